This design comes from an exercise in tuning for small area and a short achievable clock period on the open sky130 flow, not from production work.
The RTL was checked by simulation tests, not by an equivalence proof against the original design.
Runs are listed by start time; runs that overlapped did not see each other's results, and the first one shown may already differ from the original design.
Not every run is shown, and edits may drop behaviour that the tests do not exercise.

$ cat design/flow/design.v
module skl_lane_fma (
    input  wire        clk,
    input  wire        rst,        
    input  wire        in_valid,
    input  wire [1:0]  op,         
    input  wire [31:0] a,
    input  wire [31:0] b,
    input  wire [31:0] c,
    output reg         out_valid,
    output reg  [31:0] result
);
    localparam [31:0] QNAN = 32'h7FC00000;
    reg [31:0] xa, xb, xc;
    always @(*) begin
        xa = a;
        xb = b;
        xc = c;
        case (op)
            2'd1: xc = 32'h80000000;               
            2'd2: xb = 32'h3F800000;               
            2'd3: begin xb = 32'h3F800000; xc = {~c[31], c[30:0]}; end
            default: ;
        endcase
    end
    wire       sa = xa[31], sb = xb[31], sc = xc[31];
    wire [7:0] ea = xa[30:23], eb = xb[30:23], ec = xc[30:23];
    wire [22:0] fa = xa[22:0], fb = xb[22:0], fc = xc[22:0];
    wire a_nan = (ea == 8'hFF) && (fa != 0);
    wire b_nan = (eb == 8'hFF) && (fb != 0);
    wire c_nan = (ec == 8'hFF) && (fc != 0);
    wire a_inf = (ea == 8'hFF) && (fa == 0);
    wire b_inf = (eb == 8'hFF) && (fb == 0);
    wire c_inf = (ec == 8'hFF) && (fc == 0);
    wire a_zero = (ea == 8'h00) && (fa == 0);
    wire b_zero = (eb == 8'h00) && (fb == 0);
    wire c_zero = (ec == 8'h00) && (fc == 0);
    wire sp = sa ^ sb;
    wire p_inf = a_inf | b_inf;
    wire p_zero = a_zero | b_zero;
    wire s0_nan = a_nan | b_nan | c_nan
                | (a_inf & b_zero) | (b_inf & a_zero)
                | (p_inf & c_inf & (sp != sc));
    wire s0_inf = p_inf | c_inf;
    wire s0_inf_sign = p_inf ? sp : sc;
    wire [23:0] ma = {ea != 0, fa};
    wire [23:0] mb = {eb != 0, fb};
    wire [23:0] mc = {ec != 0, fc};
    wire [9:0]  Ea = (ea == 0) ? 10'd1 : {2'b00, ea};
    wire [9:0]  Eb = (eb == 0) ? 10'd1 : {2'b00, eb};
    wire [9:0]  Ec = (ec == 0) ? 10'd1 : {2'b00, ec};
    wire signed [11:0] cpos = $signed({2'b00, Ec}) - $signed({2'b00, Ea})
                            - $signed({2'b00, Eb}) + 12'sd153;
    wire anchor_c = p_zero | (!c_zero && (cpos > 12'sd54));
    wire signed [11:0] s0_base = anchor_c ? ($signed({2'b00, Ec}) - 12'sd204)
                                          : ($signed({2'b00, Ea}) + $signed({2'b00, Eb}) - 12'sd303);
    reg        s1_valid;
    reg        s1_nan, s1_inf, s1_inf_sign;
    reg        s1_sp, s1_sc, s1_anchor, s1_pzero, s1_czero;
    reg [23:0] s1_ma, s1_mb, s1_mc;
    reg signed [11:0] s1_cpos, s1_base;
    always @(posedge clk) begin
        if (rst) s1_valid <= 1'b0;
        else     s1_valid <= in_valid;
        s1_nan      <= s0_nan;
        s1_inf      <= s0_inf;
        s1_inf_sign <= s0_inf_sign;
        s1_sp       <= sp;
        s1_sc       <= sc;
        s1_anchor   <= anchor_c;
        s1_pzero    <= p_zero;
        s1_czero    <= c_zero;
        s1_ma       <= ma;
        s1_mb       <= mb;
        s1_mc       <= mc;
        s1_cpos     <= cpos;
        s1_base     <= s0_base;
    end
    wire [47:0] prod = s1_ma * s1_mb;
    wire signed [11:0] cpos_c = s1_cpos < -12'sd26 ? -12'sd26 : s1_cpos;
    wire [11:0]  csh_w = cpos_c + 12'sd26;
    wire [6:0]   csh = csh_w[6:0];                  
    wire [104:0] cbig = {81'd0, s1_mc} << csh;
    reg [78:0] p_ext, c_ext;
    always @(*) begin
        if (s1_anchor) begin
            p_ext = {78'd0, |prod};
            c_ext = {1'b0, s1_mc, 54'd0};
        end else begin
            p_ext = {28'd0, prod, 3'd0};
            c_ext = {cbig[104:27], |cbig[26:0]};
        end
    end
    reg        s2_valid;
    reg        s2_nan, s2_inf, s2_inf_sign;
    reg        s2_sp, s2_sc, s2_zero;
    reg [78:0] s2_p, s2_c;
    reg signed [11:0] s2_base;
    always @(posedge clk) begin
        if (rst) s2_valid <= 1'b0;
        else     s2_valid <= s1_valid;
        s2_nan      <= s1_nan;
        s2_inf      <= s1_inf;
        s2_inf_sign <= s1_inf_sign;
        s2_sp       <= s1_sp;
        s2_sc       <= s1_sc;
        s2_zero     <= s1_pzero & s1_czero;
        s2_p        <= p_ext;
        s2_c        <= c_ext;
        s2_base     <= s1_base;
    end
    wire        eff_sub = s2_sp ^ s2_sc;
    wire [79:0] sum_add = {1'b0, s2_p} + {1'b0, s2_c};
    wire [79:0] sum_sub = {1'b0, s2_p} - {1'b0, s2_c};
    wire        sub_neg = sum_sub[79];
    wire [78:0] sub_mag = sub_neg ? (~sum_sub[78:0] + 79'd1) : sum_sub[78:0];
    wire [78:0] mag     = eff_sub ? sub_mag : sum_add[78:0];
    wire        mag_sign = eff_sub ? (s2_sp ^ sub_neg) : s2_sp;
    reg [6:0] lz;
    integer i;
    always @(*) begin
        lz = 7'd79;
        for (i = 0; i < 79; i = i + 1)
            if (mag[i]) lz = 7'd78 - i[6:0];
    end
    reg        s3_valid;
    reg        s3_nan, s3_inf, s3_inf_sign;
    reg        s3_zero_in, s3_sp, s3_sc, s3_sign;
    reg [78:0] s3_mag;
    reg [6:0]  s3_lz;
    reg signed [11:0] s3_base;
    always @(posedge clk) begin
        if (rst) s3_valid <= 1'b0;
        else     s3_valid <= s2_valid;
        s3_nan      <= s2_nan;
        s3_inf      <= s2_inf;
        s3_inf_sign <= s2_inf_sign;
        s3_zero_in  <= s2_zero;
        s3_sp       <= s2_sp;
        s3_sc       <= s2_sc;
        s3_sign     <= mag_sign;
        s3_mag      <= mag;
        s3_lz       <= lz;
        s3_base     <= s2_base;
    end
    wire signed [11:0] lim     = s3_base + 12'sd204;
    wire               tiny    = lim < 0;           
    wire               is_norm = $signed({5'd0, s3_lz}) <= lim;
    wire [6:0]         lsh     = is_norm ? s3_lz : lim[6:0];
    wire signed [11:0] exp_n   = s3_base + 12'sd205 - $signed({5'd0, s3_lz});
    wire [78:0]        nrm     = s3_mag << lsh;
    wire        guard  = nrm[54];
    wire        sticky = |nrm[53:0];
    wire        lsb    = nrm[55];
    wire        rnd_up = guard & (sticky | lsb);
    wire [7:0]  exp_f  = is_norm ? exp_n[7:0] : 8'd0;
    wire [30:0] pk = {exp_f, nrm[77:55]} + {30'd0, rnd_up};
    wire        ovf    = is_norm && (exp_n >= 12'sd255);
    wire        mag_zero = (s3_mag == 79'd0);
    reg [31:0] res;
    always @(*) begin
        if (s3_nan)
            res = QNAN;
        else if (s3_inf)
            res = {s3_inf_sign, 8'hFF, 23'd0};
        else if (mag_zero)
            res = {(s3_zero_in | (s3_sp == s3_sc)) ? (s3_sp & s3_sc) : 1'b0, 31'd0};
        else if (tiny)
            res = {s3_sign, 31'd0};
        else if (ovf)
            res = {s3_sign, 8'hFF, 23'd0};
        else
            res = {s3_sign, pk};
    end
    always @(posedge clk) begin
        if (rst) out_valid <= 1'b0;
        else     out_valid <= s3_valid;
        result <= res;
    end
endmodule
$ cat design/flow/run.sh
#!/bin/bash
# synth_recipe.tcl (not shown) runs the flow's synth.tcl, then flattens the netlist and writes it again
# the make line also repeats each setting of config.mk as NAME=value (left out here)
make -C /OpenROAD-flow-scripts/flow DESIGN_CONFIG=/design/flow/config.mk WORK_HOME=/design/flow/orfs CLKGATE_MAP_FILE= SYNTH_SCRIPT=/design/flow/synth_recipe.tcl finish
$ cat design/flow/config.mk
export PLATFORM = sky130hd
export DESIGN_NAME = skl_lane_fma
export DESIGN_NICKNAME = skl_lane_fma
export VERILOG_FILES = /design/flow/design.v
export SDC_FILE = /design/flow/constraint.sdc
export NUM_CORES = 4
export LEC_CHECK = 0
export CAP_MARGIN = 20
export CORE_MARGIN = 2
export CORE_UTILIZATION = 40
export PLACE_DENSITY = 0.6
export SLEW_MARGIN = 20
$ cat design/flow/constraint.sdc
create_clock -name core_clock -period 9.0 [get_ports {clk}]
set_input_delay 1.8000 -clock core_clock [delete_from_list [all_inputs] [get_ports {clk}]]
set_output_delay 1.8000 -clock core_clock [all_outputs]
set_load 0.01 [all_outputs]
==> results of run 1 <==
[repair_timing]
item                                    in CTS  in global routing
endpoints found under the setup margin       0                  5
gates resized for setup                      0                 21
endpoints found under the hold margin        0                  0
[layer usage]
metal / track usage / wire length, um
met3: 0.0242 / 8230
met5: 0 / 0
met1: 0.349 / 72100
met4: 0.0916 / 6500
met2: 0.411 / 73500
[sequential cells by signal, summed over array words and instances, names as in the netlist, 7 cells and up]
register / cells
s3_lz: 7
result: 32
s1_mb: 24
s1_cpos: 11
s1_mc: 24
s2_base: 10
s2_p: 49
s3_mag: 79
s3_base: 10
s1_base: 10
s2_c: 79
s1_ma: 24
[worst max path at each step]
stage / startpoint / endpoint / slack [ns]
global route: s1_mb[8]$_DFF_P_ / s2_p[0]$_SDFF_PN0_ / -0.03
detailed placement: s1_ma[7]$_DFF_P_ / s2_p[0]$_SDFF_PN0_ / 0.11
floorplan: s1_mb[8]$_DFF_P_ / s2_p[0]$_SDFF_PN0_ / 0.66
finish: s1_mb[8]$_DFF_P_ / s2_p[0]$_SDFF_PN0_ / 0.48
global placement: s1_ma[7]$_DFF_P_ / s2_p[0]$_SDFF_PN0_ / 0.26
CTS: s1_ma[7]$_DFF_P_ / s2_p[0]$_SDFF_PN0_ / 0.04
[metrics by stage]
stage,cell area [um^2],cells
after floorplan,49600,5931
after global placement,52700,7509
after detailed placement,52700,7509
after CTS,54200,7586
after global routing,54300,7586
final,54300,7586
[synth_stat cells, types with 18 or more instances]
master and instances:
a31oi_1 49, nor2b_1 77, mux4_2 94, a211oi_1 35
o211ai_1 19, o21a_1 39, a211o_1 18, mux2_2 20
and4_1 18, nor3_1 141, a21oi_1 279, buf_2 45
nand4_1 70, nor2_1 378, buf_1 26, ha_1 342
nand2_1 675, or2_2 38, nor4_1 90, xor2_1 88
o31ai_1 25, and3_1 48, nand3_1 104, a21o_1 64
dfxtp_1 380, inv_1 721, mux2i_1 240, o21ai_0 170
nand2b_1 45, or3_1 43, xnor2_1 173, a41oi_1 18
o22ai_1 29, clkbuf_1 221, fa_1 487, o21bai_1 36
and2_1 260, or4_1 21
[layout make-up]
cell class                      count  area [um^2]  area share
Clock buffer                       57         1220      0.0225
Clock inverter                     20          262     0.00482
Inverter                          724         2720      0.0501
Multi-Input combinational cell   4524        38200       0.704
Sequential cell                   380         7620       0.140
Tap cell                         1637         2050      0.0377
Timing Repair Buffer              244         2180      0.0403
[kinds of logic after synthesis]
| logic type | share of synthesized area |
|---|---|
| fa+ha+maj | 0.283 |
| buf+inv | 0.0797 |
| compound gates | 0.134 |
| simple gates | 0.209 |
| flops | 0.153 |
| mux | 0.0956 |
| xor+xnor | 0.0461 |
[worst register-to-register path, delay by kind of cell (launching register included)]
| kind | cells | cell delay [ns] |
|---|---|---|
| and+or+nand+nor | 4 | 0.35 |
| AOI/OAI and AO/OA | 15 | 3.32 |
| buffers and inverters | 4 | 0.37 |
| adders and majority gates | 8 | 3.80 |
| xor gates and xnor gates | 1 | 0.20 |
| DFF | 1 | 0.36 |
[cell usage in the layout, fill, tap and decap left out, types with 18 or more instances in the layout]
cell and n:
inv_1 721, nand2_1 675, or3_1 43, a21o_1 64
nor2_1 378, and3_1 48, and4_1 18, dfxtp_1 370
mux2i_1 240, o31ai_1 25, and2_1 260, o21a_1 38
mux2_2 20, fa_1 487, mux4_2 94, nor4_1 90
a211oi_1 33, ha_1 342, or4_1 21, a211o_1 18
nand3_1 104, a31oi_1 49, clkdlybuf4s50_1 133, xor2_1 87
clkbuf_16 44, xnor2_1 170, a41oi_1 18, or2_2 37
buf_4 108, o22ai_1 29, o21bai_1 36, o21ai_0 166
nor2b_1 77, nor3_1 140, o211ai_1 19, nand2b_1 45
nand4_1 70, a21oi_1 276
==> load_flow_metrics.sql, run 1 <==
INSERT INTO impl_metrics (metric_group, metric, value, unit) VALUES
('die', 'die_area', '127000', 'um^2'),
('cts', 'cts_made_buffers', '43', ''),
('critical_path', 'worstPathBufferInverterCount', '4', ''),
('grt', 'global_route_wire_length_before_repair', '254000', 'um'),
('grt', 'grt_max_degree', '64', ''),
('cts', 'cts.reportedPaths.clkPinSlew', '0.06', 'ns'),
('finish', 'num_antenna_cells', '0', ''),
('die', 'die-width', '356', 'um'),
('detailed_routing', 'detailroute.via_count', '42900', ''),
('timing', 'final_critical_path_setup_slack', '0.482', 'ns'),
('die', 'die_h', '356', 'um'),
('logic_synthesis', 'synth_area_leader_cell', 'fa_1', ''),
('logic_synthesis', 'syn_nets', '6861', ''),
('detailed_routing', 'route.detailed.vias_per_inst', '5.66', ''),
('timing', 'period_share', '0.946', ''),
('logic_synthesis', 'synth_enable_flop_cells', '0', ''),
('critical_path', 'cpLargestDelayFamily', 'adder cells', ''),
('timing', 'setup_viol', '0', ''),
('timing', 'transition_time_at_the_pin_with_the_least_slew_margin', '1.13', 'ns'),
('finish', 'layout.nets', '6847', ''),
('placed_design', 'routabilityCongestion', '0.946', ''),
('detailed_routing', 'drt_pre_antenna_iters', '6', ''),
('die', 'core', '123000', 'um^2'),
('logic_synthesis', 'synth.lib_cells_used.distinct', '106', ''),
('timing', 'max_freq', '0.117', 'GHz'),
('critical_path', 'regToRegSetupSlack', '0.48', 'ns'),
('cts', 'cts-root-to-sink-buffers', '3', ''),
('timing', 'fin_worst_skew', '0.0403', 'ns'),
('critical_path', 'crit_cells', '32', ''),
('finish', 'area.growth.synth_to_final', '9.32', '%'),
('critical_path', 'r2r_start', 's1_mb[8]$_DFF_P_', ''),
('finish', 'finalCoreUtilization', '0.439', ''),
('logic_synthesis', 'synthesized_flop_and_latch_total', '380', ''),
('logic_synthesis', 'syn-instance-count', '5931', ''),
('die', 'floorplan.initialDensity', '0.402', ''),
('die', 'ios', '134', ''),
('critical_path', 'worst-path-max-fanout', '9', ''),
('cts', 'clock_tree.htree_level_count', '2', ''),
('critical_path', 'regToRegEndpoint', 's2_p[0]$_SDFF_PN0_', ''),
('timing', 'finalWorstPathRequiredPeriod', '8.52', 'ns'),
('die', 'fp-row-count', '129', ''),
('detailed_routing', 'drc_violation_count_after_routing', '0', ''),
('min_path', 'holdPathEnd', 's2_base[6]$_DFF_P_', ''),
('placed_design', 'worst_setup_timing_slack_at_the_placement_stage', '0.108', 'ns'),
('finish', 'drive_gt1_frac', '0.0689', ''),
('min_path', 'worstHoldStart', 's1_base[6]$_DFF_P_', ''),
('grt', 'grt_pass1_vias', '42600', ''),
('grt', 'grt_antenna_before_repair', '2', ''),
('cts', 'cts_post_setup_buffers_inserted', '0', ''),
('timing', 'hold-worst-slack', '0.326', 'ns'),
('critical_path', 'critical_path.slowest_cell', 'fa_1', ''),
('cts', 'clock_latency', '0.62', 'ns'),
('grt', 'aggregate_global_routing_overflow', '0', ''),
('grt', 'grt_use_total', '0.252', ''),
('cts', 'cts-root-buf', 'clkbuf_16', ''),
('critical_path', 'critical_path.endpoint_type', 'register', ''),
('logic_synthesis', 'synth-warning-count', '1', ''),
('detailed_routing', 'drt-total-wl', '160000', 'um'),
('critical_path', 'r2r.worst_path.cells', '32', ''),
('logic_synthesis', 'seq_area_frac_synth', '0.153', ''),
('finish', 'count_of_filler_cells_inserted_in_the_layout', '12400', ''),
('flow_run', 'cap_violations', '0', ''),
('placed_design', 'detailedPlacementHpwl', '134000', 'um'),
('timing', 'slew-limit-headroom', '0.242', ''),
('detailed_routing', 'route.detailed.wl_per_inst', '21.1', 'um'),
('logic_synthesis', 'synth_area_leaders', 'fa_1 (20%), dfxtp_1 (15%), ha_1 (8.6%), inv_1 (5.5%), nand2_1 (5.1%)', ''),
('cts', 'clock_sinks', '380', ''),
('min_path', 'timing.hold.worst.class', 'register to register', ''),
('outcome', 'status', 'timing/DRC/antenna clean', ''),
('timing', 'timing.setup.tns', '0', 'ns'),
('logic_synthesis', 'syn_avg_cell_area', '8.37', 'um^2');
Power of run 1 is not shown: the default activity estimate is doubtful for this run.
--- run 2: outline of the changes from run 1 ---
design/flow/design.v: 179 -> 2408 lines; modules unchanged: 0
  skl_lane_fma: edited, 179 -> 2408 lines, shown in part
==> module skl_lane_fma, changes in run 2, first 44 of 2513 lines <==
@@ -9,17 +9,9 @@
     output reg         out_valid,
-    output reg  [31:0] result
+    output wire [31:0] result
 );
-    localparam [31:0] QNAN = 32'h7FC00000;
-    reg [31:0] xa, xb, xc;
-    always @(*) begin
-        xa = a;
-        xb = b;
-        xc = c;
-        case (op)
-            2'd1: xc = 32'h80000000;               
-            2'd2: xb = 32'h3F800000;               
-            2'd3: begin xb = 32'h3F800000; xc = {~c[31], c[30:0]}; end
-            default: ;
-        endcase
-    end
+    wire        mul1 = op[1];                       
+    wire [31:0] xa = a;
+    wire [31:0] xb = mul1 ? 32'h3F800000 : b;
+    wire [31:0] xc = (op == 2'd1) ? 32'h80000000 :
+                     (op == 2'd3) ? {~c[31], c[30:0]} : c;
     wire       sa = xa[31], sb = xb[31], sc = xc[31];
@@ -44,2 +36,3 @@
     wire s0_inf_sign = p_inf ? sp : sc;
+    wire s0_zsign = ((p_zero & c_zero) | (sp == sc)) & sp & sc;
     wire [23:0] ma = {ea != 0, fa};
@@ -50,130 +43,2366 @@
     wire [9:0]  Ec = (ec == 0) ? 10'd1 : {2'b00, ec};
-    wire signed [11:0] cpos = $signed({2'b00, Ec}) - $signed({2'b00, Ea})
-                            - $signed({2'b00, Eb}) + 12'sd153;
-    wire anchor_c = p_zero | (!c_zero && (cpos > 12'sd54));
-    wire signed [11:0] s0_base = anchor_c ? ($signed({2'b00, Ec}) - 12'sd204)
-                                          : ($signed({2'b00, Ea}) + $signed({2'b00, Eb}) - 12'sd303);
-    reg        s1_valid;
-    reg        s1_nan, s1_inf, s1_inf_sign;
-    reg        s1_sp, s1_sc, s1_anchor, s1_pzero, s1_czero;
-    reg [23:0] s1_ma, s1_mb, s1_mc;
-    reg signed [11:0] s1_cpos, s1_base;
-    always @(posedge clk) begin
-        if (rst) s1_valid <= 1'b0;
-        else     s1_valid <= in_valid;
-        s1_nan      <= s0_nan;
==> run 2 against run 1 <==
  * Count of clock-buffer cells in the layout increased by 4
  * Largest cell class unchanged
  * Final area decreased by 21%
  * Sequential share of layout area increased by 5.2 points
  * Still clean on timing, DRC and antenna
  * Clock skew decreased by 0.014 ns
  * Final cell count decreased by 23%
  * Critical endpoint is now r1_sh[1]$_SDFF_PP0_
  * Core utilization increased by 0.37 points
  * Via count decreased by 20%
  * Critical path type is now input port to register
  * Highest routed layer unchanged
  * Non-clock buffer count decreased by 20
==> load_flow_metrics.sql, run 2 <==
INSERT INTO impl_metrics (metric_group, metric, value, unit) VALUES
('outcome', 'status', 'timing/DRC/antenna clean', ''),
('detailed_routing', 'drt_iter0_markers', '3307', ''),
('grt', 'grt_max_degree', '65', ''),
('logic_synthesis', 'syn_nets', '5166', ''),
('finish', 'largest_register', 'r2_a', ''),
('timing', 'max_freq', '0.160', 'GHz'),
('finish', 'flip_flop_count_of_the_largest_register_after_layout', '78', ''),
('finish', 'layout.nets', '5117', ''),
('timing', 'timing.setup.tns', '0', 'ns'),
('timing', 'period_share', '0.693', ''),
('cts', 'ctsResizeCount', '0', ''),
('logic_synthesis', 'postSynth.topFlopCell', 'dfxtp_1', ''),
('timing', 'setup_viol', '0', ''),
('timing', 'unrepaired_setup_endpoints_after_global_routing', 'no', ''),
('grt', 'grt_use_total', '0.274', ''),
('min_path', 'timing.hold.worst.class', 'register to register', ''),
('finish', 'drive_gt1_frac', '0.0646', ''),
('placed_design', 'port_buffers', '133', ''),
('detailed_routing', 'route.detailed.vias_per_inst', '5.85', ''),
('logic_synthesis', 'synth_area_leaders', 'dfxtp_1 (21%), fa_1 (15%), xnor2_1 (11%), a22oi_1 (5.6%), ha_1 (4.9%)', ''),
('die', 'die-width', '316', 'um'),
('finish', 'layoutNonFillerInstCount', '5875', ''),
('grt', 'aggregate_global_routing_overflow', '0', ''),
('logic_synthesis', 'synthesized_flop_and_latch_total', '412', ''),
('timing', 'transition_time_at_the_pin_with_the_least_slew_margin', '1.22', 'ns'),
('placed_design', 'routabilityCongestion', '0.997', ''),
('cts', 'cts-root-buf', 'clkbuf_16', ''),
('cts', 'cts-root-to-sink-buffers', '3', ''),
('finish', 'count_of_filler_cells_inserted_in_the_layout', '9643', ''),
('timing', 'slew-limit-headroom', '0.185', ''),
('grt', 'global_route_wire_length_before_repair', '210000', 'um'),
('die', 'floorplan.initialDensity', '0.403', ''),
('cts', 'hold_buffers', '0', ''),
('detailed_routing', 'drt-total-wl', '138000', 'um'),
('die', 'die_area', '99900', 'um^2'),
('die', 'die_h', '316', 'um'),
('critical_path', 'critical_path_required', '9.54', 'ns'),
('logic_synthesis', 'synthesis.area', '39000', 'um^2'),
('placed_design', 'detailedPlacementHpwl', '106000', 'um'),
('logic_synthesis', 'syn_avg_cell_area', '8.44', 'um^2'),
('die', 'ios', '134', ''),
('logic_synthesis', 'synth-async-reset-ratio', '0', ''),
('critical_path', 'crit_arrival', '6.78', 'ns'),
('logic_synthesis', 'yosys.cell_count.top_type', 'xnor2_1', ''),
('die', 'core', '96600', 'um^2'),
('flow_run', 'cap_violations', '0', ''),
('logic_synthesis', 'synth_enable_flop_cells', '0', ''),
('cts', 'tritoncts', 'built', ''),
('critical_path', 'criticalPathCategory', 'input port to register', ''),
('detailed_routing', 'detailroute.via_count', '34400', ''),
('placed_design', 'dp.cells', '5791', ''),
('timing', 'fin_worst_skew', '0.0267', 'ns'),
('cts', 'clock_latency', '0.62', 'ns'),
('timing', 'hold_viol', '0', ''),
('finish', 'layout_commonest_cell', 'xnor2_1', ''),
('logic_synthesis', 'syn-instance-count', '4613', ''),
('logic_synthesis', 'synth.lib_cells_used.distinct', '109', ''),
('die', 'fp-row-count', '114', ''),
('grt', 'grt_pass1_vias', '33800', ''),
('detailed_routing', 'antenna_violating_nets_post_route', '0', ''),
('logic_synthesis', 'synth.top_cell.area_share', '0.212', ''),
('finish', 'area.growth.synth_to_final', '9.87', '%'),
('detailed_routing', 'drt_pre_antenna_iters', '6', ''),
('logic_synthesis', 'seq_area_frac_synth', '0.212', ''),
('cts', 'cts_post_setup_buffers_inserted', '0', ''),
('logic_synthesis', 'synth_area_leader_cell', 'dfxtp_1', ''),
('cts', 'clock_tree.htree_level_count', '2', ''),
('critical_path', 'worst_setup_path_start_kind', 'input port', ''),
('cts', 'clock_sinks', '412', ''),
('critical_path', 'critical_path.endpoint_type', 'register', ''),
('finish', 'num_antenna_cells', '0', ''),
('timing', 'final_max_slew_viol_count', '0', ''),
('logic_synthesis', 'synth-warning-count', '1', ''),
('cts', 'cts_made_buffers', '47', ''),
('detailed_routing', 'route.detailed.wl_per_inst', '23.5', 'um'),
('critical_path', 'worst-path-max-fanout', '19', ''),
('finish', 'layout_common_cells', 'xnor2_1 (500), dfxtp_1 (409), inv_1 (388)', ''),
('logic_synthesis', 'synth.top_cells.by_count', 'xnor2_1 (500), dfxtp_1 (412), inv_1 (388)', ''),
('grt', 'grt_antenna_before_repair', '0', ''),
('timing', 'finalWorstPathRequiredPeriod', '6.24', 'ns'),
('cts', 'cts.reportedPaths.clkPinSlew', '0.06', 'ns'),
('timing', 'hold-worst-slack', '0.326', 'ns'),
('detailed_routing', 'drc_violation_count_after_routing', '0', '');
## run 2: cell types whose count changed after synthesis, sizes merged, moves of 71 or more
| cell | change |
|---|---|
| and2 | -200 |
| nor3 | -71 |
| inv | -325 |
| a22oi | +278 |
| nand2 | -351 |
| fa | -188 |
| ha | -189 |
| mux4 | -78 |
| xnor2 | +328 |
| mux2i | -148 |
## run 2: final timing paths
kind / start / end / slack (ns) / cells after the start
worst max register to register: r2_a[23]$_DFF_P_ / r3_lsh[2]$_DFF_P_ / 2.83 / 17
worst min-delay path: r1_lim[1]$_DFF_P_ / r2_lim[1]$_DFF_P_ / 0.33 / 0
worst min register to register: r1_lim[1]$_DFF_P_ / r2_lim[1]$_DFF_P_ / 0.33 / 0
worst max-delay path: b[23] / r1_sh[1]$_SDFF_PP0_ / 2.76 / 21
## run 2: critical path, cell delays in order
cell and delay, ns:
clkdlybuf4s50_1 0.50, nor4_1 0.07, and3_1 0.23, or3_1 0.34, ha_1 0.25, fa_1 0.46, a21o_1 0.19, a21oi_1 0.21
o21bai_1 0.11, a21oi_1 0.27, xnor2_1 0.18, ha_1 0.30, inv_1 0.06, o21bai_1 0.22, xor2_1 0.27, o21bai_1 0.17
o21ai_0 0.20, a221oi_2 0.29, buf_4 0.26, nand2b_1 0.18, a21oi_1 0.18
## run 2: logic make-up (layout without fill, tap and decap cells)
group	after synthesis	count (layout)	synth area share
AOI/OAI and AO/OA	1119	1119	0.194
xor gates and xnor gates	566	566	0.127
adders and majority gates	457	457	0.204
buffers and inverters	724	710	0.0722
DFF	412	412	0.212
muxes	137	137	0.0414
and+or+nand+nor	1198	1198	0.149
## run 2: metrics by stage
stage / util / area, um^2 / setup WS (ns)
floorplan: - / 39000 / 2.47
global placement: 0.427 / 41300 / 2.19
detailed placement: 0.427 / 41300 / 2.18
CTS: 0.443 / 42800 / 2.82
global route: 0.443 / 42800 / 2.33
finish: 0.443 / 42800 / 2.76
## run 2: area by class of cell
cell class	count	area [um^2]	share of cell area
clock buffers	61	1280	0.0299
clock inverters	23	238	0.00555
inverters	402	1510	0.0353
multi-input cells	3477	27900	0.652
flip-flops and latches	412	8250	0.193
well taps	1276	1600	0.0373
repair buffers	224	2010	0.0470
## run 2: per-layer routing
layer  vias to the layer above  share of wire  global-route usage  wire length (um)
met5                         -              0                   0                 0
met4                         0          0.054               0.137              7530
met3                       418          0.078              0.0436             10700
met2                      1669           0.45               0.441             62300
met1                     16500           0.42               0.357             57600
li1                      15800              -                   -                 -
Power of run 2 is not shown: the default activity estimate is doubtful for this run.
==> run 3, diff against run 2 <==
--- a/design/flow/design.v
+++ b/design/flow/design.v
@@ -11,6 +11,122 @@
 );
-    wire        mul1 = op[1];                       
+    wire        s0_nan, s0_inf, s0_inf_sign, s0_zsign, s0_sub, s0_sp;
+    wire        s0_pzero, s0_czero;
+    wire [23:0] s0_ma, s0_mc;
+    wire [11:0] s0_neg, s0_two;
+    wire [12:0] s0_one;
+    wire [11:0] s0_sh;
+    wire [10:0] s0_limp;
+    wire [7:0]  s0_limc;
+    fma_s0 u_s0 (
+        .op(op), .a(a), .b(b), .c(c),
+        .nan(s0_nan), .inf(s0_inf), .inf_sign(s0_inf_sign), .zsign(s0_zsign),
+        .sub(s0_sub), .sp(s0_sp), .p_zero(s0_pzero), .c_zero(s0_czero),
+        .ma(s0_ma), .mc(s0_mc), .bneg(s0_neg), .btwo(s0_two), .bone(s0_one),
+        .sh(s0_sh), .lim_p(s0_limp), .lim_c(s0_limc));
+    reg        r1_valid;
+    reg        r1_nan, r1_inf, r1_inf_sign, r1_zsign, r1_sub, r1_sp;
+    reg        r1_pzero, r1_czero;
+    reg [23:0] r1_ma, r1_mc;
+    reg [11:0] r1_neg, r1_two;
+    reg [12:0] r1_one;
+    reg [11:0] r1_sh;
+    reg [10:0] r1_limp;
+    reg [7:0]  r1_limc;
+    always @(posedge clk) begin
+        if (rst) r1_valid <= 1'b0;
+        else     r1_valid <= in_valid;
+        r1_nan      <= s0_nan;
+        r1_inf      <= s0_inf;
+        r1_inf_sign <= s0_inf_sign;
+        r1_zsign    <= s0_zsign;
+        r1_sub      <= s0_sub;
+        r1_sp       <= s0_sp;
+        r1_pzero    <= s0_pzero;
+        r1_czero    <= s0_czero;
+        r1_ma       <= s0_ma;
+        r1_mc       <= s0_mc;
+        r1_neg      <= s0_neg;
+        r1_two      <= s0_two;
+        r1_one      <= s0_one;
+        r1_sh       <= s0_sh;
+        r1_limp     <= s0_limp;
+        r1_limc     <= s0_limc;
+    end
+    wire [127:0] s1_v;
+    wire [10:0] s1_lim;
+    fma_s1 u_s1 (
+        .sub(r1_sub), .p_zero(r1_pzero), .c_zero(r1_czero),
+        .ma(r1_ma), .mc(r1_mc), .neg(r1_neg), .two(r1_two), .one(r1_one),
+        .sh(r1_sh), .lim_p(r1_limp), .lim_c(r1_limc),
+        .v(s1_v), .lim(s1_lim));
+    reg        r2_valid;
+    reg        r2_nan, r2_inf, r2_inf_sign, r2_zsign, r2_sub, r2_sp;
+    reg [127:0] r2_v;
+    reg [10:0] r2_lim;
+    always @(posedge clk) begin
+        if (rst) r2_valid <= 1'b0;
+        else     r2_valid <= r1_valid;
+        r2_nan      <= r1_nan;
+        r2_inf      <= r1_inf;
+        r2_inf_sign <= r1_inf_sign;
+        r2_zsign    <= r1_zsign;
+        r2_sub      <= r1_sub;
+        r2_sp       <= r1_sp;
+        r2_v        <= s1_v;
+        r2_lim      <= s1_lim;
+    end
+    wire [76:0] s2_mag;
+    wire [6:0]  s2_lsh;
+    wire        s2_sign;
+    fma_s2 u_s2 (
+        .v(r2_v), .sub(r2_sub), .sp(r2_sp), .lim(r2_lim),
+        .mag(s2_mag), .lsh(s2_lsh), .sign(s2_sign));
+    reg        r3_valid;
+    reg        r3_nan, r3_inf, r3_inf_sign, r3_zsign, r3_sign;
+    reg [76:0] r3_mag;
+    reg [6:0]  r3_lsh;
+    reg [10:0] r3_lim;
+    always @(posedge clk) begin
+        if (rst) r3_valid <= 1'b0;
+        else     r3_valid <= r2_valid;
+        r3_nan      <= r2_nan;
+        r3_inf      <= r2_inf;
+        r3_inf_sign <= r2_inf_sign;
+        r3_zsign    <= r2_zsign;
+        r3_sign     <= s2_sign;
+        r3_mag      <= s2_mag;
+        r3_lsh      <= s2_lsh;
+        r3_lim      <= r2_lim;
+    end
+    wire        s3_sign, s3_rnd;
+    wire [30:0] s3_pk;
+    fma_s3 u_s3 (
+        .nan(r3_nan), .inf(r3_inf), .inf_sign(r3_inf_sign), .zsign(r3_zsign),
+        .sign(r3_sign), .mag(r3_mag), .lsh(r3_lsh), .lim(r3_lim),
+        .o_sign(s3_sign), .o_pk(s3_pk), .o_rnd(s3_rnd));
+    reg        r4_sign, r4_rnd;
+    reg [30:0] r4_pk;
+    always @(posedge clk) begin
+        if (rst) out_valid <= 1'b0;
+        else     out_valid <= r3_valid;
+        r4_sign <= s3_sign;
+        r4_pk   <= s3_pk;
+        r4_rnd  <= s3_rnd;
+    end
+    fma_s4 u_s4 (.sign(r4_sign), .pk(r4_pk), .rnd(r4_rnd), .result(result));
+endmodule
+module fma_s0 (
+    input  wire [1:0]  op,
+    input  wire [31:0] a, b, c,
+    output wire        nan, inf, inf_sign, zsign, sub, sp, p_zero, c_zero,
+    output wire [23:0] ma, mc,
+    output reg  [11:0] bneg, btwo,
+    output reg  [12:0] bone,
+    output wire [11:0] sh,
+    output wire [10:0] lim_p,
+    output wire [7:0]  lim_c
+);
     wire [31:0] xa = a;
-    wire [31:0] xb = mul1 ? 32'h3F800000 : b;
-    wire [31:0] xc = (op == 2'd1) ? 32'h80000000 :
+    wire [31:0] xb = op[1] ? 32'h3F800000 : b;      
+    wire [31:0] xc = (op == 2'd1) ? 32'h80000000 :   
                      (op == 2'd3) ? {~c[31], c[30:0]} : c;
@@ -27,21 +143,20 @@
     wire b_zero = (eb == 8'h00) && (fb == 0);
-    wire c_zero = (ec == 8'h00) && (fc == 0);
-    wire sp = sa ^ sb;
+    assign c_zero = (ec == 8'h00) && (fc == 0);
+    assign sp = sa ^ sb;
+    assign sub = sp ^ sc;
     wire p_inf = a_inf | b_inf;
-    wire p_zero = a_zero | b_zero;
-    wire s0_nan = a_nan | b_nan | c_nan
-                | (a_inf & b_zero) | (b_inf & a_zero)
-                | (p_inf & c_inf & (sp != sc));
-    wire s0_inf = p_inf | c_inf;
-    wire s0_inf_sign = p_inf ? sp : sc;
-    wire s0_zsign = ((p_zero & c_zero) | (sp == sc)) & sp & sc;
-    wire [23:0] ma = {ea != 0, fa};
+    assign p_zero = a_zero | b_zero;
+    assign nan = a_nan | b_nan | c_nan
+               | (a_inf & b_zero) | (b_inf & a_zero)
+               | (p_inf & c_inf & (sp != sc));
+    assign inf = p_inf | c_inf;
+    assign inf_sign = p_inf ? sp : sc;
+    assign zsign = ((p_zero & c_zero) | (sp == sc)) & sp & sc;
+    assign ma = {ea != 0, fa};
     wire [23:0] mb = {eb != 0, fb};
-    wire [23:0] mc = {ec != 0, fc};
-    wire [9:0]  Ea = (ea == 0) ? 10'd1 : {2'b00, ea};
-    wire [9:0]  Eb = (eb == 0) ? 10'd1 : {2'b00, eb};
-    wire [9:0]  Ec = (ec == 0) ? 10'd1 : {2'b00, ec};
+    assign mc = {ec != 0, fc};
+    wire [7:0]  Ea = {ea[7:1], ea[0] | ~|ea};
+    wire [7:0]  Eb = {eb[7:1], eb[0] | ~|eb};
+    wire [7:0]  Ec = {ec[7:1], ec[0] | ~|ec};
     wire [26:0] bx = {2'b00, mb, 1'b0};            
-    reg  [11:0] bneg, btwo;
-    reg  [12:0] bone;
     integer bi;
@@ -56,33 +171,28 @@
     end
-    wire [10:0] sab = {1'b0, Ea} + {1'b0, Eb};
-    wire signed [11:0] sh = $signed({1'b0, sab}) - $signed({2'b00, Ec}) - 12'sd100;
-    wire anchor = p_zero | (!c_zero && sh < 0);
-    wire [6:0] shc = (anchor || sh < 0) ? 7'd0 : (sh > 12'sd127) ? 7'd127 : sh[6:0];
-    wire signed [10:0] lim = anchor ? $signed({1'b0, Ec}) - 11'sd1
-                                    : $signed(sab) - 11'sd101;
-    reg        r1_valid;
-    reg        r1_nan, r1_inf, r1_inf_sign, r1_zsign, r1_sub, r1_sp;
-    reg [23:0] r1_ma, r1_mc;
-    reg [11:0] r1_neg, r1_two;
-    reg [12:0] r1_one;
-    reg [6:0]  r1_sh;
-    reg signed [10:0] r1_lim;
-    always @(posedge clk) begin
-        if (rst) r1_valid <= 1'b0;
-        else     r1_valid <= in_valid;
-        r1_nan      <= s0_nan;
-        r1_inf      <= s0_inf;
-        r1_inf_sign <= s0_inf_sign;
-        r1_zsign    <= s0_zsign;
-        r1_sub      <= sp ^ sc;
-        r1_sp       <= sp;
-        r1_ma       <= ma;
-        r1_mc       <= mc;
-        r1_neg      <= bneg;
-        r1_two      <= btwo;
-        r1_one      <= bone;
-        r1_sh       <= shc;
-        r1_lim      <= lim;
-    end
-    wire [25:0] ax = {1'b0, r1_ma, 1'b0};           
+    wire [11:0] x1 = {4'd0, Ea}, x2 = {4'd0, Eb}, x3 = ~{4'd0, Ec};
+    wire [11:0] k1 = 12'hF9D;                      
+    wire [11:0] u1 = x1 ^ x2 ^ x3;
+    wire [11:0] v1 = {(x1[10:0] & x2[10:0]) | (x1[10:0] & x3[10:0]) | (x2[10:0] & x3[10:0]), 1'b0};
+    wire [11:0] u2 = u1 ^ v1 ^ k1;
+    wire [11:0] v2 = {(u1[10:0] & v1[10:0]) | (u1[10:0] & k1[10:0]) | (v1[10:0] & k1[10:0]), 1'b0};
+    assign sh = u2 + v2;
+    wire [10:0] y1 = {3'd0, Ea}, y2 = {3'd0, Eb};
+    wire [10:0] k2 = 11'h79B;                      
+    wire [10:0] w1 = y1 ^ y2 ^ k2;
+    wire [10:0] z1 = {(y1[9:0] & y2[9:0]) | (y1[9:0] & k2[9:0]) | (y2[9:0] & k2[9:0]), 1'b0};
+    assign lim_p = w1 + z1;
+    assign lim_c = Ec - 8'd1;
+endmodule
+module fma_s1 (
+    input  wire        sub, p_zero, c_zero,
+    input  wire [23:0] ma, mc,
+    input  wire [11:0] neg, two,
+    input  wire [12:0] one,
+    input  wire [11:0] sh,
+    input  wire [10:0] lim_p,
+    input  wire [7:0]  lim_c,
+    output wire [127:0] v,
+    output wire [10:0] lim
+);
+    wire [25:0] ax = {1'b0, ma, 1'b0};              
     wire [24:0] pp0;
@@ -99,3 +209,3 @@
     wire [24:0] pp11;
-    wire [23:0] pp12 = r1_one[12] ? r1_ma : 24'd0;
+    wire [23:0] pp12 = one[12] ? ma : 24'd0;
     genvar gi, gj;
@@ -103,18 +213,23 @@
         for (gj = 0; gj < 25; gj = gj + 1) begin : g_b
-            wire v = ((r1_one[gi] & ax[gj+1]) | (r1_two[gi] & ax[gj])) ^ r1_neg[gi];
+            wire pb = ((one[gi] & ax[gj+1]) | (two[gi] & ax[gj])) ^ neg[gi];
         end
     end endgenerate
-    assign pp0 = {g_pp[0].g_b[24].v, g_pp[0].g_b[23].v, g_pp[0].g_b[22].v, g_pp[0].g_b[21].v, g_pp[0].g_b[20].v, g_pp[0].g_b[19].v, g_pp[0].g_b[18].v, g_pp[0].g_b[17].v, g_pp[0].g_b[16].v, g_pp[0].g_b[15].v, g_pp[0].g_b[14].v, g_pp[0].g_b[13].v, g_pp[0].g_b[12].v, g_pp[0].g_b[11].v, g_pp[0].g_b[10].v, g_pp[0].g_b[9].v, g_pp[0].g_b[8].v, g_pp[0].g_b[7].v, g_pp[0].g_b[6].v, g_pp[0].g_b[5].v, g_pp[0].g_b[4].v, g_pp[0].g_b[3].v, g_pp[0].g_b[2].v, g_pp[0].g_b[1].v, g_pp[0].g_b[0].v};
-    assign pp1 = {g_pp[1].g_b[24].v, g_pp[1].g_b[23].v, g_pp[1].g_b[22].v, g_pp[1].g_b[21].v, g_pp[1].g_b[20].v, g_pp[1].g_b[19].v, g_pp[1].g_b[18].v, g_pp[1].g_b[17].v, g_pp[1].g_b[16].v, g_pp[1].g_b[15].v, g_pp[1].g_b[14].v, g_pp[1].g_b[13].v, g_pp[1].g_b[12].v, g_pp[1].g_b[11].v, g_pp[1].g_b[10].v, g_pp[1].g_b[9].v, g_pp[1].g_b[8].v, g_pp[1].g_b[7].v, g_pp[1].g_b[6].v, g_pp[1].g_b[5].v, g_pp[1].g_b[4].v, g_pp[1].g_b[3].v, g_pp[1].g_b[2].v, g_pp[1].g_b[1].v, g_pp[1].g_b[0].v};
-    assign pp2 = {g_pp[2].g_b[24].v, g_pp[2].g_b[23].v, g_pp[2].g_b[22].v, g_pp[2].g_b[21].v, g_pp[2].g_b[20].v, g_pp[2].g_b[19].v, g_pp[2].g_b[18].v, g_pp[2].g_b[17].v, g_pp[2].g_b[16].v, g_pp[2].g_b[15].v, g_pp[2].g_b[14].v, g_pp[2].g_b[13].v, g_pp[2].g_b[12].v, g_pp[2].g_b[11].v, g_pp[2].g_b[10].v, g_pp[2].g_b[9].v, g_pp[2].g_b[8].v, g_pp[2].g_b[7].v, g_pp[2].g_b[6].v, g_pp[2].g_b[5].v, g_pp[2].g_b[4].v, g_pp[2].g_b[3].v, g_pp[2].g_b[2].v, g_pp[2].g_b[1].v, g_pp[2].g_b[0].v};
-    assign pp3 = {g_pp[3].g_b[24].v, g_pp[3].g_b[23].v, g_pp[3].g_b[22].v, g_pp[3].g_b[21].v, g_pp[3].g_b[20].v, g_pp[3].g_b[19].v, g_pp[3].g_b[18].v, g_pp[3].g_b[17].v, g_pp[3].g_b[16].v, g_pp[3].g_b[15].v, g_pp[3].g_b[14].v, g_pp[3].g_b[13].v, g_pp[3].g_b[12].v, g_pp[3].g_b[11].v, g_pp[3].g_b[10].v, g_pp[3].g_b[9].v, g_pp[3].g_b[8].v, g_pp[3].g_b[7].v, g_pp[3].g_b[6].v, g_pp[3].g_b[5].v, g_pp[3].g_b[4].v, g_pp[3].g_b[3].v, g_pp[3].g_b[2].v, g_pp[3].g_b[1].v, g_pp[3].g_b[0].v};
-    assign pp4 = {g_pp[4].g_b[24].v, g_pp[4].g_b[23].v, g_pp[4].g_b[22].v, g_pp[4].g_b[21].v, g_pp[4].g_b[20].v, g_pp[4].g_b[19].v, g_pp[4].g_b[18].v, g_pp[4].g_b[17].v, g_pp[4].g_b[16].v, g_pp[4].g_b[15].v, g_pp[4].g_b[14].v, g_pp[4].g_b[13].v, g_pp[4].g_b[12].v, g_pp[4].g_b[11].v, g_pp[4].g_b[10].v, g_pp[4].g_b[9].v, g_pp[4].g_b[8].v, g_pp[4].g_b[7].v, g_pp[4].g_b[6].v, g_pp[4].g_b[5].v, g_pp[4].g_b[4].v, g_pp[4].g_b[3].v, g_pp[4].g_b[2].v, g_pp[4].g_b[1].v, g_pp[4].g_b[0].v};
-    assign pp5 = {g_pp[5].g_b[24].v, g_pp[5].g_b[23].v, g_pp[5].g_b[22].v, g_pp[5].g_b[21].v, g_pp[5].g_b[20].v, g_pp[5].g_b[19].v, g_pp[5].g_b[18].v, g_pp[5].g_b[17].v, g_pp[5].g_b[16].v, g_pp[5].g_b[15].v, g_pp[5].g_b[14].v, g_pp[5].g_b[13].v, g_pp[5].g_b[12].v, g_pp[5].g_b[11].v, g_pp[5].g_b[10].v, g_pp[5].g_b[9].v, g_pp[5].g_b[8].v, g_pp[5].g_b[7].v, g_pp[5].g_b[6].v, g_pp[5].g_b[5].v, g_pp[5].g_b[4].v, g_pp[5].g_b[3].v, g_pp[5].g_b[2].v, g_pp[5].g_b[1].v, g_pp[5].g_b[0].v};
-    assign pp6 = {g_pp[6].g_b[24].v, g_pp[6].g_b[23].v, g_pp[6].g_b[22].v, g_pp[6].g_b[21].v, g_pp[6].g_b[20].v, g_pp[6].g_b[19].v, g_pp[6].g_b[18].v, g_pp[6].g_b[17].v, g_pp[6].g_b[16].v, g_pp[6].g_b[15].v, g_pp[6].g_b[14].v, g_pp[6].g_b[13].v, g_pp[6].g_b[12].v, g_pp[6].g_b[11].v, g_pp[6].g_b[10].v, g_pp[6].g_b[9].v, g_pp[6].g_b[8].v, g_pp[6].g_b[7].v, g_pp[6].g_b[6].v, g_pp[6].g_b[5].v, g_pp[6].g_b[4].v, g_pp[6].g_b[3].v, g_pp[6].g_b[2].v, g_pp[6].g_b[1].v, g_pp[6].g_b[0].v};
-    assign pp7 = {g_pp[7].g_b[24].v, g_pp[7].g_b[23].v, g_pp[7].g_b[22].v, g_pp[7].g_b[21].v, g_pp[7].g_b[20].v, g_pp[7].g_b[19].v, g_pp[7].g_b[18].v, g_pp[7].g_b[17].v, g_pp[7].g_b[16].v, g_pp[7].g_b[15].v, g_pp[7].g_b[14].v, g_pp[7].g_b[13].v, g_pp[7].g_b[12].v, g_pp[7].g_b[11].v, g_pp[7].g_b[10].v, g_pp[7].g_b[9].v, g_pp[7].g_b[8].v, g_pp[7].g_b[7].v, g_pp[7].g_b[6].v, g_pp[7].g_b[5].v, g_pp[7].g_b[4].v, g_pp[7].g_b[3].v, g_pp[7].g_b[2].v, g_pp[7].g_b[1].v, g_pp[7].g_b[0].v};
-    assign pp8 = {g_pp[8].g_b[24].v, g_pp[8].g_b[23].v, g_pp[8].g_b[22].v, g_pp[8].g_b[21].v, g_pp[8].g_b[20].v, g_pp[8].g_b[19].v, g_pp[8].g_b[18].v, g_pp[8].g_b[17].v, g_pp[8].g_b[16].v, g_pp[8].g_b[15].v, g_pp[8].g_b[14].v, g_pp[8].g_b[13].v, g_pp[8].g_b[12].v, g_pp[8].g_b[11].v, g_pp[8].g_b[10].v, g_pp[8].g_b[9].v, g_pp[8].g_b[8].v, g_pp[8].g_b[7].v, g_pp[8].g_b[6].v, g_pp[8].g_b[5].v, g_pp[8].g_b[4].v, g_pp[8].g_b[3].v, g_pp[8].g_b[2].v, g_pp[8].g_b[1].v, g_pp[8].g_b[0].v};
-    assign pp9 = {g_pp[9].g_b[24].v, g_pp[9].g_b[23].v, g_pp[9].g_b[22].v, g_pp[9].g_b[21].v, g_pp[9].g_b[20].v, g_pp[9].g_b[19].v, g_pp[9].g_b[18].v, g_pp[9].g_b[17].v, g_pp[9].g_b[16].v, g_pp[9].g_b[15].v, g_pp[9].g_b[14].v, g_pp[9].g_b[13].v, g_pp[9].g_b[12].v, g_pp[9].g_b[11].v, g_pp[9].g_b[10].v, g_pp[9].g_b[9].v, g_pp[9].g_b[8].v, g_pp[9].g_b[7].v, g_pp[9].g_b[6].v, g_pp[9].g_b[5].v, g_pp[9].g_b[4].v, g_pp[9].g_b[3].v, g_pp[9].g_b[2].v, g_pp[9].g_b[1].v, g_pp[9].g_b[0].v};
-    assign pp10 = {g_pp[10].g_b[24].v, g_pp[10].g_b[23].v, g_pp[10].g_b[22].v, g_pp[10].g_b[21].v, g_pp[10].g_b[20].v, g_pp[10].g_b[19].v, g_pp[10].g_b[18].v, g_pp[10].g_b[17].v, g_pp[10].g_b[16].v, g_pp[10].g_b[15].v, g_pp[10].g_b[14].v, g_pp[10].g_b[13].v, g_pp[10].g_b[12].v, g_pp[10].g_b[11].v, g_pp[10].g_b[10].v, g_pp[10].g_b[9].v, g_pp[10].g_b[8].v, g_pp[10].g_b[7].v, g_pp[10].g_b[6].v, g_pp[10].g_b[5].v, g_pp[10].g_b[4].v, g_pp[10].g_b[3].v, g_pp[10].g_b[2].v, g_pp[10].g_b[1].v, g_pp[10].g_b[0].v};
-    assign pp11 = {g_pp[11].g_b[24].v, g_pp[11].g_b[23].v, g_pp[11].g_b[22].v, g_pp[11].g_b[21].v, g_pp[11].g_b[20].v, g_pp[11].g_b[19].v, g_pp[11].g_b[18].v, g_pp[11].g_b[17].v, g_pp[11].g_b[16].v, g_pp[11].g_b[15].v, g_pp[11].g_b[14].v, g_pp[11].g_b[13].v, g_pp[11].g_b[12].v, g_pp[11].g_b[11].v, g_pp[11].g_b[10].v, g_pp[11].g_b[9].v, g_pp[11].g_b[8].v, g_pp[11].g_b[7].v, g_pp[11].g_b[6].v, g_pp[11].g_b[5].v, g_pp[11].g_b[4].v, g_pp[11].g_b[3].v, g_pp[11].g_b[2].v, g_pp[11].g_b[1].v, g_pp[11].g_b[0].v};
-    wire [76:0] csh = {r1_mc, 53'd0} >> r1_sh;
+    assign pp0 = {g_pp[0].g_b[24].pb, g_pp[0].g_b[23].pb, g_pp[0].g_b[22].pb, g_pp[0].g_b[21].pb, g_pp[0].g_b[20].pb, g_pp[0].g_b[19].pb, g_pp[0].g_b[18].pb, g_pp[0].g_b[17].pb, g_pp[0].g_b[16].pb, g_pp[0].g_b[15].pb, g_pp[0].g_b[14].pb, g_pp[0].g_b[13].pb, g_pp[0].g_b[12].pb, g_pp[0].g_b[11].pb, g_pp[0].g_b[10].pb, g_pp[0].g_b[9].pb, g_pp[0].g_b[8].pb, g_pp[0].g_b[7].pb, g_pp[0].g_b[6].pb, g_pp[0].g_b[5].pb, g_pp[0].g_b[4].pb, g_pp[0].g_b[3].pb, g_pp[0].g_b[2].pb, g_pp[0].g_b[1].pb, g_pp[0].g_b[0].pb};
+    assign pp1 = {g_pp[1].g_b[24].pb, g_pp[1].g_b[23].pb, g_pp[1].g_b[22].pb, g_pp[1].g_b[21].pb, g_pp[1].g_b[20].pb, g_pp[1].g_b[19].pb, g_pp[1].g_b[18].pb, g_pp[1].g_b[17].pb, g_pp[1].g_b[16].pb, g_pp[1].g_b[15].pb, g_pp[1].g_b[14].pb, g_pp[1].g_b[13].pb, g_pp[1].g_b[12].pb, g_pp[1].g_b[11].pb, g_pp[1].g_b[10].pb, g_pp[1].g_b[9].pb, g_pp[1].g_b[8].pb, g_pp[1].g_b[7].pb, g_pp[1].g_b[6].pb, g_pp[1].g_b[5].pb, g_pp[1].g_b[4].pb, g_pp[1].g_b[3].pb, g_pp[1].g_b[2].pb, g_pp[1].g_b[1].pb, g_pp[1].g_b[0].pb};
+    assign pp2 = {g_pp[2].g_b[24].pb, g_pp[2].g_b[23].pb, g_pp[2].g_b[22].pb, g_pp[2].g_b[21].pb, g_pp[2].g_b[20].pb, g_pp[2].g_b[19].pb, g_pp[2].g_b[18].pb, g_pp[2].g_b[17].pb, g_pp[2].g_b[16].pb, g_pp[2].g_b[15].pb, g_pp[2].g_b[14].pb, g_pp[2].g_b[13].pb, g_pp[2].g_b[12].pb, g_pp[2].g_b[11].pb, g_pp[2].g_b[10].pb, g_pp[2].g_b[9].pb, g_pp[2].g_b[8].pb, g_pp[2].g_b[7].pb, g_pp[2].g_b[6].pb, g_pp[2].g_b[5].pb, g_pp[2].g_b[4].pb, g_pp[2].g_b[3].pb, g_pp[2].g_b[2].pb, g_pp[2].g_b[1].pb, g_pp[2].g_b[0].pb};
+    assign pp3 = {g_pp[3].g_b[24].pb, g_pp[3].g_b[23].pb, g_pp[3].g_b[22].pb, g_pp[3].g_b[21].pb, g_pp[3].g_b[20].pb, g_pp[3].g_b[19].pb, g_pp[3].g_b[18].pb, g_pp[3].g_b[17].pb, g_pp[3].g_b[16].pb, g_pp[3].g_b[15].pb, g_pp[3].g_b[14].pb, g_pp[3].g_b[13].pb, g_pp[3].g_b[12].pb, g_pp[3].g_b[11].pb, g_pp[3].g_b[10].pb, g_pp[3].g_b[9].pb, g_pp[3].g_b[8].pb, g_pp[3].g_b[7].pb, g_pp[3].g_b[6].pb, g_pp[3].g_b[5].pb, g_pp[3].g_b[4].pb, g_pp[3].g_b[3].pb, g_pp[3].g_b[2].pb, g_pp[3].g_b[1].pb, g_pp[3].g_b[0].pb};
+    assign pp4 = {g_pp[4].g_b[24].pb, g_pp[4].g_b[23].pb, g_pp[4].g_b[22].pb, g_pp[4].g_b[21].pb, g_pp[4].g_b[20].pb, g_pp[4].g_b[19].pb, g_pp[4].g_b[18].pb, g_pp[4].g_b[17].pb, g_pp[4].g_b[16].pb, g_pp[4].g_b[15].pb, g_pp[4].g_b[14].pb, g_pp[4].g_b[13].pb, g_pp[4].g_b[12].pb, g_pp[4].g_b[11].pb, g_pp[4].g_b[10].pb, g_pp[4].g_b[9].pb, g_pp[4].g_b[8].pb, g_pp[4].g_b[7].pb, g_pp[4].g_b[6].pb, g_pp[4].g_b[5].pb, g_pp[4].g_b[4].pb, g_pp[4].g_b[3].pb, g_pp[4].g_b[2].pb, g_pp[4].g_b[1].pb, g_pp[4].g_b[0].pb};
+    assign pp5 = {g_pp[5].g_b[24].pb, g_pp[5].g_b[23].pb, g_pp[5].g_b[22].pb, g_pp[5].g_b[21].pb, g_pp[5].g_b[20].pb, g_pp[5].g_b[19].pb, g_pp[5].g_b[18].pb, g_pp[5].g_b[17].pb, g_pp[5].g_b[16].pb, g_pp[5].g_b[15].pb, g_pp[5].g_b[14].pb, g_pp[5].g_b[13].pb, g_pp[5].g_b[12].pb, g_pp[5].g_b[11].pb, g_pp[5].g_b[10].pb, g_pp[5].g_b[9].pb, g_pp[5].g_b[8].pb, g_pp[5].g_b[7].pb, g_pp[5].g_b[6].pb, g_pp[5].g_b[5].pb, g_pp[5].g_b[4].pb, g_pp[5].g_b[3].pb, g_pp[5].g_b[2].pb, g_pp[5].g_b[1].pb, g_pp[5].g_b[0].pb};
+    assign pp6 = {g_pp[6].g_b[24].pb, g_pp[6].g_b[23].pb, g_pp[6].g_b[22].pb, g_pp[6].g_b[21].pb, g_pp[6].g_b[20].pb, g_pp[6].g_b[19].pb, g_pp[6].g_b[18].pb, g_pp[6].g_b[17].pb, g_pp[6].g_b[16].pb, g_pp[6].g_b[15].pb, g_pp[6].g_b[14].pb, g_pp[6].g_b[13].pb, g_pp[6].g_b[12].pb, g_pp[6].g_b[11].pb, g_pp[6].g_b[10].pb, g_pp[6].g_b[9].pb, g_pp[6].g_b[8].pb, g_pp[6].g_b[7].pb, g_pp[6].g_b[6].pb, g_pp[6].g_b[5].pb, g_pp[6].g_b[4].pb, g_pp[6].g_b[3].pb, g_pp[6].g_b[2].pb, g_pp[6].g_b[1].pb, g_pp[6].g_b[0].pb};
+    assign pp7 = {g_pp[7].g_b[24].pb, g_pp[7].g_b[23].pb, g_pp[7].g_b[22].pb, g_pp[7].g_b[21].pb, g_pp[7].g_b[20].pb, g_pp[7].g_b[19].pb, g_pp[7].g_b[18].pb, g_pp[7].g_b[17].pb, g_pp[7].g_b[16].pb, g_pp[7].g_b[15].pb, g_pp[7].g_b[14].pb, g_pp[7].g_b[13].pb, g_pp[7].g_b[12].pb, g_pp[7].g_b[11].pb, g_pp[7].g_b[10].pb, g_pp[7].g_b[9].pb, g_pp[7].g_b[8].pb, g_pp[7].g_b[7].pb, g_pp[7].g_b[6].pb, g_pp[7].g_b[5].pb, g_pp[7].g_b[4].pb, g_pp[7].g_b[3].pb, g_pp[7].g_b[2].pb, g_pp[7].g_b[1].pb, g_pp[7].g_b[0].pb};
+    assign pp8 = {g_pp[8].g_b[24].pb, g_pp[8].g_b[23].pb, g_pp[8].g_b[22].pb, g_pp[8].g_b[21].pb, g_pp[8].g_b[20].pb, g_pp[8].g_b[19].pb, g_pp[8].g_b[18].pb, g_pp[8].g_b[17].pb, g_pp[8].g_b[16].pb, g_pp[8].g_b[15].pb, g_pp[8].g_b[14].pb, g_pp[8].g_b[13].pb, g_pp[8].g_b[12].pb, g_pp[8].g_b[11].pb, g_pp[8].g_b[10].pb, g_pp[8].g_b[9].pb, g_pp[8].g_b[8].pb, g_pp[8].g_b[7].pb, g_pp[8].g_b[6].pb, g_pp[8].g_b[5].pb, g_pp[8].g_b[4].pb, g_pp[8].g_b[3].pb, g_pp[8].g_b[2].pb, g_pp[8].g_b[1].pb, g_pp[8].g_b[0].pb};
+    assign pp9 = {g_pp[9].g_b[24].pb, g_pp[9].g_b[23].pb, g_pp[9].g_b[22].pb, g_pp[9].g_b[21].pb, g_pp[9].g_b[20].pb, g_pp[9].g_b[19].pb, g_pp[9].g_b[18].pb, g_pp[9].g_b[17].pb, g_pp[9].g_b[16].pb, g_pp[9].g_b[15].pb, g_pp[9].g_b[14].pb, g_pp[9].g_b[13].pb, g_pp[9].g_b[12].pb, g_pp[9].g_b[11].pb, g_pp[9].g_b[10].pb, g_pp[9].g_b[9].pb, g_pp[9].g_b[8].pb, g_pp[9].g_b[7].pb, g_pp[9].g_b[6].pb, g_pp[9].g_b[5].pb, g_pp[9].g_b[4].pb, g_pp[9].g_b[3].pb, g_pp[9].g_b[2].pb, g_pp[9].g_b[1].pb, g_pp[9].g_b[0].pb};
+    assign pp10 = {g_pp[10].g_b[24].pb, g_pp[10].g_b[23].pb, g_pp[10].g_b[22].pb, g_pp[10].g_b[21].pb, g_pp[10].g_b[20].pb, g_pp[10].g_b[19].pb, g_pp[10].g_b[18].pb, g_pp[10].g_b[17].pb, g_pp[10].g_b[16].pb, g_pp[10].g_b[15].pb, g_pp[10].g_b[14].pb, g_pp[10].g_b[13].pb, g_pp[10].g_b[12].pb, g_pp[10].g_b[11].pb, g_pp[10].g_b[10].pb, g_pp[10].g_b[9].pb, g_pp[10].g_b[8].pb, g_pp[10].g_b[7].pb, g_pp[10].g_b[6].pb, g_pp[10].g_b[5].pb, g_pp[10].g_b[4].pb, g_pp[10].g_b[3].pb, g_pp[10].g_b[2].pb, g_pp[10].g_b[1].pb, g_pp[10].g_b[0].pb};
+    assign pp11 = {g_pp[11].g_b[24].pb, g_pp[11].g_b[23].pb, g_pp[11].g_b[22].pb, g_pp[11].g_b[21].pb, g_pp[11].g_b[20].pb, g_pp[11].g_b[19].pb, g_pp[11].g_b[18].pb, g_pp[11].g_b[17].pb, g_pp[11].g_b[16].pb, g_pp[11].g_b[15].pb, g_pp[11].g_b[14].pb, g_pp[11].g_b[13].pb, g_pp[11].g_b[12].pb, g_pp[11].g_b[11].pb, g_pp[11].g_b[10].pb, g_pp[11].g_b[9].pb, g_pp[11].g_b[8].pb, g_pp[11].g_b[7].pb, g_pp[11].g_b[6].pb, g_pp[11].g_b[5].pb, g_pp[11].g_b[4].pb, g_pp[11].g_b[3].pb, g_pp[11].g_b[2].pb, g_pp[11].g_b[1].pb, g_pp[11].g_b[0].pb};
+    wire        sh_neg = sh[11];
+    wire        sh_big = ~sh_neg & |sh[10:7];
+    wire        anchor = p_zero | (~c_zero & sh_neg);
+    wire [6:0]  shc = (sh_big ? 7'h7F : sh[6:0]) & {7{~(anchor | sh_neg)}};
+    assign lim = anchor ? {3'd0, lim_c} : lim_p;
+    wire [76:0] csh = {mc, 53'd0} >> shc;
     reg  [23:0] jmask;
@@ -123,5 +238,5 @@
         for (ji = 0; ji < 24; ji = ji + 1)
-            jmask[ji] = (r1_sh >= ji + 53);
-    wire        jam = |(r1_mc & jmask) | csh[0];
-    wire [77:0] aw = {r1_sub, {csh[76:1], jam} ^ {77{r1_sub}}};
+            jmask[ji] = (shc >= ji + 53);
+    wire        jam = |(mc & jmask) | csh[0];
+    wire [77:0] aw = {sub, {csh[76:1], jam} ^ {77{sub}}};
     wire t1;
@@ -846,8 +961,8 @@
     wire t720;
-    assign t1 = r1_neg[0] ^ pp0[0];
-    assign t2 = r1_neg[0] & pp0[0];
+    assign t1 = neg[0] ^ pp0[0];
+    assign t2 = neg[0] & pp0[0];
     assign t3 = pp0[1] ^ t2;
     assign t4 = pp0[1] & t2;
-    assign t5 = r1_neg[1] ^ pp0[2] ^ pp1[0];
-    assign t6 = (r1_neg[1] & pp0[2]) | (r1_neg[1] & pp1[0]) | (pp0[2] & pp1[0]);
+    assign t5 = neg[1] ^ pp0[2] ^ pp1[0];
+    assign t6 = (neg[1] & pp0[2]) | (neg[1] & pp1[0]) | (pp0[2] & pp1[0]);
     assign t7 = t4 ^ t5;
@@ -858,4 +973,4 @@
     assign t12 = t8 & t9;
-    assign t13 = r1_neg[2] ^ pp0[4] ^ pp1[2];
-    assign t14 = (r1_neg[2] & pp0[4]) | (r1_neg[2] & pp1[2]) | (pp0[4] & pp1[2]);
+    assign t13 = neg[2] ^ pp0[4] ^ pp1[2];
+    assign t14 = (neg[2] & pp0[4]) | (neg[2] & pp1[2]) | (pp0[4] & pp1[2]);
     assign t15 = pp2[0] ^ t13 ^ t10;
@@ -870,4 +985,4 @@
     assign t24 = t18 & t21;
-    assign t25 = r1_neg[3] ^ pp0[6] ^ pp1[4];
-    assign t26 = (r1_neg[3] & pp0[6]) | (r1_neg[3] & pp1[4]) | (pp0[6] & pp1[4]);
+    assign t25 = neg[3] ^ pp0[6] ^ pp1[4];
+    assign t26 = (neg[3] & pp0[6]) | (neg[3] & pp1[4]) | (pp0[6] & pp1[4]);
     assign t27 = pp2[2] ^ pp3[0] ^ t20;
@@ -876,4 +991,4 @@
     assign t30 = (t25 & t27) | (t25 & t22) | (t27 & t22);
-    assign t31 = t24 ^ aw[9];
-    assign t32 = t24 & aw[9];
+    assign t31 = t24 ^ t29;
+    assign t32 = t24 & t29;
     assign t33 = pp0[7] ^ pp1[5] ^ pp2[3];
@@ -882,8 +997,8 @@
     assign t36 = (pp3[1] & t26) | (pp3[1] & t33) | (t26 & t33);
-    assign t37 = t28 ^ t35 ^ aw[10];
-    assign t38 = (t28 & t35) | (t28 & aw[10]) | (t35 & aw[10]);
-    assign t39 = t30 ^ t32;
-    assign t40 = t30 & t32;
-    assign t41 = r1_neg[4] ^ pp0[8] ^ pp1[6];
-    assign t42 = (r1_neg[4] & pp0[8]) | (r1_neg[4] & pp1[6]) | (pp0[8] & pp1[6]);
+    assign t37 = t28 ^ t35 ^ t30;
+    assign t38 = (t28 & t35) | (t28 & t30) | (t35 & t30);
+    assign t39 = aw[10] ^ t32;
+    assign t40 = aw[10] & t32;
+    assign t41 = neg[4] ^ pp0[8] ^ pp1[6];
+    assign t42 = (neg[4] & pp0[8]) | (neg[4] & pp1[6]) | (pp0[8] & pp1[6]);
     assign t43 = pp2[4] ^ pp3[2] ^ pp4[0];
@@ -894,4 +1009,4 @@
     assign t48 = (t36 & t45) | (t36 & aw[11]) | (t45 & aw[11]);
-    assign t49 = t40 ^ t38;
-    assign t50 = t40 & t38;
+    assign t49 = t38 ^ t40;
+    assign t50 = t38 & t40;
     assign t51 = pp0[9] ^ pp1[7] ^ pp2[5];
@@ -906,4 +1021,4 @@
     assign t60 = t48 & t57;
-    assign t61 = r1_neg[5] ^ pp0[10] ^ pp1[8];
-    assign t62 = (r1_neg[5] & pp0[10]) | (r1_neg[5] & pp1[8]) | (pp0[10] & pp1[8]);
+    assign t61 = neg[5] ^ pp0[10] ^ pp1[8];
+    assign t62 = (neg[5] & pp0[10]) | (neg[5] & pp1[8]) | (pp0[10] & pp1[8]);
     assign t63 = pp2[6] ^ pp3[4] ^ pp4[2];
@@ -930,4 +1045,4 @@
     assign t84 = t70 & t81;
-    assign t85 = r1_neg[6] ^ pp0[12] ^ pp1[10];
-    assign t86 = (r1_neg[6] & pp0[12]) | (r1_neg[6] & pp1[10]) | (pp0[12] & pp1[10]);
+    assign t85 = neg[6] ^ pp0[12] ^ pp1[10];
+    assign t86 = (neg[6] & pp0[12]) | (neg[6] & pp1[10]) | (pp0[12] & pp1[10]);
     assign t87 = pp2[8] ^ pp3[6] ^ pp4[4];
@@ -958,4 +1073,4 @@
     assign t112 = t96 & t109;
-    assign t113 = r1_neg[7] ^ pp0[14] ^ pp1[12];
-    assign t114 = (r1_neg[7] & pp0[14]) | (r1_neg[7] & pp1[12]) | (pp0[14] & pp1[12]);
+    assign t113 = neg[7] ^ pp0[14] ^ pp1[12];
+    assign t114 = (neg[7] & pp0[14]) | (neg[7] & pp1[12]) | (pp0[14] & pp1[12]);
     assign t115 = pp2[10] ^ pp3[8] ^ pp4[6];
@@ -990,4 +1105,4 @@
     assign t144 = t126 & t141;
-    assign t145 = r1_neg[8] ^ pp0[16] ^ pp1[14];
-    assign t146 = (r1_neg[8] & pp0[16]) | (r1_neg[8] & pp1[14]) | (pp0[16] & pp1[14]);
+    assign t145 = neg[8] ^ pp0[16] ^ pp1[14];
+    assign t146 = (neg[8] & pp0[16]) | (neg[8] & pp1[14]) | (pp0[16] & pp1[14]);
     assign t147 = pp2[12] ^ pp3[10] ^ pp4[8];
@@ -1026,4 +1141,4 @@
     assign t180 = t160 & t177;
-    assign t181 = r1_neg[9] ^ pp0[18] ^ pp1[16];
-    assign t182 = (r1_neg[9] & pp0[18]) | (r1_neg[9] & pp1[16]) | (pp0[18] & pp1[16]);
+    assign t181 = neg[9] ^ pp0[18] ^ pp1[16];
+    assign t182 = (neg[9] & pp0[18]) | (neg[9] & pp1[16]) | (pp0[18] & pp1[16]);
     assign t183 = pp2[14] ^ pp3[12] ^ pp4[10];
@@ -1040,4 +1155,4 @@
     assign t194 = (t172 & t187) | (t172 & t189) | (t187 & t189);
-    assign t195 = t174 ^ t191 ^ t193;
-    assign t196 = (t174 & t191) | (t174 & t193) | (t191 & t193);
+    assign t195 = t191 ^ t174 ^ t193;
+    assign t196 = (t191 & t174) | (t191 & t193) | (t174 & t193);
     assign t197 = t176 ^ t195 ^ aw[21];
@@ -1064,6 +1179,6 @@
     assign t218 = (t196 & aw[22]) | (t196 & t215) | (aw[22] & t215);
-    assign t219 = t198 ^ t200;
-    assign t220 = t198 & t200;
-    assign t221 = r1_neg[10] ^ pp0[20] ^ pp1[18];
-    assign t222 = (r1_neg[10] & pp0[20]) | (r1_neg[10] & pp1[18]) | (pp0[20] & pp1[18]);
+    assign t219 = t198 ^ t217;
+    assign t220 = t198 & t217;
+    assign t221 = neg[10] ^ pp0[20] ^ pp1[18];
+    assign t222 = (neg[10] & pp0[20]) | (neg[10] & pp1[18]) | (pp0[20] & pp1[18]);
     assign t223 = pp2[16] ^ pp3[14] ^ pp4[12];
@@ -1084,4 +1199,4 @@
     assign t238 = (t233 & t214) | (t233 & t235) | (t214 & t235);
-    assign t239 = aw[23] ^ t216 ^ t237;
-    assign t240 = (aw[23] & t216) | (aw[23] & t237) | (t216 & t237);
+    assign t239 = t216 ^ aw[23] ^ t237;
+    assign t240 = (t216 & aw[23]) | (t216 & t237) | (aw[23] & t237);
     assign t241 = t218 ^ t239;
@@ -1110,4 +1225,4 @@
     assign t264 = t240 & t261;
-    assign t265 = r1_neg[11] ^ pp0[22] ^ pp1[20];
-    assign t266 = (r1_neg[11] & pp0[22]) | (r1_neg[11] & pp1[20]) | (pp0[22] & pp1[20]);
+    assign t265 = neg[11] ^ pp0[22] ^ pp1[20];
+    assign t266 = (neg[11] & pp0[22]) | (neg[11] & pp1[20]) | (pp0[22] & pp1[20]);
     assign t267 = pp2[18] ^ pp3[16] ^ pp4[14];
@@ -1126,4 +1241,4 @@
     assign t280 = (t252 & t254) | (t252 & t273) | (t254 & t273);
-    assign t281 = t275 ^ t256 ^ t277;
-    assign t282 = (t275 & t256) | (t275 & t277) | (t256 & t277);
+    assign t281 = t275 ^ t277 ^ t256;
+    assign t282 = (t275 & t277) | (t275 & t256) | (t277 & t256);
     assign t283 = t279 ^ t258 ^ t281;
@@ -1150,4 +1265,4 @@
     assign t304 = (t276 & t297) | (t276 & t299) | (t297 & t299);
-    assign t305 = t278 ^ t280 ^ t301;
-    assign t306 = (t278 & t280) | (t278 & t301) | (t280 & t301);
+    assign t305 = t278 ^ t301 ^ t280;
+    assign t306 = (t278 & t301) | (t278 & t280) | (t301 & t280);
     assign t307 = t303 ^ t282 ^ t305;
@@ -1176,18 +1291,18 @@
     assign t330 = (t323 & t325) | (t323 & t302) | (t325 & t302);
-    assign t331 = t327 ^ t304 ^ t306;
-    assign t332 = (t327 & t304) | (t327 & t306) | (t304 & t306);
-    assign t333 = t329 ^ aw[27] ^ t308;
-    assign t334 = (t329 & aw[27]) | (t329 & t308) | (aw[27] & t308);
-    assign t335 = t331 ^ t310 ^ t333;
-    assign t336 = (t331 & t310) | (t331 & t333) | (t310 & t333);
-    assign t337 = ~(~r1_neg[0] ^ pp12[1]);
-    assign t338 = ~r1_neg[0] | pp12[1];
-    assign t339 = pp1[23] ^ pp2[21] ^ pp3[19];
-    assign t340 = (pp1[23] & pp2[21]) | (pp1[23] & pp3[19]) | (pp2[21] & pp3[19]);
-    assign t341 = pp4[17] ^ pp5[15] ^ pp6[13];
-    assign t342 = (pp4[17] & pp5[15]) | (pp4[17] & pp6[13]) | (pp5[15] & pp6[13]);
-    assign t343 = pp7[11] ^ pp8[9] ^ pp9[7];
-    assign t344 = (pp7[11] & pp8[9]) | (pp7[11] & pp9[7]) | (pp8[9] & pp9[7]);
-    assign t345 = pp10[5] ^ pp11[3] ^ t337;
-    assign t346 = (pp10[5] & pp11[3]) | (pp10[5] & t337) | (pp11[3] & t337);
+    assign t331 = t304 ^ t327 ^ t329;
+    assign t332 = (t304 & t327) | (t304 & t329) | (t327 & t329);
+    assign t333 = t306 ^ aw[27] ^ t331;
+    assign t334 = (t306 & aw[27]) | (t306 & t331) | (aw[27] & t331);
+    assign t335 = t308 ^ t333 ^ t310;
+    assign t336 = (t308 & t333) | (t308 & t310) | (t333 & t310);
+    assign t337 = ~(~neg[0] ^ pp12[1]);
+    assign t338 = ~neg[0] | pp12[1];
+    assign t339 = t337 ^ pp1[23] ^ pp2[21];
+    assign t340 = (t337 & pp1[23]) | (t337 & pp2[21]) | (pp1[23] & pp2[21]);
+    assign t341 = pp3[19] ^ pp4[17] ^ pp5[15];
+    assign t342 = (pp3[19] & pp4[17]) | (pp3[19] & pp5[15]) | (pp4[17] & pp5[15]);
+    assign t343 = pp6[13] ^ pp7[11] ^ pp8[9];
+    assign t344 = (pp6[13] & pp7[11]) | (pp6[13] & pp8[9]) | (pp7[11] & pp8[9]);
+    assign t345 = pp9[7] ^ pp10[5] ^ pp11[3];
+    assign t346 = (pp9[7] & pp10[5]) | (pp9[7] & pp11[3]) | (pp10[5] & pp11[3]);
     assign t347 = t314 ^ t316 ^ t318;
@@ -1200,8 +1315,8 @@
     assign t354 = (t324 & t326) | (t324 & t347) | (t326 & t347);
-    assign t355 = t349 ^ t328 ^ t351;
-    assign t356 = (t349 & t328) | (t349 & t351) | (t328 & t351);
+    assign t355 = t349 ^ t351 ^ t328;
+    assign t356 = (t349 & t351) | (t349 & t328) | (t351 & t328);
     assign t357 = t353 ^ t330 ^ t355;
     assign t358 = (t353 & t330) | (t353 & t355) | (t330 & t355);
-    assign t359 = aw[28] ^ t332 ^ t357;
-    assign t360 = (aw[28] & t332) | (aw[28] & t357) | (t332 & t357);
+    assign t359 = t332 ^ aw[28] ^ t357;
+    assign t360 = (t332 & aw[28]) | (t332 & t357) | (aw[28] & t357);
     assign t361 = t334 ^ t359;
@@ -1226,4 +1341,4 @@
     assign t380 = (t350 & t373) | (t350 & t375) | (t373 & t375);
-    assign t381 = t352 ^ t354 ^ t377;
-    assign t382 = (t352 & t354) | (t352 & t377) | (t354 & t377);
+    assign t381 = t352 ^ t377 ^ t354;
+    assign t382 = (t352 & t377) | (t352 & t354) | (t377 & t354);
     assign t383 = t379 ^ t356 ^ t381;
@@ -1234,12 +1349,12 @@
     assign t388 = t360 & t385;
-    assign t389 = ~r1_neg[1] ^ pp12[3] ^ pp2[23];
-    assign t390 = (~r1_neg[1] & pp12[3]) | (~r1_neg[1] & pp2[23]) | (pp12[3] & pp2[23]);
-    assign t391 = pp3[21] ^ pp4[19] ^ pp5[17];
-    assign t392 = (pp3[21] & pp4[19]) | (pp3[21] & pp5[17]) | (pp4[19] & pp5[17]);
-    assign t393 = pp6[15] ^ pp7[13] ^ pp8[11];
-    assign t394 = (pp6[15] & pp7[13]) | (pp6[15] & pp8[11]) | (pp7[13] & pp8[11]);
-    assign t395 = pp9[9] ^ pp10[7] ^ pp11[5];
-    assign t396 = (pp9[9] & pp10[7]) | (pp9[9] & pp11[5]) | (pp10[7] & pp11[5]);
-    assign t397 = t364 ^ t366 ^ t368;
-    assign t398 = (t364 & t366) | (t364 & t368) | (t366 & t368);
+    assign t389 = ~neg[1] ^ pp12[3] ^ t364;
+    assign t390 = (~neg[1] & pp12[3]) | (~neg[1] & t364) | (pp12[3] & t364);
+    assign t391 = pp2[23] ^ pp3[21] ^ pp4[19];
+    assign t392 = (pp2[23] & pp3[21]) | (pp2[23] & pp4[19]) | (pp3[21] & pp4[19]);
+    assign t393 = pp5[17] ^ pp6[15] ^ pp7[13];
+    assign t394 = (pp5[17] & pp6[15]) | (pp5[17] & pp7[13]) | (pp6[15] & pp7[13]);
+    assign t395 = pp8[11] ^ pp9[9] ^ pp10[7];
+    assign t396 = (pp8[11] & pp9[9]) | (pp8[11] & pp10[7]) | (pp9[9] & pp10[7]);
+    assign t397 = pp11[5] ^ t366 ^ t368;
+    assign t398 = (pp11[5] & t366) | (pp11[5] & t368) | (t366 & t368);
     assign t399 = t370 ^ t389 ^ t391;
@@ -1252,8 +1367,8 @@
     assign t406 = (t399 & t401) | (t399 & t378) | (t401 & t378);
-    assign t407 = t403 ^ t380 ^ t382;
-    assign t408 = (t403 & t380) | (t403 & t382) | (t380 & t382);
-    assign t409 = t405 ^ aw[30] ^ t384;
-    assign t410 = (t405 & aw[30]) | (t405 & t384) | (aw[30] & t384);
-    assign t411 = t407 ^ t386 ^ t409;
-    assign t412 = (t407 & t386) | (t407 & t409) | (t386 & t409);
+    assign t407 = t380 ^ t403 ^ t405;
+    assign t408 = (t380 & t403) | (t380 & t405) | (t403 & t405);
+    assign t409 = t382 ^ aw[30] ^ t407;
+    assign t410 = (t382 & aw[30]) | (t382 & t407) | (aw[30] & t407);
+    assign t411 = t384 ^ t409 ^ t386;
+    assign t412 = (t384 & t409) | (t384 & t386) | (t409 & t386);
     assign t413 = ~(pp12[4] ^ pp2[24]);
@@ -1272,14 +1387,14 @@
     assign t426 = (t417 & t419) | (t417 & t398) | (t419 & t398);
-    assign t427 = t400 ^ t421 ^ t423;
-    assign t428 = (t400 & t421) | (t400 & t423) | (t421 & t423);
-    assign t429 = t402 ^ t404 ^ t425;
-    assign t430 = (t402 & t404) | (t402 & t425) | (t404 & t425);
+    assign t427 = t400 ^ t421 ^ t402;
+    assign t428 = (t400 & t421) | (t400 & t402) | (t421 & t402);
+    assign t429 = t423 ^ t425 ^ t404;
+    assign t430 = (t423 & t425) | (t423 & t404) | (t425 & t404);
     assign t431 = t427 ^ t406 ^ t429;
     assign t432 = (t427 & t406) | (t427 & t429) | (t406 & t429);
-    assign t433 = aw[31] ^ t408 ^ t431;
-    assign t434 = (aw[31] & t408) | (aw[31] & t431) | (t408 & t431);
+    assign t433 = t408 ^ aw[31] ^ t431;
+    assign t434 = (t408 & aw[31]) | (t408 & t431) | (aw[31] & t431);
     assign t435 = t410 ^ t433;
     assign t436 = t410 & t433;
-    assign t437 = ~r1_neg[2] ^ pp12[5] ^ pp3[23];
-    assign t438 = (~r1_neg[2] & pp12[5]) | (~r1_neg[2] & pp3[23]) | (pp12[5] & pp3[23]);
+    assign t437 = ~neg[2] ^ pp12[5] ^ pp3[23];
+    assign t438 = (~neg[2] & pp12[5]) | (~neg[2] & pp3[23]) | (pp12[5] & pp3[23]);
     assign t439 = pp4[21] ^ pp5[19] ^ pp6[17];
@@ -1298,8 +1413,8 @@
     assign t452 = (t445 & t447) | (t445 & t426) | (t447 & t426);
-    assign t453 = t449 ^ t428 ^ t430;
-    assign t454 = (t449 & t428) | (t449 & t430) | (t428 & t430);
-    assign t455 = t451 ^ aw[32] ^ t432;
-    assign t456 = (t451 & aw[32]) | (t451 & t432) | (aw[32] & t432);
-    assign t457 = t453 ^ t434 ^ t455;
-    assign t458 = (t453 & t434) | (t453 & t455) | (t434 & t455);
+    assign t453 = t449 ^ t428 ^ t451;
+    assign t454 = (t449 & t428) | (t449 & t451) | (t428 & t451);
+    assign t455 = t430 ^ aw[32] ^ t453;
+    assign t456 = (t430 & aw[32]) | (t430 & t453) | (aw[32] & t453);
+    assign t457 = t432 ^ t455 ^ t434;
+    assign t458 = (t432 & t455) | (t432 & t434) | (t455 & t434);
     assign t459 = ~(pp12[6] ^ pp3[24]);
@@ -1322,8 +1437,8 @@
     assign t476 = (t471 & t452) | (t471 & t473) | (t452 & t473);
-    assign t477 = aw[33] ^ t454 ^ t475;
-    assign t478 = (aw[33] & t454) | (aw[33] & t475) | (t454 & t475);
+    assign t477 = t454 ^ aw[33] ^ t475;
+    assign t478 = (t454 & aw[33]) | (t454 & t475) | (aw[33] & t475);
     assign t479 = t456 ^ t477;
     assign t480 = t456 & t477;
-    assign t481 = ~r1_neg[3] ^ pp12[7] ^ pp4[23];
-    assign t482 = (~r1_neg[3] & pp12[7]) | (~r1_neg[3] & pp4[23]) | (pp12[7] & pp4[23]);
+    assign t481 = ~neg[3] ^ pp12[7] ^ pp4[23];
+    assign t482 = (~neg[3] & pp12[7]) | (~neg[3] & pp4[23]) | (pp12[7] & pp4[23]);
     assign t483 = pp5[21] ^ pp6[19] ^ pp7[17];
@@ -1344,4 +1459,4 @@
     assign t498 = (t474 & t495) | (t474 & aw[34]) | (t495 & aw[34]);
-    assign t499 = t476 ^ t497 ^ t478;
-    assign t500 = (t476 & t497) | (t476 & t478) | (t497 & t478);
+    assign t499 = t476 ^ t478 ^ t497;
+    assign t500 = (t476 & t478) | (t476 & t497) | (t478 & t497);
     assign t501 = ~(pp12[8] ^ pp4[24]);
@@ -1366,4 +1481,4 @@
     assign t520 = t498 & t517;
-    assign t521 = ~r1_neg[4] ^ pp12[9] ^ pp5[23];
-    assign t522 = (~r1_neg[4] & pp12[9]) | (~r1_neg[4] & pp5[23]) | (pp12[9] & pp5[23]);
+    assign t521 = ~neg[4] ^ pp12[9] ^ pp5[23];
+    assign t522 = (~neg[4] & pp12[9]) | (~neg[4] & pp5[23]) | (pp12[9] & pp5[23]);
     assign t523 = pp6[21] ^ pp7[19] ^ pp8[17];
@@ -1380,6 +1495,6 @@
     assign t534 = (t529 & t512) | (t529 & t531) | (t512 & t531);
-    assign t535 = t514 ^ t533 ^ aw[36];
-    assign t536 = (t514 & t533) | (t514 & aw[36]) | (t533 & aw[36]);
-    assign t537 = t516 ^ t535 ^ t518;
-    assign t538 = (t516 & t535) | (t516 & t518) | (t535 & t518);
+    assign t535 = t514 ^ t533 ^ t516;
+    assign t536 = (t514 & t533) | (t514 & t516) | (t533 & t516);
+    assign t537 = aw[36] ^ t518 ^ t535;
+    assign t538 = (aw[36] & t518) | (aw[36] & t535) | (t518 & t535);
     assign t539 = ~(pp12[10] ^ pp5[24]);
@@ -1402,4 +1517,4 @@
     assign t556 = t536 & t553;
-    assign t557 = ~r1_neg[5] ^ pp12[11] ^ pp6[23];
-    assign t558 = (~r1_neg[5] & pp12[11]) | (~r1_neg[5] & pp6[23]) | (pp12[11] & pp6[23]);
+    assign t557 = ~neg[5] ^ pp12[11] ^ pp6[23];
+    assign t558 = (~neg[5] & pp12[11]) | (~neg[5] & pp6[23]) | (pp12[11] & pp6[23]);
     assign t559 = pp7[21] ^ pp8[19] ^ pp9[17];
@@ -1412,6 +1527,6 @@
     assign t566 = (t559 & t561) | (t559 & t546) | (t561 & t546);
-    assign t567 = t548 ^ t563 ^ t550;
-    assign t568 = (t548 & t563) | (t548 & t550) | (t563 & t550);
-    assign t569 = t565 ^ t552 ^ t567;
-    assign t570 = (t565 & t552) | (t565 & t567) | (t552 & t567);
+    assign t567 = t548 ^ t563 ^ t565;
+    assign t568 = (t548 & t563) | (t548 & t565) | (t563 & t565);
+    assign t569 = t550 ^ t567 ^ t552;
+    assign t570 = (t550 & t567) | (t550 & t552) | (t567 & t552);
     assign t571 = aw[38] ^ t569 ^ t554;
@@ -1434,4 +1549,4 @@
     assign t588 = t570 & t585;
-    assign t589 = ~r1_neg[6] ^ pp12[13] ^ pp7[23];
-    assign t590 = (~r1_neg[6] & pp12[13]) | (~r1_neg[6] & pp7[23]) | (pp12[13] & pp7[23]);
+    assign t589 = ~neg[6] ^ pp12[13] ^ pp7[23];
+    assign t590 = (~neg[6] & pp12[13]) | (~neg[6] & pp7[23]) | (pp12[13] & pp7[23]);
     assign t591 = pp8[21] ^ pp9[19] ^ pp10[17];
@@ -1462,4 +1577,4 @@
     assign t616 = t600 & t613;
-    assign t617 = ~r1_neg[7] ^ pp12[15] ^ pp8[23];
-    assign t618 = (~r1_neg[7] & pp12[15]) | (~r1_neg[7] & pp8[23]) | (pp12[15] & pp8[23]);
+    assign t617 = ~neg[7] ^ pp12[15] ^ pp8[23];
+    assign t618 = (~neg[7] & pp12[15]) | (~neg[7] & pp8[23]) | (pp12[15] & pp8[23]);
     assign t619 = pp9[21] ^ pp10[19] ^ pp11[17];
@@ -1482,8 +1597,8 @@
     assign t636 = (t631 & t622) | (t631 & t633) | (t622 & t633);
-    assign t637 = t635 ^ t624 ^ aw[43];
-    assign t638 = (t635 & t624) | (t635 & aw[43]) | (t624 & aw[43]);
-    assign t639 = t626 ^ t637;
-    assign t640 = t626 & t637;
-    assign t641 = ~r1_neg[8] ^ pp12[17] ^ pp9[23];
-    assign t642 = (~r1_neg[8] & pp12[17]) | (~r1_neg[8] & pp9[23]) | (pp12[17] & pp9[23]);
+    assign t637 = t624 ^ t635 ^ t626;
+    assign t638 = (t624 & t635) | (t624 & t626) | (t635 & t626);
+    assign t639 = aw[43] ^ t637;
+    assign t640 = aw[43] & t637;
+    assign t641 = ~neg[8] ^ pp12[17] ^ pp9[23];
+    assign t642 = (~neg[8] & pp12[17]) | (~neg[8] & pp9[23]) | (pp12[17] & pp9[23]);
     assign t643 = pp10[21] ^ pp11[19] ^ t630;
@@ -1506,4 +1621,4 @@
     assign t660 = aw[45] & t657;
-    assign t661 = ~r1_neg[9] ^ pp12[19] ^ pp10[23];
-    assign t662 = (~r1_neg[9] & pp12[19]) | (~r1_neg[9] & pp10[23]) | (pp12[19] & pp10[23]);
+    assign t661 = ~neg[9] ^ pp12[19] ^ pp10[23];
+    assign t662 = (~neg[9] & pp12[19]) | (~neg[9] & pp10[23]) | (pp12[19] & pp10[23]);
     assign t663 = pp11[21] ^ t652 ^ t661;
@@ -1512,4 +1627,4 @@
     assign t666 = (t654 & t663) | (t654 & t656) | (t663 & t656);
-    assign t667 = t665 ^ aw[46] ^ t658;
-    assign t668 = (t665 & aw[46]) | (t665 & t658) | (aw[46] & t658);
+    assign t667 = t665 ^ t658 ^ aw[46];
+    assign t668 = (t665 & t658) | (t665 & aw[46]) | (t658 & aw[46]);
     assign t669 = ~(pp12[20] ^ pp10[24]);
@@ -1520,10 +1635,10 @@
     assign t674 = (t664 & t671) | (t664 & t666) | (t671 & t666);
-    assign t675 = aw[47] ^ t673;
-    assign t676 = aw[47] & t673;
-    assign t677 = ~r1_neg[10] ^ pp12[21] ^ pp11[23];
-    assign t678 = (~r1_neg[10] & pp12[21]) | (~r1_neg[10] & pp11[23]) | (pp12[21] & pp11[23]);
+    assign t675 = t673 ^ aw[47];
+    assign t676 = t673 & aw[47];
+    assign t677 = ~neg[10] ^ pp12[21] ^ pp11[23];
+    assign t678 = (~neg[10] & pp12[21]) | (~neg[10] & pp11[23]) | (pp12[21] & pp11[23]);
     assign t679 = t670 ^ t677 ^ t672;
     assign t680 = (t670 & t677) | (t670 & t672) | (t677 & t672);
-    assign t681 = t679 ^ aw[48] ^ t674;
-    assign t682 = (t679 & aw[48]) | (t679 & t674) | (aw[48] & t674);
+    assign t681 = t679 ^ t674 ^ aw[48];
+    assign t682 = (t679 & t674) | (t679 & aw[48]) | (t674 & aw[48]);
     assign t683 = ~(pp12[22] ^ pp11[24]);
@@ -1534,4 +1649,4 @@
     assign t688 = t685 & aw[49];
-    assign t689 = ~r1_neg[11] ^ pp12[23] ^ t684;
-    assign t690 = (~r1_neg[11] & pp12[23]) | (~r1_neg[11] & t684) | (pp12[23] & t684);
+    assign t689 = ~neg[11] ^ pp12[23] ^ t684;
+    assign t690 = (~neg[11] & pp12[23]) | (~neg[11] & t684) | (pp12[23] & t684);
     assign t691 = t689 ^ t686 ^ aw[50];
@@ -1566,23 +1681,16 @@
     assign t720 = ~aw[77];
-    wire [77:0] rowa = {aw[76], aw[75], aw[74], aw[73], aw[72], aw[71], aw[70], aw[69], aw[68], aw[67], aw[66], aw[65], aw[64], aw[63], aw[62], aw[61], aw[60], aw[59], aw[58], aw[57], aw[56], aw[55], aw[54], aw[53], aw[52], t695, t693, t688, t687, t676, t675, t660, t659, t640, t639, t616, t615, t588, t587, t556, t555, t520, t519, t480, t479, t436, t435, t388, t362, t361, t312, t288, t264, t242, t220, t217, t180, t162, t144, t128, t112, t98, t84, t72, t60, t50, t47, t37, t29, aw[8], t17, t11, t7, t3, t1, aw[2], aw[1], aw[0]};
-    wire [77:0] rowb = {t720, t719, t718, t717, t716, t715, t714, t713, t712, t711, t710, t709, t708, t707, t706, t705, t704, t703, t702, t701, t700, t699, t698, t697, t696, t694, t692, t691, t682, t681, t668, t667, t650, t649, t628, t627, t602, t601, t572, t571, t538, t537, t500, t499, t458, t457, t412, t411, t387, t336, t335, t311, t287, t263, t241, t219, t199, t179, t161, t143, t127, t111, t97, t83, t71, t59, t49, t39, t31, t23, aw[7], aw[6], aw[5], aw[4], aw[3], 1'b0, 1'b0, 1'b0};
-    reg        r2_valid;
-    reg        r2_nan, r2_inf, r2_inf_sign, r2_zsign, r2_sub, r2_sp;
-    reg [77:0] r2_a, r2_b;
-    reg signed [10:0] r2_lim;
-    always @(posedge clk) begin
-        if (rst) r2_valid <= 1'b0;
-        else     r2_valid <= r1_valid;
-        r2_nan      <= r1_nan;
-        r2_inf      <= r1_inf;
-        r2_inf_sign <= r1_inf_sign;
-        r2_zsign    <= r1_zsign;
-        r2_sub      <= r1_sub;
-        r2_sp       <= r1_sp;
-        r2_a        <= rowa;
-        r2_b        <= rowb;
-        r2_lim      <= r1_lim;
-    end
-    wire [77:0] pg_g0 = r2_a & r2_b;
-    wire [77:0] pg_p0 = r2_a ^ r2_b;
+    assign v = {aw[77], t694, t692, t691, t682, t681, t668, t667, t650, t649, t628, t627, t602, t601, t572, t571, t538, t537, t500, t499, t458, t457, t412, t411, t387, t336, t335, t311, t287, t263, t241, t219, t199, t179, t161, t143, t127, t111, t97, t83, t71, t59, t49, t39, t31, aw[8], aw[7], aw[6], aw[5], aw[4], aw[3], aw[76], aw[75], aw[74], aw[73], aw[72], aw[71], aw[70], aw[69], aw[68], aw[67], aw[66], aw[65], aw[64], aw[63], aw[62], aw[61], aw[60], aw[59], aw[58], aw[57], aw[56], aw[55], aw[54], aw[53], aw[52], t693, t688, t687, t676, t675, t660, t659, t640, t639, t616, t615, t588, t587, t556, t555, t520, t519, t480, t479, t436, t435, t388, t362, t361, t312, t288, t264, t242, t220, t200, t180, t162, t144, t128, t112, t98, t84, t72, t60, t50, t47, t37, aw[9], t23, t17, t11, t7, t3, t1, aw[2], aw[1], aw[0]};
+endmodule
+module fma_s2 (
+    input  wire [127:0] v,
+    input  wire        sub, sp,
+    input  wire [10:0] lim,
+    output wire [76:0] mag,
+    output wire [6:0]  lsh,
+    output wire        sign
+);
+    wire [77:0] ra = {v[76], v[75], v[74], v[73], v[72], v[71], v[70], v[69], v[68], v[67], v[66], v[65], v[64], v[63], v[62], v[61], v[60], v[59], v[58], v[57], v[56], v[55], v[54], v[53], v[52], ~v[52], v[51], v[50], v[49], v[48], v[47], v[46], v[45], v[44], v[43], v[42], v[41], v[40], v[39], v[38], v[37], v[36], v[35], v[34], v[33], v[32], v[31], v[30], v[29], v[28], v[27], v[26], v[25], v[24], v[23], v[22], v[21], v[20], v[19], v[18], v[17], v[16], v[15], v[14], v[13], v[12], v[11], v[10], v[9], v[8], v[7], v[6], v[5], v[4], v[3], v[2], v[1], v[0]};
+    wire [77:0] rb = {~v[127], ~v[76], ~v[75], ~v[74], ~v[73], ~v[72], ~v[71], ~v[70], ~v[69], ~v[68], ~v[67], ~v[66], ~v[65], ~v[64], ~v[63], ~v[62], ~v[61], ~v[60], ~v[59], ~v[58], ~v[57], ~v[56], ~v[55], ~v[54], ~v[53], v[126], v[125], v[124], v[123], v[122], v[121], v[120], v[119], v[118], v[117], v[116], v[115], v[114], v[113], v[112], v[111], v[110], v[109], v[108], v[107], v[106], v[105], v[104], v[103], v[102], v[101], v[100], v[99], v[98], v[97], v[96], v[95], v[94], v[93], v[92], v[91], v[90], v[89], v[88], v[87], v[86], v[85], v[84], v[83], v[82], v[81], v[80], v[79], v[78], v[77], 1'b0, 1'b0, 1'b0};
+    wire [77:0] pg_g0 = ra & rb;
+    wire [77:0] pg_p0 = ra ^ rb;
     wire pg_G0_1 = pg_g0[1] | (pg_p0[1] & pg_g0[0]);
@@ -2086,7 +2194,7 @@
     wire        xneg = pg_p0[77] ^ Gp[76];           
-    wire        neg  = r2_sub & xneg;
-    wire        inc  = r2_sub & ~xneg;                 
+    wire        neg  = sub & xneg;
+    wire        inc  = sub & ~xneg;                 
     wire [76:0] cin  = {Gp[75:0] | (Pp[75:0] & {76{inc}}), inc};
-    wire [76:0] mag  = pg_p0[76:0] ^ cin ^ {77{neg}};
-    wire        rsign = r2_sp ^ neg;
+    assign mag  = pg_p0[76:0] ^ cin ^ {77{neg}};
+    assign sign = sp ^ neg;
     reg  [76:0] lmark;
@@ -2095,4 +2203,5 @@
         for (li = 0; li < 77; li = li + 1)
-            lmark[li] = (r2_lim == 76 - li);
-    wire [76:0] lzin = mag | lmark;
+            lmark[li] = (lim == 76 - li);
+    wire [77:0] xs   = pg_p0 ^ {Gp[76:0], 1'b0};
+    wire [76:0] lzin = (xs[77:1] ^ xs[76:0]) | lmark;
     wire lz_z1 = ~(lzin[76] | lzin[75]);
@@ -2344,65 +2453,53 @@
     wire lz_c247 = lz_z115 ? lz_c240 : lz_c120;
-    wire [6:0] lsh = {lz_z115, lz_c242, lz_c243, lz_c244, lz_c245, lz_c246, lz_c247};
-    reg        r3_valid;
-    reg        r3_nan, r3_inf, r3_inf_sign, r3_zsign, r3_sign;
-    reg [76:0] r3_mag;
-    reg [6:0]  r3_lsh;
-    reg signed [10:0] r3_lim;
-    always @(posedge clk) begin
-        if (rst) r3_valid <= 1'b0;
-        else     r3_valid <= r2_valid;
-        r3_nan      <= r2_nan;
-        r3_inf      <= r2_inf;
-        r3_inf_sign <= r2_inf_sign;
-        r3_zsign    <= r2_zsign;
-        r3_sign     <= rsign;
-        r3_mag      <= mag;
-        r3_lsh      <= lsh;
-        r3_lim      <= r2_lim;
-    end
-    wire [76:0] n6 = r3_lsh[6] ? {r3_mag[12:0], 64'd0} : r3_mag;
-    wire [76:0] n5 = r3_lsh[5] ? {n6[44:0], 32'd0} : n6;
-    wire [76:0] n4 = r3_lsh[4] ? {n5[60:0], 16'd0} : n5;
-    wire [76:0] n3 = r3_lsh[3] ? {n4[68:0], 8'd0} : n4;
-    wire [76:0] n2 = r3_lsh[2] ? {n3[72:0], 4'd0} : n3;
-    wire [76:0] n1 = r3_lsh[1] ? {n2[74:0], 2'd0} : n2;
-    wire [76:0] n0 = r3_lsh[0] ? {n1[75:0], 1'd0} : n1;
-    wire [24:0] nrm = n0[76:52];                   
-    wire [51:0] smask = {52{1'b1}} >> r3_lsh;      
-    wire        sticky = |(r3_mag[51:0] & smask);
+    assign lsh = {lz_z115, lz_c242, lz_c243, lz_c244, lz_c245, lz_c246, lz_c247};
+endmodule
+module fma_s3 (
+    input  wire        nan, inf, inf_sign, zsign, sign,
+    input  wire [76:0] mag,
+    input  wire [6:0]  lsh,
+    input  wire [10:0] lim,
+    output reg         o_sign,
+    output reg  [30:0] o_pk,
+    output reg         o_rnd
+);
+    wire [77:0] n7 = {1'b0, mag};
+    wire [77:0] n6 = lsh[6] ? {n7[13:0], 64'd0} : n7;
+    wire [77:0] n5 = lsh[5] ? {n6[45:0], 32'd0} : n6;
+    wire [77:0] n4 = lsh[4] ? {n5[61:0], 16'd0} : n5;
+    wire [77:0] n3 = lsh[3] ? {n4[69:0], 8'd0} : n4;
+    wire [77:0] n2 = lsh[2] ? {n3[73:0], 4'd0} : n3;
+    wire [77:0] n1 = lsh[1] ? {n2[75:0], 2'd0} : n2;
+    wire [77:0] n0 = lsh[0] ? {n1[76:0], 1'd0} : n1;
+    wire [25:0] nrm = n0[77:52];                   
+    wire [51:0] smask = {52{1'b1}} >> lsh;         
+    wire        sticky = |(mag[51:0] & smask);
     wire        rnd = nrm[0] & (sticky | nrm[1]);
-    wire signed [10:0] e1 = r3_lim - $signed({4'd0, r3_lsh});    
-    wire        tiny = r3_lim < 0;
+    wire signed [10:0] e1 = $signed(lim) - $signed({4'd0, lsh});    
+    wire        tiny = lim[10];
     wire        ovf  = e1 >= 11'sd254;
-    wire        mag_zero = (r3_mag == 77'd0);
-    wire [30:0] pk = {e1[7:0] + {7'd0, nrm[24]}, nrm[23:1]};
-    reg        s_sign;
-    reg [30:0] s_pk;
-    reg        s_rnd;
+    wire        mag_zero = (mag == 77'd0);
+    wire [30:0] pk = {e1[7:0] + {6'd0, nrm[25:24]}, nrm[23:1]};
     always @(*) begin
-        s_sign = r3_sign;
-        s_pk   = pk;
-        s_rnd  = rnd;
-        if (r3_nan) begin
-            s_sign = 1'b0; s_pk = 31'h7FC00000; s_rnd = 1'b0;
-        end else if (r3_inf) begin
-            s_sign = r3_inf_sign; s_pk = {8'hFF, 23'd0}; s_rnd = 1'b0;
+        o_sign = sign;
+        o_pk   = pk;
+        o_rnd  = rnd;
+        if (nan) begin
+            o_sign = 1'b0; o_pk = 31'h7FC00000; o_rnd = 1'b0;
+        end else if (inf) begin
+            o_sign = inf_sign; o_pk = {8'hFF, 23'd0}; o_rnd = 1'b0;
         end else if (mag_zero) begin
-            s_sign = r3_zsign; s_pk = 31'd0; s_rnd = 1'b0;
+            o_sign = zsign; o_pk = 31'd0; o_rnd = 1'b0;
         end else if (tiny) begin
-            s_pk = 31'd0; s_rnd = 1'b0;
+            o_pk = 31'd0; o_rnd = 1'b0;
         end else if (ovf) begin
-            s_pk = {8'hFF, 23'd0}; s_rnd = 1'b0;
+            o_pk = {8'hFF, 23'd0}; o_rnd = 1'b0;
         end
     end
-    reg        r4_sign, r4_rnd;
-    reg [30:0] r4_pk;
-    always @(posedge clk) begin
-        if (rst) out_valid <= 1'b0;
-        else     out_valid <= r3_valid;
-        r4_sign <= s_sign;
-        r4_pk   <= s_pk;
-        r4_rnd  <= s_rnd;
-    end
-    assign result = {r4_sign, r4_pk + {30'd0, r4_rnd}};
+endmodule
+module fma_s4 (
+    input  wire        sign, rnd,
+    input  wire [30:0] pk,
+    output wire [31:0] result
+);
+    assign result = {sign, pk + {30'd0, rnd}};
 endmodule
--- a/design/flow/config.mk
+++ b/design/flow/config.mk
@@ -11,2 +11,3 @@
 export PLACE_DENSITY = 0.6
+export SETUP_SLACK_MARGIN = 4.5
 export SLEW_MARGIN = 20
==> run 3 against run 2 <==
  * Register-to-register slack improved by 1.3 ns
  * Final area increased by 11%
  * Via count up 1.9%
  * First-iteration DRC count rose by 5.9%
  * Core utilization grew 3.4 points
  * Highest routed layer unchanged
  * Critical path type is now register to register
  * Critical path depth shrank 1
  * Flip-flop and latch count shrank 8
  * Still clean on timing, DRC and antenna
  * Clock skew decreased by 0.0058 ns
  * Die area grew 3.2%
  * Largest cell class unchanged
  * Synthesized cell count increased by 1.5%
==> load_flow_metrics.sql, run 3 <==
INSERT INTO impl_metrics (metric_group, metric, value, unit) VALUES
('logic_synthesis', 'yosys.cell_count.top_type', 'xnor2_1', ''),
('logic_synthesis', 'synth-warning-count', '5', ''),
('logic_synthesis', 'post_synth_xor_area_fraction', '0.147', ''),
('cts', 'cts-root-buf', 'clkbuf_16', ''),
('cts', 'clock_latency', '0.62', 'ns'),
('finish', 'largest_register', 'r2_v', ''),
('timing', 'max_freq', '0.206', 'GHz'),
('detailed_routing', 'drt-total-wl', '143000', 'um'),
('critical_path', 'crit_path_cell_trace', 'ha_4 > a21oi_4 > nor2_2 > or3_4 > inv_4 > o2111ai_2 > and2_4 > a21oi_4 > o31a_1 > o21ba_4 > o21ai_4 > fa_2 > xor2_4 > or3_4 > a221oi_4 > nor4b_4 > nand2_2 > nor2b_4 > nand2_4 > a221o_1', ''),
('timing', 'setup_viol', '0', ''),
('timing', 'hold_viol', '0', ''),
('timing', 'period_share', '0.538', ''),
('logic_synthesis', 'seq_area_frac_synth', '0.201', ''),
('finish', 'finalCoreUtilization', '0.477', ''),
('critical_path', 'critPathMaxStageDelay', '0.41', 'ns'),
('timing', 'final_max_slew_viol_count', '0', ''),
('grt', 'global_route_wire_length_before_repair', '216000', 'um'),
('die', 'floorplan.initialDensity', '0.403', ''),
('logic_synthesis', 'synth_area_leaders', 'dfxtp_1 (20%), fa_1 (17%), xnor2_1 (11%), a22oi_1 (5.7%), ha_1 (5.2%)', ''),
('die', 'die_h', '321', 'um'),
('grt', 'grt_antenna_before_repair', '3', ''),
('logic_synthesis', 'mux_cell_area_share_after_synthesis', '0.0534', ''),
('critical_path', 'worst-path-max-fanout', '5', ''),
('critical_path', 'cpLargestDelayFamily', 'simple AND/OR/NAND/NOR gates', ''),
('die', 'die_area', '103000', 'um^2'),
('grt', 'grt_use_total', '0.273', ''),
('critical_path', 'criticalPathCategory', 'register to register', ''),
('die', 'core', '99900', 'um^2'),
('logic_synthesis', 'postSynth.topFlopCell', 'dfxtp_1', ''),
('detailed_routing', 'drc_violation_count_after_routing', '0', ''),
('critical_path', 'worst_setup_path_start_kind', 'register', ''),
('grt', 'grt_max_degree', '61', ''),
('grt', 'aggregate_global_routing_overflow', '0', ''),
('grt', 'grt_pass1_vias', '34700', ''),
('cts', 'cts-root-to-sink-buffers', '3', ''),
('cts', 'clock_tree.htree_level_count', '2', ''),
('critical_path', 'critical_path_required', '9.48', 'ns'),
('cts', 'clock_sinks', '404', ''),
('critical_path', 'crit_arrival', '5.33', 'ns'),
('placed_design', 'port_buffers', '133', ''),
('timing', 'timing.setup.tns', '0', 'ns'),
('logic_synthesis', 'main_combinational_cell_family_by_area_after_synthesis', 'adder cells', ''),
('logic_synthesis', 'synthesized_flop_and_latch_total', '404', ''),
('finish', 'drive_gt1_frac', '0.150', ''),
('finish', 'flip_flop_count_of_the_largest_register_after_layout', '127', ''),
('placed_design', 'detailedPlacementHpwl', '107000', 'um'),
('die', 'die-width', '321', 'um'),
('detailed_routing', 'detailroute.via_count', '35000', ''),
('critical_path', 'worstPathBufferInverterCount', '1', ''),
('logic_synthesis', 'synth.lib_cells_used.distinct', '101', ''),
('logic_synthesis', 'syn_avg_cell_area', '8.59', 'um^2'),
('finish', 'layout_common_cells', 'xnor2_1 (493), inv_1 (475), dfxtp_1 (386)', ''),
('logic_synthesis', 'synth_area_leader_cell', 'dfxtp_1', ''),
('die', 'fp-row-count', '116', ''),
('detailed_routing', 'route.detailed.vias_per_inst', '5.75', ''),
('timing', 'unrepaired_setup_endpoints_after_global_routing', 'yes', ''),
('cts', 'tritoncts', 'built', ''),
('finish', 'layout_commonest_cell', 'xnor2_1', ''),
('detailed_routing', 'drt_iter0_markers', '3503', ''),
('logic_synthesis', 'yosys.area_share.simple', '0.129', ''),
('critical_path', 'critical_path.endpoint_type', 'register', ''),
('outcome', 'status', 'timing/DRC/antenna clean', ''),
('timing', 'finalWorstPathRequiredPeriod', '4.84', 'ns'),
('die', 'ios', '134', ''),
('min_path', 'timing.hold.worst.class', 'register to register', ''),
('logic_synthesis', 'syn_nets', '5295', ''),
('critical_path', 'critical_path.slowest_cell', 'fa_2', ''),
('logic_synthesis', 'synth_enable_flop_cells', '0', ''),
('timing', 'fin_worst_skew', '0.0208', 'ns'),
('logic_synthesis', 'syn-instance-count', '4681', ''),
('logic_synthesis', 'synth-async-reset-ratio', '0', ''),
('finish', 'area.growth.synth_to_final', '18.4', '%'),
('finish', 'layout.nets', '5368', ''),
('flow_run', 'cap_violations', '0', ''),
('timing', 'slew-limit-headroom', '0.260', ''),
('detailed_routing', 'antenna_violating_nets_post_route', '0', ''),
('logic_synthesis', 'synthAdderAreaFrac', '0.224', ''),
('cts', 'cts_made_buffers', '46', ''),
('logic_synthesis', 'synthesized_area_fraction_occupied_by_ao_oa_aoi_and_oai_cells', '0.168', ''),
('logic_synthesis', 'synth.top_cell.area_share', '0.201', ''),
('logic_synthesis', 'synth.top_cells.by_count', 'xnor2_1 (519), inv_1 (482), dfxtp_1 (404)', ''),
('detailed_routing', 'drt_pre_antenna_iters', '6', ''),
('cts', 'cts.reportedPaths.clkPinSlew', '0.07', 'ns'),
('timing', 'transition_time_at_the_pin_with_the_least_slew_margin', '1.10', 'ns'),
('placed_design', 'routabilityCongestion', '1.02', ''),
('detailed_routing', 'route.detailed.wl_per_inst', '23.5', 'um'),
('logic_synthesis', 'synthesis.area', '40200', 'um^2');
## run 3: changes by cell type after synthesis, moves of 24 or more
cell	previous run	this run
inv_1	388	482
a21oi_1	252	228
nor2_1	377	290
nand2_1	324	295
fa_1	299	345
xor2_1	65	152
mux2i_1	92	149
## run 3: kinds of logic after synthesis
kind of cell	Yosys count
buf+inv	804
flops	404
fa+ha+maj	514
xor+xnor	673
mux	195
compound gates	1022
simple gates	1069
## run 3: what timing repair did
item / in CTS / in global routing
hold buffers: 0 / 0
pin swaps: 62 / 91
hold endpoints to repair: 0 / 0
setup endpoints to repair: 179 / 149
setup buffers: 65 / 39
cloned: 3 / 2
resized for setup: 235 / 310
## run 3: layout make-up
cell class / instances / area (um^2)
fillers: 9639 / 52200
multi-input cells: 3474 / 30900
flip-flops and latches: 404 / 8120
repair buffers: 336 / 3420
inverters: 492 / 1890
well taps: 1298 / 1620
clock buffers: 53 / 1240
clock inverters: 32 / 410
diodes: 1 / 2.50
## run 3: layer usage
metal	track usage	wire (um)
met2	0.440	65500
met5	0	0
met4	0.126	7230
met3	0.0392	11300
met1	0.360	59400
## run 3: worst paths after layout
path	slack [ns]	startpoint	cells after the start	to
max	4.16	r2_v[4]$_DFF_P_	20	r3_lsh[3]$_DFF_P_
max reg2reg	4.16	r2_v[4]$_DFF_P_	20	r3_lsh[3]$_DFF_P_
min	0.33	r1_sp$_DFF_P_	0	r2_sp$_DFF_P_
min reg2reg	0.33	r1_sp$_DFF_P_	0	r2_sp$_DFF_P_
## run 3: through the flow
stage	instances	area (um^2)	setup slack [ns]	hold slack, ns
2_1_floorplan	4681	40500	4.12	0.310
3_3_place_gp	5894	42900	2.68	0.312
3_5_place_dp	5895	42900	2.62	0.312
4_1_cts	6048	46100	4.23	0.327
5_1_grt	6090	47600	3.99	0.333
6_report	6090	47600	4.16	0.326
Power of run 3 is not shown: the default activity estimate is doubtful for this run.
==> run 4, diff against run 3 <==
--- a/design/flow/config.mk
+++ b/design/flow/config.mk
@@ -9,4 +9,4 @@
 export CORE_MARGIN = 2
-export CORE_UTILIZATION = 40
-export PLACE_DENSITY = 0.6
+export CORE_UTILIZATION = 55
+export PLACE_DENSITY = 0.75
 export SETUP_SLACK_MARGIN = 4.5
==> run 4 against run 3 <==
  * Critical endpoint unchanged
  * Die area fell by 27%
  * Register-to-register slack improved by 0.06 ns
  * Routed wire length fell by 3.7%
  * Synthesized cell count did not move
  * Global-route usage rose by 8.2 points
==> load_flow_metrics.sql, run 4 <==
INSERT INTO impl_metrics (metric_group, metric, value, unit) VALUES
('placed_design', 'routabilityCongestion', '1.01', ''),
('grt', 'grt_max_degree', '61', ''),
('grt', 'gr-usage-met1', '0.471', ''),
('grt', 'aggregate_global_routing_overflow', '0', ''),
('finish', 'drive_gt1_frac', '0.142', ''),
('die', 'die_area', '75300', 'um^2'),
('critical_path', 'worst-path-max-fanout', '5', ''),
('die', 'core', '72700', 'um^2'),
('logic_synthesis', 'synthesized_flop_and_latch_total', '404', ''),
('critical_path', 'worstPathBufferInverterCount', '1', ''),
('critical_path', 'criticalPathCategory', 'register to register', ''),
('cts', 'cts-root-to-sink-buffers', '3', ''),
('critical_path', 'r2r.worst_path.cells', '20', ''),
('critical_path', 'critical_path_required', '9.50', 'ns'),
('outcome', 'status', 'timing/DRC/antenna clean', ''),
('timing', 'final_max_slew_viol_count', '0', ''),
('timing', 'slew-limit-headroom', '0.228', ''),
('cts', 'cts-root-buf', 'clkbuf_16', ''),
('die', 'die-width', '274', 'um'),
('logic_synthesis', 'synth_area_leaders', 'dfxtp_1 (20%), fa_1 (17%), xnor2_1 (11%), a22oi_1 (5.7%), ha_1 (5.2%)', ''),
('logic_synthesis', 'yosys.cell_count.top_type', 'xnor2_1', ''),
('critical_path', 'crit_path_cell_trace', 'ha_4 > a21oi_4 > nor2_2 > or3_4 > inv_4 > o2111ai_2 > and2_4 > a21oi_4 > o31a_1 > o21ba_4 > o21ai_4 > fa_2 > xor2_4 > or3_4 > a221oi_4 > nor4b_4 > nand2_2 > nor2b_4 > nand2_4 > a221o_1', ''),
('die', 'floorplan.initialDensity', '0.553', ''),
('timing', 'transition_time_at_the_pin_with_the_least_slew_margin', '1.16', 'ns'),
('finish', 'layout_common_cells', 'xnor2_1 (492), inv_1 (477), dfxtp_1 (372)', ''),
('grt', 'global_route_wire_length_before_repair', '206000', 'um'),
('detailed_routing', 'route.detailed.wl_per_inst', '24.0', 'um'),
('cts', 'cts.reportedPaths.clkPinSlew', '0.07', 'ns'),
('detailed_routing', 'antenna_violating_nets_post_route', '0', ''),
('logic_synthesis', 'postSynth.topFlopCell', 'dfxtp_1', ''),
('critical_path', 'critPathMaxStageDelay', '0.42', 'ns'),
('timing', 'timing.setup.tns', '0', 'ns'),
('timing', 'setup_viol', '0', ''),
('timing', 'max_freq', '0.209', 'GHz'),
('flow_run', 'cap_violations', '0', ''),
('logic_synthesis', 'synth_enable_flop_cells', '0', ''),
('die', 'die_h', '274', 'um'),
('finish', 'largest_register', 'r2_v', ''),
('min_path', 'timing.hold.worst.class', 'register to register', ''),
('detailed_routing', 'drc_violation_count_after_routing', '0', ''),
('grt', 'grt_antenna_before_repair', '6', ''),
('critical_path', 'critical_path.endpoint_type', 'register', ''),
('grt', 'grt_util_met3', '0.0735', ''),
('min_path', 'timing.hold.worst_path_depth', '0', ''),
('die', 'fp-row-count', '99', ''),
('grt', 'met2_layer_usage_reported_by_global_route', '0.560', ''),
('cts', 'clock_sinks', '404', ''),
('finish', 'area.growth.synth_to_final', '16.6', '%'),
('critical_path', 'critPathCapture', 'r3_lsh[3]$_DFF_P_', ''),
('logic_synthesis', 'seq_area_frac_synth', '0.201', ''),
('timing', 'period_share', '0.531', ''),
('grt', 'grt_pass1_vias', '34500', ''),
('timing', 'unrepaired_setup_endpoints_after_global_routing', 'yes', ''),
('grt', 'grt_use_total', '0.355', ''),
('critical_path', 'cpLargestDelayFamily', 'simple AND/OR/NAND/NOR gates', ''),
('logic_synthesis', 'synthesis.area', '40200', 'um^2'),
('logic_synthesis', 'synth.top_cell.area_share', '0.201', ''),
('timing', 'fin_worst_skew', '0.0369', 'ns'),
('critical_path', 'critical_path.slowest_cell', 'fa_2', ''),
('logic_synthesis', 'syn-instance-count', '4681', ''),
('logic_synthesis', 'synth-warning-count', '5', ''),
('critical_path', 'regToRegSetupSlack', '4.22', 'ns'),
('placed_design', 'port_buffers', '133', ''),
('critical_path', 'crit_start', 'r2_v[78]$_DFF_P_', ''),
('logic_synthesis', 'syn_avg_cell_area', '8.59', 'um^2'),
('detailed_routing', 'drt_pre_antenna_iters', '6', ''),
('finish', 'layout_commonest_cell', 'xnor2_1', ''),
('cts', 'cts_made_buffers', '46', ''),
('critical_path', 'crit_arrival', '5.28', 'ns'),
('logic_synthesis', 'synth_area_leader_cell', 'dfxtp_1', ''),
('timing', 'finalWorstPathRequiredPeriod', '4.78', 'ns'),
('logic_synthesis', 'synth-async-reset-ratio', '0', ''),
('finish', 'flip_flop_count_of_the_largest_register_after_layout', '127', ''),
('grt', 'global_route.peak_usage_layer', 'met2', ''),
('die', 'ios', '134', ''),
('detailed_routing', 'detailroute.via_count', '36200', ''),
('critical_path', 'r2r_start', 'r2_v[78]$_DFF_P_', ''),
('logic_synthesis', 'syn_nets', '5295', ''),
('critical_path', 'crit_cells', '20', ''),
('logic_synthesis', 'synth.lib_cells_used.distinct', '101', ''),
('detailed_routing', 'route.detailed.vias_per_inst', '6.28', ''),
('finish', 'layout.nets', '5376', ''),
('critical_path', 'regToRegEndpoint', 'r3_lsh[3]$_DFF_P_', ''),
('detailed_routing', 'drt_iter0_markers', '4477', ''),
('cts', 'clock_latency', '0.62', 'ns'),
('detailed_routing', 'drt-total-wl', '138000', 'um'),
('cts', 'tritoncts', 'built', ''),
('critical_path', 'worst_setup_path_start_kind', 'register', ''),
('cts', 'clock_tree.htree_level_count', '2', ''),
('placed_design', 'detailedPlacementHpwl', '99800', 'um'),
('logic_synthesis', 'synth.top_cells.by_count', 'xnor2_1 (519), inv_1 (482), dfxtp_1 (404)', ''),
('timing', 'hold_viol', '0', '');
run 4: cell counts after synthesis:
Identical to the previous run, type by type.
run 4: repair_timing:
action,4_1_cts,5_1_grt
setup buffers,75,45
hold buffers,0,0
resized for setup,255,207
pin swaps,85,58
cloned,5,2
setup endpoints to repair,183,127
run 4: per-layer routing:
| layer | share of wire | vias up |
|---|---|---|
| li1 | - | 16100 |
| met1 | 0.39 | 17300 |
| met2 | 0.45 | 2343 |
| met3 | 0.11 | 530 |
| met4 | 0.054 | 6 |
| met5 | 0.00032 | - |
run 4: worst min-delay path by stage:
stage                              from             endpoint
detailed placement       r2_inf$_DFF_P_       r3_inf$_DFF_P_
finish                   r2_inf$_DFF_P_       r3_inf$_DFF_P_
global placement    r2_inf_sign$_DFF_P_  r3_inf_sign$_DFF_P_
floorplan                r1_inf$_DFF_P_       r2_inf$_DFF_P_
global route             r2_inf$_DFF_P_       r3_inf$_DFF_P_
CTS                      r2_inf$_DFF_P_       r3_inf$_DFF_P_
run 4: through the flow:
| stage | instances | util | hold slack, ns | setup slack, ns | area (um^2) |
|---|---|---|---|---|---|
| 3_5_place_dp | 5546 | 0.583 | 0.313 | 2.90 | 42400 |
| 5_1_grt | 5759 | 0.645 | 0.325 | 4.09 | 46900 |
| 3_3_place_gp | 5546 | 0.583 | 0.313 | 3.01 | 42400 |
| 2_1_floorplan | 4681 | - | 0.310 | 4.12 | 40500 |
| 4_1_cts | 5712 | 0.628 | 0.324 | 4.31 | 45600 |
| 6_report | 5763 | 0.645 | 0.321 | 4.22 | 46900 |
run 4: cells by family (layout without fill, tap and decap cells):
logic type	Yosys count	count (layout)	share of synthesized area
flip-flops	404	404	0.201
adder cells (fa/ha/maj)	514	514	0.224
XOR/XNOR	673	673	0.147
multiplexers	195	195	0.0534
AND/OR/NAND/NOR	1069	1071	0.129
buffers and inverters	804	919	0.0775
AO/OA/AOI/OAI	1022	1024	0.168
other	0	4	0
run 4: cell type report:
| cell class | instances | area [um^2] |
|---|---|---|
| Antenna cell | 4 | 10.0 |
| Clock buffer | 60 | 1310 |
| Clock inverter | 26 | 344 |
| Fill cell | 5873 | 25800 |
| Inverter | 492 | 1890 |
| Multi-Input combinational cell | 3477 | 30600 |
| Sequential cell | 404 | 8160 |
| Tap cell | 959 | 1200 |
| Timing Repair Buffer | 341 | 3350 |
Power of run 4 is not shown: the default activity estimate is doubtful for this run.
--- run 5: outline of the changes from run 4 ---
design/flow/design.v: 2505 -> 2205 lines; modules unchanged: 1
  skl_lane_fma: edited, 117 -> 2190 lines, shown in part
  fma_fa: new, 4 lines
  fma_ha: new, 4 lines
  removed: fma_s0, fma_s1, fma_s2, fma_s3
==> module skl_lane_fma, changes in run 5, first 49 of 2129 lines <==
@@ -19,8 +19,92 @@
     wire [7:0]  s0_limc;
-    fma_s0 u_s0 (
-        .op(op), .a(a), .b(b), .c(c),
-        .nan(s0_nan), .inf(s0_inf), .inf_sign(s0_inf_sign), .zsign(s0_zsign),
-        .sub(s0_sub), .sp(s0_sp), .p_zero(s0_pzero), .c_zero(s0_czero),
-        .ma(s0_ma), .mc(s0_mc), .bneg(s0_neg), .btwo(s0_two), .bone(s0_one),
-        .sh(s0_sh), .lim_p(s0_limp), .lim_c(s0_limc));
+    generate if (1) begin : g_fma_s0
+        wire  nan;
+        assign s0_nan = nan;
+        wire  inf;
+        assign s0_inf = inf;
+        wire  inf_sign;
+        assign s0_inf_sign = inf_sign;
+        wire  zsign;
+        assign s0_zsign = zsign;
+        wire  sub;
+        assign s0_sub = sub;
+        wire  sp;
+        assign s0_sp = sp;
+        wire  p_zero;
+        assign s0_pzero = p_zero;
+        wire  c_zero;
+        assign s0_czero = c_zero;
+        wire [23:0] ma;
+        assign s0_ma = ma;
+        wire [23:0] mc;
+        assign s0_mc = mc;
+        reg [11:0] bneg;
+        assign s0_neg = bneg;
+        reg [11:0] btwo;
+        assign s0_two = btwo;
+        reg [12:0] bone;
+        assign s0_one = bone;
+        wire [11:0] sh;
+        assign s0_sh = sh;
+        wire [10:0] lim_p;
+        assign s0_limp = lim_p;
+        wire [7:0] lim_c;
+        assign s0_limc = lim_c;
+        wire [31:0] xa = a;
+        wire [31:0] xb = op[1] ? 32'h3F800000 : b;      
+        wire [31:0] xc = (op == 2'd1) ? 32'h80000000 :   
+                         (op == 2'd3) ? {~c[31], c[30:0]} : c;
+        wire       sa = xa[31], sb = xb[31], sc = xc[31];
+        wire [7:0] ea = xa[30:23], eb = xb[30:23], ec = xc[30:23];
+        wire [22:0] fa = xa[22:0], fb = xb[22:0], fc = xc[22:0];
+        wire a_nan = (ea == 8'hFF) && (fa != 0);
==> module fma_fa as of run 5 <==
module fma_fa (input wire a, b, c, output wire s, co);
    assign s  = a ^ b ^ c;
    assign co = (a & b) | (a & c) | (b & c);
endmodule
==> module fma_ha as of run 5 <==
module fma_ha (input wire a, b, output wire s, co);
    assign s  = a ^ b;
    assign co = a & b;
endmodule
--- a/design/flow/config.mk
+++ b/design/flow/config.mk
@@ -13 +13,3 @@
 export SLEW_MARGIN = 20
+export SYNTH_HIERARCHICAL = 1
+export SYNTH_MINIMUM_KEEP_SIZE = 0
==> run 5 against run 4 <==
  * Still clean
  * Flip-flop and latch count is the same
  * Core utilization shrank 3.4 points
  * Critical path depth shrank 12
  * Area after synthesis grew 0.49%
  * Non-clock buffer count shrank 110
  * Register-to-register slack gained 0.30 ns
  * Die area grew 0.48%
  * Routed wire length shrank 2.9%
  * Critical path type unchanged
  * Critical endpoint is now r2_v[86]$_DFF_P_
==> load_flow_metrics.sql, run 5 <==
INSERT INTO impl_metrics (metric_group, metric, value, unit) VALUES
('timing', 'max_freq', '0.223', 'GHz'),
('critical_path', 'critical_path.slowest_cell', 'nor2_1', ''),
('finish', 'finalCoreUtilization', '0.611', ''),
('finish', 'layout_commonest_cell', 'xnor2_1', ''),
('grt', 'global_route_wire_length_before_repair', '203000', 'um'),
('finish', 'area_taken_by_multi_input_logic_gates', '30000', 'um^2'),
('timing', 'final_max_slew_viol_count', '0', ''),
('logic_synthesis', 'synth.lib_cells_used.distinct', '94', ''),
('timing', 'timing.setup.tns', '0', 'ns'),
('timing', 'hold_viol', '0', ''),
('grt', 'grt_use_total', '0.347', ''),
('cts', 'clock_latency', '0.59', 'ns'),
('min_path', 'timing.hold.worst.class', 'register to register', ''),
('placed_design', 'detailedPlacementHpwl', '98800', 'um'),
('placed_design', 'dp.cells', '5482', ''),
('finish', 'count_of_filler_cells_inserted_in_the_layout', '6260', ''),
('logic_synthesis', 'syn-instance-count', '4638', ''),
('logic_synthesis', 'synth_enable_flop_cells', '0', ''),
('logic_synthesis', 'syn_nets', '5292', ''),
('cts', 'cts_made_buffers', '45', ''),
('finish', 'regArea', '8140', 'um^2'),
('timing', 'fin_worst_skew', '0.0171', 'ns'),
('critical_path', 'crit_path_cell_trace', 'or4_4 > o21a_1 > nor2_1 > nand3_1 > o22ai_1 > xor2_1 > fa_1 > ha_1', ''),
('timing', 'slew-limit-headroom', '0.297', ''),
('critical_path', 'critPathMaxStageDelay', '0.70', 'ns'),
('cts', 'hold_buffers', '0', ''),
('timing', 'period_share', '0.498', ''),
('finish', 'flip_flop_count_of_the_largest_register_after_layout', '127', ''),
('timing', 'setup_viol', '0', ''),
('cts', 'cts-root-to-sink-buffers', '3', ''),
('logic_synthesis', 'synthesized_flop_and_latch_total', '404', ''),
('die', 'floorplan.initialDensity', '0.555', ''),
('logic_synthesis', 'synth-async-reset-ratio', '0', ''),
('placed_design', 'port_buffers', '133', ''),
('logic_synthesis', 'synth.top_cell.area_share', '0.200', ''),
('detailed_routing', 'route.detailed.wl_per_inst', '24.0', 'um'),
('die', 'core', '72800', 'um^2'),
('cts', 'tritoncts', 'built', ''),
('critical_path', 'worst-path-max-fanout', '28', ''),
('detailed_routing', 'route.detailed.vias_per_inst', '6.41', ''),
('grt', 'grt_max_degree', '54', ''),
('logic_synthesis', 'synth-warning-count', '7', ''),
('finish', 'layout.nets', '5240', ''),
('die', 'die-width', '275', 'um'),
('grt', 'aggregate_global_routing_overflow', '0', ''),
('timing', 'hold-worst-slack', '0.327', 'ns'),
('detailed_routing', 'antenna_violating_nets_post_route', '0', ''),
('timing', 'unrepaired_setup_endpoints_after_global_routing', 'yes', ''),
('critical_path', 'worst_setup_path_start_kind', 'register', ''),
('logic_synthesis', 'seq_area_frac_synth', '0.200', ''),
('logic_synthesis', 'postSynth.topFlopCell', 'dfxtp_1', ''),
('cts', 'clock_tree.htree_level_count', '2', ''),
('critical_path', 'criticalPathCategory', 'register to register', ''),
('timing', 'transition_time_at_the_pin_with_the_least_slew_margin', '1.04', 'ns'),
('logic_synthesis', 'synth_area_leaders', 'dfxtp_1 (20%), fa_1 (15%), xnor2_1 (11%), ha_1 (7.5%), a22oi_1 (5.8%)', ''),
('cts', 'cts-root-buf', 'clkbuf_16', ''),
('finish', 'layout_common_cells', 'xnor2_1 (513), dfxtp_1 (389), inv_1 (349)', ''),
('detailed_routing', 'drc_violation_count_after_routing', '0', ''),
('logic_synthesis', 'synthesis.area', '40400', 'um^2'),
('die', 'ios', '134', ''),
('flow_run', 'cap_violations', '0', ''),
('detailed_routing', 'detailroute.via_count', '35800', ''),
('grt', 'grt_pass1_vias', '34500', ''),
('finish', 'layoutNonFillerInstCount', '5580', ''),
('detailed_routing', 'drt_pre_antenna_iters', '9', ''),
('die', 'die_area', '75700', 'um^2'),
('critical_path', 'critical_path_required', '9.48', 'ns'),
('logic_synthesis', 'synth_area_leader_cell', 'dfxtp_1', ''),
('logic_synthesis', 'yosys.cell_count.top_type', 'xnor2_1', ''),
('placed_design', 'routabilityCongestion', '1.04', ''),
('finish', 'area.growth.synth_to_final', '10.1', '%'),
('finish', 'drive_gt1_frac', '0.0760', ''),
('cts', 'cts.reportedPaths.clkPinSlew', '0.06', 'ns'),
('critical_path', 'regToRegSetupSlack', '4.52', 'ns'),
('logic_synthesis', 'syn_avg_cell_area', '8.72', 'um^2'),
('critical_path', 'critical_path.endpoint_type', 'register', ''),
('finish', 'largest_register', 'r2_v', ''),
('logic_synthesis', 'synth.top_cells.by_count', 'xnor2_1 (517), dfxtp_1 (404), inv_1 (349)', ''),
('finish', 'num_antenna_cells', '0', ''),
('die', 'fp-row-count', '99', ''),
('outcome', 'status', 'timing/DRC/antenna clean', ''),
('detailed_routing', 'drt_iter0_markers', '4668', ''),
('die', 'die_h', '275', 'um'),
('detailed_routing', 'drt-total-wl', '134000', 'um'),
('cts', 'clock_sinks', '404', ''),
('critical_path', 'crit_arrival', '4.95', 'ns'),
('timing', 'finalWorstPathRequiredPeriod', '4.48', 'ns'),
('grt', 'grt_antenna_before_repair', '2', '');
[run 5: changes by cell type after synthesis, sizes merged, moves of 27 or more]
cell and change:
fa -35, o22ai +32, inv -139, ha +75
a221oi +27, xor2 -77
[run 5: metal layers]
layer	up-vias	global-route usage	part of all wire
li1	16000	-	-
met2	2220	0.546	0.44
met1	16900	0.451	0.39
met4	2	0.190	0.066
met3	550	0.0671	0.10
met5	-	0	0.00012
[run 5: cell type report]
cell class	instances	share of cell area
Clock buffer	61	0.0292
Clock inverter	21	0.00731
Inverter	351	0.0297
Multi-Input combinational cell	3553	0.675
Sequential cell	404	0.183
Tap cell	959	0.0270
Timing Repair Buffer	231	0.0491
[run 5: cells by family (layout without fill, tap and decap cells)]
| family | after synthesis | in the layout | share of synthesized area |
|---|---|---|---|
| compound gates | 1146 | 1146 | 0.192 |
| xor+xnor | 592 | 592 | 0.128 |
| fa+ha+maj | 556 | 556 | 0.229 |
| buf+inv | 682 | 664 | 0.0650 |
| flops | 404 | 404 | 0.200 |
| mux | 216 | 216 | 0.0598 |
| simple gates | 1042 | 1043 | 0.125 |
[run 5: what timing repair did]
| action | CTS | global route |
|---|---|---|
| pin swaps | 8 | 11 |
| endpoints found under the setup margin | 122 | 106 |
| setup buffers | 7 | 7 |
| gates cloned | 1 | 1 |
| resized for setup | 49 | 69 |
[run 5: worst paths after layout]
| path | from | end | depth (start not counted) |
|---|---|---|---|
| setup / recovery | r1_sh[8]$_DFF_P_ | r2_v[86]$_DFF_P_ | 8 |
| hold / removal | r2_zsign$_DFF_P_ | r3_zsign$_DFF_P_ | 0 |
| setup reg to reg | r1_sh[8]$_DFF_P_ | r2_v[86]$_DFF_P_ | 8 |
| hold reg to reg | r2_zsign$_DFF_P_ | r3_zsign$_DFF_P_ | 0 |
[run 5: modules after synthesis, one instance, submodules excluded]
module / cells / flops+latches
fma_s4: 81 / 0
fma_fa: 1 / 0
skl_lane_fma: 4223 / 404
fma_ha: 1 / 0
[run 5: critical path, delay by kind of cell, from the launching register on]
family                     cells  cell delay [ns]
AOI/OAI and AO/OA              2             0.89
DFF                            1             0.30
and+or+nand+nor                3             1.71
xor gates and xnor gates       1             0.61
adders and majority gates      2             0.82
[run 5: stage by stage]
stage / worst slack (ns) / area [um^2]
5_1_grt: 4.47 / 44500
3_3_place_gp: 2.88 / 42300
3_5_place_dp: 2.80 / 42300
2_1_floorplan: 4.47 / 40400
4_1_cts: 4.45 / 44200
6_report: 4.52 / 44500
Power of run 5 is not shown: the default activity estimate is doubtful for this run.
==> run 6, diff against run 5 <==
--- a/design/flow/design.v
+++ b/design/flow/design.v
@@ -921,389 +921,409 @@
         wire t720;
-        fma_ha u_t1 (.a(neg[0]), .b(pp0[0]), .s(t1), .co(t2));
-        fma_ha u_t3 (.a(pp0[1]), .b(t2), .s(t3), .co(t4));
-        fma_fa u_t5 (.a(neg[1]), .b(pp0[2]), .c(pp1[0]), .s(t5), .co(t6));
-        fma_ha u_t7 (.a(t4), .b(t5), .s(t7), .co(t8));
-        fma_fa u_t9 (.a(pp0[3]), .b(pp1[1]), .c(t6), .s(t9), .co(t10));
-        fma_ha u_t11 (.a(t8), .b(t9), .s(t11), .co(t12));
-        fma_fa u_t13 (.a(neg[2]), .b(pp0[4]), .c(pp1[2]), .s(t13), .co(t14));
-        fma_fa u_t15 (.a(pp2[0]), .b(t13), .c(t10), .s(t15), .co(t16));
-        fma_ha u_t17 (.a(t12), .b(t15), .s(t17), .co(t18));
-        fma_fa u_t19 (.a(pp0[5]), .b(pp1[3]), .c(pp2[1]), .s(t19), .co(t20));
-        fma_fa u_t21 (.a(t14), .b(t19), .c(t16), .s(t21), .co(t22));
-        fma_ha u_t23 (.a(t18), .b(t21), .s(t23), .co(t24));
-        fma_fa u_t25 (.a(neg[3]), .b(pp0[6]), .c(pp1[4]), .s(t25), .co(t26));
-        fma_fa u_t27 (.a(pp2[2]), .b(pp3[0]), .c(t20), .s(t27), .co(t28));
-        fma_fa u_t29 (.a(t25), .b(t27), .c(t22), .s(t29), .co(t30));
-        fma_ha u_t31 (.a(t24), .b(t29), .s(t31), .co(t32));
-        fma_fa u_t33 (.a(pp0[7]), .b(pp1[5]), .c(pp2[3]), .s(t33), .co(t34));
-        fma_fa u_t35 (.a(pp3[1]), .b(t26), .c(t33), .s(t35), .co(t36));
-        fma_fa u_t37 (.a(t28), .b(t35), .c(t30), .s(t37), .co(t38));
-        fma_ha u_t39 (.a(aw[10]), .b(t32), .s(t39), .co(t40));
-        fma_fa u_t41 (.a(neg[4]), .b(pp0[8]), .c(pp1[6]), .s(t41), .co(t42));
-        fma_fa u_t43 (.a(pp2[4]), .b(pp3[2]), .c(pp4[0]), .s(t43), .co(t44));
-        fma_fa u_t45 (.a(t34), .b(t41), .c(t43), .s(t45), .co(t46));
-        fma_fa u_t47 (.a(t36), .b(t45), .c(aw[11]), .s(t47), .co(t48));
-        fma_ha u_t49 (.a(t38), .b(t40), .s(t49), .co(t50));
-        fma_fa u_t51 (.a(pp0[9]), .b(pp1[7]), .c(pp2[5]), .s(t51), .co(t52));
-        fma_fa u_t53 (.a(pp3[3]), .b(pp4[1]), .c(t42), .s(t53), .co(t54));
-        fma_fa u_t55 (.a(t44), .b(t51), .c(t46), .s(t55), .co(t56));
-        fma_fa u_t57 (.a(t53), .b(t55), .c(aw[12]), .s(t57), .co(t58));
-        fma_ha u_t59 (.a(t48), .b(t57), .s(t59), .co(t60));
-        fma_fa u_t61 (.a(neg[5]), .b(pp0[10]), .c(pp1[8]), .s(t61), .co(t62));
-        fma_fa u_t63 (.a(pp2[6]), .b(pp3[4]), .c(pp4[2]), .s(t63), .co(t64));
-        fma_fa u_t65 (.a(pp5[0]), .b(t52), .c(t61), .s(t65), .co(t66));
-        fma_fa u_t67 (.a(t63), .b(t54), .c(t65), .s(t67), .co(t68));
-        fma_fa u_t69 (.a(t56), .b(t67), .c(aw[13]), .s(t69), .co(t70));
-        fma_ha u_t71 (.a(t58), .b(t69), .s(t71), .co(t72));
-        fma_fa u_t73 (.a(pp0[11]), .b(pp1[9]), .c(pp2[7]), .s(t73), .co(t74));
-        fma_fa u_t75 (.a(pp3[5]), .b(pp4[3]), .c(pp5[1]), .s(t75), .co(t76));
-        fma_fa u_t77 (.a(t62), .b(t64), .c(t73), .s(t77), .co(t78));
-        fma_fa u_t79 (.a(t75), .b(t66), .c(t77), .s(t79), .co(t80));
-        fma_fa u_t81 (.a(t68), .b(t79), .c(aw[14]), .s(t81), .co(t82));
-        fma_ha u_t83 (.a(t70), .b(t81), .s(t83), .co(t84));
-        fma_fa u_t85 (.a(neg[6]), .b(pp0[12]), .c(pp1[10]), .s(t85), .co(t86));
-        fma_fa u_t87 (.a(pp2[8]), .b(pp3[6]), .c(pp4[4]), .s(t87), .co(t88));
-        fma_fa u_t89 (.a(pp5[2]), .b(pp6[0]), .c(t74), .s(t89), .co(t90));
-        fma_fa u_t91 (.a(t76), .b(t85), .c(t87), .s(t91), .co(t92));
-        fma_fa u_t93 (.a(t78), .b(t89), .c(t91), .s(t93), .co(t94));
-        fma_fa u_t95 (.a(t80), .b(t93), .c(aw[15]), .s(t95), .co(t96));
-        fma_ha u_t97 (.a(t82), .b(t95), .s(t97), .co(t98));
-        fma_fa u_t99 (.a(pp0[13]), .b(pp1[11]), .c(pp2[9]), .s(t99), .co(t100));
-        fma_fa u_t101 (.a(pp3[7]), .b(pp4[5]), .c(pp5[3]), .s(t101), .co(t102));
-        fma_fa u_t103 (.a(pp6[1]), .b(t86), .c(t88), .s(t103), .co(t104));
-        fma_fa u_t105 (.a(t99), .b(t101), .c(t90), .s(t105), .co(t106));
-        fma_fa u_t107 (.a(t92), .b(t103), .c(t105), .s(t107), .co(t108));
-        fma_fa u_t109 (.a(t94), .b(t107), .c(aw[16]), .s(t109), .co(t110));
-        fma_ha u_t111 (.a(t96), .b(t109), .s(t111), .co(t112));
-        fma_fa u_t113 (.a(neg[7]), .b(pp0[14]), .c(pp1[12]), .s(t113), .co(t114));
-        fma_fa u_t115 (.a(pp2[10]), .b(pp3[8]), .c(pp4[6]), .s(t115), .co(t116));
-        fma_fa u_t117 (.a(pp5[4]), .b(pp6[2]), .c(pp7[0]), .s(t117), .co(t118));
-        fma_fa u_t119 (.a(t100), .b(t102), .c(t113), .s(t119), .co(t120));
-        fma_fa u_t121 (.a(t115), .b(t117), .c(t104), .s(t121), .co(t122));
-        fma_fa u_t123 (.a(t119), .b(t106), .c(t121), .s(t123), .co(t124));
-        fma_fa u_t125 (.a(t108), .b(t123), .c(aw[17]), .s(t125), .co(t126));
-        fma_ha u_t127 (.a(t110), .b(t125), .s(t127), .co(t128));
-        fma_fa u_t129 (.a(pp0[15]), .b(pp1[13]), .c(pp2[11]), .s(t129), .co(t130));
-        fma_fa u_t131 (.a(pp3[9]), .b(pp4[7]), .c(pp5[5]), .s(t131), .co(t132));
-        fma_fa u_t133 (.a(pp6[3]), .b(pp7[1]), .c(t114), .s(t133), .co(t134));
-        fma_fa u_t135 (.a(t116), .b(t118), .c(t129), .s(t135), .co(t136));
-        fma_fa u_t137 (.a(t131), .b(t120), .c(t133), .s(t137), .co(t138));
-        fma_fa u_t139 (.a(t135), .b(t122), .c(t137), .s(t139), .co(t140));
-        fma_fa u_t141 (.a(t124), .b(t139), .c(aw[18]), .s(t141), .co(t142));
-        fma_ha u_t143 (.a(t126), .b(t141), .s(t143), .co(t144));
-        fma_fa u_t145 (.a(neg[8]), .b(pp0[16]), .c(pp1[14]), .s(t145), .co(t146));
-        fma_fa u_t147 (.a(pp2[12]), .b(pp3[10]), .c(pp4[8]), .s(t147), .co(t148));
-        fma_fa u_t149 (.a(pp5[6]), .b(pp6[4]), .c(pp7[2]), .s(t149), .co(t150));
-        fma_fa u_t151 (.a(pp8[0]), .b(t130), .c(t132), .s(t151), .co(t152));
-        fma_fa u_t153 (.a(t145), .b(t147), .c(t149), .s(t153), .co(t154));
-        fma_fa u_t155 (.a(t134), .b(t136), .c(t151), .s(t155), .co(t156));
-        fma_fa u_t157 (.a(t153), .b(t138), .c(t155), .s(t157), .co(t158));
-        fma_fa u_t159 (.a(t140), .b(t157), .c(aw[19]), .s(t159), .co(t160));
-        fma_ha u_t161 (.a(t142), .b(t159), .s(t161), .co(t162));
-        fma_fa u_t163 (.a(pp0[17]), .b(pp1[15]), .c(pp2[13]), .s(t163), .co(t164));
-        fma_fa u_t165 (.a(pp3[11]), .b(pp4[9]), .c(pp5[7]), .s(t165), .co(t166));
-        fma_fa u_t167 (.a(pp6[5]), .b(pp7[3]), .c(pp8[1]), .s(t167), .co(t168));
-        fma_fa u_t169 (.a(t146), .b(t148), .c(t150), .s(t169), .co(t170));
-        fma_fa u_t171 (.a(t163), .b(t165), .c(t167), .s(t171), .co(t172));
-        fma_fa u_t173 (.a(t152), .b(t154), .c(t169), .s(t173), .co(t174));
-        fma_fa u_t175 (.a(t171), .b(t156), .c(t173), .s(t175), .co(t176));
-        fma_fa u_t177 (.a(t158), .b(t175), .c(aw[20]), .s(t177), .co(t178));
-        fma_ha u_t179 (.a(t160), .b(t177), .s(t179), .co(t180));
-        fma_fa u_t181 (.a(neg[9]), .b(pp0[18]), .c(pp1[16]), .s(t181), .co(t182));
-        fma_fa u_t183 (.a(pp2[14]), .b(pp3[12]), .c(pp4[10]), .s(t183), .co(t184));
-        fma_fa u_t185 (.a(pp5[8]), .b(pp6[6]), .c(pp7[4]), .s(t185), .co(t186));
-        fma_fa u_t187 (.a(pp8[2]), .b(pp9[0]), .c(t164), .s(t187), .co(t188));
-        fma_fa u_t189 (.a(t166), .b(t168), .c(t181), .s(t189), .co(t190));
-        fma_fa u_t191 (.a(t183), .b(t185), .c(t170), .s(t191), .co(t192));
-        fma_fa u_t193 (.a(t172), .b(t187), .c(t189), .s(t193), .co(t194));
-        fma_fa u_t195 (.a(t191), .b(t174), .c(t193), .s(t195), .co(t196));
-        fma_fa u_t197 (.a(t176), .b(t195), .c(aw[21]), .s(t197), .co(t198));
-        fma_ha u_t199 (.a(t178), .b(t197), .s(t199), .co(t200));
-        fma_fa u_t201 (.a(pp0[19]), .b(pp1[17]), .c(pp2[15]), .s(t201), .co(t202));
-        fma_fa u_t203 (.a(pp3[13]), .b(pp4[11]), .c(pp5[9]), .s(t203), .co(t204));
-        fma_fa u_t205 (.a(pp6[7]), .b(pp7[5]), .c(pp8[3]), .s(t205), .co(t206));
-        fma_fa u_t207 (.a(pp9[1]), .b(t182), .c(t184), .s(t207), .co(t208));
-        fma_fa u_t209 (.a(t186), .b(t201), .c(t203), .s(t209), .co(t210));
-        fma_fa u_t211 (.a(t205), .b(t188), .c(t190), .s(t211), .co(t212));
-        fma_fa u_t213 (.a(t207), .b(t209), .c(t192), .s(t213), .co(t214));
-        fma_fa u_t215 (.a(t211), .b(t194), .c(t213), .s(t215), .co(t216));
-        fma_fa u_t217 (.a(t196), .b(aw[22]), .c(t215), .s(t217), .co(t218));
-        fma_ha u_t219 (.a(t198), .b(t217), .s(t219), .co(t220));
-        fma_fa u_t221 (.a(neg[10]), .b(pp0[20]), .c(pp1[18]), .s(t221), .co(t222));
-        fma_fa u_t223 (.a(pp2[16]), .b(pp3[14]), .c(pp4[12]), .s(t223), .co(t224));
-        fma_fa u_t225 (.a(pp5[10]), .b(pp6[8]), .c(pp7[6]), .s(t225), .co(t226));
-        fma_fa u_t227 (.a(pp8[4]), .b(pp9[2]), .c(pp10[0]), .s(t227), .co(t228));
-        fma_fa u_t229 (.a(t202), .b(t204), .c(t206), .s(t229), .co(t230));
-        fma_fa u_t231 (.a(t221), .b(t223), .c(t225), .s(t231), .co(t232));
-        fma_fa u_t233 (.a(t227), .b(t208), .c(t210), .s(t233), .co(t234));
-        fma_fa u_t235 (.a(t229), .b(t231), .c(t212), .s(t235), .co(t236));
-        fma_fa u_t237 (.a(t233), .b(t214), .c(t235), .s(t237), .co(t238));
-        fma_fa u_t239 (.a(t216), .b(aw[23]), .c(t237), .s(t239), .co(t240));
-        fma_ha u_t241 (.a(t218), .b(t239), .s(t241), .co(t242));
-        fma_fa u_t243 (.a(pp0[21]), .b(pp1[19]), .c(pp2[17]), .s(t243), .co(t244));
-        fma_fa u_t245 (.a(pp3[15]), .b(pp4[13]), .c(pp5[11]), .s(t245), .co(t246));
-        fma_fa u_t247 (.a(pp6[9]), .b(pp7[7]), .c(pp8[5]), .s(t247), .co(t248));
-        fma_fa u_t249 (.a(pp9[3]), .b(pp10[1]), .c(t222), .s(t249), .co(t250));
-        fma_fa u_t251 (.a(t224), .b(t226), .c(t228), .s(t251), .co(t252));
-        fma_fa u_t253 (.a(t243), .b(t245), .c(t247), .s(t253), .co(t254));
-        fma_fa u_t255 (.a(t230), .b(t232), .c(t249), .s(t255), .co(t256));
-        fma_fa u_t257 (.a(t251), .b(t253), .c(t234), .s(t257), .co(t258));
-        fma_fa u_t259 (.a(t255), .b(t236), .c(t257), .s(t259), .co(t260));
-        fma_fa u_t261 (.a(aw[24]), .b(t238), .c(t259), .s(t261), .co(t262));
-        fma_ha u_t263 (.a(t240), .b(t261), .s(t263), .co(t264));
-        fma_fa u_t265 (.a(neg[11]), .b(pp0[22]), .c(pp1[20]), .s(t265), .co(t266));
-        fma_fa u_t267 (.a(pp2[18]), .b(pp3[16]), .c(pp4[14]), .s(t267), .co(t268));
-        fma_fa u_t269 (.a(pp5[12]), .b(pp6[10]), .c(pp7[8]), .s(t269), .co(t270));
-        fma_fa u_t271 (.a(pp8[6]), .b(pp9[4]), .c(pp10[2]), .s(t271), .co(t272));
-        fma_fa u_t273 (.a(pp11[0]), .b(t244), .c(t246), .s(t273), .co(t274));
-        fma_fa u_t275 (.a(t248), .b(t265), .c(t267), .s(t275), .co(t276));
-        fma_fa u_t277 (.a(t269), .b(t271), .c(t250), .s(t277), .co(t278));
-        fma_fa u_t279 (.a(t252), .b(t254), .c(t273), .s(t279), .co(t280));
-        fma_fa u_t281 (.a(t275), .b(t277), .c(t256), .s(t281), .co(t282));
-        fma_fa u_t283 (.a(t279), .b(t258), .c(t281), .s(t283), .co(t284));
-        fma_fa u_t285 (.a(aw[25]), .b(t260), .c(t283), .s(t285), .co(t286));
-        fma_ha u_t287 (.a(t262), .b(t285), .s(t287), .co(t288));
-        fma_fa u_t289 (.a(pp0[23]), .b(pp1[21]), .c(pp2[19]), .s(t289), .co(t290));
-        fma_fa u_t291 (.a(pp3[17]), .b(pp4[15]), .c(pp5[13]), .s(t291), .co(t292));
-        fma_fa u_t293 (.a(pp6[11]), .b(pp7[9]), .c(pp8[7]), .s(t293), .co(t294));
-        fma_fa u_t295 (.a(pp9[5]), .b(pp10[3]), .c(pp11[1]), .s(t295), .co(t296));
-        fma_fa u_t297 (.a(t266), .b(t268), .c(t270), .s(t297), .co(t298));
-        fma_fa u_t299 (.a(t272), .b(t289), .c(t291), .s(t299), .co(t300));
-        fma_fa u_t301 (.a(t293), .b(t295), .c(t274), .s(t301), .co(t302));
-        fma_fa u_t303 (.a(t276), .b(t297), .c(t299), .s(t303), .co(t304));
-        fma_fa u_t305 (.a(t278), .b(t301), .c(t280), .s(t305), .co(t306));
-        fma_fa u_t307 (.a(t303), .b(t282), .c(t305), .s(t307), .co(t308));
-        fma_fa u_t309 (.a(aw[26]), .b(t284), .c(t307), .s(t309), .co(t310));
-        fma_ha u_t311 (.a(t286), .b(t309), .s(t311), .co(t312));
-        fma_fa u_t313 (.a(pp12[0]), .b(pp0[24]), .c(pp1[22]), .s(t313), .co(t314));
-        fma_fa u_t315 (.a(pp2[20]), .b(pp3[18]), .c(pp4[16]), .s(t315), .co(t316));
-        fma_fa u_t317 (.a(pp5[14]), .b(pp6[12]), .c(pp7[10]), .s(t317), .co(t318));
-        fma_fa u_t319 (.a(pp8[8]), .b(pp9[6]), .c(pp10[4]), .s(t319), .co(t320));
-        fma_fa u_t321 (.a(pp11[2]), .b(t290), .c(t292), .s(t321), .co(t322));
-        fma_fa u_t323 (.a(t294), .b(t296), .c(t313), .s(t323), .co(t324));
-        fma_fa u_t325 (.a(t315), .b(t317), .c(t319), .s(t325), .co(t326));
-        fma_fa u_t327 (.a(t298), .b(t300), .c(t321), .s(t327), .co(t328));
-        fma_fa u_t329 (.a(t323), .b(t325), .c(t302), .s(t329), .co(t330));
-        fma_fa u_t331 (.a(t304), .b(t327), .c(t329), .s(t331), .co(t332));
-        fma_fa u_t333 (.a(t306), .b(aw[27]), .c(t331), .s(t333), .co(t334));
-        fma_fa u_t335 (.a(t308), .b(t333), .c(t310), .s(t335), .co(t336));
-        assign t337 = ~(~neg[0] ^ pp12[1]);
-        assign t338 = ~neg[0] | pp12[1];
-        fma_fa u_t339 (.a(t337), .b(pp1[23]), .c(pp2[21]), .s(t339), .co(t340));
-        fma_fa u_t341 (.a(pp3[19]), .b(pp4[17]), .c(pp5[15]), .s(t341), .co(t342));
-        fma_fa u_t343 (.a(pp6[13]), .b(pp7[11]), .c(pp8[9]), .s(t343), .co(t344));
-        fma_fa u_t345 (.a(pp9[7]), .b(pp10[5]), .c(pp11[3]), .s(t345), .co(t346));
-        fma_fa u_t347 (.a(t314), .b(t316), .c(t318), .s(t347), .co(t348));
-        fma_fa u_t349 (.a(t320), .b(t339), .c(t341), .s(t349), .co(t350));
-        fma_fa u_t351 (.a(t343), .b(t345), .c(t322), .s(t351), .co(t352));
-        fma_fa u_t353 (.a(t324), .b(t326), .c(t347), .s(t353), .co(t354));
-        fma_fa u_t355 (.a(t349), .b(t351), .c(t328), .s(t355), .co(t356));
-        fma_fa u_t357 (.a(t353), .b(t330), .c(t355), .s(t357), .co(t358));
-        fma_fa u_t359 (.a(t332), .b(aw[28]), .c(t357), .s(t359), .co(t360));
-        fma_ha u_t361 (.a(t334), .b(t359), .s(t361), .co(t362));
-        assign t363 = ~(pp12[2] ^ t338);
-        assign t364 = pp12[2] | t338;
-        fma_fa u_t365 (.a(pp1[24]), .b(pp2[22]), .c(pp3[20]), .s(t365), .co(t366));
-        fma_fa u_t367 (.a(pp4[18]), .b(pp5[16]), .c(pp6[14]), .s(t367), .co(t368));
-        fma_fa u_t369 (.a(pp7[12]), .b(pp8[10]), .c(pp9[8]), .s(t369), .co(t370));
-        fma_fa u_t371 (.a(pp10[6]), .b(pp11[4]), .c(t363), .s(t371), .co(t372));
-        fma_fa u_t373 (.a(t340), .b(t342), .c(t344), .s(t373), .co(t374));
-        fma_fa u_t375 (.a(t346), .b(t365), .c(t367), .s(t375), .co(t376));
-        fma_fa u_t377 (.a(t369), .b(t371), .c(t348), .s(t377), .co(t378));
-        fma_fa u_t379 (.a(t350), .b(t373), .c(t375), .s(t379), .co(t380));
-        fma_fa u_t381 (.a(t352), .b(t377), .c(t354), .s(t381), .co(t382));
-        fma_fa u_t383 (.a(t379), .b(t356), .c(t381), .s(t383), .co(t384));
-        fma_fa u_t385 (.a(aw[29]), .b(t358), .c(t383), .s(t385), .co(t386));
-        fma_ha u_t387 (.a(t360), .b(t385), .s(t387), .co(t388));
-        fma_fa u_t389 (.a(~neg[1]), .b(pp12[3]), .c(t364), .s(t389), .co(t390));
-        fma_fa u_t391 (.a(pp2[23]), .b(pp3[21]), .c(pp4[19]), .s(t391), .co(t392));
-        fma_fa u_t393 (.a(pp5[17]), .b(pp6[15]), .c(pp7[13]), .s(t393), .co(t394));
-        fma_fa u_t395 (.a(pp8[11]), .b(pp9[9]), .c(pp10[7]), .s(t395), .co(t396));
-        fma_fa u_t397 (.a(pp11[5]), .b(t366), .c(t368), .s(t397), .co(t398));
-        fma_fa u_t399 (.a(t370), .b(t389), .c(t391), .s(t399), .co(t400));
-        fma_fa u_t401 (.a(t393), .b(t395), .c(t372), .s(t401), .co(t402));
-        fma_fa u_t403 (.a(t374), .b(t376), .c(t397), .s(t403), .co(t404));
-        fma_fa u_t405 (.a(t399), .b(t401), .c(t378), .s(t405), .co(t406));
-        fma_fa u_t407 (.a(t380), .b(t403), .c(t405), .s(t407), .co(t408));
-        fma_fa u_t409 (.a(t382), .b(aw[30]), .c(t407), .s(t409), .co(t410));
-        fma_fa u_t411 (.a(t384), .b(t409), .c(t386), .s(t411), .co(t412));
-        assign t413 = ~(pp12[4] ^ pp2[24]);
-        assign t414 = pp12[4] | pp2[24];
-        fma_fa u_t415 (.a(pp3[22]), .b(pp4[20]), .c(pp5[18]), .s(t415), .co(t416));
-        fma_fa u_t417 (.a(pp6[16]), .b(pp7[14]), .c(pp8[12]), .s(t417), .co(t418));
-        fma_fa u_t419 (.a(pp9[10]), .b(pp10[8]), .c(pp11[6]), .s(t419), .co(t420));
-        fma_fa u_t421 (.a(t413), .b(t390), .c(t392), .s(t421), .co(t422));
-        fma_fa u_t423 (.a(t394), .b(t396), .c(t415), .s(t423), .co(t424));
-        fma_fa u_t425 (.a(t417), .b(t419), .c(t398), .s(t425), .co(t426));
-        fma_fa u_t427 (.a(t400), .b(t421), .c(t402), .s(t427), .co(t428));
-        fma_fa u_t429 (.a(t423), .b(t425), .c(t404), .s(t429), .co(t430));
-        fma_fa u_t431 (.a(t427), .b(t406), .c(t429), .s(t431), .co(t432));
-        fma_fa u_t433 (.a(t408), .b(aw[31]), .c(t431), .s(t433), .co(t434));
-        fma_ha u_t435 (.a(t410), .b(t433), .s(t435), .co(t436));
-        fma_fa u_t437 (.a(~neg[2]), .b(pp12[5]), .c(pp3[23]), .s(t437), .co(t438));
-        fma_fa u_t439 (.a(pp4[21]), .b(pp5[19]), .c(pp6[17]), .s(t439), .co(t440));
-        fma_fa u_t441 (.a(pp7[15]), .b(pp8[13]), .c(pp9[11]), .s(t441), .co(t442));
-        fma_fa u_t443 (.a(pp10[9]), .b(pp11[7]), .c(t414), .s(t443), .co(t444));
-        fma_fa u_t445 (.a(t416), .b(t418), .c(t420), .s(t445), .co(t446));
-        fma_fa u_t447 (.a(t437), .b(t439), .c(t441), .s(t447), .co(t448));
-        fma_fa u_t449 (.a(t443), .b(t422), .c(t424), .s(t449), .co(t450));
-        fma_fa u_t451 (.a(t445), .b(t447), .c(t426), .s(t451), .co(t452));
-        fma_fa u_t453 (.a(t449), .b(t428), .c(t451), .s(t453), .co(t454));
-        fma_fa u_t455 (.a(t430), .b(aw[32]), .c(t453), .s(t455), .co(t456));
-        fma_fa u_t457 (.a(t432), .b(t455), .c(t434), .s(t457), .co(t458));
-        assign t459 = ~(pp12[6] ^ pp3[24]);
-        assign t460 = pp12[6] | pp3[24];
-        fma_fa u_t461 (.a(pp4[22]), .b(pp5[20]), .c(pp6[18]), .s(t461), .co(t462));
-        fma_fa u_t463 (.a(pp7[16]), .b(pp8[14]), .c(pp9[12]), .s(t463), .co(t464));
-        fma_fa u_t465 (.a(pp10[10]), .b(pp11[8]), .c(t459), .s(t465), .co(t466));
-        fma_fa u_t467 (.a(t438), .b(t440), .c(t442), .s(t467), .co(t468));
-        fma_fa u_t469 (.a(t461), .b(t463), .c(t444), .s(t469), .co(t470));
-        fma_fa u_t471 (.a(t465), .b(t446), .c(t448), .s(t471), .co(t472));
-        fma_fa u_t473 (.a(t467), .b(t469), .c(t450), .s(t473), .co(t474));
-        fma_fa u_t475 (.a(t471), .b(t452), .c(t473), .s(t475), .co(t476));
-        fma_fa u_t477 (.a(t454), .b(aw[33]), .c(t475), .s(t477), .co(t478));
-        fma_ha u_t479 (.a(t456), .b(t477), .s(t479), .co(t480));
-        fma_fa u_t481 (.a(~neg[3]), .b(pp12[7]), .c(pp4[23]), .s(t481), .co(t482));
-        fma_fa u_t483 (.a(pp5[21]), .b(pp6[19]), .c(pp7[17]), .s(t483), .co(t484));
-        fma_fa u_t485 (.a(pp8[15]), .b(pp9[13]), .c(pp10[11]), .s(t485), .co(t486));
-        fma_fa u_t487 (.a(pp11[9]), .b(t460), .c(t462), .s(t487), .co(t488));
-        fma_fa u_t489 (.a(t464), .b(t481), .c(t483), .s(t489), .co(t490));
-        fma_fa u_t491 (.a(t485), .b(t466), .c(t468), .s(t491), .co(t492));
-        fma_fa u_t493 (.a(t487), .b(t489), .c(t470), .s(t493), .co(t494));
-        fma_fa u_t495 (.a(t472), .b(t491), .c(t493), .s(t495), .co(t496));
-        fma_fa u_t497 (.a(t474), .b(t495), .c(aw[34]), .s(t497), .co(t498));
-        fma_fa u_t499 (.a(t476), .b(t478), .c(t497), .s(t499), .co(t500));
-        assign t501 = ~(pp12[8] ^ pp4[24]);
-        assign t502 = pp12[8] | pp4[24];
-        fma_fa u_t503 (.a(pp5[22]), .b(pp6[20]), .c(pp7[18]), .s(t503), .co(t504));
-        fma_fa u_t505 (.a(pp8[16]), .b(pp9[14]), .c(pp10[12]), .s(t505), .co(t506));
-        fma_fa u_t507 (.a(pp11[10]), .b(t501), .c(t482), .s(t507), .co(t508));
-        fma_fa u_t509 (.a(t484), .b(t486), .c(t503), .s(t509), .co(t510));
-        fma_fa u_t511 (.a(t505), .b(t488), .c(t490), .s(t511), .co(t512));
-        fma_fa u_t513 (.a(t507), .b(t509), .c(t492), .s(t513), .co(t514));
-        fma_fa u_t515 (.a(t511), .b(t494), .c(t513), .s(t515), .co(t516));
-        fma_fa u_t517 (.a(t496), .b(aw[35]), .c(t515), .s(t517), .co(t518));
-        fma_ha u_t519 (.a(t498), .b(t517), .s(t519), .co(t520));
-        fma_fa u_t521 (.a(~neg[4]), .b(pp12[9]), .c(pp5[23]), .s(t521), .co(t522));
-        fma_fa u_t523 (.a(pp6[21]), .b(pp7[19]), .c(pp8[17]), .s(t523), .co(t524));
-        fma_fa u_t525 (.a(pp9[15]), .b(pp10[13]), .c(pp11[11]), .s(t525), .co(t526));
-        fma_fa u_t527 (.a(t502), .b(t504), .c(t506), .s(t527), .co(t528));
-        fma_fa u_t529 (.a(t521), .b(t523), .c(t525), .s(t529), .co(t530));
-        fma_fa u_t531 (.a(t508), .b(t510), .c(t527), .s(t531), .co(t532));
-        fma_fa u_t533 (.a(t529), .b(t512), .c(t531), .s(t533), .co(t534));
-        fma_fa u_t535 (.a(t514), .b(t533), .c(t516), .s(t535), .co(t536));
-        fma_fa u_t537 (.a(aw[36]), .b(t518), .c(t535), .s(t537), .co(t538));
-        assign t539 = ~(pp12[10] ^ pp5[24]);
-        assign t540 = pp12[10] | pp5[24];
-        fma_fa u_t541 (.a(pp6[22]), .b(pp7[20]), .c(pp8[18]), .s(t541), .co(t542));
-        fma_fa u_t543 (.a(pp9[16]), .b(pp10[14]), .c(pp11[12]), .s(t543), .co(t544));
-        fma_fa u_t545 (.a(t539), .b(t522), .c(t524), .s(t545), .co(t546));
-        fma_fa u_t547 (.a(t526), .b(t541), .c(t543), .s(t547), .co(t548));
-        fma_fa u_t549 (.a(t528), .b(t530), .c(t545), .s(t549), .co(t550));
-        fma_fa u_t551 (.a(t547), .b(t532), .c(t549), .s(t551), .co(t552));
-        fma_fa u_t553 (.a(t534), .b(t551), .c(aw[37]), .s(t553), .co(t554));
-        fma_ha u_t555 (.a(t536), .b(t553), .s(t555), .co(t556));
-        fma_fa u_t557 (.a(~neg[5]), .b(pp12[11]), .c(pp6[23]), .s(t557), .co(t558));
-        fma_fa u_t559 (.a(pp7[21]), .b(pp8[19]), .c(pp9[17]), .s(t559), .co(t560));
-        fma_fa u_t561 (.a(pp10[15]), .b(pp11[13]), .c(t540), .s(t561), .co(t562));
-        fma_fa u_t563 (.a(t542), .b(t544), .c(t557), .s(t563), .co(t564));
-        fma_fa u_t565 (.a(t559), .b(t561), .c(t546), .s(t565), .co(t566));
-        fma_fa u_t567 (.a(t548), .b(t563), .c(t565), .s(t567), .co(t568));
-        fma_fa u_t569 (.a(t550), .b(t567), .c(t552), .s(t569), .co(t570));
-        fma_fa u_t571 (.a(aw[38]), .b(t569), .c(t554), .s(t571), .co(t572));
-        assign t573 = ~(pp12[12] ^ pp6[24]);
-        assign t574 = pp12[12] | pp6[24];
-        fma_fa u_t575 (.a(pp7[22]), .b(pp8[20]), .c(pp9[18]), .s(t575), .co(t576));
-        fma_fa u_t577 (.a(pp10[16]), .b(pp11[14]), .c(t573), .s(t577), .co(t578));
-        fma_fa u_t579 (.a(t558), .b(t560), .c(t575), .s(t579), .co(t580));
-        fma_fa u_t581 (.a(t562), .b(t577), .c(t564), .s(t581), .co(t582));
-        fma_fa u_t583 (.a(t579), .b(t566), .c(t581), .s(t583), .co(t584));
-        fma_fa u_t585 (.a(t568), .b(t583), .c(aw[39]), .s(t585), .co(t586));
-        fma_ha u_t587 (.a(t570), .b(t585), .s(t587), .co(t588));
-        fma_fa u_t589 (.a(~neg[6]), .b(pp12[13]), .c(pp7[23]), .s(t589), .co(t590));
-        fma_fa u_t591 (.a(pp8[21]), .b(pp9[19]), .c(pp10[17]), .s(t591), .co(t592));
-        fma_fa u_t593 (.a(pp11[15]), .b(t574), .c(t576), .s(t593), .co(t594));
-        fma_fa u_t595 (.a(t589), .b(t591), .c(t578), .s(t595), .co(t596));
-        fma_fa u_t597 (.a(t580), .b(t593), .c(t595), .s(t597), .co(t598));
-        fma_fa u_t599 (.a(t582), .b(t597), .c(t584), .s(t599), .co(t600));
-        fma_fa u_t601 (.a(aw[40]), .b(t599), .c(t586), .s(t601), .co(t602));
-        assign t603 = ~(pp12[14] ^ pp7[24]);
-        assign t604 = pp12[14] | pp7[24];
-        fma_fa u_t605 (.a(pp8[22]), .b(pp9[20]), .c(pp10[18]), .s(t605), .co(t606));
-        fma_fa u_t607 (.a(pp11[16]), .b(t603), .c(t590), .s(t607), .co(t608));
-        fma_fa u_t609 (.a(t592), .b(t605), .c(t594), .s(t609), .co(t610));
-        fma_fa u_t611 (.a(t607), .b(t596), .c(t609), .s(t611), .co(t612));
-        fma_fa u_t613 (.a(t598), .b(t611), .c(aw[41]), .s(t613), .co(t614));
-        fma_ha u_t615 (.a(t600), .b(t613), .s(t615), .co(t616));
-        fma_fa u_t617 (.a(~neg[7]), .b(pp12[15]), .c(pp8[23]), .s(t617), .co(t618));
-        fma_fa u_t619 (.a(pp9[21]), .b(pp10[19]), .c(pp11[17]), .s(t619), .co(t620));
-        fma_fa u_t621 (.a(t604), .b(t606), .c(t617), .s(t621), .co(t622));
-        fma_fa u_t623 (.a(t619), .b(t608), .c(t621), .s(t623), .co(t624));
-        fma_fa u_t625 (.a(t610), .b(t623), .c(t612), .s(t625), .co(t626));
-        fma_fa u_t627 (.a(aw[42]), .b(t625), .c(t614), .s(t627), .co(t628));
-        assign t629 = ~(pp12[16] ^ pp8[24]);
-        assign t630 = pp12[16] | pp8[24];
-        fma_fa u_t631 (.a(pp9[22]), .b(pp10[20]), .c(pp11[18]), .s(t631), .co(t632));
-        fma_fa u_t633 (.a(t629), .b(t618), .c(t620), .s(t633), .co(t634));
-        fma_fa u_t635 (.a(t631), .b(t622), .c(t633), .s(t635), .co(t636));
-        fma_fa u_t637 (.a(t624), .b(t635), .c(t626), .s(t637), .co(t638));
-        fma_ha u_t639 (.a(aw[43]), .b(t637), .s(t639), .co(t640));
-        fma_fa u_t641 (.a(~neg[8]), .b(pp12[17]), .c(pp9[23]), .s(t641), .co(t642));
-        fma_fa u_t643 (.a(pp10[21]), .b(pp11[19]), .c(t630), .s(t643), .co(t644));
-        fma_fa u_t645 (.a(t632), .b(t641), .c(t643), .s(t645), .co(t646));
-        fma_fa u_t647 (.a(t634), .b(t645), .c(t636), .s(t647), .co(t648));
-        fma_fa u_t649 (.a(t647), .b(aw[44]), .c(t638), .s(t649), .co(t650));
-        assign t651 = ~(pp12[18] ^ pp9[24]);
-        assign t652 = pp12[18] | pp9[24];
-        fma_fa u_t653 (.a(pp10[22]), .b(pp11[20]), .c(t651), .s(t653), .co(t654));
-        fma_fa u_t655 (.a(t642), .b(t644), .c(t653), .s(t655), .co(t656));
-        fma_fa u_t657 (.a(t646), .b(t655), .c(t648), .s(t657), .co(t658));
-        fma_ha u_t659 (.a(aw[45]), .b(t657), .s(t659), .co(t660));
-        fma_fa u_t661 (.a(~neg[9]), .b(pp12[19]), .c(pp10[23]), .s(t661), .co(t662));
-        fma_fa u_t663 (.a(pp11[21]), .b(t652), .c(t661), .s(t663), .co(t664));
-        fma_fa u_t665 (.a(t654), .b(t663), .c(t656), .s(t665), .co(t666));
-        fma_fa u_t667 (.a(t665), .b(t658), .c(aw[46]), .s(t667), .co(t668));
-        assign t669 = ~(pp12[20] ^ pp10[24]);
-        assign t670 = pp12[20] | pp10[24];
-        fma_fa u_t671 (.a(pp11[22]), .b(t669), .c(t662), .s(t671), .co(t672));
-        fma_fa u_t673 (.a(t664), .b(t671), .c(t666), .s(t673), .co(t674));
-        fma_ha u_t675 (.a(t673), .b(aw[47]), .s(t675), .co(t676));
-        fma_fa u_t677 (.a(~neg[10]), .b(pp12[21]), .c(pp11[23]), .s(t677), .co(t678));
-        fma_fa u_t679 (.a(t670), .b(t677), .c(t672), .s(t679), .co(t680));
-        fma_fa u_t681 (.a(t679), .b(t674), .c(aw[48]), .s(t681), .co(t682));
-        assign t683 = ~(pp12[22] ^ pp11[24]);
-        assign t684 = pp12[22] | pp11[24];
-        fma_fa u_t685 (.a(t683), .b(t678), .c(t680), .s(t685), .co(t686));
-        fma_ha u_t687 (.a(t685), .b(aw[49]), .s(t687), .co(t688));
-        fma_fa u_t689 (.a(~neg[11]), .b(pp12[23]), .c(t684), .s(t689), .co(t690));
-        fma_fa u_t691 (.a(t689), .b(t686), .c(aw[50]), .s(t691), .co(t692));
-        assign t693 = ~(t690 ^ aw[51]);
-        assign t694 = t690 | aw[51];
-        assign t695 = ~aw[52];
-        assign t696 = ~aw[53];
-        assign t697 = ~aw[54];
-        assign t698 = ~aw[55];
-        assign t699 = ~aw[56];
-        assign t700 = ~aw[57];
-        assign t701 = ~aw[58];
-        assign t702 = ~aw[59];
-        assign t703 = ~aw[60];
-        assign t704 = ~aw[61];
-        assign t705 = ~aw[62];
-        assign t706 = ~aw[63];
-        assign t707 = ~aw[64];
-        assign t708 = ~aw[65];
-        assign t709 = ~aw[66];
-        assign t710 = ~aw[67];
-        assign t711 = ~aw[68];
-        assign t712 = ~aw[69];
-        assign t713 = ~aw[70];
-        assign t714 = ~aw[71];
-        assign t715 = ~aw[72];
-        assign t716 = ~aw[73];
-        assign t717 = ~aw[74];
-        assign t718 = ~aw[75];
-        assign t719 = ~aw[76];
-        assign t720 = ~aw[77];
-        assign v = {aw[77], t694, t692, t691, t682, t681, t668, t667, t650, t649, t628, t627, t602, t601, t572, t571, t538, t537, t500, t499, t458, t457, t412, t411, t387, t336, t335, t311, t287, t263, t241, t219, t199, t179, t161, t143, t127, t111, t97, t83, t71, t59, t49, t39, t31, aw[8], aw[7], aw[6], aw[5], aw[4], aw[3], aw[76], aw[75], aw[74], aw[73], aw[72], aw[71], aw[70], aw[69], aw[68], aw[67], aw[66], aw[65], aw[64], aw[63], aw[62], aw[61], aw[60], aw[59], aw[58], aw[57], aw[56], aw[55], aw[54], aw[53], aw[52], t693, t688, t687, t676, t675, t660, t659, t640, t639, t616, t615, t588, t587, t556, t555, t520, t519, t480, t479, t436, t435, t388, t362, t361, t312, t288, t264, t242, t220, t200, t180, t162, t144, t128, t112, t98, t84, t72, t60, t50, t47, t37, aw[9], t23, t17, t11, t7, t3, t1, aw[2], aw[1], aw[0]};
+        wire t721;
+        wire t722;
+        wire t723;
+        wire t724;
+        wire t725;
+        wire t726;
+        wire t727;
+        wire t728;
+        wire t729;
+        wire t730;
+        wire t731;
+        wire t732;
+        wire t733;
+        wire t734;
+        wire t735;
+        wire t736;
+        wire t737;
+        wire t738;
+        wire t739;
+        wire t740;
+        wire t741;
+        wire t742;
+        wire t743;
+        wire t744;
+        wire t745;
+        wire t746;
+        assign t1 = ~(~neg[0]);
+        assign t3 = ~(pp12[2]);
+        fma_ha u_t5 (.a(neg[8]), .b(pp0[16]), .s(t5), .co(t6));
+        fma_ha u_t7 (.a(pp0[17]), .b(pp1[15]), .s(t7), .co(t8));
+        fma_fa u_t9 (.a(neg[9]), .b(pp0[18]), .c(pp1[16]), .s(t9), .co(t10));
+        fma_ha u_t11 (.a(pp2[14]), .b(pp3[12]), .s(t11), .co(t12));
+        fma_fa u_t13 (.a(pp0[19]), .b(pp1[17]), .c(pp2[15]), .s(t13), .co(t14));
+        fma_ha u_t15 (.a(pp3[13]), .b(pp4[11]), .s(t15), .co(t16));
+        fma_fa u_t17 (.a(neg[10]), .b(pp0[20]), .c(pp1[18]), .s(t17), .co(t18));
+        fma_fa u_t19 (.a(pp2[16]), .b(pp3[14]), .c(pp4[12]), .s(t19), .co(t20));
+        fma_ha u_t21 (.a(pp5[10]), .b(pp6[8]), .s(t21), .co(t22));
+        fma_fa u_t23 (.a(pp0[21]), .b(pp1[19]), .c(pp2[17]), .s(t23), .co(t24));
+        fma_fa u_t25 (.a(pp3[15]), .b(pp4[13]), .c(pp5[11]), .s(t25), .co(t26));
+        fma_ha u_t27 (.a(pp6[9]), .b(pp7[7]), .s(t27), .co(t28));
+        fma_fa u_t29 (.a(neg[11]), .b(pp0[22]), .c(pp1[20]), .s(t29), .co(t30));
+        fma_fa u_t31 (.a(pp2[18]), .b(pp3[16]), .c(pp4[14]), .s(t31), .co(t32));
+        fma_fa u_t33 (.a(pp5[12]), .b(pp6[10]), .c(pp7[8]), .s(t33), .co(t34));
+        fma_ha u_t35 (.a(pp8[6]), .b(pp9[4]), .s(t35), .co(t36));
+        fma_fa u_t37 (.a(pp0[23]), .b(pp1[21]), .c(pp2[19]), .s(t37), .co(t38));
+        fma_fa u_t39 (.a(pp3[17]), .b(pp4[15]), .c(pp5[13]), .s(t39), .co(t40));
+        fma_fa u_t41 (.a(pp6[11]), .b(pp7[9]), .c(pp8[7]), .s(t41), .co(t42));
+        fma_ha u_t43 (.a(pp9[5]), .b(pp10[3]), .s(t43), .co(t44));
+        fma_fa u_t45 (.a(pp12[0]), .b(pp0[24]), .c(pp1[22]), .s(t45), .co(t46));
+        fma_fa u_t47 (.a(pp2[20]), .b(pp3[18]), .c(pp4[16]), .s(t47), .co(t48));
+        fma_fa u_t49 (.a(pp5[14]), .b(pp6[12]), .c(pp7[10]), .s(t49), .co(t50));
+        fma_fa u_t51 (.a(pp8[8]), .b(pp9[6]), .c(pp10[4]), .s(t51), .co(t52));
+        fma_fa u_t53 (.a(t1), .b(pp12[1]), .c(pp1[23]), .s(t53), .co(t54));
+        fma_fa u_t55 (.a(pp2[21]), .b(pp3[19]), .c(pp4[17]), .s(t55), .co(t56));
+        fma_fa u_t57 (.a(pp5[15]), .b(pp6[13]), .c(pp7[11]), .s(t57), .co(t58));
+        fma_fa u_t59 (.a(pp8[9]), .b(pp9[7]), .c(pp10[5]), .s(t59), .co(t60));
+        fma_fa u_t61 (.a(~neg[0]), .b(t3), .c(pp1[24]), .s(t61), .co(t62));
+        fma_fa u_t63 (.a(pp2[22]), .b(pp3[20]), .c(pp4[18]), .s(t63), .co(t64));
+        fma_fa u_t65 (.a(pp5[16]), .b(pp6[14]), .c(pp7[12]), .s(t65), .co(t66));
+        fma_fa u_t67 (.a(pp8[10]), .b(pp9[8]), .c(pp10[6]), .s(t67), .co(t68));
+        fma_fa u_t69 (.a(~neg[1]), .b(pp12[3]), .c(pp12[2]), .s(t69), .co(t70));
+        fma_fa u_t71 (.a(pp2[23]), .b(pp3[21]), .c(pp4[19]), .s(t71), .co(t72));
+        fma_fa u_t73 (.a(pp5[17]), .b(pp6[15]), .c(pp7[13]), .s(t73), .co(t74));
+        fma_fa u_t75 (.a(pp8[11]), .b(pp9[9]), .c(pp10[7]), .s(t75), .co(t76));
+        assign t77 = ~(pp12[4] ^ pp2[24]);
+        assign t78 = pp12[4] | pp2[24];
+        fma_fa u_t79 (.a(pp3[22]), .b(pp4[20]), .c(pp5[18]), .s(t79), .co(t80));
+        fma_fa u_t81 (.a(pp6[16]), .b(pp7[14]), .c(pp8[12]), .s(t81), .co(t82));
+        fma_ha u_t83 (.a(pp9[10]), .b(pp10[8]), .s(t83), .co(t84));
+        fma_fa u_t85 (.a(~neg[2]), .b(pp12[5]), .c(pp3[23]), .s(t85), .co(t86));
+        fma_fa u_t87 (.a(pp4[21]), .b(pp5[19]), .c(pp6[17]), .s(t87), .co(t88));
+        fma_fa u_t89 (.a(pp7[15]), .b(pp8[13]), .c(pp9[11]), .s(t89), .co(t90));
+        assign t91 = ~(pp12[6] ^ pp3[24]);
+        assign t92 = pp12[6] | pp3[24];
+        fma_fa u_t93 (.a(pp4[22]), .b(pp5[20]), .c(pp6[18]), .s(t93), .co(t94));
+        fma_ha u_t95 (.a(pp7[16]), .b(pp8[14]), .s(t95), .co(t96));
+        fma_fa u_t97 (.a(~neg[3]), .b(pp12[7]), .c(pp4[23]), .s(t97), .co(t98));
+        fma_fa u_t99 (.a(pp5[21]), .b(pp6[19]), .c(pp7[17]), .s(t99), .co(t100));
+        assign t101 = ~(pp12[8] ^ pp4[24]);
+        assign t102 = pp12[8] | pp4[24];
+        fma_ha u_t103 (.a(pp5[22]), .b(pp6[20]), .s(t103), .co(t104));
+        fma_fa u_t105 (.a(~neg[4]), .b(pp12[9]), .c(pp5[23]), .s(t105), .co(t106));
+        assign t107 = ~(pp12[10]);
+        fma_ha u_t109 (.a(neg[5]), .b(pp0[10]), .s(t109), .co(t110));
+        fma_ha u_t111 (.a(pp0[11]), .b(pp1[9]), .s(t111), .co(t112));
+        fma_fa u_t113 (.a(neg[6]), .b(pp0[12]), .c(pp1[10]), .s(t113), .co(t114));
+        fma_ha u_t115 (.a(pp2[8]), .b(pp3[6]), .s(t115), .co(t116));
+        fma_fa u_t117 (.a(pp0[13]), .b(pp1[11]), .c(pp2[9]), .s(t117), .co(t118));
+        fma_ha u_t119 (.a(pp3[7]), .b(pp4[5]), .s(t119), .co(t120));
+        fma_fa u_t121 (.a(neg[7]), .b(pp0[14]), .c(pp1[12]), .s(t121), .co(t122));
+        fma_fa u_t123 (.a(pp2[10]), .b(pp3[8]), .c(pp4[6]), .s(t123), .co(t124));
+        fma_ha u_t125 (.a(pp5[4]), .b(pp6[2]), .s(t125), .co(t126));
+        fma_fa u_t127 (.a(pp0[15]), .b(pp1[13]), .c(pp2[11]), .s(t127), .co(t128));
+        fma_fa u_t129 (.a(pp3[9]), .b(pp4[7]), .c(pp5[5]), .s(t129), .co(t130));
+        fma_ha u_t131 (.a(pp6[3]), .b(pp7[1]), .s(t131), .co(t132));
+        fma_fa u_t133 (.a(pp1[14]), .b(pp2[12]), .c(pp3[10]), .s(t133), .co(t134));
+        fma_fa u_t135 (.a(pp4[8]), .b(pp5[6]), .c(pp6[4]), .s(t135), .co(t136));
+        fma_fa u_t137 (.a(pp7[2]), .b(pp8[0]), .c(t5), .s(t137), .co(t138));
+        fma_fa u_t139 (.a(pp2[13]), .b(pp3[11]), .c(pp4[9]), .s(t139), .co(t140));
+        fma_fa u_t141 (.a(pp5[7]), .b(pp6[5]), .c(pp7[3]), .s(t141), .co(t142));
+        fma_fa u_t143 (.a(pp8[1]), .b(t6), .c(t7), .s(t143), .co(t144));
+        fma_fa u_t145 (.a(pp4[10]), .b(pp5[8]), .c(pp6[6]), .s(t145), .co(t146));
+        fma_fa u_t147 (.a(pp7[4]), .b(pp8[2]), .c(pp9[0]), .s(t147), .co(t148));
+        fma_fa u_t149 (.a(t8), .b(t11), .c(t9), .s(t149), .co(t150));
+        fma_fa u_t151 (.a(pp5[9]), .b(pp6[7]), .c(pp7[5]), .s(t151), .co(t152));
+        fma_fa u_t153 (.a(pp8[3]), .b(pp9[1]), .c(t12), .s(t153), .co(t154));
+        fma_fa u_t155 (.a(t15), .b(t10), .c(t13), .s(t155), .co(t156));
+        fma_fa u_t157 (.a(pp7[6]), .b(pp8[4]), .c(pp9[2]), .s(t157), .co(t158));
+        fma_fa u_t159 (.a(pp10[0]), .b(t16), .c(t21), .s(t159), .co(t160));
+        fma_fa u_t161 (.a(t14), .b(t17), .c(t19), .s(t161), .co(t162));
+        fma_fa u_t163 (.a(pp8[5]), .b(pp9[3]), .c(pp10[1]), .s(t163), .co(t164));
+        fma_fa u_t165 (.a(t22), .b(t27), .c(t18), .s(t165), .co(t166));
+        fma_fa u_t167 (.a(t20), .b(t23), .c(t25), .s(t167), .co(t168));
+        fma_fa u_t169 (.a(pp10[2]), .b(pp11[0]), .c(t28), .s(t169), .co(t170));
+        fma_fa u_t171 (.a(t35), .b(t24), .c(t26), .s(t171), .co(t172));
+        fma_fa u_t173 (.a(t29), .b(t31), .c(t33), .s(t173), .co(t174));
+        fma_fa u_t175 (.a(pp11[1]), .b(t36), .c(t43), .s(t175), .co(t176));
+        fma_fa u_t177 (.a(t30), .b(t32), .c(t34), .s(t177), .co(t178));
+        fma_fa u_t179 (.a(t37), .b(t39), .c(t41), .s(t179), .co(t180));
+        fma_fa u_t181 (.a(pp11[2]), .b(t44), .c(t38), .s(t181), .co(t182));
+        fma_fa u_t183 (.a(t40), .b(t42), .c(t45), .s(t183), .co(t184));
+        fma_fa u_t185 (.a(t47), .b(t49), .c(t51), .s(t185), .co(t186));
+        fma_fa u_t187 (.a(pp11[3]), .b(t46), .c(t48), .s(t187), .co(t188));
+        fma_fa u_t189 (.a(t50), .b(t52), .c(t53), .s(t189), .co(t190));
+        fma_fa u_t191 (.a(t55), .b(t57), .c(t59), .s(t191), .co(t192));
+        fma_fa u_t193 (.a(pp11[4]), .b(t54), .c(t56), .s(t193), .co(t194));
+        fma_fa u_t195 (.a(t58), .b(t60), .c(t61), .s(t195), .co(t196));
+        fma_fa u_t197 (.a(t63), .b(t65), .c(t67), .s(t197), .co(t198));
+        fma_fa u_t199 (.a(pp11[5]), .b(t69), .c(t62), .s(t199), .co(t200));
+        fma_fa u_t201 (.a(t64), .b(t66), .c(t68), .s(t201), .co(t202));
+        fma_fa u_t203 (.a(t71), .b(t73), .c(t75), .s(t203), .co(t204));
+        fma_fa u_t205 (.a(pp11[6]), .b(t70), .c(t77), .s(t205), .co(t206));
+        fma_fa u_t207 (.a(t83), .b(t72), .c(t74), .s(t207), .co(t208));
+        fma_fa u_t209 (.a(t76), .b(t79), .c(t81), .s(t209), .co(t210));
+        fma_fa u_t211 (.a(pp10[9]), .b(pp11[7]), .c(t78), .s(t211), .co(t212));
+        fma_fa u_t213 (.a(t84), .b(t80), .c(t82), .s(t213), .co(t214));
+        fma_fa u_t215 (.a(t85), .b(t87), .c(t89), .s(t215), .co(t216));
+        fma_fa u_t217 (.a(pp9[12]), .b(pp10[10]), .c(pp11[8]), .s(t217), .co(t218));
+        fma_fa u_t219 (.a(t91), .b(t95), .c(t86), .s(t219), .co(t220));
+        fma_fa u_t221 (.a(t88), .b(t90), .c(t93), .s(t221), .co(t222));
+        fma_fa u_t223 (.a(pp8[15]), .b(pp9[13]), .c(pp10[11]), .s(t223), .co(t224));
+        fma_fa u_t225 (.a(pp11[9]), .b(t92), .c(t96), .s(t225), .co(t226));
+        fma_fa u_t227 (.a(t94), .b(t97), .c(t99), .s(t227), .co(t228));
+        fma_fa u_t229 (.a(pp7[18]), .b(pp8[16]), .c(pp9[14]), .s(t229), .co(t230));
+        fma_fa u_t231 (.a(pp10[12]), .b(pp11[10]), .c(t101), .s(t231), .co(t232));
+        fma_fa u_t233 (.a(t103), .b(t98), .c(t100), .s(t233), .co(t234));
+        fma_fa u_t235 (.a(pp6[21]), .b(pp7[19]), .c(pp8[17]), .s(t235), .co(t236));
+        fma_fa u_t237 (.a(pp9[15]), .b(pp10[13]), .c(pp11[11]), .s(t237), .co(t238));
+        fma_fa u_t239 (.a(t102), .b(t104), .c(t105), .s(t239), .co(t240));
+        fma_fa u_t241 (.a(t107), .b(pp5[24]), .c(pp6[22]), .s(t241), .co(t242));
+        fma_fa u_t243 (.a(pp7[20]), .b(pp8[18]), .c(pp9[16]), .s(t243), .co(t244));
+        fma_fa u_t245 (.a(pp10[14]), .b(pp11[12]), .c(t106), .s(t245), .co(t246));
+        fma_fa u_t247 (.a(~neg[5]), .b(pp12[11]), .c(pp12[10]), .s(t247), .co(t248));
+        fma_fa u_t249 (.a(pp6[23]), .b(pp7[21]), .c(pp8[19]), .s(t249), .co(t250));
+        fma_fa u_t251 (.a(pp9[17]), .b(pp10[15]), .c(pp11[13]), .s(t251), .co(t252));
+        assign t253 = ~(pp12[12] ^ pp6[24]);
+        assign t254 = pp12[12] | pp6[24];
+        fma_fa u_t255 (.a(pp7[22]), .b(pp8[20]), .c(pp9[18]), .s(t255), .co(t256));
+        fma_ha u_t257 (.a(pp10[16]), .b(pp11[14]), .s(t257), .co(t258));
+        fma_fa u_t259 (.a(~neg[6]), .b(pp12[13]), .c(pp7[23]), .s(t259), .co(t260));
+        fma_fa u_t261 (.a(pp8[21]), .b(pp9[19]), .c(pp10[17]), .s(t261), .co(t262));
+        assign t263 = ~(pp12[14] ^ pp7[24]);
+        assign t264 = pp12[14] | pp7[24];
+        fma_ha u_t265 (.a(pp8[22]), .b(pp9[20]), .s(t265), .co(t266));
+        fma_fa u_t267 (.a(~neg[7]), .b(pp12[15]), .c(pp8[23]), .s(t267), .co(t268));
+        assign t269 = ~(pp12[16]);
+        fma_ha u_t271 (.a(neg[3]), .b(pp0[6]), .s(t271), .co(t272));
+        fma_ha u_t273 (.a(pp0[7]), .b(pp1[5]), .s(t273), .co(t274));
+        fma_fa u_t275 (.a(neg[4]), .b(pp0[8]), .c(pp1[6]), .s(t275), .co(t276));
+        fma_ha u_t277 (.a(pp2[4]), .b(pp3[2]), .s(t277), .co(t278));
+        fma_fa u_t279 (.a(pp0[9]), .b(pp1[7]), .c(pp2[5]), .s(t279), .co(t280));
+        fma_ha u_t281 (.a(pp3[3]), .b(pp4[1]), .s(t281), .co(t282));
+        fma_fa u_t283 (.a(pp1[8]), .b(pp2[6]), .c(pp3[4]), .s(t283), .co(t284));
+        fma_fa u_t285 (.a(pp4[2]), .b(pp5[0]), .c(t109), .s(t285), .co(t286));
+        fma_fa u_t287 (.a(pp2[7]), .b(pp3[5]), .c(pp4[3]), .s(t287), .co(t288));
+        fma_fa u_t289 (.a(pp5[1]), .b(t110), .c(t111), .s(t289), .co(t290));
+        fma_fa u_t291 (.a(pp4[4]), .b(pp5[2]), .c(pp6[0]), .s(t291), .co(t292));
+        fma_fa u_t293 (.a(t112), .b(t115), .c(t113), .s(t293), .co(t294));
+        fma_fa u_t295 (.a(pp5[3]), .b(pp6[1]), .c(t116), .s(t295), .co(t296));
+        fma_fa u_t297 (.a(t119), .b(t114), .c(t117), .s(t297), .co(t298));
+        fma_fa u_t299 (.a(pp7[0]), .b(t120), .c(t125), .s(t299), .co(t300));
+        fma_fa u_t301 (.a(t118), .b(t121), .c(t123), .s(t301), .co(t302));
+        fma_fa u_t303 (.a(t126), .b(t131), .c(t122), .s(t303), .co(t304));
+        fma_fa u_t305 (.a(t124), .b(t127), .c(t129), .s(t305), .co(t306));
+        fma_fa u_t307 (.a(t132), .b(t128), .c(t130), .s(t307), .co(t308));
+        fma_fa u_t309 (.a(t133), .b(t135), .c(t137), .s(t309), .co(t310));
+        fma_fa u_t311 (.a(t134), .b(t136), .c(t139), .s(t311), .co(t312));
+        fma_fa u_t313 (.a(t141), .b(t138), .c(t143), .s(t313), .co(t314));
+        fma_fa u_t315 (.a(t140), .b(t142), .c(t145), .s(t315), .co(t316));
+        fma_fa u_t317 (.a(t147), .b(t144), .c(t149), .s(t317), .co(t318));
+        fma_fa u_t319 (.a(t146), .b(t148), .c(t151), .s(t319), .co(t320));
+        fma_fa u_t321 (.a(t153), .b(t150), .c(t155), .s(t321), .co(t322));
+        fma_fa u_t323 (.a(t152), .b(t157), .c(t154), .s(t323), .co(t324));
+        fma_fa u_t325 (.a(t159), .b(t156), .c(t161), .s(t325), .co(t326));
+        fma_fa u_t327 (.a(t158), .b(t163), .c(t160), .s(t327), .co(t328));
+        fma_fa u_t329 (.a(t162), .b(t165), .c(t167), .s(t329), .co(t330));
+        fma_fa u_t331 (.a(t164), .b(t169), .c(t166), .s(t331), .co(t332));
+        fma_fa u_t333 (.a(t168), .b(t171), .c(t173), .s(t333), .co(t334));
+        fma_fa u_t335 (.a(t170), .b(t175), .c(t172), .s(t335), .co(t336));
+        fma_fa u_t337 (.a(t174), .b(t177), .c(t179), .s(t337), .co(t338));
+        fma_fa u_t339 (.a(t176), .b(t178), .c(t180), .s(t339), .co(t340));
+        fma_fa u_t341 (.a(t181), .b(t183), .c(t185), .s(t341), .co(t342));
+        fma_fa u_t343 (.a(t182), .b(t184), .c(t186), .s(t343), .co(t344));
+        fma_fa u_t345 (.a(t187), .b(t189), .c(t191), .s(t345), .co(t346));
+        fma_fa u_t347 (.a(t188), .b(t190), .c(t192), .s(t347), .co(t348));
+        fma_fa u_t349 (.a(t193), .b(t195), .c(t197), .s(t349), .co(t350));
+        fma_fa u_t351 (.a(t194), .b(t196), .c(t198), .s(t351), .co(t352));
+        fma_fa u_t353 (.a(t199), .b(t201), .c(t203), .s(t353), .co(t354));
+        fma_fa u_t355 (.a(t205), .b(t200), .c(t202), .s(t355), .co(t356));
+        fma_fa u_t357 (.a(t204), .b(t207), .c(t209), .s(t357), .co(t358));
+        fma_fa u_t359 (.a(t206), .b(t211), .c(t208), .s(t359), .co(t360));
+        fma_fa u_t361 (.a(t210), .b(t213), .c(t215), .s(t361), .co(t362));
+        fma_fa u_t363 (.a(t217), .b(t212), .c(t214), .s(t363), .co(t364));
+        fma_fa u_t365 (.a(t216), .b(t219), .c(t221), .s(t365), .co(t366));
+        fma_fa u_t367 (.a(t218), .b(t223), .c(t225), .s(t367), .co(t368));
+        fma_fa u_t369 (.a(t220), .b(t222), .c(t227), .s(t369), .co(t370));
+        fma_fa u_t371 (.a(t224), .b(t229), .c(t226), .s(t371), .co(t372));
+        fma_fa u_t373 (.a(t231), .b(t228), .c(t233), .s(t373), .co(t374));
+        fma_fa u_t375 (.a(t230), .b(t235), .c(t237), .s(t375), .co(t376));
+        fma_fa u_t377 (.a(t232), .b(t234), .c(t239), .s(t377), .co(t378));
+        fma_fa u_t379 (.a(t236), .b(t238), .c(t241), .s(t379), .co(t380));
+        fma_fa u_t381 (.a(t243), .b(t240), .c(t245), .s(t381), .co(t382));
+        fma_fa u_t383 (.a(t247), .b(t242), .c(t244), .s(t383), .co(t384));
+        fma_fa u_t385 (.a(t249), .b(t251), .c(t246), .s(t385), .co(t386));
+        fma_fa u_t387 (.a(t248), .b(t253), .c(t257), .s(t387), .co(t388));
+        fma_fa u_t389 (.a(t250), .b(t252), .c(t255), .s(t389), .co(t390));
+        fma_fa u_t391 (.a(pp11[15]), .b(t254), .c(t258), .s(t391), .co(t392));
+        fma_fa u_t393 (.a(t256), .b(t259), .c(t261), .s(t393), .co(t394));
+        fma_fa u_t395 (.a(pp10[18]), .b(pp11[16]), .c(t263), .s(t395), .co(t396));
+        fma_fa u_t397 (.a(t265), .b(t260), .c(t262), .s(t397), .co(t398));
+        fma_fa u_t399 (.a(pp9[21]), .b(pp10[19]), .c(pp11[17]), .s(t399), .co(t400));
+        fma_fa u_t401 (.a(t264), .b(t266), .c(t267), .s(t401), .co(t402));
+        fma_fa u_t403 (.a(t269), .b(pp8[24]), .c(pp9[22]), .s(t403), .co(t404));
+        fma_fa u_t405 (.a(pp10[20]), .b(pp11[18]), .c(t268), .s(t405), .co(t406));
+        fma_fa u_t407 (.a(~neg[8]), .b(pp12[17]), .c(pp12[16]), .s(t407), .co(t408));
+        fma_fa u_t409 (.a(pp9[23]), .b(pp10[21]), .c(pp11[19]), .s(t409), .co(t410));
+        assign t411 = ~(pp12[18] ^ pp9[24]);
+        assign t412 = pp12[18] | pp9[24];
+        fma_ha u_t413 (.a(pp10[22]), .b(pp11[20]), .s(t413), .co(t414));
+        fma_fa u_t415 (.a(~neg[9]), .b(pp12[19]), .c(pp10[23]), .s(t415), .co(t416));
+        assign t417 = ~(pp12[20]);
+        fma_ha u_t419 (.a(neg[2]), .b(pp0[4]), .s(t419), .co(t420));
+        fma_ha u_t421 (.a(pp0[5]), .b(pp1[3]), .s(t421), .co(t422));
+        fma_fa u_t423 (.a(pp1[4]), .b(pp2[2]), .c(pp3[0]), .s(t423), .co(t424));
+        fma_fa u_t425 (.a(pp2[3]), .b(pp3[1]), .c(t272), .s(t425), .co(t426));
+        fma_fa u_t427 (.a(pp4[0]), .b(t274), .c(t277), .s(t427), .co(t428));
+        fma_fa u_t429 (.a(t278), .b(t281), .c(t276), .s(t429), .co(t430));
+        fma_fa u_t431 (.a(t282), .b(t280), .c(t283), .s(t431), .co(t432));
+        fma_fa u_t433 (.a(t284), .b(t287), .c(t286), .s(t433), .co(t434));
+        fma_fa u_t435 (.a(t288), .b(t291), .c(t290), .s(t435), .co(t436));
+        fma_fa u_t437 (.a(t292), .b(t295), .c(t294), .s(t437), .co(t438));
+        fma_fa u_t439 (.a(t296), .b(t299), .c(t298), .s(t439), .co(t440));
+        fma_fa u_t441 (.a(t300), .b(t302), .c(t303), .s(t441), .co(t442));
+        fma_fa u_t443 (.a(t304), .b(t306), .c(t307), .s(t443), .co(t444));
+        fma_fa u_t445 (.a(t308), .b(t311), .c(t310), .s(t445), .co(t446));
+        fma_fa u_t447 (.a(t312), .b(t315), .c(t314), .s(t447), .co(t448));
+        fma_fa u_t449 (.a(t316), .b(t319), .c(t318), .s(t449), .co(t450));
+        fma_fa u_t451 (.a(t320), .b(t323), .c(t322), .s(t451), .co(t452));
+        fma_fa u_t453 (.a(t324), .b(t327), .c(t326), .s(t453), .co(t454));
+        fma_fa u_t455 (.a(t328), .b(t331), .c(t330), .s(t455), .co(t456));
+        fma_fa u_t457 (.a(t332), .b(t335), .c(t334), .s(t457), .co(t458));
+        fma_fa u_t459 (.a(t336), .b(t339), .c(t338), .s(t459), .co(t460));
+        fma_fa u_t461 (.a(t340), .b(t343), .c(t342), .s(t461), .co(t462));
+        fma_fa u_t463 (.a(t344), .b(t347), .c(t346), .s(t463), .co(t464));
+        fma_fa u_t465 (.a(t348), .b(t351), .c(t350), .s(t465), .co(t466));
+        fma_fa u_t467 (.a(t355), .b(t352), .c(t354), .s(t467), .co(t468));
+        fma_fa u_t469 (.a(t356), .b(t359), .c(t358), .s(t469), .co(t470));
+        fma_fa u_t471 (.a(t360), .b(t363), .c(t362), .s(t471), .co(t472));
+        fma_fa u_t473 (.a(t367), .b(t364), .c(t366), .s(t473), .co(t474));
+        fma_fa u_t475 (.a(t371), .b(t368), .c(t373), .s(t475), .co(t476));
+        fma_fa u_t477 (.a(t375), .b(t372), .c(t374), .s(t477), .co(t478));
+        fma_fa u_t479 (.a(t376), .b(t379), .c(t381), .s(t479), .co(t480));
+        fma_fa u_t481 (.a(t380), .b(t383), .c(t385), .s(t481), .co(t482));
+        fma_fa u_t483 (.a(t387), .b(t384), .c(t389), .s(t483), .co(t484));
+        fma_fa u_t485 (.a(t391), .b(t388), .c(t390), .s(t485), .co(t486));
+        fma_fa u_t487 (.a(t392), .b(t395), .c(t394), .s(t487), .co(t488));
+        fma_fa u_t489 (.a(t399), .b(t396), .c(t398), .s(t489), .co(t490));
+        fma_fa u_t491 (.a(t400), .b(t403), .c(t402), .s(t491), .co(t492));
+        fma_fa u_t493 (.a(t407), .b(t404), .c(t409), .s(t493), .co(t494));
+        fma_fa u_t495 (.a(t408), .b(t411), .c(t413), .s(t495), .co(t496));
+        fma_fa u_t497 (.a(pp11[21]), .b(t412), .c(t414), .s(t497), .co(t498));
+        fma_fa u_t499 (.a(t417), .b(pp10[24]), .c(pp11[22]), .s(t499), .co(t500));
+        fma_fa u_t501 (.a(~neg[10]), .b(pp12[21]), .c(pp12[20]), .s(t501), .co(t502));
+        assign t503 = ~(pp12[22]);
+        fma_ha u_t505 (.a(neg[1]), .b(pp0[2]), .s(t505), .co(t506));
+        fma_ha u_t507 (.a(pp0[3]), .b(pp1[1]), .s(t507), .co(t508));
+        fma_fa u_t509 (.a(pp1[2]), .b(pp2[0]), .c(t419), .s(t509), .co(t510));
+        fma_fa u_t511 (.a(pp2[1]), .b(t420), .c(t421), .s(t511), .co(t512));
+        fma_fa u_t513 (.a(t422), .b(t271), .c(t423), .s(t513), .co(t514));
+        fma_fa u_t515 (.a(t273), .b(t424), .c(t425), .s(t515), .co(t516));
+        fma_fa u_t517 (.a(t275), .b(t426), .c(t427), .s(t517), .co(t518));
+        fma_fa u_t519 (.a(t279), .b(t428), .c(t429), .s(t519), .co(t520));
+        fma_fa u_t521 (.a(t285), .b(t430), .c(t431), .s(t521), .co(t522));
+        fma_fa u_t523 (.a(t289), .b(t432), .c(t433), .s(t523), .co(t524));
+        fma_fa u_t525 (.a(t293), .b(t434), .c(t435), .s(t525), .co(t526));
+        fma_fa u_t527 (.a(t297), .b(t436), .c(t437), .s(t527), .co(t528));
+        fma_fa u_t529 (.a(t301), .b(t438), .c(t439), .s(t529), .co(t530));
+        fma_fa u_t531 (.a(t305), .b(t440), .c(t441), .s(t531), .co(t532));
+        fma_fa u_t533 (.a(t309), .b(t442), .c(t443), .s(t533), .co(t534));
+        fma_fa u_t535 (.a(t313), .b(t444), .c(t445), .s(t535), .co(t536));
+        fma_fa u_t537 (.a(t317), .b(t446), .c(t447), .s(t537), .co(t538));
+        fma_fa u_t539 (.a(t321), .b(t448), .c(t449), .s(t539), .co(t540));
+        fma_fa u_t541 (.a(t325), .b(t450), .c(t451), .s(t541), .co(t542));
+        fma_fa u_t543 (.a(t329), .b(t452), .c(t453), .s(t543), .co(t544));
+        fma_fa u_t545 (.a(t333), .b(t454), .c(t455), .s(t545), .co(t546));
+        fma_fa u_t547 (.a(t337), .b(t456), .c(t457), .s(t547), .co(t548));
+        fma_fa u_t549 (.a(t341), .b(t458), .c(t459), .s(t549), .co(t550));
+        fma_fa u_t551 (.a(t345), .b(t460), .c(t461), .s(t551), .co(t552));
+        fma_fa u_t553 (.a(t349), .b(t462), .c(t463), .s(t553), .co(t554));
+        fma_fa u_t555 (.a(t353), .b(t464), .c(t465), .s(t555), .co(t556));
+        fma_fa u_t557 (.a(t357), .b(t466), .c(t467), .s(t557), .co(t558));
+        fma_fa u_t559 (.a(t361), .b(t468), .c(t469), .s(t559), .co(t560));
+        fma_fa u_t561 (.a(t365), .b(t470), .c(t471), .s(t561), .co(t562));
+        fma_fa u_t563 (.a(t369), .b(t472), .c(t473), .s(t563), .co(t564));
+        fma_fa u_t565 (.a(t370), .b(t474), .c(t475), .s(t565), .co(t566));
+        fma_fa u_t567 (.a(t377), .b(t477), .c(t476), .s(t567), .co(t568));
+        fma_fa u_t569 (.a(t378), .b(t478), .c(t479), .s(t569), .co(t570));
+        fma_fa u_t571 (.a(t382), .b(t481), .c(t480), .s(t571), .co(t572));
+        fma_fa u_t573 (.a(t386), .b(t483), .c(t482), .s(t573), .co(t574));
+        fma_fa u_t575 (.a(t393), .b(t485), .c(t484), .s(t575), .co(t576));
+        fma_fa u_t577 (.a(t397), .b(t486), .c(t487), .s(t577), .co(t578));
+        fma_fa u_t579 (.a(t401), .b(t489), .c(t488), .s(t579), .co(t580));
+        fma_fa u_t581 (.a(t405), .b(t490), .c(t491), .s(t581), .co(t582));
+        fma_fa u_t583 (.a(t406), .b(t493), .c(t492), .s(t583), .co(t584));
+        fma_fa u_t585 (.a(t410), .b(t495), .c(t494), .s(t585), .co(t586));
+        fma_fa u_t587 (.a(t415), .b(t497), .c(t496), .s(t587), .co(t588));
+        fma_fa u_t589 (.a(t416), .b(t499), .c(t498), .s(t589), .co(t590));
+        fma_fa u_t591 (.a(pp11[23]), .b(t501), .c(t500), .s(t591), .co(t592));
+        fma_fa u_t593 (.a(t503), .b(pp11[24]), .c(t502), .s(t593), .co(t594));
+        fma_fa u_t595 (.a(~neg[11]), .b(pp12[23]), .c(pp12[22]), .s(t595), .co(t596));
+        fma_ha u_t597 (.a(neg[0]), .b(pp0[0]), .s(t597), .co(t598));
+        fma_ha u_t599 (.a(pp0[1]), .b(aw[4]), .s(t599), .co(t600));
+        fma_fa u_t601 (.a(pp1[0]), .b(t505), .c(aw[5]), .s(t601), .co(t602));
+        fma_fa u_t603 (.a(t507), .b(t506), .c(aw[6]), .s(t603), .co(t604));
+        fma_fa u_t605 (.a(t509), .b(t508), .c(aw[7]), .s(t605), .co(t606));
+        fma_fa u_t607 (.a(t511), .b(t510), .c(aw[8]), .s(t607), .co(t608));
+        fma_fa u_t609 (.a(t513), .b(t512), .c(aw[9]), .s(t609), .co(t610));
+        fma_fa u_t611 (.a(t515), .b(t514), .c(aw[10]), .s(t611), .co(t612));
+        fma_fa u_t613 (.a(t517), .b(t516), .c(aw[11]), .s(t613), .co(t614));
+        fma_fa u_t615 (.a(t519), .b(t518), .c(aw[12]), .s(t615), .co(t616));
+        fma_fa u_t617 (.a(t521), .b(t520), .c(aw[13]), .s(t617), .co(t618));
+        fma_fa u_t619 (.a(t523), .b(t522), .c(aw[14]), .s(t619), .co(t620));
+        fma_fa u_t621 (.a(t525), .b(t524), .c(aw[15]), .s(t621), .co(t622));
+        fma_fa u_t623 (.a(t527), .b(t526), .c(aw[16]), .s(t623), .co(t624));
+        fma_fa u_t625 (.a(t529), .b(t528), .c(aw[17]), .s(t625), .co(t626));
+        fma_fa u_t627 (.a(t531), .b(t530), .c(aw[18]), .s(t627), .co(t628));
+        fma_fa u_t629 (.a(t533), .b(t532), .c(aw[19]), .s(t629), .co(t630));
+        fma_fa u_t631 (.a(t535), .b(t534), .c(aw[20]), .s(t631), .co(t632));
+        fma_fa u_t633 (.a(t537), .b(t536), .c(aw[21]), .s(t633), .co(t634));
+        fma_fa u_t635 (.a(t539), .b(t538), .c(aw[22]), .s(t635), .co(t636));
+        fma_fa u_t637 (.a(t541), .b(t540), .c(aw[23]), .s(t637), .co(t638));
+        fma_fa u_t639 (.a(t543), .b(t542), .c(aw[24]), .s(t639), .co(t640));
+        fma_fa u_t641 (.a(t545), .b(t544), .c(aw[25]), .s(t641), .co(t642));
+        fma_fa u_t643 (.a(t547), .b(t546), .c(aw[26]), .s(t643), .co(t644));
+        fma_fa u_t645 (.a(t549), .b(t548), .c(aw[27]), .s(t645), .co(t646));
+        fma_fa u_t647 (.a(t551), .b(t550), .c(aw[28]), .s(t647), .co(t648));
+        fma_fa u_t649 (.a(t553), .b(t552), .c(aw[29]), .s(t649), .co(t650));
+        fma_fa u_t651 (.a(t555), .b(t554), .c(aw[30]), .s(t651), .co(t652));
+        fma_fa u_t653 (.a(t557), .b(t556), .c(aw[31]), .s(t653), .co(t654));
+        fma_fa u_t655 (.a(t559), .b(t558), .c(aw[32]), .s(t655), .co(t656));
+        fma_fa u_t657 (.a(t561), .b(t560), .c(aw[33]), .s(t657), .co(t658));
+        fma_fa u_t659 (.a(t563), .b(t562), .c(aw[34]), .s(t659), .co(t660));
+        fma_fa u_t661 (.a(t565), .b(t564), .c(aw[35]), .s(t661), .co(t662));
+        fma_fa u_t663 (.a(t567), .b(t566), .c(aw[36]), .s(t663), .co(t664));
+        fma_fa u_t665 (.a(t569), .b(t568), .c(aw[37]), .s(t665), .co(t666));
+        fma_fa u_t667 (.a(t571), .b(t570), .c(aw[38]), .s(t667), .co(t668));
+        fma_fa u_t669 (.a(t573), .b(t572), .c(aw[39]), .s(t669), .co(t670));
+        fma_fa u_t671 (.a(t575), .b(t574), .c(aw[40]), .s(t671), .co(t672));
+        fma_fa u_t673 (.a(t577), .b(t576), .c(aw[41]), .s(t673), .co(t674));
+        fma_fa u_t675 (.a(t579), .b(t578), .c(aw[42]), .s(t675), .co(t676));
+        fma_fa u_t677 (.a(t581), .b(t580), .c(aw[43]), .s(t677), .co(t678));
+        fma_fa u_t679 (.a(t583), .b(t582), .c(aw[44]), .s(t679), .co(t680));
+        fma_fa u_t681 (.a(t585), .b(t584), .c(aw[45]), .s(t681), .co(t682));
+        fma_fa u_t683 (.a(t587), .b(t586), .c(aw[46]), .s(t683), .co(t684));
+        fma_fa u_t685 (.a(t589), .b(t588), .c(aw[47]), .s(t685), .co(t686));
+        fma_fa u_t687 (.a(t591), .b(t590), .c(aw[48]), .s(t687), .co(t688));
+        fma_fa u_t689 (.a(t593), .b(t592), .c(aw[49]), .s(t689), .co(t690));
+        fma_fa u_t691 (.a(t595), .b(t594), .c(aw[50]), .s(t691), .co(t692));
+        assign t693 = ~(t596 ^ aw[51]);
+        assign t694 = t596 | aw[51];
+        assign t695 = ~(aw[52]);
+        assign t697 = ~(aw[53]);
+        assign t699 = ~(aw[54]);
+        assign t701 = ~(aw[55]);
+        assign t703 = ~(aw[56]);
+        assign t705 = ~(aw[57]);
+        assign t707 = ~(aw[58]);
+        assign t709 = ~(aw[59]);
+        assign t711 = ~(aw[60]);
+        assign t713 = ~(aw[61]);
+        assign t715 = ~(aw[62]);
+        assign t717 = ~(aw[63]);
+        assign t719 = ~(aw[64]);
+        assign t721 = ~(aw[65]);
+        assign t723 = ~(aw[66]);
+        assign t725 = ~(aw[67]);
+        assign t727 = ~(aw[68]);
+        assign t729 = ~(aw[69]);
+        assign t731 = ~(aw[70]);
+        assign t733 = ~(aw[71]);
+        assign t735 = ~(aw[72]);
+        assign t737 = ~(aw[73]);
+        assign t739 = ~(aw[74]);
+        assign t741 = ~(aw[75]);
+        assign t743 = ~(aw[76]);
+        assign t745 = ~(aw[77]);
+        assign v = {t694, t692, t690, t688, t686, t684, t682, t680, t678, t676, t674, t672, t670, t668, t666, t664, t662, t660, t658, t656, t654, t652, t650, t648, t646, t644, t642, t640, t638, t636, t634, t632, t630, t628, t626, t624, t622, t620, t618, t616, t614, t612, t610, t608, t606, t604, t602, t600, t598, t597, aw[77], aw[76], aw[75], aw[74], aw[73], aw[72], aw[71], aw[70], aw[69], aw[68], aw[67], aw[66], aw[65], aw[64], aw[63], aw[62], aw[61], aw[60], aw[59], aw[58], aw[57], aw[56], aw[55], aw[54], aw[53], aw[52], t693, t691, t689, t687, t685, t683, t681, t679, t677, t675, t673, t671, t669, t667, t665, t663, t661, t659, t657, t655, t653, t651, t649, t647, t645, t643, t641, t639, t637, t635, t633, t631, t629, t627, t625, t623, t621, t619, t617, t615, t613, t611, t609, t607, t605, t603, t601, t599, aw[3], aw[2], aw[1], aw[0]};
     end endgenerate
@@ -1339,4 +1359,4 @@
         assign s2_sign = sign;
-        wire [77:0] ra = {v[76], v[75], v[74], v[73], v[72], v[71], v[70], v[69], v[68], v[67], v[66], v[65], v[64], v[63], v[62], v[61], v[60], v[59], v[58], v[57], v[56], v[55], v[54], v[53], v[52], ~v[52], v[51], v[50], v[49], v[48], v[47], v[46], v[45], v[44], v[43], v[42], v[41], v[40], v[39], v[38], v[37], v[36], v[35], v[34], v[33], v[32], v[31], v[30], v[29], v[28], v[27], v[26], v[25], v[24], v[23], v[22], v[21], v[20], v[19], v[18], v[17], v[16], v[15], v[14], v[13], v[12], v[11], v[10], v[9], v[8], v[7], v[6], v[5], v[4], v[3], v[2], v[1], v[0]};
-        wire [77:0] rb = {~v[127], ~v[76], ~v[75], ~v[74], ~v[73], ~v[72], ~v[71], ~v[70], ~v[69], ~v[68], ~v[67], ~v[66], ~v[65], ~v[64], ~v[63], ~v[62], ~v[61], ~v[60], ~v[59], ~v[58], ~v[57], ~v[56], ~v[55], ~v[54], ~v[53], v[126], v[125], v[124], v[123], v[122], v[121], v[120], v[119], v[118], v[117], v[116], v[115], v[114], v[113], v[112], v[111], v[110], v[109], v[108], v[107], v[106], v[105], v[104], v[103], v[102], v[101], v[100], v[99], v[98], v[97], v[96], v[95], v[94], v[93], v[92], v[91], v[90], v[89], v[88], v[87], v[86], v[85], v[84], v[83], v[82], v[81], v[80], v[79], v[78], v[77], 1'b0, 1'b0, 1'b0};
+        wire [77:0] ra = {~v[77], ~v[76], ~v[75], ~v[74], ~v[73], ~v[72], ~v[71], ~v[70], ~v[69], ~v[68], ~v[67], ~v[66], ~v[65], ~v[64], ~v[63], ~v[62], ~v[61], ~v[60], ~v[59], ~v[58], ~v[57], ~v[56], ~v[55], ~v[54], ~v[53], ~v[52], v[51], v[50], v[49], v[48], v[47], v[46], v[45], v[44], v[43], v[42], v[41], v[40], v[39], v[38], v[37], v[36], v[35], v[34], v[33], v[32], v[31], v[30], v[29], v[28], v[27], v[26], v[25], v[24], v[23], v[22], v[21], v[20], v[19], v[18], v[17], v[16], v[15], v[14], v[13], v[12], v[11], v[10], v[9], v[8], v[7], v[6], v[5], v[4], v[3], v[2], v[1], v[0]};
+        wire [77:0] rb = {v[76], v[75], v[74], v[73], v[72], v[71], v[70], v[69], v[68], v[67], v[66], v[65], v[64], v[63], v[62], v[61], v[60], v[59], v[58], v[57], v[56], v[55], v[54], v[53], v[52], v[127], v[126], v[125], v[124], v[123], v[122], v[121], v[120], v[119], v[118], v[117], v[116], v[115], v[114], v[113], v[112], v[111], v[110], v[109], v[108], v[107], v[106], v[105], v[104], v[103], v[102], v[101], v[100], v[99], v[98], v[97], v[96], v[95], v[94], v[93], v[92], v[91], v[90], v[89], v[88], v[87], v[86], v[85], v[84], v[83], v[82], v[81], v[80], v[79], v[78], 1'b0, 1'b0, 1'b0};
         wire [77:0] pg_g0 = ra & rb;
--- a/design/flow/config.mk
+++ b/design/flow/config.mk
@@ -11,3 +11,3 @@
 export PLACE_DENSITY = 0.75
-export SETUP_SLACK_MARGIN = 4.5
+export SETUP_SLACK_MARGIN = 5.0
 export SLEW_MARGIN = 20
==> run 6 against run 5 <==
  * Setup slack gained 0.29 ns
  * Die area grew 0.12%
  * Routed wire length grew 9.3%
  * Non-clock buffer count grew 85
  * Count of clock-buffer cells in the layout shrank 8
  * Fmax grew 7.0%
  * Clock skew grew 0.026 ns
  * Final area grew 5.7%
  * Critical path depth grew 1
  * Area after synthesis grew 0.12%
==> load_flow_metrics.sql, run 6 <==
INSERT INTO impl_metrics (metric_group, metric, value, unit) VALUES
('critical_path', 'regToRegSetupSlack', '4.82', 'ns'),
('die', 'die-width', '275', 'um'),
('grt', 'grt_pass1_vias', '34800', ''),
('timing', 'hold_viol', '0', ''),
('logic_synthesis', 'postSynth.topFlopCell', 'dfxtp_1', ''),
('finish', 'num_antenna_cells', '0', ''),
('critical_path', 'regToRegEndpoint', 'r2_v[33]$_DFF_P_', ''),
('timing', 'slew-limit-headroom', '0.288', ''),
('die', 'die_h', '275', 'um'),
('logic_synthesis', 'syn-instance-count', '4630', ''),
('finish', 'flip_flop_count_of_the_largest_register_after_layout', '128', ''),
('logic_synthesis', 'synth-warning-count', '7', ''),
('cts', 'tritoncts', 'built', ''),
('die', 'die_area', '75800', 'um^2'),
('logic_synthesis', 'seq_area_frac_synth', '0.200', ''),
('critical_path', 'critical_path.endpoint_type', 'register', ''),
('detailed_routing', 'drc_violation_count_after_routing', '0', ''),
('critical_path', 'criticalPathCategory', 'register to register', ''),
('cts', 'cts.reportedPaths.clkPinSlew', '0.06', 'ns'),
('logic_synthesis', 'synth_area_leaders', 'dfxtp_1 (20%), fa_1 (16%), xnor2_1 (11%), ha_1 (7.1%), a22oi_1 (5.8%)', ''),
('logic_synthesis', 'synth_enable_flop_cells', '0', ''),
('logic_synthesis', 'syn_avg_cell_area', '8.74', 'um^2'),
('finish', 'final_design_area_no_fill', '47000', 'um^2'),
('flow_run', 'cap_violations', '0', ''),
('timing', 'timing.setup.tns', '0', 'ns'),
('detailed_routing', 'route.detailed.vias_per_inst', '6.59', ''),
('timing', 'setup_viol', '0', ''),
('timing', 'unrepaired_setup_endpoints_after_global_routing', 'yes', ''),
('grt', 'grt_max_degree', '66', ''),
('logic_synthesis', 'synth.top_cells.by_count', 'xnor2_1 (531), dfxtp_1 (404), inv_1 (341)', ''),
('placed_design', 'placed_cell_area', '42400', 'um^2'),
('timing', 'period_share', '0.465', ''),
('logic_synthesis', 'synth.lib_cells_used.distinct', '97', ''),
('min_path', 'timing.hold.worst.class', 'register to register', ''),
('logic_synthesis', 'synthesized_flop_and_latch_total', '404', ''),
('finish', 'layout_common_cells', 'xnor2_1 (513), dfxtp_1 (355), inv_1 (338)', ''),
('finish', 'area.growth.synth_to_final', '16.2', '%'),
('logic_synthesis', 'synthesis.area', '40500', 'um^2'),
('logic_synthesis', 'syn_nets', '5278', ''),
('timing', 'hold-worst-slack', '0.325', 'ns'),
('finish', 'drive_gt1_frac', '0.137', ''),
('placed_design', 'port_buffers', '133', ''),
('min_path', 'holdPathEnd', 'r3_nan$_DFF_P_', ''),
('detailed_routing', 'drt-total-wl', '147000', 'um'),
('cts', 'clock_sinks', '404', ''),
('die', 'core', '73000', 'um^2'),
('timing', 'transition_time_at_the_pin_with_the_least_slew_margin', '1.07', 'ns'),
('die', 'floorplan.initialDensity', '0.555', ''),
('finish', 'largest_register', 'r2_v', ''),
('finish', 'layout.nets', '5312', ''),
('critical_path', 'r2r.worst_path.cells', '9', ''),
('detailed_routing', 'drt_iter0_markers', '5135', ''),
('detailed_routing', 'antenna_violating_nets_post_route', '0', ''),
('logic_synthesis', 'yosys.cell_count.top_type', 'xnor2_1', ''),
('outcome', 'status', 'timing/DRC/antenna clean', ''),
('critical_path', 'critical_path_required', '9.51', 'ns'),
('timing', 'fin_worst_skew', '0.0429', 'ns'),
('detailed_routing', 'route.detailed.wl_per_inst', '25.9', 'um'),
('finish', 'layout_commonest_cell', 'xnor2_1', ''),
('grt', 'grt_antenna_before_repair', '1', ''),
('detailed_routing', 'drt_pre_antenna_iters', '9', ''),
('die', 'ios', '134', ''),
('grt', 'global_route_wire_length_before_repair', '206000', 'um'),
('logic_synthesis', 'synth_area_leader_cell', 'dfxtp_1', ''),
('grt', 'grt_use_total', '0.352', ''),
('timing', 'final_max_slew_viol_count', '0', ''),
('critical_path', 'worst_setup_path_start_kind', 'register', ''),
('timing', 'finalWorstPathRequiredPeriod', '4.18', 'ns'),
('cts', 'clock_tree.htree_level_count', '2', ''),
('cts', 'cts_made_buffers', '45', ''),
('placed_design', 'detailedPlacementHpwl', '98500', 'um'),
('critical_path', 'crit_arrival', '4.69', 'ns'),
('placed_design', 'routabilityCongestion', '1.05', ''),
('logic_synthesis', 'synth-async-reset-ratio', '0', ''),
('critical_path', 'r2r_start', 'r1_ma[9]$_DFF_P_', ''),
('cts', 'hold_buffers', '0', ''),
('die', 'fp-row-count', '99', ''),
('logic_synthesis', 'synth.top_cell.area_share', '0.200', ''),
('grt', 'aggregate_global_routing_overflow', '0', ''),
('cts', 'clock_latency', '0.64', 'ns'),
('detailed_routing', 'detailroute.via_count', '37300', ''),
('cts', 'cts-root-to-sink-buffers', '3', ''),
('critical_path', 'worst-path-max-fanout', '13', ''),
('cts', 'cts-root-buf', 'clkbuf_16', ''),
('min_path', 'timing.hold.worst_path_depth', '0', ''),
('timing', 'max_freq', '0.239', 'GHz'),
('min_path', 'worstHoldStart', 'r2_nan$_DFF_P_', '');
## run 6: cell type report
| class | count | area [um^2] |
|---|---|---|
| Sequential cell | 404 | 8220 |
| Inverter | 346 | 1310 |
| Timing Repair inverter | 1 | 5.00 |
| Fill cell | 5843 | 25900 |
| Multi-Input combinational cell | 3550 | 31000 |
| Clock buffer | 53 | 1200 |
| Tap cell | 959 | 1200 |
| Clock inverter | 29 | 317 |
| Timing Repair Buffer | 316 | 3760 |
## run 6: per-stage QoR
step / setup WS, ns / utilization / cells
after global placement: 3.34 / 0.582 / 5472
after CTS: 4.85 / 0.616 / 5593
final: 4.82 / 0.644 / 5658
after floorplan: 4.50 / - / 4630
after global routing: 4.72 / 0.644 / 5658
after detailed placement: 3.29 / 0.582 / 5472
## run 6: repair_timing
item                       CTS  global route
setup endpoints to repair  210           164
gates resized for setup    277           306
setup buffers               34            41
pin swaps                   45           105
gates cloned                 5            24
## run 6: worst max-delay path, stage by stage (launching register included)
cell	delay, ns
dfxtp_4	0.38
buf_12	0.17
a22oi_1	0.28
xnor2_1	0.19
fa_1	0.60
fa_1	0.54
fa_1	0.46
fa_1	0.51
fa_1	0.44
fa_1	0.48
## run 6: kinds of logic after synthesis
group                      Yosys count  synth area share
adders and majority gates          548             0.228
AOI/OAI and AO/OA                 1123             0.188
and+or+nand+nor                   1061             0.130
muxes                              226            0.0615
buffers and inverters              677            0.0645
xor gates and xnor gates           591             0.128
DFF                                404             0.200
## run 6: per-layer routing
layer | routed length (um) | up-vias | track usage
met1 | 53300 | 17600 | 0.455
met5 | 95 | - | 0
li1 | - | 16300 | -
met3 | 18100 | 734 | 0.0774
met4 | 12000 | 4 | 0.202
met2 | 63000 | 2694 | 0.546
## run 6: worst max path at each step
stage | startpoint | to
final | r1_ma[9]$_DFF_P_ | r2_v[33]$_DFF_P_
after global routing | c[24] | r1_sh[11]$_DFF_P_
after floorplan | c[29] | r1_sh[11]$_DFF_P_
after CTS | r4_rnd$_SDFF_PP0_ | result[30]
after detailed placement | op[1] | r1_sh[11]$_DFF_P_
after global placement | op[1] | r1_sh[9]$_DFF_P_
## run 6: modules after synthesis, one instance, submodules excluded
| module | flops+latches | cells inside | cell area, um^2 | copies in the design |
|---|---|---|---|---|
| fma_fa | 0 | 1 | 20.0 | 304 |
| fma_s4 | 0 | 81 | 601 | 1 |
| skl_lane_fma | 404 | 4215 | 33400 | 1 |
| fma_ha | 0 | 1 | 12.5 | 30 |
Power of run 6 is not shown: the default activity estimate is doubtful for this run.
==> run 7, diff against run 6 <==
--- a/design/flow/design.v
+++ b/design/flow/design.v
@@ -2223,3 +2223,9 @@
 );
-    assign result = {sign, pk + {30'd0, rnd}};
+    wire [30:0] q0 = {pk[29:0], rnd};
+    wire [30:0] q1 = q0 & {q0[29:0], 1'b1};
+    wire [30:0] q2 = q1 & {q1[28:0], 2'b11};
+    wire [30:0] q3 = q2 & {q2[26:0], 4'hF};
+    wire [30:0] q4 = q3 & {q3[22:0], 8'hFF};
+    wire [30:0] cy = q4 & {q4[14:0], 16'hFFFF};
+    assign result = {sign, pk ^ cy};
 endmodule
==> run 7 against run 6 <==
  * Still clean
  * Via count up 0.88%
  * Hold slack worse by 0.0038 ns
  * Global-route usage increased by 0.75 points
  * Die area increased by 0.11%
  * Fmax rose by 1.1%
  * Non-clock buffer count grew 29
  * Core utilization increased by 0.50 points
  * Final cell count increased by 0.78%
  * Setup slack better by 0.047 ns
  * Area after synthesis rose by 0.12%
  * Sequential share of layout area decreased by 0.084 points
  * First-iteration DRC count rose by 5.7%
  * Critical path type is now input port to register
  * Largest cell class unchanged
  * Highest routed layer unchanged
==> load_flow_metrics.sql, run 7 <==
INSERT INTO impl_metrics (metric_group, metric, value, unit) VALUES
('cts', 'cts-root-to-sink-buffers', '3', ''),
('placed_design', 'routabilityCongestion', '1.05', ''),
('finish', 'count_of_filler_cells_inserted_in_the_layout', '5812', ''),
('cts', 'cts.reportedPaths.clkPinSlew', '0.06', 'ns'),
('timing', 'slew-limit-headroom', '0.276', ''),
('timing', 'fin_worst_skew', '0.0287', 'ns'),
('timing', 'finalWorstPathRequiredPeriod', '4.14', 'ns'),
('die', 'floorplan.initialDensity', '0.555', ''),
('critical_path', 'worst_setup_path_start_kind', 'input port', ''),
('die', 'core', '73000', 'um^2'),
('logic_synthesis', 'synth_area_leaders', 'dfxtp_1 (20%), fa_1 (16%), xnor2_1 (11%), ha_1 (7.1%), a22oi_1 (5.8%)', ''),
('detailed_routing', 'route.detailed.vias_per_inst', '6.60', ''),
('logic_synthesis', 'synth.top_cell.area_share', '0.200', ''),
('detailed_routing', 'drt-total-wl', '147000', 'um'),
('die', 'die_area', '75900', 'um^2'),
('logic_synthesis', 'synth.lib_cells_used.distinct', '94', ''),
('logic_synthesis', 'synth_area_leader_cell', 'dfxtp_1', ''),
('critical_path', 'critical_path_required', '9.54', 'ns'),
('detailed_routing', 'drc_violation_count_after_routing', '0', ''),
('die', 'ios', '134', ''),
('critical_path', 'criticalPathCategory', 'input port to register', ''),
('finish', 'largest_register', 'r2_v', ''),
('die', 'die-width', '275', 'um'),
('grt', 'global_route_wire_length_before_repair', '211000', 'um'),
('finish', 'drive_gt1_frac', '0.145', ''),
('detailed_routing', 'drt_iter0_markers', '5427', ''),
('outcome', 'status', 'timing/DRC/antenna clean', ''),
('detailed_routing', 'antenna_violating_nets_post_route', '0', ''),
('timing', 'hold_viol', '0', ''),
('finish', 'layout_common_cells', 'xnor2_1 (507), dfxtp_1 (350), inv_1 (339)', ''),
('timing', 'transition_time_at_the_pin_with_the_least_slew_margin', '1.08', 'ns'),
('logic_synthesis', 'synth.top_cells.by_count', 'xnor2_1 (529), dfxtp_1 (404), inv_1 (341)', ''),
('timing', 'timing.setup.tns', '0', 'ns'),
('finish', 'area.growth.synth_to_final', '16.9', '%'),
('grt', 'grt_max_degree', '52', ''),
('logic_synthesis', 'yosys.cell_count.top_type', 'xnor2_1', ''),
('critical_path', 'regToRegSetupSlack', '4.88', 'ns'),
('logic_synthesis', 'postSynth.topFlopCell', 'dfxtp_1', ''),
('logic_synthesis', 'synthesized_flop_and_latch_total', '404', ''),
('cts', 'tritoncts', 'built', ''),
('grt', 'aggregate_global_routing_overflow', '0', ''),
('grt', 'grt_use_total', '0.360', ''),
('grt', 'grt_antenna_before_repair', '5', ''),
('cts', 'clock_sinks', '404', ''),
('logic_synthesis', 'syn_nets', '5287', ''),
('critical_path', 'worst-path-max-fanout', '2', ''),
('timing', 'period_share', '0.460', ''),
('cts', 'cts-root-buf', 'clkbuf_16', ''),
('die', 'fp-row-count', '99', ''),
('timing', 'final_critical_path_setup_slack', '4.86', 'ns'),
('critical_path', 'crit_arrival', '4.68', 'ns'),
('finish', 'layout_commonest_cell', 'xnor2_1', ''),
('logic_synthesis', 'seq_area_frac_synth', '0.200', ''),
('grt', 'grt_pass1_vias', '35700', ''),
('detailed_routing', 'route.detailed.wl_per_inst', '25.8', 'um'),
('logic_synthesis', 'synth_enable_flop_cells', '0', ''),
('placed_design', 'worst_setup_timing_slack_at_the_placement_stage', '3.25', 'ns'),
('finish', 'finalCoreUtilization', '0.649', ''),
('cts', 'cts_made_buffers', '47', ''),
('critical_path', 'critical_path.endpoint_type', 'register', ''),
('flow_run', 'cap_violations', '0', ''),
('logic_synthesis', 'synth-warning-count', '7', ''),
('timing', 'unrepaired_setup_endpoints_after_global_routing', 'yes', ''),
('detailed_routing', 'detailroute.via_count', '37600', ''),
('logic_synthesis', 'synthesis.area', '40500', 'um^2'),
('logic_synthesis', 'syn_avg_cell_area', '8.73', 'um^2'),
('timing', 'max_freq', '0.242', 'GHz'),
('min_path', 'timing.hold.worst.class', 'register to register', ''),
('finish', 'flip_flop_count_of_the_largest_register_after_layout', '128', ''),
('placed_design', 'port_buffers', '133', ''),
('cts', 'clock_latency', '0.62', 'ns'),
('cts', 'clock_tree.htree_level_count', '2', ''),
('timing', 'final_max_slew_viol_count', '0', ''),
('logic_synthesis', 'synth-async-reset-ratio', '0', ''),
('timing', 'setup_viol', '0', ''),
('finish', 'layout.nets', '5351', ''),
('logic_synthesis', 'syn-instance-count', '4640', ''),
('die', 'die_h', '275', 'um'),
('cts', 'hold_buffers', '0', ''),
('placed_design', 'detailedPlacementHpwl', '99300', 'um'),
('detailed_routing', 'drt_pre_antenna_iters', '13', '');
run 7: area by class of cell:
cell class,instances,area (um^2),area share
antenna,2,5.00,0.000106
sequential,404,8240,0.174
clock inverter,30,359,0.00758
inverter,346,1320,0.0278
timing repair buffer,345,4000,0.0845
tap,959,1200,0.0253
multi-input combinational,3560,31000,0.654
clock buffer,56,1250,0.0264
run 7: cells by family after synthesis:
| group | count (synthesis) | share of synthesized area |
|---|---|---|
| AND/OR/NAND/NOR | 1068 | 0.130 |
| flip-flops | 404 | 0.200 |
| multiplexers | 226 | 0.0614 |
| buffers and inverters | 680 | 0.0650 |
| adder cells (fa/ha/maj) | 547 | 0.227 |
| XOR/XNOR | 592 | 0.128 |
| AO/OA/AOI/OAI | 1123 | 0.188 |
run 7: worst max-delay path: stages:
cell	delay (ns)
buf_8	0.10
or4_4	0.53
o21ai_4	0.15
a22oi_2	0.11
fa_2	0.40
ha_4	0.26
ha_4	0.16
fa_2	0.34
a21oi_2	0.13
nor2_1	0.07
nor2_2	0.11
o21bai_1	0.11
a21oi_2	0.16
o21bai_1	0.10
a21oi_1	0.14
run 7: per-module statistics from Yosys, one instance, submodules excluded:
module | flops+latches | copies in the design | cell area (um^2)
skl_lane_fma | 404 | 1 | 33400
fma_s4 | 0 | 1 | 648
fma_fa | 0 | 304 | 20.0
fma_ha | 0 | 30 | 12.5
run 7: metrics by stage:
step	area (um^2)	std cells	hold WS [ns]
2_1_floorplan	40700	4640	0.310
3_3_place_gp	42400	5475	0.313
3_5_place_dp	42400	5476	0.312
4_1_cts	45600	5632	0.323
5_1_grt	47400	5700	0.330
6_report	47400	5702	0.322
run 7: timing repair:
action / in CTS / in global routing
pin swaps: 52 / 92
gates resized for setup: 300 / 249
setup buffers: 61 / 47
endpoints found under the setup margin: 227 / 147
gates cloned: 9 / 21
run 7: metal layers:
layer | vias to the layer above | track usage | part of all wire
met5 | - | 0 | 0.00077
met4 | 8 | 0.209 | 0.080
met3 | 785 | 0.0800 | 0.12
met2 | 2726 | 0.562 | 0.43
met1 | 17700 | 0.459 | 0.37
li1 | 16400 | - | -
run 7: worst paths after layout:
check	from	end	cells past startpoint
min	r1_inf$_DFF_P_	r2_inf$_DFF_P_	0
max	c[24]	r1_sh[11]$_DFF_P_	15
max reg2reg	r1_sh[10]$_DFF_P_	r2_v[26]$_DFF_P_	12
min reg2reg	r1_inf$_DFF_P_	r2_inf$_DFF_P_	0
Power of run 7 is not shown: the default activity estimate is doubtful for this run.
==> run 8, diff against run 7 <==
--- a/design/flow/design.v
+++ b/design/flow/design.v
@@ -17,3 +17,2 @@
     wire [11:0] s0_sh;
-    wire [10:0] s0_limp;
     wire [7:0]  s0_limc;
@@ -48,4 +47,2 @@
         assign s0_sh = sh;
-        wire [10:0] lim_p;
-        assign s0_limp = lim_p;
         wire [7:0] lim_c;
@@ -102,7 +99,2 @@
         assign sh = u2 + v2;
-        wire [10:0] y1 = {3'd0, Ea}, y2 = {3'd0, Eb};
-        wire [10:0] k2 = 11'h79B;                      
-        wire [10:0] w1 = y1 ^ y2 ^ k2;
-        wire [10:0] z1 = {(y1[9:0] & y2[9:0]) | (y1[9:0] & k2[9:0]) | (y2[9:0] & k2[9:0]), 1'b0};
-        assign lim_p = w1 + z1;
         assign lim_c = Ec - 8'd1;
@@ -116,3 +108,2 @@
     reg [11:0] r1_sh;
-    reg [10:0] r1_limp;
     reg [7:0]  r1_limc;
@@ -135,3 +126,2 @@
         r1_sh       <= s0_sh;
-        r1_limp     <= s0_limp;
         r1_limc     <= s0_limc;
@@ -150,3 +140,2 @@
         wire [11:0] sh = r1_sh;
-        wire [10:0] lim_p = r1_limp;
         wire [7:0] lim_c = r1_limc;
@@ -192,2 +181,3 @@
         wire [6:0]  shc = (sh_big ? 7'h7F : sh[6:0]) & {7{~(anchor | sh_neg)}};
+        wire [10:0] lim_p = sh[10:0] + {3'd0, lim_c};
         assign lim = anchor ? {3'd0, lim_c} : lim_p;
--- a/design/flow/config.mk
+++ b/design/flow/config.mk
@@ -10,2 +10,4 @@
 export CORE_UTILIZATION = 55
+export CTS_CLUSTER_DIAMETER = 150
+export CTS_CLUSTER_SIZE = 20
 export PLACE_DENSITY = 0.75
==> run 8 against run 7 <==
  * Still clean
  * Sequential share of layout area down 0.20 points
  * Register-to-register slack better by 0.04 ns
  * Via count down 0.72%
  * Flip-flop and latch count down 11
  * Setup slack better by 0.011 ns
  * First-iteration DRC count down 9.2%
  * Area after synthesis down 1.3%
  * Global-route usage up 0.72 points
  * Final area down 0.95%
  * Critical path depth up 2
==> load_flow_metrics.sql, run 8 <==
INSERT INTO impl_metrics (metric_group, metric, value, unit) VALUES
('timing', 'period_share', '0.458', ''),
('critical_path', 'critPathMaxStageDelay', '0.37', 'ns'),
('finish', 'num_antenna_cells', '0', ''),
('cts', 'cts_made_buffers', '23', ''),
('timing', 'fin_worst_skew', '0.0460', 'ns'),
('logic_synthesis', 'synth_area_leaders', 'dfxtp_1 (20%), fa_1 (16%), xnor2_1 (11%), ha_1 (6.9%), a22oi_1 (6.1%)', ''),
('flow_run', 'cap_violations', '0', ''),
('placed_design', 'port_buffers', '133', ''),
('timing', 'finalWorstPathRequiredPeriod', '4.13', 'ns'),
('die', 'die-width', '274', 'um'),
('logic_synthesis', 'syn-instance-count', '4609', ''),
('cts', 'cts.reportedPaths.clkPinSlew', '0.09', 'ns'),
('detailed_routing', 'drt_iter0_markers', '4926', ''),
('timing', 'timing.setup.tns', '0', 'ns'),
('cts', 'clock_tree.htree_level_count', '1', ''),
('outcome', 'status', 'timing/DRC/antenna clean', ''),
('placed_design', 'routabilityCongestion', '1.02', ''),
('detailed_routing', 'route.detailed.vias_per_inst', '6.62', ''),
('detailed_routing', 'drt-total-wl', '151000', 'um'),
('detailed_routing', 'detailroute.via_count', '37300', ''),
('logic_synthesis', 'synthesis.area', '40000', 'um^2'),
('grt', 'global_route_wire_length_before_repair', '212000', 'um'),
('placed_design', 'detailedPlacementHpwl', '102000', 'um'),
('timing', 'unrepaired_setup_endpoints_after_global_routing', 'yes', ''),
('timing', 'transition_time_at_the_pin_with_the_least_slew_margin', '1.08', 'ns'),
('grt', 'grt_pass1_vias', '34900', ''),
('die', 'ios', '134', ''),
('cts', 'tritoncts', 'built', ''),
('finish', 'area.growth.synth_to_final', '17.3', '%'),
('grt', 'grt_max_degree', '59', ''),
('critical_path', 'crit_arrival', '4.66', 'ns'),
('logic_synthesis', 'synth_enable_flop_cells', '0', ''),
('critical_path', 'crit_path_cell_trace', 'buf_16 > nand2b_4 > nand2_2 > and3_4 > o21ai_2 > a21boi_4 > fa_2 > ha_4 > ha_4 > fa_2 > a21oi_2 > nor2_1 > nor2_1 > o21bai_1 > a21oi_2 > o21bai_1 > a21oi_1', ''),
('timing', 'final_max_slew_viol_count', '0', ''),
('logic_synthesis', 'synth-warning-count', '7', ''),
('cts', 'cts-root-to-sink-buffers', '3', ''),
('logic_synthesis', 'yosys.cell_count.top_type', 'xnor2_1', ''),
('critical_path', 'criticalPathCategory', 'input port to register', ''),
('timing', 'hold_viol', '0', ''),
('logic_synthesis', 'syn_nets', '5248', ''),
('finish', 'layout_common_cells', 'xnor2_1 (494), nand2_1 (310), inv_1 (308)', ''),
('cts', 'hold_buffers', '0', ''),
('grt', 'grt_use_total', '0.367', ''),
('cts', 'clock_latency', '0.61', 'ns'),
('logic_synthesis', 'synth_area_leader_cell', 'dfxtp_1', ''),
('logic_synthesis', 'synth.top_cells.by_count', 'xnor2_1 (522), dfxtp_1 (393), a22oi_1 (325)', ''),
('detailed_routing', 'drc_violation_count_after_routing', '0', ''),
('die', 'die_area', '74900', 'um^2'),
('timing', 'setup_viol', '0', ''),
('die', 'floorplan.initialDensity', '0.558', ''),
('die', 'die_h', '274', 'um'),
('logic_synthesis', 'postSynth.topFlopCell', 'dfxtp_1', ''),
('logic_synthesis', 'seq_area_frac_synth', '0.197', ''),
('die', 'core', '71700', 'um^2'),
('critical_path', 'worst_setup_path_start_kind', 'input port', ''),
('finish', 'layout.nets', '5326', ''),
('critical_path', 'critical_path.slowest_cell', 'fa_2', ''),
('min_path', 'timing.hold.worst.class', 'register to register', ''),
('logic_synthesis', 'synth.top_cell.area_share', '0.197', ''),
('logic_synthesis', 'synth-async-reset-ratio', '0', ''),
('critical_path', 'critical_path.endpoint_type', 'register', ''),
('finish', 'largest_register', 'r2_v', ''),
('detailed_routing', 'drt_pre_antenna_iters', '12', ''),
('detailed_routing', 'antenna_violating_nets_post_route', '0', ''),
('die', 'fp-row-count', '98', ''),
('timing', 'max_freq', '0.242', 'GHz'),
('critical_path', 'critical_path_required', '9.54', 'ns'),
('critical_path', 'worst-path-max-fanout', '5', ''),
('finish', 'flip_flop_count_of_the_largest_register_after_layout', '128', ''),
('finish', 'layout_commonest_cell', 'xnor2_1', ''),
('detailed_routing', 'route.detailed.wl_per_inst', '26.8', 'um'),
('cts', 'cts-root-buf', 'clkbuf_16', ''),
('finish', 'drive_gt1_frac', '0.171', ''),
('logic_synthesis', 'syn_avg_cell_area', '8.68', 'um^2'),
('logic_synthesis', 'synthesized_flop_and_latch_total', '393', ''),
('grt', 'grt_antenna_before_repair', '2', ''),
('grt', 'aggregate_global_routing_overflow', '0', ''),
('logic_synthesis', 'synth.lib_cells_used.distinct', '89', ''),
('timing', 'slew-limit-headroom', '0.279', ''),
('cts', 'clock_sinks', '393', '');
## run 8: cell count changes in the layout (fill, tap and decap cells not counted), sizes merged, moves of 21 or more
cell,before,now
inv,347,312
buf,199,232
nand2,290,319
clkbuf,82,55
nor2,282,307
mux2i,188,167
## run 8: stage by stage
stage	cells	cell area, um^2	utilization	hold WS [ns]	setup WS, ns
2_1_floorplan	4609	40200	-	0.310	4.63
3_3_place_gp	5438	41900	0.585	0.312	3.40
3_5_place_dp	5438	41900	0.585	0.313	3.33
4_1_cts	5554	44200	0.617	0.331	4.84
5_1_grt	5639	46900	0.654	0.335	4.77
6_report	5639	46900	0.654	0.330	4.87
## run 8: kinds of logic (layout without fill, tap and decap cells)
family	Yosys count	in the layout	share of synthesized area
fa+ha+maj	541	541	0.228
simple gates	1092	1094	0.131
compound gates	1116	1116	0.190
flops	393	393	0.197
buf+inv	647	725	0.0624
xor+xnor	601	601	0.132
mux	219	219	0.0604
## run 8: what timing repair did
| item | 4_1_cts | 5_1_grt |
|---|---|---|
| resized for setup | 312 | 433 |
| pin swaps | 56 | 157 |
| gates cloned | 10 | 20 |
| endpoints found under the setup margin | 223 | 187 |
| setup buffers | 79 | 65 |
## run 8: path summary, 6_finish.rpt
kind	slack, ns	cells past startpoint	endpoint	startpoint
max	4.87	17	r1_sh[11]$_DFF_P_	op[1]
min	0.33	0	r3_nan$_DFF_P_	r2_nan$_DFF_P_
max reg2reg	4.92	14	r2_v[24]$_DFF_P_	r1_sh[7]$_DFF_P_
min reg2reg	0.33	0	r3_nan$_DFF_P_	r2_nan$_DFF_P_
## run 8: cell type report
type	instances	area, um^2
clock buffers	25	593
clock inverters	2	16.3
fillers	5712	24800
inverters	315	1190
multi-input cells	3571	31500
flip-flops and latches	393	8070
well taps	950	1190
repair buffers	383	4340
## run 8: Yosys stat by module (local to each module, per instance)
module | cells inside | cell area (um^2) | times used
skl_lane_fma | 4184 | 32900 | 1
fma_fa | 1 | 20.0 | 304
fma_ha | 1 | 12.5 | 30
fma_s4 | 91 | 648 | 1
## run 8: worst max-delay path, delay by kind of cell
| kind | cells | cell delay, ns |
|---|---|---|
| buffers and inverters | 1 | 0.11 |
| and+or+nand+nor | 5 | 0.71 |
| AOI/OAI and AO/OA | 7 | 0.91 |
| adders and majority gates | 4 | 1.12 |
## run 8: routing by layer
| layer | global-route usage | vias up | wire [um] |
|---|---|---|---|
| met5 | 0 | - | 46 |
| met4 | 0.186 | 4 | 11900 |
| met3 | 0.0578 | 730 | 16700 |
| met2 | 0.581 | 2550 | 65900 |
| met1 | 0.486 | 17800 | 56600 |
| li1 | - | 16200 | - |
Power of run 8 is not shown: the default activity estimate is doubtful for this run.
==> run 9, diff against run 8 <==
==> design/flow/flow/run.sh (new file) <==
#!/bin/bash
# The standard layout (standard.sh, all steps through finish), with one change:
# buffer_ports gives every input and output port a sky130_fd_sc_hd__buf_2 instead of
# the delay-cell buffer it picks by default. The make output goes to flow_make.log;
# each ORFS step keeps its own log under orfs/logs/.
set -euo pipefail
bash standard.sh "BUFFER_PORTS_ARGS=-buffer_cell sky130_fd_sc_hd__buf_2" finish > flow_make.log 2>&1
==> design/flow/standard.sh (new file) <==
#!/bin/bash
# synth_recipe.tcl (not shown) runs the flow's synth.tcl, then flattens the netlist and writes it again
# the make line also repeats each setting of config.mk as NAME=value (left out here)
make -C /OpenROAD-flow-scripts/flow DESIGN_CONFIG=/design/flow/config.mk WORK_HOME=/design/flow/orfs CLKGATE_MAP_FILE= SYNTH_SCRIPT=/design/flow/synth_recipe.tcl "${@:-finish}"
removed: design/flow/run.sh
==> run 9 against run 8 <==
  * Still clean
  * Critical path depth shrank 3
  * Synthesized cell count is the same
  * Via count shrank 2.8%
  * First-iteration DRC count shrank 2.9%
  * Area after synthesis is the same
  * Die area is the same
==> load_flow_metrics.sql, run 9 <==
INSERT INTO impl_metrics (metric_group, metric, value, unit) VALUES
('logic_synthesis', 'synthesis.area', '40000', 'um^2'),
('logic_synthesis', 'seq_area_frac_synth', '0.197', ''),
('logic_synthesis', 'synth-warning-count', '7', ''),
('detailed_routing', 'drt_iter0_markers', '4782', ''),
('critical_path', 'r2r_start', 'r1_sh[8]$_DFF_P_', ''),
('logic_synthesis', 'main_combinational_cell_family_by_area_after_synthesis', 'adder cells', ''),
('critical_path', 'r2r.worst_path.cells', '14', ''),
('detailed_routing', 'antenna_violating_nets_post_route', '0', ''),
('finish', 'flip_flop_count_of_the_largest_register_after_layout', '128', ''),
('finish', 'area_taken_by_multi_input_logic_gates', '30900', 'um^2'),
('logic_synthesis', 'synth.lib_cells_used.distinct', '89', ''),
('finish', 'layout.nets', '5237', ''),
('cts', 'tritoncts', 'built', ''),
('grt', 'grt_pass1_vias', '34000', ''),
('logic_synthesis', 'postSynth.topFlopCell', 'dfxtp_1', ''),
('grt', 'global_route_wire_length_before_repair', '203000', 'um'),
('cts', 'cts-root-to-sink-buffers', '3', ''),
('finish', 'regArea', '8000', 'um^2'),
('outcome', 'status', 'timing/DRC/antenna clean', ''),
('logic_synthesis', 'synthesized_area_fraction_occupied_by_ao_oa_aoi_and_oai_cells', '0.190', ''),
('finish', 'drive_gt1_frac', '0.152', ''),
('logic_synthesis', 'syn-instance-count', '4609', ''),
('grt', 'grt_max_degree', '65', ''),
('logic_synthesis', 'synth_enable_flop_cells', '0', ''),
('critical_path', 'critical_path_required', '9.49', 'ns'),
('flow_run', 'cap_violations', '0', ''),
('placed_design', 'routabilityCongestion', '1.05', ''),
('cts', 'cts.reportedPaths.clkPinSlew', '0.10', 'ns'),
('cts', 'clock_sinks', '393', ''),
('timing', 'period_share', '0.464', ''),
('logic_synthesis', 'post_synth_xor_area_fraction', '0.132', ''),
('grt', 'aggregate_global_routing_overflow', '0', ''),
('critical_path', 'criticalPathCategory', 'register to register', ''),
('logic_synthesis', 'synth_area_leader_cell', 'dfxtp_1', ''),
('min_path', 'worstHoldStart', 'r2_nan$_DFF_P_', ''),
('timing', 'slew-limit-headroom', '0.225', ''),
('cts', 'hold_buffers', '0', ''),
('finish', 'area.growth.synth_to_final', '12.0', '%'),
('die', 'die_area', '74900', 'um^2'),
('die', 'core', '71700', 'um^2'),
('timing', 'transition_time_at_the_pin_with_the_least_slew_margin', '1.16', 'ns'),
('finish', 'count_of_filler_cells_inserted_in_the_layout', '5964', ''),
('cts', 'clock_latency', '0.61', 'ns'),
('detailed_routing', 'drt-total-wl', '140000', 'um'),
('timing', 'max_freq', '0.240', 'GHz'),
('critical_path', 'worst-path-max-fanout', '18', ''),
('critical_path', 'worst_setup_path_start_kind', 'register', ''),
('logic_synthesis', 'yosys.cell_count.top_type', 'xnor2_1', ''),
('logic_synthesis', 'synthAdderAreaFrac', '0.228', ''),
('die', 'floorplan.initialDensity', '0.558', ''),
('logic_synthesis', 'syn_nets', '5248', ''),
('detailed_routing', 'detailroute.via_count', '36300', ''),
('timing', 'setup_viol', '0', ''),
('timing', 'hold_viol', '0', ''),
('placed_design', 'detailedPlacementHpwl', '98200', 'um'),
('critical_path', 'regToRegSetupSlack', '4.83', 'ns'),
('timing', 'finalWorstPathRequiredPeriod', '4.17', 'ns'),
('min_path', 'timing.hold.worst.class', 'register to register', ''),
('critical_path', 'critical_path.endpoint_type', 'register', ''),
('die', 'die-width', '274', 'um'),
('detailed_routing', 'route.detailed.vias_per_inst', '6.54', ''),
('grt', 'grt_use_total', '0.348', ''),
('timing', 'fin_worst_skew', '0.0399', 'ns'),
('logic_synthesis', 'synth.top_cell.area_share', '0.197', ''),
('die', 'die_h', '274', 'um'),
('logic_synthesis', 'synth.top_cells.by_count', 'xnor2_1 (522), dfxtp_1 (393), a22oi_1 (325)', ''),
('min_path', 'timing.hold.worst_path_depth', '0', ''),
('critical_path', 'regToRegEndpoint', 'r2_v[23]$_DFF_P_', ''),
('die', 'fp-row-count', '98', ''),
('min_path', 'holdPathEnd', 'r3_nan$_DFF_P_', ''),
('cts', 'clock_tree.htree_level_count', '1', ''),
('timing', 'final_max_slew_viol_count', '0', ''),
('die', 'ios', '134', ''),
('logic_synthesis', 'synthesized_flop_and_latch_total', '393', ''),
('cts', 'cts_made_buffers', '23', ''),
('detailed_routing', 'route.detailed.wl_per_inst', '25.3', 'um'),
('critical_path', 'crit_arrival', '4.67', 'ns'),
('logic_synthesis', 'synth-async-reset-ratio', '0', ''),
('detailed_routing', 'drt_pre_antenna_iters', '10', ''),
('grt', 'gr-usage-met1', '0.469', ''),
('placed_design', 'port_buffers', '133', ''),
('detailed_routing', 'drc_violation_count_after_routing', '0', ''),
('grt', 'global_route.peak_usage_layer', 'met2', ''),
('grt', 'grt_util_met3', '0.0586', ''),
('cts', 'cts-root-buf', 'clkbuf_16', ''),
('grt', 'met2_layer_usage_reported_by_global_route', '0.547', ''),
('finish', 'largest_register', 'r2_v', ''),
('logic_synthesis', 'syn_avg_cell_area', '8.68', 'um^2'),
('logic_synthesis', 'yosys.area_share.simple', '0.131', ''),
('finish', 'layout_commonest_cell', 'xnor2_1', ''),
('grt', 'grt_antenna_before_repair', '2', ''),
('timing', 'unrepaired_setup_endpoints_after_global_routing', 'yes', ''),
('logic_synthesis', 'synth_area_leaders', 'dfxtp_1 (20%), fa_1 (16%), xnor2_1 (11%), ha_1 (6.9%), a22oi_1 (6.1%)', ''),
('finish', 'layout_common_cells', 'xnor2_1 (506), dfxtp_1 (343), nand2_1 (312)', ''),
('timing', 'timing.setup.tns', '0', 'ns'),
('logic_synthesis', 'mux_cell_area_share_after_synthesis', '0.0604', '');
run 9: cell counts after synthesis:
No cell type changed its count.
run 9: how the worst max path moves through the flow:
stage                     depth (start not counted)             start  slack (ns)           endpoint
final                                            14  r1_sh[8]$_DFF_P_        4.83   r2_v[23]$_DFF_P_
after global routing                             14  r1_sh[8]$_DFF_P_        4.75   r2_v[23]$_DFF_P_
after CTS                                        17             op[1]        4.93  r1_sh[11]$_DFF_P_
after detailed placement                         16             op[1]        3.33  r1_sh[11]$_DFF_P_
after global placement                           16             op[1]        3.39  r1_sh[11]$_DFF_P_
after floorplan                                  16             op[1]        4.63  r1_sh[11]$_DFF_P_
run 9: timing repair:
| action | in CTS | in global routing |
|---|---|---|
| setup endpoints to repair | 241 | 188 |
| gates resized for setup | 182 | 295 |
| setup buffers | 33 | 32 |
| gates cloned | 6 | 17 |
| pin swaps | 41 | 81 |
run 9: routing by layer:
metal	share of wire	vias up
met2	0.43	2437
met4	0.070	2
met3	0.11	626
li1	-	16000
met5	0.00018	-
met1	0.38	17200
run 9: critical path, stage by stage, from the launching register on:
cell,delay (ns)
dfxtp_1,0.34
or4_1,0.52
buf_4,0.24
o21ai_4,0.22
buf_6,0.22
mux2i_1,0.12
mux2i_1,0.29
mux2_2,0.24
mux2i_1,0.09
nor2_1,0.12
a21oi_1,0.06
o22ai_1,0.19
nand2_1,0.10
xnor2_1,0.68
fa_2,0.63
run 9: cells by family after synthesis:
| family | count (synthesis) |
|---|---|
| compound gates | 1116 |
| flops | 393 |
| fa+ha+maj | 541 |
| buf+inv | 647 |
| xor+xnor | 601 |
| simple gates | 1092 |
| mux | 219 |
run 9: modules after synthesis, one instance, submodules excluded:
module / flops+latches / copies in the design / cells
skl_lane_fma: 393 / 1 / 4184
fma_ha: 0 / 30 / 1
fma_fa: 0 / 304 / 1
fma_s4: 0 / 1 / 91
run 9: layout make-up:
cell class | instances | area share
antenna | 1 | 0.0000558
clock buffer | 25 | 0.0130
clock inverter | 1 | 0.000195
inverter | 315 | 0.0266
multi-input combinational | 3571 | 0.690
sequential | 393 | 0.179
tap | 950 | 0.0265
timing repair buffer | 294 | 0.0649
run 9: metrics by stage:
stage | setup slack, ns | hold slack, ns | area (um^2) | cells | util
after floorplan | 4.63 | 0.310 | 40200 | 4609 | -
after global placement | 3.39 | 0.312 | 41300 | 5435 | 0.575
after detailed placement | 3.33 | 0.312 | 41300 | 5435 | 0.575
after CTS | 4.93 | 0.332 | 43000 | 5500 | 0.600
after global routing | 4.75 | 0.340 | 44800 | 5549 | 0.625
final | 4.83 | 0.332 | 44800 | 5550 | 0.625
Power of run 9 is not shown: the default activity estimate is doubtful for this run.
==> run 10, diff against run 9 <==
--- a/design/flow/design.v
+++ b/design/flow/design.v
@@ -1857,8 +1857,7 @@
         assign sign = sp ^ neg;
-        wire [77:0] zr = ~(ra | rb);
         wire [78:0] tn = {1'b0, pg_p0};                
-        wire [77:0] gm = {pg_g0[76:0], 1'b0};          
-        wire [77:0] zm = {zr[76:0], 1'b1};             
-        wire [77:0] fa = (tn[78:1] & ((pg_g0 & ~zm) | (zr & ~gm)))
-                       | (~tn[78:1] & ((zr & ~zm) | (pg_g0 & ~gm)));
+        wire [77:0] tm = {pg_p0[76:0], 1'b0};          
+        wire [77:0] am = {ra[76:0], 1'b0};             
+        wire [77:0] fx = ra ^ am;
+        wire [77:0] fa = ~pg_p0 & (tm | (fx ^ tn[78:1]));
         reg  [76:0] lmark;
==> run 10 against run 9 <==
  * First-iteration DRC count decreased by 2.2%
  * Non-clock buffer count is 9 higher
  * Register-to-register slack improved by 0.05 ns
  * Die area down 2.6%
  * Clock skew shrank 0.00068 ns
  * Final cell count fell by 4.2%
  * Flip-flop and latch count did not move
  * Global-route usage is 0.75 points higher
==> load_flow_metrics.sql, run 10 <==
INSERT INTO impl_metrics (metric_group, metric, value, unit) VALUES
('logic_synthesis', 'synth_area_leader_cell', 'dfxtp_1', ''),
('logic_synthesis', 'synth-async-reset-ratio', '0', ''),
('timing', 'timing.setup.tns', '0', 'ns'),
('die', 'die_area', '72900', 'um^2'),
('critical_path', 'crit_start', 'op[1]', ''),
('timing', 'period_share', '0.479', ''),
('finish', 'layout.nets', '4949', ''),
('critical_path', 'critical_path.slowest_cell', 'fa_2', ''),
('logic_synthesis', 'postSynth.topFlopCell', 'dfxtp_1', ''),
('finish', 'flip_flop_count_of_the_largest_register_after_layout', '128', ''),
('placed_design', 'detailedPlacementHpwl', '97200', 'um'),
('logic_synthesis', 'synth.top_cell.area_share', '0.202', ''),
('logic_synthesis', 'syn_avg_cell_area', '8.88', 'um^2'),
('timing', 'final_max_slew_viol_count', '0', ''),
('logic_synthesis', 'synth-warning-count', '7', ''),
('die', 'floorplan.initialDensity', '0.556', ''),
('logic_synthesis', 'syn-instance-count', '4384', ''),
('logic_synthesis', 'synthesis.area', '38900', 'um^2'),
('detailed_routing', 'drt_pre_antenna_iters', '6', ''),
('logic_synthesis', 'synth.lib_cells_used.distinct', '100', ''),
('critical_path', 'critical_path.endpoint_type', 'register', ''),
('critical_path', 'crit_arrival', '4.84', 'ns'),
('detailed_routing', 'detailroute.via_count', '35000', ''),
('critical_path', 'worstPathBufferInverterCount', '2', ''),
('detailed_routing', 'route.detailed.vias_per_inst', '6.59', ''),
('logic_synthesis', 'synth.top_cells.by_count', 'xnor2_1 (556), dfxtp_1 (393), fa_1 (316)', ''),
('logic_synthesis', 'synth_area_leaders', 'dfxtp_1 (20%), fa_1 (16%), xnor2_1 (13%), a22oi_1 (5.5%), ha_1 (5.0%)', ''),
('cts', 'clock_latency', '0.60', 'ns'),
('min_path', 'timing.hold.worst_path_depth', '0', ''),
('finish', 'num_antenna_cells', '0', ''),
('critical_path', 'critical_path_required', '9.53', 'ns'),
('finish', 'count_of_filler_cells_inserted_in_the_layout', '5821', ''),
('cts', 'cts-root-buf', 'clkbuf_16', ''),
('critical_path', 'r2r.worst_path.cells', '10', ''),
('cts', 'cts-root-to-sink-buffers', '3', ''),
('critical_path', 'criticalPathCategory', 'input port to register', ''),
('outcome', 'status', 'timing/DRC/antenna clean', ''),
('logic_synthesis', 'synth_enable_flop_cells', '0', ''),
('detailed_routing', 'antenna_violating_nets_post_route', '0', ''),
('timing', 'finalWorstPathRequiredPeriod', '4.31', 'ns'),
('detailed_routing', 'drt_iter0_markers', '4675', ''),
('logic_synthesis', 'yosys.cell_count.top_type', 'xnor2_1', ''),
('logic_synthesis', 'synthesized_flop_and_latch_total', '393', ''),
('cts', 'clock_tree.htree_level_count', '1', ''),
('die', 'die-width', '270', 'um'),
('critical_path', 'worst_setup_path_start_kind', 'input port', ''),
('grt', 'global_route_wire_length_before_repair', '203000', 'um'),
('placed_design', 'port_buffers', '133', ''),
('critical_path', 'crit_cells', '16', ''),
('critical_path', 'critPathMaxStageDelay', '0.37', 'ns'),
('min_path', 'timing.hold.worst.class', 'register to register', ''),
('flow_run', 'cap_violations', '0', ''),
('timing', 'unrepaired_setup_endpoints_after_global_routing', 'yes', ''),
('grt', 'grt_antenna_before_repair', '0', ''),
('cts', 'cts.reportedPaths.clkPinSlew', '0.09', 'ns'),
('critical_path', 'r2r_start', 'r3_lsh[0]$_DFF_P_', ''),
('critical_path', 'critPathCapture', 'r1_sh[11]$_DFF_P_', ''),
('die', 'ios', '134', ''),
('cts', 'cts_made_buffers', '23', ''),
('die', 'core', '70000', 'um^2'),
('min_path', 'worstHoldStart', 'r1_inf$_DFF_P_', ''),
('detailed_routing', 'drc_violation_count_after_routing', '0', ''),
('cts', 'hold_buffers', '0', ''),
('timing', 'hold-worst-slack', '0.325', 'ns'),
('grt', 'aggregate_global_routing_overflow', '0', ''),
('timing', 'max_freq', '0.232', 'GHz'),
('finish', 'drive_gt1_frac', '0.156', ''),
('logic_synthesis', 'seq_area_frac_synth', '0.202', ''),
('timing', 'hold_viol', '0', ''),
('timing', 'setup_viol', '0', ''),
('grt', 'grt_max_degree', '66', ''),
('cts', 'clock_sinks', '393', ''),
('critical_path', 'regToRegSetupSlack', '4.88', 'ns'),
('critical_path', 'regToRegEndpoint', 'r4_rnd$_SDFF_PP0_', ''),
('die', 'fp-row-count', '97', ''),
('detailed_routing', 'drt-total-wl', '139000', 'um'),
('logic_synthesis', 'syn_nets', '4956', ''),
('finish', 'regArea', '7970', 'um^2'),
('finish', 'layout_commonest_cell', 'xnor2_1', ''),
('cts', 'tritoncts', 'built', ''),
('critical_path', 'worst-path-max-fanout', '7', ''),
('detailed_routing', 'route.detailed.wl_per_inst', '26.2', 'um'),
('critical_path', 'crit_path_cell_trace', 'buf_16 > nand2b_4 > buf_4 > and2_4 > or2_4 > a21boi_4 > fa_2 > ha_4 > ha_4 > fa_2 > a21o_1 > a21oi_2 > o21bai_1 > a21oi_2 > o21bai_1 > a21oi_1', ''),
('placed_design', 'routabilityCongestion', '1.03', ''),
('timing', 'fin_worst_skew', '0.0392', 'ns'),
('finish', 'largest_register', 'r2_v', ''),
('finish', 'area.growth.synth_to_final', '11.8', '%'),
('grt', 'grt_use_total', '0.356', ''),
('finish', 'layout_common_cells', 'xnor2_1 (545), dfxtp_1 (357), nor2_1 (310)', ''),
('timing', 'transition_time_at_the_pin_with_the_least_slew_margin', '1.16', 'ns'),
('timing', 'slew-limit-headroom', '0.214', ''),
('die', 'die_h', '270', 'um'),
('critical_path', 'cpLargestDelayFamily', 'adder cells', ''),
('grt', 'grt_pass1_vias', '33800', ''),
('finish', 'area_taken_by_multi_input_logic_gates', '30200', 'um^2');
run 10: area by class of cell:
| type | instances | share of cell area |
|---|---|---|
| Multi-Input combinational cell | 3492 | 0.694 |
| Sequential cell | 393 | 0.183 |
| Timing Repair Buffer | 303 | 0.0674 |
| Tap cell | 940 | 0.0270 |
| Inverter | 164 | 0.0145 |
| Clock buffer | 24 | 0.0133 |
| Clock inverter | 1 | 0.000201 |
run 10: kinds of logic (layout without fill, tap and decap cells):
logic type | Yosys count | in the layout | share of synthesized area
XOR/XNOR | 670 | 670 | 0.158
AO/OA/AOI/OAI | 1061 | 1062 | 0.183
flip-flops | 393 | 393 | 0.202
AND/OR/NAND/NOR | 1080 | 1086 | 0.134
multiplexers | 200 | 200 | 0.0574
buffers and inverters | 506 | 492 | 0.0519
adder cells (fa/ha/maj) | 474 | 474 | 0.213
run 10: metal layers:
metal / track usage / share of wire / up-vias
met5: 0 / 0 / -
met1: 0.465 / 0.38 / 16700
met2: 0.558 / 0.43 / 2418
li1: - / - / 15300
met3: 0.0732 / 0.11 / 564
met4: 0.183 / 0.070 / 0
run 10: how the worst min path moves through the flow:
stage | endpoint | slack, ns
after global placement | r3_inf_sign$_DFF_P_ | 0.31
after global routing | r3_zsign$_DFF_P_ | 0.34
after CTS | r2_inf$_DFF_P_ | 0.33
after floorplan | r2_inf$_DFF_P_ | 0.31
after detailed placement | r2_inf$_DFF_P_ | 0.31
final | r2_inf$_DFF_P_ | 0.32
run 10: stage by stage:
stage	instance area, um^2	util	setup slack [ns]	cells
final	43500	0.622	4.69	5317
after global routing	43500	0.622	4.63	5317
after CTS	41900	0.598	4.66	5268
after detailed placement	40100	0.573	3.38	5194
after global placement	40100	0.573	3.44	5194
after floorplan	39100	-	4.31	4384
run 10: repair_timing:
action / in CTS / in global routing
pin swaps: 43 / 92
gates resized for setup: 166 / 265
cloned: 9 / 17
setup buffers: 40 / 32
endpoints found under the setup margin: 239 / 173
run 10: Yosys stat by module, one instance, submodules excluded:
module        area (um^2)  cells inside  flip-flops and latches
fma_s4                648            91                       0
fma_ha               12.5             1                       0
fma_fa               20.0             1                       0
skl_lane_fma        31800          3959                     393
Power of run 10 is not shown: the default activity estimate is doubtful for this run.
==> run 11, diff against run 10 <==
--- a/design/flow/design.v
+++ b/design/flow/design.v
@@ -49,18 +49,19 @@
         assign s0_limc = lim_c;
-        wire [31:0] xa = a;
-        wire [31:0] xb = op[1] ? 32'h3F800000 : b;      
-        wire [31:0] xc = (op == 2'd1) ? 32'h80000000 :   
-                         (op == 2'd3) ? {~c[31], c[30:0]} : c;
-        wire       sa = xa[31], sb = xb[31], sc = xc[31];
-        wire [7:0] ea = xa[30:23], eb = xb[30:23], ec = xc[30:23];
-        wire [22:0] fa = xa[22:0], fb = xb[22:0], fc = xc[22:0];
+        wire       is_mul = (op == 2'd1);
+        wire       one_b  = op[1];                     
+        wire       neg_c  = (op == 2'd3);
+        wire       sa = a[31];
+        wire [7:0] ea = a[30:23], eb = b[30:23], ec = c[30:23];
+        wire [22:0] fa = a[22:0], fb = b[22:0], fc = c[22:0];
         wire a_nan = (ea == 8'hFF) && (fa != 0);
-        wire b_nan = (eb == 8'hFF) && (fb != 0);
-        wire c_nan = (ec == 8'hFF) && (fc != 0);
         wire a_inf = (ea == 8'hFF) && (fa == 0);
-        wire b_inf = (eb == 8'hFF) && (fb == 0);
-        wire c_inf = (ec == 8'hFF) && (fc == 0);
         wire a_zero = (ea == 8'h00) && (fa == 0);
-        wire b_zero = (eb == 8'h00) && (fb == 0);
-        assign c_zero = (ec == 8'h00) && (fc == 0);
+        wire b_nan = ~one_b && (eb == 8'hFF) && (fb != 0);
+        wire b_inf = ~one_b && (eb == 8'hFF) && (fb == 0);
+        wire b_zero = ~one_b && (eb == 8'h00) && (fb == 0);
+        wire c_nan = ~is_mul && (ec == 8'hFF) && (fc != 0);
+        wire c_inf = ~is_mul && (ec == 8'hFF) && (fc == 0);
+        assign c_zero = is_mul || ((ec == 8'h00) && (fc == 0));
+        wire sb = ~one_b & b[31];
+        wire sc = is_mul | (c[31] ^ neg_c);
         assign sp = sa ^ sb;
@@ -77,3 +78,3 @@
         wire [23:0] mb = {eb != 0, fb};
-        assign mc = {ec != 0, fc};
+        assign mc = {ec != 0, fc} & {24{~is_mul}};
         wire [7:0]  Ea = {ea[7:1], ea[0] | ~|ea};
@@ -91,2 +92,5 @@
             bone[12] = mb[23];
+            if (one_b) begin
+                bneg = 12'h800; btwo = 12'h800; bone = 13'h1000;
+            end
         end
@@ -98,3 +102,8 @@
         wire [11:0] v2 = {(u1[10:0] & v1[10:0]) | (u1[10:0] & k1[10:0]) | (v1[10:0] & k1[10:0]), 1'b0};
-        assign sh = u2 + v2;
+        wire [11:0] sh_b = u2 + v2;
+        wire [11:0] k3 = 12'd28;                       
+        wire [11:0] u3 = x1 ^ x3 ^ k3;
+        wire [11:0] v3 = {(x1[10:0] & x3[10:0]) | (x1[10:0] & k3[10:0]) | (x3[10:0] & k3[10:0]), 1'b0};
+        wire [11:0] sh_1 = u3 + v3;
+        assign sh = one_b ? sh_1 : sh_b;
         assign lim_c = Ec - 8'd1;
@@ -182,3 +191,3 @@
         wire [10:0] lim_p = sh[10:0] + {3'd0, lim_c};
-        assign lim = anchor ? {3'd0, lim_c} : lim_p;
+        assign lim = anchor ? {3'd0, lim_c & {8{~c_zero}}} : lim_p;
         wire [76:0] csh = {mc, 53'd0} >> shc;
==> run 11 against run 10 <==
  * Still clean
  * Via count down 0.37%
  * Highest routed layer is now met5
  * Setup slack worse by 0.068 ns
  * Global-route usage down 0.86 points
  * Critical path depth down 4
  * Die area down 0.50%
  * Synthesized cell count up 1.0%
  * Count of clock-buffer cells in the layout up 2
  * Final area up 0.68%
  * Fmax down 1.6%
==> load_flow_metrics.sql, run 11 <==
INSERT INTO impl_metrics (metric_group, metric, value, unit) VALUES
('grt', 'global_route_wire_length_before_repair', '198000', 'um'),
('detailed_routing', 'route.detailed.vias_per_inst', '6.51', ''),
('timing', 'setup_viol', '0', ''),
('finish', 'layoutNonFillerInstCount', '5364', ''),
('timing', 'period_share', '0.487', ''),
('die', 'die_area', '72600', 'um^2'),
('grt', 'grt_antenna_before_repair', '2', ''),
('logic_synthesis', 'synth-warning-count', '7', ''),
('cts', 'cts.reportedPaths.clkPinSlew', '0.09', 'ns'),
('timing', 'timing.setup.tns', '0', 'ns'),
('timing', 'hold_viol', '0', ''),
('finish', 'layout_commonest_cell', 'xnor2_1', ''),
('grt', 'gr-usage-met1', '0.462', ''),
('timing', 'final_max_slew_viol_count', '0', ''),
('flow_run', 'cap_violations', '0', ''),
('cts', 'clock_tree.htree_level_count', '1', ''),
('critical_path', 'crit_arrival', '4.82', 'ns'),
('placed_design', 'worst_setup_timing_slack_at_the_placement_stage', '3.73', 'ns'),
('logic_synthesis', 'yosys.cell_count.top_type', 'xnor2_1', ''),
('die', 'die-width', '269', 'um'),
('grt', 'grt_use_total', '0.347', ''),
('detailed_routing', 'route.detailed.wl_per_inst', '25.7', 'um'),
('die', 'floorplan.initialDensity', '0.554', ''),
('logic_synthesis', 'synth_area_leaders', 'dfxtp_1 (20%), fa_1 (16%), xnor2_1 (14%), a22oi_1 (5.5%), ha_1 (5.5%)', ''),
('placed_design', 'port_buffers', '133', ''),
('critical_path', 'regToRegSetupSlack', '4.62', 'ns'),
('timing', 'final_critical_path_setup_slack', '4.62', 'ns'),
('finish', 'regArea', '8010', 'um^2'),
('critical_path', 'criticalPathCategory', 'register to register', ''),
('critical_path', 'critical_path_required', '9.44', 'ns'),
('grt', 'global_route.peak_usage_layer', 'met2', ''),
('critical_path', 'crit_start', 'r1_sh[8]$_DFF_P_', ''),
('detailed_routing', 'drt_pre_antenna_iters', '8', ''),
('detailed_routing', 'drt-total-wl', '138000', 'um'),
('grt', 'grt_util_met3', '0.0694', ''),
('cts', 'clock_sinks', '393', ''),
('finish', 'final_design_area_no_fill', '43800', 'um^2'),
('outcome', 'status', 'timing/DRC/antenna clean', ''),
('placed_design', 'routabilityCongestion', '1.07', ''),
('critical_path', 'critical_path.endpoint_type', 'register', ''),
('timing', 'unrepaired_setup_endpoints_after_global_routing', 'yes', ''),
('logic_synthesis', 'seq_area_frac_synth', '0.203', ''),
('critical_path', 'critPathCapture', 'r2_v[25]$_DFF_P_', ''),
('critical_path', 'regToRegEndpoint', 'r2_v[25]$_DFF_P_', ''),
('critical_path', 'r2r.worst_path.cells', '12', ''),
('logic_synthesis', 'synth.top_cells.by_count', 'xnor2_1 (618), dfxtp_1 (393), nor2_1 (368)', ''),
('logic_synthesis', 'postSynth.topFlopCell', 'dfxtp_1', ''),
('cts', 'cts_made_buffers', '23', ''),
('finish', 'area.growth.synth_to_final', '13.1', '%'),
('finish', 'drive_gt1_frac', '0.154', ''),
('timing', 'transition_time_at_the_pin_with_the_least_slew_margin', '1.13', 'ns'),
('die', 'core', '69900', 'um^2'),
('critical_path', 'worst_setup_path_start_kind', 'register', ''),
('cts', 'tritoncts', 'built', ''),
('placed_design', 'dp.cells', '5239', ''),
('die', 'fp-row-count', '97', ''),
('finish', 'flip_flop_count_of_the_largest_register_after_layout', '128', ''),
('logic_synthesis', 'synthesis.area', '38700', 'um^2'),
('logic_synthesis', 'synth.lib_cells_used.distinct', '93', ''),
('detailed_routing', 'detailroute.via_count', '34900', ''),
('timing', 'finalWorstPathRequiredPeriod', '4.38', 'ns'),
('finish', 'layout_common_cells', 'xnor2_1 (602), nor2_1 (362), dfxtp_1 (346)', ''),
('logic_synthesis', 'syn_nets', '5017', ''),
('critical_path', 'r2r_start', 'r1_sh[8]$_DFF_P_', ''),
('detailed_routing', 'drc_violation_count_after_routing', '0', ''),
('cts', 'cts-root-to-sink-buffers', '3', ''),
('logic_synthesis', 'synth.top_cell.area_share', '0.203', ''),
('logic_synthesis', 'synthesized_flop_and_latch_total', '393', ''),
('logic_synthesis', 'synth_area_leader_cell', 'dfxtp_1', ''),
('grt', 'met2_layer_usage_reported_by_global_route', '0.540', ''),
('cts', 'cts-root-buf', 'clkbuf_16', ''),
('cts', 'hold_buffers', '0', ''),
('min_path', 'timing.hold.worst.class', 'register to register', ''),
('placed_design', 'detailedPlacementHpwl', '93700', 'um'),
('finish', 'count_of_filler_cells_inserted_in_the_layout', '5794', ''),
('logic_synthesis', 'syn-instance-count', '4428', ''),
('detailed_routing', 'drt_iter0_markers', '4661', ''),
('finish', 'num_antenna_cells', '0', ''),
('cts', 'clock_latency', '0.61', 'ns'),
('grt', 'aggregate_global_routing_overflow', '0', ''),
('detailed_routing', 'antenna_violating_nets_post_route', '0', ''),
('placed_design', 'placed_cell_area', '40000', 'um^2'),
('timing', 'fin_worst_skew', '0.0340', 'ns'),
('timing', 'slew-limit-headroom', '0.246', ''),
('logic_synthesis', 'syn_avg_cell_area', '8.75', 'um^2'),
('finish', 'layout.nets', '5011', ''),
('grt', 'grt_pass1_vias', '32900', ''),
('grt', 'grt_max_degree', '61', ''),
('critical_path', 'worst-path-max-fanout', '28', ''),
('finish', 'area_taken_by_multi_input_logic_gates', '30100', 'um^2'),
('die', 'die_h', '269', 'um'),
('finish', 'largest_register', 'r2_v', ''),
('die', 'ios', '134', ''),
('logic_synthesis', 'synth_enable_flop_cells', '0', ''),
('logic_synthesis', 'synth-async-reset-ratio', '0', ''),
('timing', 'max_freq', '0.228', 'GHz');
## run 11: final cells by class
class | instances | area share
inverters | 185 | 0.0163
well taps | 940 | 0.0268
clock inverters | 1 | 0.000114
flip-flops and latches | 393 | 0.183
repair inverters | 1 | 0.000114
repair buffers | 308 | 0.0737
multi-input cells | 3510 | 0.686
clock buffers | 26 | 0.0138
## run 11: metrics by stage
stage,hold slack (ns),util
6_report,0.329,0.627
5_1_grt,0.339,0.627
4_1_cts,0.331,0.598
3_5_place_dp,0.312,0.571
3_3_place_gp,0.312,0.571
2_1_floorplan,0.310,-
## run 11: worst min-delay path by stage
stage	startpoint	end	slack, ns	depth (start not counted)
6_report	r1_inf$_DFF_P_	r2_inf$_DFF_P_	0.33	0
2_1_floorplan	r1_inf$_DFF_P_	r2_inf$_DFF_P_	0.31	0
5_1_grt	r1_inf$_DFF_P_	r2_inf$_DFF_P_	0.34	0
4_1_cts	r2_inf_sign$_DFF_P_	r3_inf_sign$_DFF_P_	0.33	0
3_5_place_dp	r2_inf_sign$_DFF_P_	r3_inf_sign$_DFF_P_	0.31	0
3_3_place_gp	r1_zsign$_DFF_P_	r2_zsign$_DFF_P_	0.31	0
## run 11: what timing repair did
action / CTS / global route
endpoints found under the setup margin: 220 / 158
gates cloned: 6 / 28
setup buffers: 33 / 31
gates resized for setup: 215 / 276
pin swaps: 34 / 94
## run 11: routing by layer
layer | vias to the layer above | part of all wire
li1 | 15300 | -
met2 | 2424 | 0.43
met5 | - | 0.000094
met4 | 2 | 0.071
met1 | 16500 | 0.38
met3 | 638 | 0.12
## run 11: worst max-delay path, cell delays in order (launching register included)
cell and delay (ns):
dfxtp_1 0.35, or4_4 0.65, o21ai_2 0.20, buf_12 0.23, mux2i_1 0.29, mux2i_1 0.19, nand2_1 0.10, nand2_1 0.07
mux2i_1 0.23, o22ai_1 0.18, o22ai_1 0.85, xnor2_1 0.28, fa_1 0.56
## run 11: cell families after synthesis
kind of cell | after synthesis | synth area share
adder cells (fa/ha/maj) | 490 | 0.220
AO/OA/AOI/OAI | 1027 | 0.175
multiplexers | 202 | 0.0587
buffers and inverters | 528 | 0.0532
flip-flops | 393 | 0.203
XOR/XNOR | 702 | 0.159
AND/OR/NAND/NOR | 1086 | 0.131
## run 11: Yosys stat by module (local to each module, per instance)
module / copies in the design / flops+latches / cell area [um^2]
fma_s4: 1 / 0 / 648
fma_fa: 304 / 0 / 20.0
fma_ha: 30 / 0 / 12.5
skl_lane_fma: 1 / 393 / 31600
Power of run 11 is not shown: the default activity estimate is doubtful for this run.

separate check: timing with driven ports:
The results above use ideal ports. As a check the final layouts listed here were re-extracted and re-timed, cells and wires unchanged. Step 1 sets driving cells, clkbuf_16 on the clock port and buf_2 on the other inputs (assumed; they add their load-dependent delay and slew). Step 2 moves the port delays by t, midway between the first and last clock arrival at a register: inputs arrive t later, outputs are due t later. That takes back most of the time a late clock gives input paths. Three values: ideal ports, drivers, drivers and shift; two values: the first two.
| run | t (ns) | setup slack, ns | worst hold slack (ns) | clock arrival spread, ns | worst register clock-pin slew, ns |
|---|---|---|---|---|---|
| run 1 | 0.658 | 0.482 / 0.482 / 0.482 | 0.326 / 0.326 / 0.326 | 0.046 / 0.046 | 0.08 / 0.08 |
| run 2 | 0.685 | 2.762 / 2.815 / 2.130 | 0.326 / 0.326 / 0.326 | 0.027 / 0.027 | 0.08 / 0.08 |
| run 3 | 0.684 | 4.157 / 4.157 / 3.901 | 0.326 / 0.326 / 0.326 | 0.022 / 0.022 | 0.07 / 0.07 |
| run 4 | 0.676 | 4.221 / 4.221 / 3.932 | 0.321 / 0.321 / 0.321 | 0.038 / 0.038 | 0.07 / 0.07 |
| run 5 | 0.657 | 4.522 / 4.522 / 4.096 | 0.327 / 0.327 / 0.327 | 0.017 / 0.017 | 0.07 / 0.07 |
| run 6 | 0.690 | 4.817 / 4.789 / 4.099 | 0.325 / 0.325 / 0.325 | 0.043 / 0.043 | 0.08 / 0.08 |
| run 7 | 0.676 | 4.864 / 4.777 / 4.101 | 0.322 / 0.322 / 0.322 | 0.029 / 0.029 | 0.07 / 0.07 |
| run 8 | 0.659 | 4.874 / 4.764 / 4.105 | 0.330 / 0.330 / 0.330 | 0.048 / 0.048 | 0.10 / 0.10 |
| run 9 | 0.661 | 4.826 / 4.826 / 4.166 | 0.332 / 0.332 / 0.332 | 0.044 / 0.045 | 0.10 / 0.10 |
| run 10 | 0.655 | 4.689 / 4.610 / 3.956 | 0.325 / 0.325 / 0.325 | 0.042 / 0.041 | 0.10 / 0.10 |
| run 11 | 0.664 | 4.621 / 4.621 / 4.098 | 0.329 / 0.329 / 0.329 | 0.035 / 0.036 | 0.10 / 0.10 |
After both steps every run listed still meets setup and hold. The setup slack of run 8, which loses most, moves by -0.110 ns with the drivers and by -0.769 ns with both steps.
